Source: an optimization exercise on an open RTL-to-GDS flow (aim: small area, a short achievable clock period and few clock cycles). Production flows keep margins and buffers that such runs may drop. RTL that was checked went through simulation tests only; none was proved equivalent to the original. Order is by start time. A run may have started before the one above it ended, and the first run may already hold edits. Some runs may be left out. An edit can pass the tests and still lose a function that they never use. Only the layout flow was run in runs 2 to 5, 7 to 11 and 13; the RTL was not checked for function there. No activity file was given, so power comes from the tool's default toggle rates.

## config.mk

```make
export PLATFORM = sky130hd
export DESIGN_NAME = comb_divsqrt
export DESIGN_NICKNAME = comb_divsqrt
export VERILOG_FILES = /design/flow/design.v
export SDC_FILE = /design/flow/constraint.sdc
export NUM_CORES = 4
export LEC_CHECK = 0
export CAP_MARGIN = 20
export CORE_MARGIN = 2
export CORE_UTILIZATION = 40
export SLEW_MARGIN = 20
```

## constraint.sdc

```tcl
create_clock -name core_clock -period 9.0 [get_ports {clk}]
set_input_delay 1.8000 -clock core_clock [delete_from_list [all_inputs] [get_ports {clk}]]
set_output_delay 1.8000 -clock core_clock [all_outputs]
set_load 0.01 [all_outputs]
```

## design.v

```verilog
module comb_divsqrt (
    input  wire        clk,
    input  wire        rst,        
    input  wire        start,      
    input  wire        op,         
    input  wire        sat,
    input  wire [55:0] a,          
    input  wire [55:0] b,          
    output wire        ready,
    output reg         done,
    output reg  [55:0] result,
    output reg         flag_n,
    output reg         flag_z,
    output reg         flag_v,
    output reg         trap
);
    localparam S_IDLE = 2'd0, S_DIV = 2'd1, S_SQRT = 2'd2, S_FIN = 2'd3;
    reg  [1:0]  state;
    reg  [5:0]  count;
    reg         r_op, r_sat, r_neg;
    reg  [56:0] rem;
    reg  [55:0] quo;
    reg  [55:0] dvs;
    reg  [55:0] rad;
    reg  [27:0] root;
    reg  [29:0] srem;
    assign ready = (state == S_IDLE);
    wire [55:0] abs_a = a[55] ? (~a + 56'd1) : a;
    wire [55:0] abs_b = b[55] ? (~b + 56'd1) : b;
    wire [56:0] rem_sh  = {rem[55:0], quo[55]};
    wire        q_bit   = (rem_sh >= {1'b0, dvs});
    wire [56:0] rem_nx  = q_bit ? (rem_sh - {1'b0, dvs}) : rem_sh;
    wire [29:0] srem_sh = {srem[27:0], rad[55:54]};
    wire [29:0] trial   = {root, 2'b01};
    wire        r_bit   = (srem_sh >= trial);
    wire [29:0] srem_nx = r_bit ? (srem_sh - trial) : srem_sh;
    wire        d_up    = ({rem[55:0], 1'b0} > {1'b0, dvs}) ||
                          (({rem[55:0], 1'b0} == {1'b0, dvs}) && quo[0]);
    wire [56:0] d_mag   = {1'b0, quo} + {56'd0, d_up};
    wire [56:0] d_val   = r_neg ? (~d_mag + 57'd1) : d_mag;
    wire        d_ovf   = !r_neg && d_mag[55];      
    wire        s_up    = (srem > {2'b00, root});
    wire [28:0] s_val   = {1'b0, root} + {28'd0, s_up};
    always @(posedge clk) begin
        if (rst) begin
            state  <= S_IDLE;
            done   <= 1'b0;
            result <= 56'd0;
            flag_n <= 1'b0;
            flag_z <= 1'b0;
            flag_v <= 1'b0;
            trap   <= 1'b0;
        end else begin
            done <= 1'b0;
            case (state)
                S_IDLE: begin
                    if (start) begin
                        r_op  <= op;
                        r_sat <= sat;
                        if (op == 1'b0) begin
                            r_neg <= a[55] ^ b[55];
                            rem   <= 57'd0;
                            quo   <= abs_a;
                            dvs   <= abs_b;
                            count <= 6'd55;
                            if (b == 56'd0) begin
                                state  <= S_IDLE;
                                done   <= 1'b1;
                                trap   <= 1'b1;
                                flag_v <= 1'b0;
                            end else begin
                                state <= S_DIV;
                            end
                        end else begin
                            rad   <= b;
                            root  <= 28'd0;
                            srem  <= 30'd0;
                            count <= 6'd27;
                            if (b[55]) begin
                                state  <= S_IDLE;
                                done   <= 1'b1;
                                trap   <= 1'b0;
                                result <= 56'd0;
                                flag_n <= 1'b0;
                                flag_z <= 1'b1;
                                flag_v <= 1'b1;
                            end else begin
                                state <= S_SQRT;
                            end
                        end
                    end
                end
                S_DIV: begin
                    rem   <= rem_nx;
                    quo   <= {quo[54:0], q_bit};
                    count <= count - 6'd1;
                    if (count == 6'd0) state <= S_FIN;
                end
                S_SQRT: begin
                    srem  <= srem_nx;
                    root  <= {root[26:0], r_bit};
                    rad   <= {rad[53:0], 2'b00};
                    count <= count - 6'd1;
                    if (count == 6'd0) state <= S_FIN;
                end
                default: begin  
                    state <= S_IDLE;
                    done  <= 1'b1;
                    trap  <= 1'b0;
                    if (r_op == 1'b0) begin
                        if (d_ovf) begin
                            result <= r_sat ? 56'h7fffffffffffff : 56'h80000000000000;
                            flag_n <= !r_sat;
                            flag_z <= 1'b0;
                            flag_v <= 1'b1;
                        end else begin
                            result <= d_val[55:0];
                            flag_n <= d_val[55];
                            flag_z <= (d_val[55:0] == 56'd0);
                            flag_v <= 1'b0;
                        end
                    end else begin
                        result <= {27'd0, s_val};
                        flag_n <= 1'b0;
                        flag_z <= (s_val == 29'd0);
                        flag_v <= 1'b0;
                    end
                end
            endcase
        end
    end
endmodule
```

## run.sh

```bash
#!/bin/bash
# synth_recipe.tcl (not shown) runs the flow's synth.tcl, then flattens the netlist and writes it again
# the make line also repeats each setting of config.mk as NAME=value (left out here)
make -C /OpenROAD-flow-scripts/flow DESIGN_CONFIG=/design/flow/config.mk WORK_HOME=/design/flow/orfs CLKGATE_MAP_FILE= SYNTH_SCRIPT=/design/flow/synth_recipe.tcl finish
```

==> impl_results.md, run 1 <==
* Post-Layout Cell Count at approximately 3900
* Htree depth at 2
* Num CTS Buffers at 44
* Final clock skew at 44.7 ps
* Maximum root-to-sink buffer count at 3
* Commonest cells post-synth: 336 x nand2_1, 291 x edfxtp_1, 224 x a21oi_1
* Count of pins over their slew limit at 0
* Root buf cell: clkbuf_16
* Peak Freq at between 100 and 150 MHz
* Post-CTS Setup Inserts at 0
* Cells after DPL at about 3800
* # hold bufs at CTS at 0
* Global-route wire length before repair at between 100000 and 150000 um
* Core area at 0.0643 mm2
* Via count at 22753
* Leak pwr at 10.7 nW
* Overall routing resource usage at 0.224
* Clk pin slew, worst setup/hold paths at ~60 ps
* Worst-Margin Slew at 1010 ps
* Setup Viol. Count Final at 0
* Synthesized area at 0.0260 mm2
* Reg2reg start: rem[25]
* Most frequently used flop master after synthesis: edfxtp_1
* Syn Inst Count at 2948
* Boundary pin count at 179
* Critical Path Fanout Max at 12
* GPL Wtd Cong at roughly 0.9
* Die H at 259 um
* Number of global-route vias before repair at approximately 22000
* Initial Utilization at 0.405
* Synthesis-stage register bit count at 353
* Clock Latency Late Sink at around 620 ps
* Area added between synthesis and finish at 15.3%
* Initial drt markers at 1895
* CP arrival at approximately 8800 ps
* RSZ-0062 raised after global routing: no
* Max VDD drop at 0.121 mV
* Syn nets at 3166
* Max stage delay on crit path at 700 ps
* Flop-to-flop setup slack at 760 ps
* Share of cells above drive strength 1 at 0.0709
* Initial antenna violation count at 7
* Remaining DRCs at 0
* Area of the die at 0.0671 mm2
* End of the worst hold path: result[41]
* # rows at 93
* Final #Nets at 3242
* Yosys cell types at between 80 and 90
* Worst Hold Depth at 2
* Post-synth EDFFs at between 200 and 300
* Top-count cell post-synth: nand2_1
* Avg Vias per Cell at 5.81
* Worst Slack Setup Final at 756 ps
* Outcome: finished clean
* Worst setup SP type: register
* R2r endpoint: flag_z
* CP Class: register to register
* Pre-antenna DRT Iters at 5
* Synth top area share at 0.336
* DPL Wire Length at just under 60000 um
* PortBufs at 178
* Cell mode on critical path: a21o_1
* Async set-or-reset flop fraction in the synthesized netlist at 0
* Global route overflow at 0
* Seq/Total Area, Yosys at 0.383
* Final hold vios at 0
* Pre-CTS setup slack at 931 ps
* Final worst-path cycle share at 0.916
* Largest area contributor in the synthesized netlist: edfxtp_1
* Hold Worst Slack at approximately 450 ps
* Cts repair resizes at 0
* Largest net degree at the start of global routing at 81
* Clock sink count at 353
* Largest cells by area after synthesis: edfxtp_1 34%, xnor2_1 6.4%, nand2_1 4.8%
* CP endpoint kind: register
* Cell Chain, Critical Path: ha_1, a21o_1, a21o_1, a21o_1, a21o_1, a21oi_1, o21ai_0, a21oi_1, o21a_1, o21a_1, a21oi_1, ha_1, ha_1, and4_1, nand2_1, nor4_1, o2111ai_1, or4b_1, nand4bb_1, or4_1, o41ai_1, xor2_1, nor4_1, a31o_1
* Worst path required time at 9540 ps
* CTS tree: built
* Average cell area after synthesis at between 8 and 9 um2
* Slew Limit Headroom at 0.318
* Yosys warning count at 1
* Slowest cell on the critical path: or4_1
* Tmin final at slightly above 8000 ps
* Max Cap Violations at 0
* Number of routed nets with antenna violations at 0
* HP Class: register to register
* Worst hold start: result[41]
* P per Cell Area at 224 mW/mm2
* Setup TNS at 0 ps
* DR WL/cell at 19.8 um
* Routed WL at just under 80000 um
* Die width at 259 um
* Worst r2r path cells at 24
[layout by cell type (no fill, tap or decap), drive strengths merged, types with 91 or more instances in the layout]
cell / instances
ha: 100
edfxtp: 291
xnor2: 190
nand3: 91
nand2: 336
a21oi: 224
inv: 144
xor2: 117
o21ai: 207
clkdlybuf4s50: 175
nor2: 184
[cell type report]
cell class | count | area [um2]
Tap cell | 855 | 1070
Antenna cell | 2 | 5.00
Timing Repair Buffer | 206 | 2030
Clock buffer | 51 | 1140
Inverter | 142 | 533
Clock inverter | 30 | 348
Sequential cell | 353 | 9980
Fill cell | 6094 | 34300
Multi-Input combinational cell | 2277 | 14900
[where the power goes]
part           total, mW  switching (mW)  internal (mW)  leakage (nW)
combinational       2.54            1.54          0.994          6.82
clock               1.82           0.754           1.06         0.721
sequential          2.37           0.210           2.16          3.20
[layer usage]
| metal | vias to the layer above | wire length [um] | track usage |
|---|---|---|---|
| met1 | 10978 | 34300 | 0.300 |
| li1 | 10976 | - | - |
| met4 | 14 | 1910 | 0.0652 |
| met3 | 124 | 5100 | 0.0395 |
| met2 | 661 | 36000 | 0.371 |
| met5 | - | 80 | 0 |
[per-stage QoR]
step	power, mW	utilization	area, um2
2_1_floorplan	4.11	-	26000
3_3_place_gp	4.84	0.442	28400
3_5_place_dp	4.89	0.442	28500
4_1_cts	6.74	0.466	30000
5_1_grt	7.13	0.466	30000
6_report	6.72	0.467	30000
[worst max-delay path by stage]
| stage | endpoint | startpoint | cells after the start |
|---|---|---|---|
| CTS | flag_z | rem[50] | 21 |
| finish | flag_z | rem[25] | 24 |
| detailed placement | flag_z | rem[49] | 21 |
| floorplan | rad[0] | rst | 3 |
| global placement | flag_z | rem[25] | 24 |
| global route | flag_z | rem[49] | 21 |
[critical path, delay by kind of cell (launching register included)]
family	cells	cell delay, ps
adder cells (fa/ha/maj)	3	1130
XOR/XNOR	1	230
AND/OR/NAND/NOR	7	3330
AO/OA/AOI/OAI	13	3060
flip-flops	1	390
[kinds of logic after synthesis]
group | after synthesis | synth area share
compound gates | 773 | 0.185
xor+xnor | 307 | 0.103
fa+ha+maj | 101 | 0.0488
buf+inv | 318 | 0.0470
flops | 353 | 0.383
mux | 92 | 0.0383
simple gates | 1004 | 0.194
[flip-flops by register name, summed over array words and instances (netlist names)]
signal / flops
result: 56
done: 1
rad: 56
dvs: 56
r_sat: 1
r_neg: 1
flag_v: 1
r_op: 1
quo: 56
srem: 30
trap: 1
rem: 56
flag_z: 1
state: 2
count: 6
root: 28
Testbench counts, summed over its fixed seeds: cycles 104,012.
==> inputs of run 2 (changes only) <==
==> design.v (replaced) <==
module comb_divsqrt (
    input  wire        clk,
    input  wire        rst,        
    input  wire        start,      
    input  wire        op,         
    input  wire        sat,
    input  wire [55:0] a,          
    input  wire [55:0] b,          
    output wire        ready,
    output reg         done,
    output wire [55:0] result,
    output reg         flag_n,
    output reg         flag_z,
    output reg         flag_v,
    output reg         trap
);
    localparam S_IDLE = 2'd0, S_PREP = 2'd1, S_ITER = 2'd2, S_FIN = 2'd3;
    reg  [1:0]  state;
    reg  [5:0]  cnt;
    reg         r_sqrt, r_sat, r_neg;    
    reg         r_trap, r_zero, first;
    reg  [56:0] R;       
    reg  [55:0] B;       
    reg  [55:0] Q;       
    assign ready  = (state == S_IDLE) || (state == S_FIN);
    assign result = Q;
    wire take = start && ready;
    function [5:0] lzc56(input [55:0] v);
        integer i;
        reg found;
        begin
            lzc56 = 6'd56;
            found = 1'b0;
            for (i = 55; i >= 0; i = i - 1)
                if (!found && v[i]) begin
                    lzc56 = 6'd55 - i[5:0];
                    found = 1'b1;
                end
        end
    endfunction
    wire [55:0] abs_a = (a ^ {56{a[55]}}) + {55'd0, a[55]};
    wire [55:0] abs_b = (b ^ {56{b[55]}}) + {55'd0, b[55]};
    wire [5:0]  lza    = lzc56(R[55:0]);
    wire [5:0]  lzb    = lzc56(B);
    wire [5:0]  shb    = r_sqrt ? {lzb[5:1], 1'b0} : lzb;
    wire [55:0] a_n    = R[55:0] << lza;
    wire [55:0] b_n    = B << shb;
    wire        b_zero = (lzb == 6'd56);
    wire [6:0]  kd     = {1'b0, lzb} - {1'b0, lza};         
    wire        k_neg  = kd[6] && (kd != 7'h7f);            
    wire        k_zero = (kd == 7'h7f);                     
    wire [5:0]  js     = 6'd28 - {1'b0, shb[5:1]};          
    wire [5:0]  cnt_p  = r_sqrt ? js - 6'd1 : kd[5:0];
    wire        no_it  = r_sqrt ? (r_neg || js == 6'd0) : (b_zero || kd[6]);
    wire [55:0] Qg   = first ? 56'd0 : Q;
    wire [56:0] sub  = r_sqrt ? {1'b0, Qg[53:0], 2'b01} : {1'b0, B};
    wire [57:0] diff = {1'b0, R} - {1'b0, sub};
    wire        q    = !diff[57];
    wire [56:0] sel  = q ? diff[56:0] : R;
    wire [56:0] R_it = r_sqrt ? {sel[54:0], B[55:54]} : {sel[55:0], 1'b0};
    wire        tie   = (R == {1'b0, B});
    wire        up    = !r_zero && q && (r_sqrt || !tie || Qg[0]);
    wire        negd  = !r_sqrt && r_neg;
    wire        ovf   = !r_sqrt && !r_neg && Qg[55];        
    wire [55:0] X     = (ovf && r_sat) ? 56'h7fffffffffffff : (negd ? ~Qg : Qg);
    wire [55:0] X1    = X + 56'd1;
    wire        inc   = up ^ negd;
    wire [55:0] res   = inc ? X1 : X;
    wire        res_z = inc ? (X1 == 56'd0) : (X == 56'd0);
    always @(posedge clk) begin
        if (rst) begin
            state <= S_IDLE;
            done  <= 1'b0;
        end else begin
            done <= 1'b0;
            case (state)
                S_PREP: begin
                    first  <= 1'b1;
                    r_trap <= !r_sqrt && b_zero;
                    r_zero <= r_sqrt ? r_neg : k_neg;
                    cnt    <= cnt_p;
                    if (r_sqrt) begin
                        R <= {55'd0, b_n[55:54]};
                        B <= {b_n[53:0], 2'b00};
                    end else begin
                        R <= {1'b0, a_n};
                        B <= b_n;
                    end
                    state <= no_it ? S_FIN : S_ITER;
                end
                S_ITER: begin
                    first <= 1'b0;
                    R     <= R_it;
                    if (r_sqrt) B <= {B[53:0], 2'b00};
                    Q     <= {Qg[54:0], q};
                    cnt   <= cnt - 6'd1;
                    if (cnt == 6'd0) state <= S_FIN;
                end
                S_FIN: begin
                    done   <= 1'b1;
                    trap   <= r_trap;
                    Q      <= res;
                    flag_n <= res[55];
                    flag_z <= res_z;
                    flag_v <= ovf || (r_sqrt && r_neg);
                    state  <= S_IDLE;
                end
                default: ;
            endcase
            if (take) begin
                state  <= S_PREP;
                R      <= {1'b0, abs_a};
                B      <= abs_b;
                r_sqrt <= op;
                r_sat  <= sat;
                r_neg  <= op ? b[55] : (a[55] ^ b[55]);
            end
        end
    end
endmodule
==> run 2 against run 1 <==
Maximum frequency up 17%. Sequential cell count down 165. Largest cell class unchanged. Global-route usage up 13 points. Critical endpoint is now R[53]. Still clean on timing, DRC and antenna. Utilization down 2.4 points. Register-to-register slack better by 1200 ps. Critical path depth down 9. Non-clock buffer count up 62. Synthesized area up 20%. Clock skew down 13 ps. Synthesized cell count up 41%. Critical path type unchanged. Setup slack better by 1200 ps. Hold slack better by 22 ps.
==> impl_results.md, run 2 <==
* Outcome: finished clean
* Average cell area after synthesis at 7.48 um2 (-15%)
* Final clock skew at 31.7 ps (-13.0 ps)
* Synth top area share at 0.178 (-0.158)
* Worst path required time at 9350 ps (-190 ps)
* Area added between synthesis and finish at 9.72%
* Seq/Total Area, Yosys at 0.180 (-0.203)
* Share of cells above drive strength 1 at 0.0689 (-0.00207)
* Worst hold start: r_trap
* Top-count cell post-synth: nor2_1
* Largest area contributor in the synthesized netlist: edfxtp_1
* GPL Wtd Cong at 1.06 (+18%)
* Tmin final at 7060 ps (-1190 ps)
* Worst-Margin Slew at 1330 ps (+320 ps)
* Worst Hold Depth at 0 (-2)
* Peak Freq at 142 MHz (+17%)
* Post-CTS Setup Inserts at 0 (unchanged)
* Num CTS Buffers at 17 (-61%)
* Worst r2r path cells at 15 (-38%)
* Complex-gate fraction of the synthesized area at 0.252 (+0.0669)
* Largest cells by area after synthesis: edfxtp_1 18%, mux2i_1 12%, xnor2_1 6.1%
* PortBufs at 178 (unchanged)
* Setup TNS at 0 ps (unchanged)
* Largest family of logic cells by synthesized area: compound AO/OA/AOI/OAI gates
* Synthesis-stage register bit count at 188 (-47%)
* Pre-antenna DRT Iters at 6 (+1)
* Final worst-path cycle share at 0.784 (-0.132)
* Cell mode on critical path: buf_4
* Die width at 283 um (+9.4%)
* Count of pins over their slew limit at 0 (unchanged)
* Die H at 283 um (+9.4%)
* Clock Latency Late Sink at 540 ps (-80 ps)
* Initial drt markers at 5450 (+190%)
* Core area at 0.0773 mm2 (+20%)
* Number of routed nets with antenna violations at 0 (unchanged)
* Initial Utilization at 0.404 (-0.000950)
* Max reg flops at 57
* CP endpoint kind: register
* Most frequent cells in the layout: 378 x nand2_1, 378 x nor2_1, 368 x mux2i_1
* Area of the die at 0.0803 mm2 (+20%)
* Fillers at 7973 (+31%)
* CP arrival at 7410 ps (-1370 ps)
* Via count at 34866 (+53%)
* Yosys cell types at 101 (+17%)
* R2r endpoint: R[53]
* Overall routing resource usage at 0.350 (+0.125)
* Slew Limit Headroom at 0.104 (-0.214)
* Largest net degree at the start of global routing at 127 (+57%)
* CTS tree: built
* CP Class: register to register
* Maximum root-to-sink buffer count at 2 (-1)
* Syn nets at 4367 (+38%)
* Post-synth EDFFs at 185 (-36%)
* RSZ-0062 raised after global routing: no
* # hold bufs at CTS at 0 (unchanged)
* Critical Path Fanout Max at 25 (+13)
* Most flop-heavy register: R
* Avg Vias per Cell at 6.77 (+16%)
* Boundary pin count at 179 (unchanged)
* Met2 wire len at 59400 um (+65%)
* Final #Nets at 4292 (+32%)
* Slowest cell on the critical path: and4_1
* Synthesized area at 0.0312 mm2 (+20%)
* HP Class: register to register
* Global-route wire length before repair at 214000 um (+76%)
* Multiplexer share of the synthesized area at 0.146 (+0.108)
* DR WL/cell at 28.5 um (+44%)
* Highest metal used: met5
* Post-route cell area at 0.0342 mm2 (+14%)
* Number of global-route vias before repair at 31669 (+45%)
* Setup Viol. Count Final at 0 (unchanged)
* XOR/XNOR share of the synthesized area at 0.0976 (-0.00564)
* Global route overflow at 0 (unchanged)
* Worst setup SP type: register
* Cell Chain, Critical Path: nor4_1, and4_1, and3_1, buf_4, inv_1, a21oi_1, or4_2, buf_4, nor2_1, a22o_1, a221oi_1, mux2i_1, o21ai_0, a31oi_1, a22oi_1
* # rows at 102 (+9.7%)
* Initial antenna violation count at 5 (-2)
* Wl on met1 at 60500 um (+76%)
* Remaining DRCs at 0 (unchanged)
* Max Cap Violations at 0 (unchanged)
* End of the worst hold path: trap
* Cell family with most CP delay: simple AND/OR/NAND/NOR gates
* Final hold vios at 0 (unchanged)
* Simple-gate share of the synthesized area at 0.234 (+0.0395)
* Root buf cell: clkbuf_16
* Yosys warning count at 1 (unchanged)
* Routed WL at 147000 um (+90%)
* Reg2reg start: R[55]
* Commonest cells post-synth: 383 x nor2_1, 379 x nand2_1, 368 x mux2i_1
* Htree depth at 4 (+2)
* Cts repair resizes at 0 (unchanged)
* Clock sink count at 188 (-47%)
* CP Buf/Inv Count at 3 (+3)
* DPL Wire Length at 110000 um (+90%)
* Async set-or-reset flop fraction in the synthesized netlist at 0 (unchanged)
* Post-Place Cell Area at 0.0336 mm2 (+18%)
* Adder-cell share of the synthesized area at 0.0321 (-0.0167)
* Max stage delay on crit path at 1000 ps (+300 ps)
* Largest regs: R x57, B x56, Q x56
* Met3 routed WL at 20200 um (+290%)
* Flop-to-flop setup slack at 1940 ps (+1190 ps)
* Most frequently used flop master after synthesis: edfxtp_1
* Syn Inst Count at 4171 (+41%)
* Clk pin slew, worst setup/hold paths at 80 ps (+20 ps)
run 2: cell families (layout without fill, tap and decap cells):
| logic type | Yosys count | count (layout) |
|---|---|---|
| other cells | 0 | 2 |
| flops | 188 | 188 |
| compound gates | 1186 | 1186 |
| mux | 443 | 443 |
| simple gates | 1468 | 1468 |
| fa+ha+maj | 79 | 79 |
| xor+xnor | 348 | 348 |
| buf+inv | 459 | 397 |
run 2: final cells by class:
cell class | instances | area (um2) | area share
Timing Repair Buffer | 268 | 2480 | 0.0723
Tap cell | 1040 | 1300 | 0.0380
Inverter | 97 | 367 | 0.0107
Clock buffer | 19 | 433 | 0.0126
Antenna cell | 2 | 5.00 | 0.000146
Sequential cell | 188 | 5620 | 0.164
Clock inverter | 13 | 180 | 0.00526
Multi-Input combinational cell | 3524 | 23900 | 0.697
run 2: how the worst max path moves through the flow:
stage | start | endpoint | cells after the start
finish | R[55] | R[53] | 15
global route | R[55] | R[53] | 15
CTS | R[55] | R[53] | 15
detailed placement | R[55] | R[53] | 15
global placement | R[55] | R[53] | 15
floorplan | b[55] | B[50] | 19
run 2: layer usage:
| layer | GRT usage | vias up |
|---|---|---|
| met5 | 0 | - |
| met4 | 0.141 | 4 |
| met3 | 0.103 | 386 |
| met2 | 0.499 | 2551 |
| met1 | 0.489 | 16522 |
| li1 | - | 15403 |
run 2: metrics by stage:
stage          utilization  setup slack, ps  cells  hold WS (ps)
6_report             0.443             1940   5151           476
5_1_grt              0.443             1930   5149           481
4_1_cts              0.443             2290   5149           479
3_5_place_dp         0.435             2300   5117           462
3_3_place_gp         0.435             2250   5117           447
2_1_floorplan            -             2380   4171           400
Power of run 2 is not shown: the default activity estimate is doubtful for this run.
==> inputs of run 3 (changes only) <==
==> design.v (replaced) <==
module comb_divsqrt (
    input  wire        clk,
    input  wire        rst,        
    input  wire        start,      
    input  wire        op,         
    input  wire        sat,
    input  wire [55:0] a,          
    input  wire [55:0] b,          
    output wire        ready,
    output reg         done,
    output wire [55:0] result,
    output reg         flag_n,
    output reg         flag_z,
    output reg         flag_v,
    output reg         trap
);
    localparam S_IDLE = 2'd0, S_PREP = 2'd1, S_ITER = 2'd2, S_FIN = 2'd3;
    reg  [1:0]  state;
    reg  [5:0]  cnt;
    reg         r_sqrt, r_sat, r_neg;    
    reg         r_trap, r_zero, first;
    reg  [5:0]  lza, lzb;                
    reg         a_p2;                    
    reg  [57:0] R;       
    reg  [57:0] B;       
    reg  [55:0] Q;       
    assign ready  = (state == S_IDLE) || (state == S_FIN);
    assign result = Q;
    wire take = start && ready;
    wire [55:0] a_1 = a ^ {56{a[55]}};
    wire [55:0] b_1 = b ^ {56{b[55]}};
    wire [55:0] abs_a = a_1 + {55'd0, a[55]};
    wire [55:0] abs_b = b_1 + {55'd0, b[55]};
    wire [5:0]  lz_a, lz_b;
    comb_divsqrt_lzc u_lza (.v(a_1), .n(lz_a));
    comb_divsqrt_lzc u_lzb (.v(b_1), .n(lz_b));
    wire        a_p2_in = a[55] && !(|(~a[55:1] & a[54:0]));
    wire        b_zero  = (b == 56'd0);
    wire [5:0]  kd    = lzb - lza + {5'd0, a_p2};         
    wire        kd_n  = (lzb + {5'd0, a_p2}) < lza;        
    wire        k_neg = (lzb + {5'd0, a_p2} + 6'd1) < lza;  
    wire [5:0]  amt   = r_sqrt ? {lzb[5:1], 1'b1} : (kd + 6'd1);
    wire [57:0] sh    = {2'd0, B[55:0]} << amt;
    wire [5:0]  js    = 6'd28 - {1'b0, lzb[5:1]};          
    wire [5:0]  cnt_p = r_sqrt ? js - 6'd1 : kd;
    wire        no_it = r_sqrt ? (r_neg || js == 6'd0) : (r_trap || kd_n);
    wire [55:0] Qg   = first ? 56'd0 : Q;
    wire [57:0] sub  = r_sqrt ? {1'b0, Qg[54:0], 2'b01} : B;
    wire [58:0] diff = {1'b0, R} - {1'b0, sub};
    wire        q    = !diff[58];
    wire [57:0] sel  = q ? diff[57:0] : R;
    wire [57:0] R_it = r_sqrt ? {sel[55:0], B[54:53]} : {sel[56:0], 1'b0};
    wire        tie   = (R == B);
    wire        up    = !r_zero && q && (r_sqrt || !tie || Qg[0]);
    wire        negd  = !r_sqrt && r_neg;
    wire        ovf   = !r_sqrt && !r_neg && Qg[55];        
    wire [55:0] X     = (ovf && r_sat) ? 56'h7fffffffffffff : (negd ? ~Qg : Qg);
    wire [55:0] X1    = X + 56'd1;
    wire        inc   = up ^ negd;
    wire [55:0] res   = inc ? X1 : X;
    wire        res_z = inc ? (X1 == 56'd0) : (X == 56'd0);
    always @(posedge clk) begin
        if (rst) begin
            state <= S_IDLE;
            done  <= 1'b0;
        end else begin
            done <= 1'b0;
            case (state)
                S_PREP: begin
                    first  <= 1'b1;
                    r_zero <= r_sqrt ? r_neg : k_neg;
                    cnt    <= cnt_p;
                    B      <= sh;
                    if (r_sqrt) R <= {56'd0, sh[56:55]};
                    state  <= no_it ? S_FIN : S_ITER;
                end
                S_ITER: begin
                    first <= 1'b0;
                    R     <= R_it;
                    if (r_sqrt) B <= {B[55:0], 2'b00};
                    Q     <= {Qg[54:0], q};
                    cnt   <= cnt - 6'd1;
                    if (cnt == 6'd0) state <= S_FIN;
                end
                S_FIN: begin
                    done   <= 1'b1;
                    trap   <= r_trap;
                    Q      <= res;
                    flag_n <= res[55];
                    flag_z <= res_z;
                    flag_v <= ovf || (r_sqrt && r_neg);
                    state  <= S_IDLE;
                end
                default: ;
            endcase
            if (take) begin
                state  <= S_PREP;
                R      <= {1'b0, abs_a, 1'b0};
                B      <= {2'b0, abs_b};
                lza    <= lz_a;
                lzb    <= lz_b;
                a_p2   <= a_p2_in;
                r_trap <= !op && b_zero;
                r_sqrt <= op;
                r_sat  <= sat;
                r_neg  <= op ? b[55] : (a[55] ^ b[55]);
            end
        end
    end
endmodule
module comb_divsqrt_lzc (
    input  wire [55:0] v,
    output wire [5:0]  n
);
    wire [63:0] x = {v, 8'hff};
    wire [31:0] z1;  wire [31:0]     c1;
    wire [15:0] z2;  wire [16*2-1:0] c2;
    wire [7:0]  z3;  wire [8*3-1:0]  c3;
    wire [3:0]  z4;  wire [4*4-1:0]  c4;
    wire [1:0]  z5;  wire [2*5-1:0]  c5;
    genvar i;
    generate
        for (i = 0; i < 32; i = i + 1) begin : l1
            assign z1[i] = !(x[2*i+1] | x[2*i]);
            assign c1[i] = !x[2*i+1];
        end
        for (i = 0; i < 16; i = i + 1) begin : l2
            assign z2[i] = z1[2*i+1] & z1[2*i];
            assign c2[2*i+1:2*i] = z1[2*i+1] ? {1'b1, c1[2*i]} : {1'b0, c1[2*i+1]};
        end
        for (i = 0; i < 8; i = i + 1) begin : l3
            assign z3[i] = z2[2*i+1] & z2[2*i];
            assign c3[3*i+2:3*i] = z2[2*i+1] ? {1'b1, c2[2*(2*i)+1:2*(2*i)]}
                                             : {1'b0, c2[2*(2*i+1)+1:2*(2*i+1)]};
        end
        for (i = 0; i < 4; i = i + 1) begin : l4
            assign z4[i] = z3[2*i+1] & z3[2*i];
            assign c4[4*i+3:4*i] = z3[2*i+1] ? {1'b1, c3[3*(2*i)+2:3*(2*i)]}
                                             : {1'b0, c3[3*(2*i+1)+2:3*(2*i+1)]};
        end
        for (i = 0; i < 2; i = i + 1) begin : l5
            assign z5[i] = z4[2*i+1] & z4[2*i];
            assign c5[5*i+4:5*i] = z4[2*i+1] ? {1'b1, c4[4*(2*i)+3:4*(2*i)]}
                                             : {1'b0, c4[4*(2*i+1)+3:4*(2*i+1)]};
        end
    endgenerate
    assign n = z5[1] ? {1'b1, c5[4:0]} : {1'b0, c5[9:5]};
endmodule
==> run 3 against run 2 <==
Final area decreased by 3.7%. Highest routed layer is now met4. Still clean on timing, DRC and antenna. Largest cell class unchanged. Global-route usage down 4.0 points. Clock skew fell by 14 ps. Sequential cell count grew 16.
==> impl_results.md, run 3 <==
* Setup TNS at 0 ps (unchanged)
* Yosys warning count at 1 (unchanged)
* Worst Hold Depth at 0 (unchanged)
* Worst setup SP type: register
* Clk pin slew, worst setup/hold paths at 70 ps (about the same)
* Maximum root-to-sink buffer count at 3 (+1)
* Post-Layout Cell Count at 4888 (-5.1%)
* Outcome: finished clean
* Syn nets at 4191 (-4.0%)
* Peak Freq at 163 MHz (+15%)
* Slew Limit Headroom at 0.177 (+0.0725)
* Most common cell after layout, fill and taps aside: nor2_1
* Post-Place Cell Area at 0.0321 mm2 (-4.4%)
* Post-CTS Setup Inserts at 0 (unchanged)
* Post-route cell area at 0.0330 mm2 (-3.7%)
* P per Cell Area at 357 mW/mm2
* Largest regs: B x58, R x58, Q x56
* Overall routing resource usage at 0.309 (-0.0401)
* Initial antenna violation count at 2 (-3)
* Share of cells above drive strength 1 at 0.0556 (-0.0132)
* Core area at 0.0742 mm2 (-4.1%)
* Critical Path Fanout Max at 68 (+170%)
* Worst path required time at 9420 ps (+70 ps)
* Boundary pin count at 179 (unchanged)
* Seq/Total Area, Yosys at 0.204 (+0.0239)
* Die width at 277 um (-2.1%)
* PortBufs at 178 (unchanged)
* CTS tree: built
* Final clock skew at 17.7 ps (-13.9 ps)
* Post-synth EDFFs at 201 (+8.6%)
* Initial drt markers at 4571 (-16%)
* Routed WL at 124000 um (-15%)
* Via count at 31700 (-9.1%)
* Final worst-path cycle share at 0.682 (-0.102)
* Final hold vios at 0 (unchanged)
* Count of pins over their slew limit at 0 (unchanged)
* Root buf cell: clkbuf_16
* Clock sink count at 204 (+8.5%)
* DR WL/cell at 25.4 um (-11%)
* Flop-to-flop setup slack at 2860 ps (+920 ps)
* Area of the die at 0.0770 mm2 (-4.1%)
* Average cell area after synthesis at 7.53 um2 (+0.64%)
* Num CTS Buffers at 26 (+9)
* End of the worst hold path: trap
* Cts repair resizes at 0 (unchanged)
* RSZ-0062 raised after global routing: no
* Htree depth at 1 (-3)
* CP Class: register to register
* Pre-antenna DRT Iters at 6 (unchanged)
* Global route overflow at 0 (unchanged)
* Number of global-route vias before repair at 28300 (-11%)
* DPL Wire Length at 94100 um (-15%)
* Cells after DPL at 4842 (-5.4%)
* Worst hold start: r_trap
* Reg2reg start: r_sqrt
* Largest cells by area after synthesis: edfxtp_1 20%, mux2i_1 9.7%, xnor2_1 6.1%
* Worst r2r path cells at 15 (unchanged)
* HP Class: register to register
* Die H at 277 um (-2.1%)
* Global-route wire length before repair at 185000 um (-14%)
* Most frequent cells in the layout: 376 x nor2_1, 359 x nand2_1, 298 x a21oi_1
* Leak pwr at 12.0 nW
* Clock Latency Late Sink at 590 ps (+50 ps)
* CP endpoint kind: register
* Async set-or-reset flop fraction in the synthesized netlist at 0 (unchanged)
* Remaining DRCs at 0 (unchanged)
* Avg Vias per Cell at 6.49 (-4.2%)
* R2r endpoint: R[49]
* Largest area contributor in the synthesized netlist: edfxtp_1
* Tmin final at 6140 ps (-921 ps)
* # hold bufs at CTS at 0 (unchanged)
* Commonest cells post-synth: 379 x nor2_1, 360 x nand2_1, 301 x a21oi_1
* Worst-Margin Slew at 1220 ps (-108 ps)
* Final #Nets at 4121 (-4.0%)
* GPL Wtd Cong at 1.03 (-3.5%)
* CP arrival at 6550 ps (-860 ps)
* Setup Viol. Count Final at 0 (unchanged)
* Syn Inst Count at 3971 (-4.8%)
* Max Cap Violations at 0 (unchanged)
* Initial Utilization at 0.403 (-0.000507)
* Max VDD drop at 0.223 mV
* Total power at 11.8 mW
* Area added between synthesis and finish at 10.3%
* Most frequently used flop master after synthesis: edfxtp_1
* Synthesis-stage register bit count at 204 (+8.5%)
* Synthesized area at 0.0299 mm2 (-4.2%)
* Top-count cell post-synth: nor2_1
* Number of routed nets with antenna violations at 0 (unchanged)
* Yosys cell types at 100 (-0.99%)
* Largest net degree at the start of global routing at 91 (-28%)
* Synth top area share at 0.202 (+0.0238)
* # rows at 100 (-2.0%)
-- run 3: worst max path at each step --
stage | startpoint | to | slack [ps]
2_1_floorplan | a[55] | R[53] | 2440
6_report | r_sqrt | R[49] | 2860
5_1_grt | first | R[49] | 2550
4_1_cts | r_sqrt | R[46] | 3100
3_5_place_dp | a[55] | R[53] | 2840
3_3_place_gp | a[55] | R[54] | 2940
-- run 3: area by class of cell --
| type | instances | area [um2] |
|---|---|---|
| sequential | 204 | 6100 |
| antenna | 1 | 2.50 |
| multi-input combinational | 3320 | 22200 |
| inverter | 117 | 440 |
| tap | 969 | 1210 |
| clock inverter | 16 | 165 |
| clock buffer | 29 | 683 |
| timing repair buffer | 232 | 2180 |
| fill | 7539 | 41200 |
-- run 3: per-layer routing --
layer / track usage / up-vias / routed length, um / share of wire
met5: 0 / - / 0 / 0
met4: 0.125 / 0 / 5560 / 0.045
met3: 0.0490 / 224 / 12900 / 0.10
met2: 0.448 / 1856 / 51400 / 0.41
met1: 0.453 / 15010 / 54400 / 0.44
li1: - / 14610 / - / -
-- run 3: per-stage QoR --
| stage | setup WS (ps) | hold WS [ps] | utilization |
|---|---|---|---|
| 3_5_place_dp | 2840 | 454 | 0.433 |
| 3_3_place_gp | 2940 | 453 | 0.433 |
| 2_1_floorplan | 2440 | 429 | - |
| 5_1_grt | 2550 | 493 | 0.445 |
| 4_1_cts | 3100 | 475 | 0.445 |
| 6_report | 2860 | 478 | 0.445 |
-- run 3: where the power goes --
part	internal (mW)	total [mW]	switching (mW)
Sequential	1.60	2.34	0.741
Clock	0.628	1.10	0.473
Combinational	3.05	8.33	5.28
-- run 3: critical path, stage by stage (launching register included) --
cell,delay (ps)
edfxtp_1,590
buf_4,760
mux2i_1,180
ha_1,410
a211oi_1,130
o21ai_0,330
a21oi_1,170
o31ai_1,670
o2111ai_1,250
a21oi_1,350
or2_2,520
buf_4,630
o2111ai_1,280
a22oi_1,210
o311ai_0,240
o21ai_0,160
-- run 3: logic make-up after synthesis --
logic type,synth area share
XOR/XNOR,0.104
AO/OA/AOI/OAI,0.241
AND/OR/NAND/NOR,0.237
adder cells (fa/ha/maj),0.0436
flip-flops,0.204
multiplexers,0.112
buffers and inverters,0.0587
==> inputs of run 4 (changes only) <==
--- a/design.v
+++ b/design.v
@@ -23,2 +23,3 @@
     reg         a_p2;                    
+    reg         r_bneg;                  
     reg  [57:0] R;       
@@ -32,3 +33,2 @@
     wire [55:0] abs_a = a_1 + {55'd0, a[55]};
-    wire [55:0] abs_b = b_1 + {55'd0, b[55]};
     wire [5:0]  lz_a, lz_b;
@@ -42,3 +42,8 @@
     wire [5:0]  amt   = r_sqrt ? {lzb[5:1], 1'b1} : (kd + 6'd1);
-    wire [57:0] sh    = {2'd0, B[55:0]} << amt;
+    wire [57:0] sh0   = amt[0] ? {1'b0, B[55:0], r_bneg}    : {2'd0, B[55:0]};
+    wire [57:0] sh1   = amt[1] ? {sh0[55:0], {2{r_bneg}}}   : sh0;
+    wire [57:0] sh2   = amt[2] ? {sh1[53:0], {4{r_bneg}}}   : sh1;
+    wire [57:0] sh3   = amt[3] ? {sh2[49:0], {8{r_bneg}}}   : sh2;
+    wire [57:0] sh4   = amt[4] ? {sh3[41:0], {16{r_bneg}}}  : sh3;
+    wire [57:0] sh    = amt[5] ? {sh4[25:0], {32{r_bneg}}}  : sh4;
     wire [5:0]  js    = 6'd28 - {1'b0, lzb[5:1]};          
@@ -46,5 +51,8 @@
     wire        no_it = r_sqrt ? (r_neg || js == 6'd0) : (r_trap || kd_n);
-    wire [55:0] Qg   = first ? 56'd0 : Q;
+    wire        negd = !r_sqrt && r_neg;
+    wire [55:0] Qg   = first ? {56{negd}} : Q;
     wire [57:0] sub  = r_sqrt ? {1'b0, Qg[54:0], 2'b01} : B;
-    wire [58:0] diff = {1'b0, R} - {1'b0, sub};
+    wire        cin  = r_sqrt || !r_bneg;
+    wire [59:0] dfx  = {1'b0, R, 1'b1} + {1'b1, ~sub, cin};    
+    wire [58:0] diff = dfx[59:1];
     wire        q    = !diff[58];
@@ -52,7 +60,8 @@
     wire [57:0] R_it = r_sqrt ? {sel[55:0], B[54:53]} : {sel[56:0], 1'b0};
-    wire        tie   = (R == B);
-    wire        up    = !r_zero && q && (r_sqrt || !tie || Qg[0]);
-    wire        negd  = !r_sqrt && r_neg;
+    wire [57:0] t_p   = R ^ ~B;
+    wire [57:0] t_o   = R | ~B;
+    wire        tie   = (t_p[0] == cin) && (t_p[57:1] == t_o[56:0]);
+    wire        up    = !r_zero && q && (r_sqrt || !tie || (Qg[0] ^ negd));
     wire        ovf   = !r_sqrt && !r_neg && Qg[55];        
-    wire [55:0] X     = (ovf && r_sat) ? 56'h7fffffffffffff : (negd ? ~Qg : Qg);
+    wire [55:0] X     = (ovf && r_sat) ? 56'h7fffffffffffff : Qg;
     wire [55:0] X1    = X + 56'd1;
@@ -80,3 +89,3 @@
                     if (r_sqrt) B <= {B[55:0], 2'b00};
-                    Q     <= {Qg[54:0], q};
+                    Q     <= {Qg[54:0], q ^ negd};
                     cnt   <= cnt - 6'd1;
@@ -98,3 +107,4 @@
                 R      <= {1'b0, abs_a, 1'b0};
-                B      <= {2'b0, abs_b};
+                B      <= {2'b0, b_1};
+                r_bneg <= !op && b[55];
                 lza    <= lz_a;
--- a/config.mk
+++ b/config.mk
@@ -10,2 +10,3 @@
 export CORE_UTILIZATION = 40
+export SETUP_SLACK_MARGIN = 4
 export SLEW_MARGIN = 20
==> run 4 against run 3 <==
Critical path depth is 3 lower. Maximum frequency increased by 24%. Setup slack better by 1200 ps. Synthesized area fell by 4.3%. Largest power group unchanged.
==> impl_results.md, run 4 <==
* Die H at 272 um (-2.1%)
* Worst setup SP type: register
* Slew Limit Headroom at 0.221 (+0.0448)
* Leak pwr at 12.2 nW (+1.6%)
* CP arrival at 5220 ps (-1330 ps)
* Clk pin slew, worst setup/hold paths at 60 ps (about the same)
* CP Class: register to register
* Die width at 272 um (-2.1%)
* Htree depth at 1 (unchanged)
* Setup TNS at 0 ps (unchanged)
* Syn Inst Count at 3784 (-4.7%)
* Yosys warning count at 1 (unchanged)
* Synthesis-stage register bit count at 205 (+0.49%)
* Initial antenna violation count at 1 (-1)
* Root buf cell: clkbuf_16
* Post-synth EDFFs at 202 (+0.50%)
* Pre-antenna DRT Iters at 6 (unchanged)
* RSZ-0062 raised after global routing: yes
* Largest net degree at the start of global routing at 82 (-9.9%)
* Global-route wire length before repair at 182000 um (-1.5%)
* Clock sink count at 205 (+0.49%)
* Critical Path Fanout Max at 66 (-2.9%)
* CP endpoint kind: register
* Most frequently used flop master after synthesis: edfxtp_1
* Seq/Total Area, Yosys at 0.214 (+0.0102)
* PortBufs at 178 (unchanged)
* Setup Viol. Count Final at 0 (unchanged)
* Global route overflow at 0 (unchanged)
* Number of global-route vias before repair at 26951 (-4.8%)
* Max VDD drop at 0.212 mV (-4.7%)
* Largest cells by area after synthesis: edfxtp_1 21%, mux2i_1 8.7%, ha_1 6.8%
* DR WL/cell at 26.2 um (+3.1%)
* Most common cell after layout, fill and taps aside: nor2_1
* HP Class: register to register
* Area of the die at 0.0737 mm2 (-4.2%)
* Fillers at 7239 (-4.0%)
* Num CTS Buffers at 28 (+7.7%)
* Synth top area share at 0.212 (+0.0101)
* Worst-Margin Slew at 1150 ps (-70.5 ps)
* Hold Worst Slack at 598 ps (+121 ps)
* Average cell area after synthesis at 7.57 um2 (+0.46%)
* GPL Wtd Cong at 1.04 (+0.97%)
* Max Cap Violations at 0 (unchanged)
* DPL Wire Length at 95100 um (+0.99%)
* Yosys cell types at 109 (+9.0%)
* Cells after DPL at 4681 (-3.3%)
* Final hold vios at 0 (unchanged)
* Core area at 0.0711 mm2 (-4.1%)
* Routed WL at 125000 um (+0.37%)
* Tmin final at 4940 ps (-1190 ps)
* Largest area contributor in the synthesized netlist: edfxtp_1
* Peak Freq at 202 MHz (+24%)
* Number of routed nets with antenna violations at 0 (unchanged)
* Synthesized area at 0.0286 mm2 (-4.3%)
* Overall routing resource usage at 0.324 (+0.0141)
* Post-Layout Cell Count at 4757 (-2.7%)
* Antenna diodes at 0 (-1)
* Final clock skew at 48.5 ps (+30.8 ps)
* Commonest cells post-synth: 362 x nor2_1, 355 x nand2_1, 328 x a21oi_1
* Final worst-path cycle share at 0.549 (-0.132)
* Syn nets at 4059 (-3.1%)
* Area added between synthesis and finish at 13.6%
* Clock Latency Late Sink at 610 ps (+20 ps)
* Outcome: finished clean
* Async set-or-reset flop fraction in the synthesized netlist at 0 (unchanged)
* Initial drt markers at 4152 (-9.2%)
* Boundary pin count at 179 (unchanged)
* Most frequent cells in the layout: 358 x nor2_1, 352 x nand2_1, 321 x a21oi_1
* Avg Vias per Cell at 6.36 (-1.9%)
* P per Cell Area at 389 mW/mm2 (+9.0%)
* Worst path required time at 9270 ps (-150 ps)
* Largest regs: B x58, R x58, Q x56
* Share of cells above drive strength 1 at 0.0720 (+0.0163)
* CTS tree: built
* Maximum root-to-sink buffer count at 3 (unchanged)
* Final #Nets at 4061 (-1.5%)
* Top-count cell post-synth: nor2_1
* Via count at 30274 (-4.5%)
* Count of pins over their slew limit at 0 (unchanged)
* Initial Utilization at 0.403 (-0.000534)
* # rows at 98 (-2.0%)
* Flop-to-flop setup slack at 4060 ps (+1190 ps)
* Remaining DRCs at 0 (unchanged)
* # hold bufs at CTS at 0 (unchanged)
-- run 4: cell types whose count changed after synthesis, moves of 26 or more --
cell / previous run / this run
clkbuf_1: 243 / 207
mux2i_1: 291 / 249
xnor2_1: 210 / 179
xor2_1: 144 / 108
ha_1: 101 / 156
a21oi_1: 301 / 328
nor3_1: 128 / 102
-- run 4: worst paths after layout --
path,start,end,cells after the start
max,lzb[1],B[38],12
min,state[1],state[1],2
max reg2reg,lzb[1],B[38],12
min reg2reg,state[1],state[1],2
-- run 4: final cells by class --
cell class / count / area [um2] / share of cell area
multi-input combinational: 3164 / 21300 / 0.655
sequential: 205 / 6130 / 0.188
timing repair buffer: 252 / 2520 / 0.0773
tap: 950 / 1190 / 0.0365
clock buffer: 36 / 752 / 0.0231
inverter: 135 / 517 / 0.0159
clock inverter: 15 / 128 / 0.00392
-- run 4: cells by family after synthesis --
family	Yosys count	synth area share
simple gates	1353	0.231
compound gates	1071	0.235
buf+inv	416	0.0566
mux	293	0.105
xor+xnor	288	0.0886
flops	205	0.214
fa+ha+maj	158	0.0696
-- run 4: per-layer routing --
metal | global-route usage | part of all wire | up-vias
met4 | 0.129 | 0.047 | 2
met5 | 0 | 0.00010 | -
met1 | 0.470 | 0.44 | 14260
met3 | 0.0726 | 0.11 | 268
li1 | - | - | 13990
met2 | 0.459 | 0.41 | 1754
-- run 4: critical path, cell delays in order, from the launching register on --
cell and delay, ps:
edfxtp_1 580, ha_1 390, inv_1 60, fa_1 450, xnor2_1 390, xor2_1 170
mux2i_4 190, buf_6 550, mux2i_1 350, mux2_2 210, nor2_1 40, o311ai_0 1000
a31oi_1 180
-- run 4: power by group --
part,switching (mW),leakage (nW),internal (mW)
clock,0.469,0.426,0.642
sequential,0.736,1.92,1.63
combinational,5.79,9.82,3.40
-- run 4: per-stage QoR --
| stage | area, um2 | power [mW] | worst slack, ps | utilization |
|---|---|---|---|---|
| CTS | 32100 | 12.1 | 4010 | 0.451 |
| finish | 32500 | 12.7 | 4060 | 0.457 |
| detailed placement | 31000 | 10.9 | 3040 | 0.436 |
| global route | 32500 | 13.3 | 3960 | 0.457 |
| floorplan | 28700 | 7.99 | 3880 | - |
| global placement | 31000 | 11.0 | 3130 | 0.436 |
-- run 4: what timing repair did --
action / in CTS / in global routing
setup buffers: 6 / 15
resized for setup: 31 / 86
endpoints found under the setup margin: 124 / 134
gates cloned: 1 / 3
pin swaps: 1 / 3
==> inputs of run 5 (changes only) <==
--- a/design.v
+++ b/design.v
@@ -21,2 +21,3 @@
     reg         r_trap, r_zero, first;
+    reg         q0;                      
     reg  [5:0]  lza, lzb;                
@@ -41,14 +42,15 @@
     wire        k_neg = (lzb + {5'd0, a_p2} + 6'd1) < lza;  
-    wire [5:0]  amt   = r_sqrt ? {lzb[5:1], 1'b1} : (kd + 6'd1);
-    wire [57:0] sh0   = amt[0] ? {1'b0, B[55:0], r_bneg}    : {2'd0, B[55:0]};
-    wire [57:0] sh1   = amt[1] ? {sh0[55:0], {2{r_bneg}}}   : sh0;
-    wire [57:0] sh2   = amt[2] ? {sh1[53:0], {4{r_bneg}}}   : sh1;
-    wire [57:0] sh3   = amt[3] ? {sh2[49:0], {8{r_bneg}}}   : sh2;
-    wire [57:0] sh4   = amt[4] ? {sh3[41:0], {16{r_bneg}}}  : sh3;
-    wire [57:0] sh    = amt[5] ? {sh4[25:0], {32{r_bneg}}}  : sh4;
-    wire [5:0]  js    = 6'd28 - {1'b0, lzb[5:1]};          
-    wire [5:0]  cnt_p = r_sqrt ? js - 6'd1 : kd;
-    wire        no_it = r_sqrt ? (r_neg || js == 6'd0) : (r_trap || kd_n);
+    wire [5:0]  amt   = r_sqrt ? {lzb[5:1] + 5'd1, 1'b1} : (kd + 6'd1);
+    wire [58:0] sh0   = amt[0] ? {2'b0, B[55:0], r_bneg}    : {3'd0, B[55:0]};
+    wire [58:0] sh1   = amt[1] ? {sh0[56:0], {2{r_bneg}}}   : sh0;
+    wire [58:0] sh2   = amt[2] ? {sh1[54:0], {4{r_bneg}}}   : sh1;
+    wire [58:0] sh3   = amt[3] ? {sh2[50:0], {8{r_bneg}}}   : sh2;
+    wire [58:0] sh4   = amt[4] ? {sh3[42:0], {16{r_bneg}}}  : sh3;
+    wire [58:0] sh    = amt[5] ? {sh4[26:0], {32{r_bneg}}}  : sh4;
+    wire        sq_b0 = (lzb[5:1] == 5'd28);                  
+    wire [5:0]  js    = 6'd26 - {1'b0, lzb[5:1]};          
+    wire [5:0]  cnt_p = r_sqrt ? js : kd;
+    wire        no_it = r_sqrt ? (r_neg || lzb[5:1] >= 5'd27) : (r_trap || kd_n);
     wire        negd = !r_sqrt && r_neg;
-    wire [55:0] Qg   = first ? {56{negd}} : Q;
+    wire [55:0] Qg   = first ? {{55{negd}}, q0} : Q;
     wire [57:0] sub  = r_sqrt ? {1'b0, Qg[54:0], 2'b01} : B;
@@ -79,6 +81,7 @@
                     first  <= 1'b1;
-                    r_zero <= r_sqrt ? r_neg : k_neg;
+                    r_zero <= r_sqrt ? (r_neg || sq_b0) : k_neg;
+                    q0     <= r_sqrt ? !(r_neg || sq_b0) : r_neg;
                     cnt    <= cnt_p;
-                    B      <= sh;
-                    if (r_sqrt) R <= {56'd0, sh[56:55]};
+                    B      <= sh[57:0];
+                    if (r_sqrt) R <= {54'd0, sh[58:57] - 2'd1, sh[56:55]};
                     state  <= no_it ? S_FIN : S_ITER;
--- a/config.mk
+++ b/config.mk
@@ -9,3 +9,3 @@
 export CORE_MARGIN = 2
-export CORE_UTILIZATION = 40
+export CORE_UTILIZATION = 55
 export SETUP_SLACK_MARGIN = 4
==> run 5 against run 4 <==
Sequential cell count grew 1. Clock skew decreased by 24 ps. Non-clock buffer count decreased by 5. Global-route usage grew 12 points. Cell count decreased by 5.7%. Utilization up 17 points. Hold slack lost 55 ps. Largest cell class unchanged.
==> impl_results.md, run 5 <==
* Number of routed nets with antenna violations at 0 (unchanged)
* CP Class: register to register
* Largest area contributor in the synthesized netlist: edfxtp_1
* CP arrival at 5320 ps (+100 ps)
* Yosys cell types at 95 (-13%)
* # rows at 83 (-15%)
* DR WL/cell at 28.1 um (+7.0%)
* GPL Wtd Cong at 1.11 (+7.5%)
* # hold bufs at CTS at 0 (unchanged)
* Setup Viol. Count Final at 0 (unchanged)
* Clock sink count at 206 (+0.49%)
* Num CTS Buffers at 27 (-3.6%)
* Share of cells above drive strength 1 at 0.0668 (-0.00518)
* Commonest cells post-synth: 375 x nand2_1, 359 x a21oi_1, 346 x nor2_1
* Largest regs: B x58, R x58, Q x56
* Worst hold start: r_trap
* Die H at 233 um (-14%)
* Most frequently used flop master after synthesis: edfxtp_1
* Setup TNS at 0 ps (unchanged)
* Root buf cell: clkbuf_16
* CP endpoint kind: register
* Maximum root-to-sink buffer count at 3 (unchanged)
* Overall routing resource usage at 0.443 (+0.119)
* Remaining DRCs at 0 (unchanged)
* PortBufs at 178 (unchanged)
* Count of pins over their slew limit at 0 (unchanged)
* Flop-to-flop setup slack at 4010 ps (-50 ps)
* Most common cell after layout, fill and taps aside: nand2_1
* Worst r2r path cells at 15 (+3)
* Seq/Total Area, Yosys at 0.213 (-0.000592)
* Yosys warning count at 1 (unchanged)
* RSZ-0062 raised after global routing: yes
* Worst path required time at 9330 ps (+60 ps)
* Initial antenna violation count at 1 (unchanged)
* R2r endpoint: R[2]
* Initial drt markers at 5296 (+28%)
* Worst-Margin Slew at 1050 ps (-100 ps)
* Synthesis-stage register bit count at 206 (+0.49%)
* Top-count cell post-synth: nand2_1
* Peak Freq at 200 MHz (-0.96%)
* Via count at 31917 (+5.4%)
* Final clock skew at 25.0 ps (-23.6 ps)
* Area added between synthesis and finish at 12.2%
* Syn Inst Count at 3806 (+0.58%)
* Worst Hold Depth at 0 (-2)
* Final #Nets at 4056 (-0.12%)
* Number of global-route vias before repair at 28664 (+6.4%)
* Htree depth at 1 (unchanged)
* Final hold vios at 0 (unchanged)
* Synthesized area at 0.0289 mm2 (+0.77%)
* Fillers at 4633 (-36%)
* End of the worst hold path: trap
* Syn nets at 4080 (+0.52%)
* Die width at 233 um (-14%)
* Final worst-path cycle share at 0.555 (+0.00535)
* Worst setup SP type: register
* Async set-or-reset flop fraction in the synthesized netlist at 0 (unchanged)
* Tmin final at 4990 ps (+48.1 ps)
* Clock Latency Late Sink at 610 ps (about the same)
* Clk pin slew, worst setup/hold paths at 60 ps (about the same)
* Post-synth EDFFs at 203 (+0.50%)
* Global route overflow at 0 (unchanged)
* Flip-flop and latch area at 0.00616 mm2 (+0.49%)
* Synth top area share at 0.211 (-0.000576)
* Initial Utilization at 0.559 (+0.156)
* Global-route wire length before repair at 182000 um (about the same)
* Largest cells by area after synthesis: edfxtp_1 21%, mux2i_1 10%, ha_1 6.7%
* Slew Limit Headroom at 0.295 (+0.0739)
* Largest net degree at the start of global routing at 85 (+3.7%)
* Most frequent cells in the layout: 373 x nand2_1, 352 x a21oi_1, 339 x nor2_1
* Reg2reg start: lzb[1]
* Average cell area after synthesis at 7.58 um2 (+0.19%)
* CTS tree: built
* DPL Wire Length at 94700 um (-0.36%)
* Routed WL at 126000 um (+0.87%)
* Core area at 0.0516 mm2 (-27%)
* HP Class: register to register
* Boundary pin count at 179 (unchanged)
* Max Cap Violations at 0 (unchanged)
* Avg Vias per Cell at 7.12 (+12%)
* Outcome: finished clean
* Critical Path Fanout Max at 33 (-50%)
* Area occupied by multi-input gates at 0.0215 mm2 (+0.83%)
* Pre-antenna DRT Iters at 9 (+3)
* Area of the die at 0.0543 mm2 (-26%)
[run 5: cell count changes in the layout (fill, tap and decap cells not counted), moves of 21 or more]
cell	change
mux2_2	-26
a21oi_1	+31
mux2i_1	+45
a21o_1	+27
a31oi_1	+23
nand3_1	-28
xor2_1	-29
nor3_1	-21
xnor2_1	+32
nand2_1	+21
[run 5: kinds of logic after synthesis]
logic type / Yosys count / share of synthesized area
adders and majority gates: 157 / 0.0686
buffers and inverters: 440 / 0.0594
and+or+nand+nor: 1279 / 0.213
muxes: 318 / 0.114
DFF: 206 / 0.213
xor gates and xnor gates: 293 / 0.0899
AOI/OAI and AO/OA: 1113 / 0.242
[run 5: worst max path at each step]
stage	start	end	slack, ps	cells past startpoint
after detailed placement	r_sqrt	Q[21]	3070	14
final	lzb[1]	R[2]	4010	15
after global routing	first	Q[21]	3960	16
after floorplan	start	B[0]	3240	5
after global placement	r_sqrt	Q[47]	3220	16
after CTS	first	Q[21]	3940	15
[run 5: final cells by class]
class                           count  area share
Multi-Input combinational cell   3164       0.664
Sequential cell                   206       0.190
Timing Repair Buffer              247      0.0747
Tap cell                          680      0.0263
Clock buffer                       37      0.0236
Inverter                          136      0.0158
Clock inverter                     13     0.00572
Antenna cell                        1   0.0000773
[run 5: metrics by stage]
stage           util  worst slack, ps  cells  hold WS [ps]  instance area (um2)
3_5_place_dp   0.596             3070   4403           513                30800
4_1_cts        0.617             3940   4457           538                31900
3_3_place_gp   0.596             3220   4403           523                30800
6_report       0.627             4010   4484           543                32400
2_1_floorplan      -             3240   3806           428                28900
5_1_grt        0.627             3960   4483           558                32400
[run 5: metal layers]
layer  track usage  wire (um)
met1         0.599      49100
met2         0.652      51600
met3         0.115      17200
met4         0.214       7920
met5             0          0
[run 5: critical path, cell delays in order, from the launching register on]
cell	delay, ps
edfxtp_1	530
ha_1	370
inv_1	70
fa_1	530
inv_1	80
ha_1	270
xnor2_4	350
o21a_4	340
buf_6	370
mux2i_1	160
mux2i_1	500
mux2i_2	260
mux2i_1	400
nand2_1	260
o21ai_0	130
a21oi_1	70
[run 5: repair_timing]
action,in CTS,in global routing
endpoints found under the setup margin,117,68
pin swaps,2,3
gates resized for setup,32,70
setup buffers,2,22
cloned,2,4
Power of run 5 is not shown: the default activity estimate is doubtful for this run.
==> inputs of run 6 (changes only) <==
--- a/design.v
+++ b/design.v
@@ -20,2 +20,3 @@
     reg         r_sqrt, r_sat, r_neg;    
+    reg         r_div;                   
     reg         r_trap, r_zero, first;
@@ -28,2 +29,3 @@
     reg  [55:0] Q;       
+    reg         f2, f_up, f_negd, f_pos, f_sat, f_trap, f_vsq;
     assign ready  = (state == S_IDLE) || (state == S_FIN);
@@ -55,3 +57,3 @@
     wire [55:0] Qg   = first ? {{55{negd}}, q0} : Q;
-    wire [57:0] sub  = r_sqrt ? {1'b0, Qg[54:0], 2'b01} : B;
+    wire [57:0] sub  = r_div ? B : {1'b0, Qg[54:0], 2'b01};
     wire        cin  = r_sqrt || !r_bneg;
@@ -66,6 +68,7 @@
     wire        up    = !r_zero && q && (r_sqrt || !tie || (Qg[0] ^ negd));
-    wire        ovf   = !r_sqrt && !r_neg && Qg[55];        
-    wire [55:0] X     = (ovf && r_sat) ? 56'h7fffffffffffff : Qg;
+    wire [55:0] Qf    = first ? {{55{f_negd}}, q0} : Q;
+    wire        ovf   = f_pos && Qf[55];                    
+    wire [55:0] X     = (ovf && f_sat) ? 56'h7fffffffffffff : Qf;
     wire [55:0] X1    = X + 56'd1;
-    wire        inc   = up ^ negd;
+    wire        inc   = f_up ^ f_negd;
     wire [55:0] res   = inc ? X1 : X;
@@ -76,4 +79,14 @@
             done  <= 1'b0;
+            f2    <= 1'b0;
         end else begin
             done <= 1'b0;
+            f2   <= 1'b0;
+            if (f2) begin
+                done   <= 1'b1;
+                trap   <= f_trap;
+                Q      <= res;
+                flag_n <= res[55];
+                flag_z <= res_z;
+                flag_v <= ovf || f_vsq;
+            end
             case (state)
@@ -97,8 +110,9 @@
                 S_FIN: begin
-                    done   <= 1'b1;
-                    trap   <= r_trap;
-                    Q      <= res;
-                    flag_n <= res[55];
-                    flag_z <= res_z;
-                    flag_v <= ovf || (r_sqrt && r_neg);
+                    f2     <= 1'b1;
+                    f_up   <= up;
+                    f_negd <= negd;
+                    f_pos  <= !r_sqrt && !r_neg;
+                    f_sat  <= r_sat;
+                    f_trap <= r_trap;
+                    f_vsq  <= r_sqrt && r_neg;
                     state  <= S_IDLE;
@@ -117,2 +131,3 @@
                 r_sqrt <= op;
+                r_div  <= !op;
                 r_sat  <= sat;
--- a/config.mk
+++ b/config.mk
@@ -9,3 +9,3 @@
 export CORE_MARGIN = 2
-export CORE_UTILIZATION = 55
+export CORE_UTILIZATION = 40
 export SETUP_SLACK_MARGIN = 4
==> run 6 against run 5 <==
Utilization fell by 17 points. Sequential share of layout area fell by 0.23 points. Clock-buffer cell count down 4. Setup slack better by 61 ps. First-iteration DRC count down 6.9%. Critical path depth unchanged. Global-route usage decreased by 12 points. Clock skew up 25 ps. Maximum frequency increased by 1.2%. Synthesized cell count rose by 1.7%. Largest cell class unchanged.
==> impl_results.md, run 6 <==
* Final #Nets at 4157 (+2.5%)
* Async set-or-reset flop fraction in the synthesized netlist at 0 (unchanged)
* Final worst-path cycle share at 0.548 (-0.00673)
* Core area at 0.0741 mm2 (+44%)
* Maximum root-to-sink buffer count at 3 (unchanged)
* Final hold vios at 0 (unchanged)
* Syn Inst Count at 3870 (+1.7%)
* Worst setup SP type: register
* Number of global-route vias before repair at 28922 (+0.90%)
* Worst-Margin Slew at 1210 ps (+162 ps)
* Slew Limit Headroom at 0.182 (-0.114)
* Synthesis-stage register bit count at 214 (+3.9%)
* Worst hold start: r_sat
* Avg Vias per Cell at 6.59 (-7.4%)
* Syn nets at 4144 (+1.6%)
* Area of the die at 0.0766 mm2 (+41%)
* Clock sink count at 214 (+3.9%)
* Most frequently used flop master after synthesis: edfxtp_1
* Pre-antenna DRT Iters at 7 (-2)
* CP Class: register to register
* Yosys cell types at 98 (+3.2%)
* Top-count cell post-synth: nand2_1
* Clk pin slew, worst setup/hold paths at 70 ps (about the same)
* # rows at 100 (+20%)
* Average cell area after synthesis at 7.69 um2 (+1.5%)
* Most frequent cells in the layout: 475 x nand2_1, 313 x mux2i_1, 271 x nor2_1
* Root buf cell: clkbuf_16
* Critical Path Fanout Max at 16 (-52%)
* Overall routing resource usage at 0.318 (-0.125)
* Number of routed nets with antenna violations at 0 (unchanged)
* Initial antenna violation count at 1 (unchanged)
* Boundary pin count at 179 (unchanged)
* Post-synth EDFFs at 210 (+3.4%)
* End of the worst hold path: f_sat
* Routed WL at 129000 um (+2.5%)
* Synth top area share at 0.212 (+0.000481)
* Worst Hold Depth at 0 (unchanged)
* Flop-to-flop setup slack at 4070 ps (+60 ps)
* CP Buf/Inv Count at 2 (-1)
* Worst r2r path cells at 15 (unchanged)
* Worst path required time at 9450 ps (+120 ps)
* Hold Worst Slack at 417 ps (-126 ps)
* Largest net degree at the start of global routing at 81 (-4.7%)
* Total power at 13.6 mW
* Global route overflow at 0 (unchanged)
* Clock Latency Late Sink at 630 ps (+20 ps)
* R2r endpoint: flag_z
* Most common cell after layout, fill and taps aside: nand2_1
* Initial drt markers at 4932 (-6.9%)
* Cell Chain, Critical Path: nand2_1, and2_4, nand2_4, ha_4, inv_1, a21oi_1, buf_4, o21ai_1, nor4_4, nor2b_1, o32ai_1, nand3_1, or4_1, or4_1, o31ai_4
* Peak Freq at 203 MHz (+1.2%)
* CP endpoint kind: register
* Largest area contributor in the synthesized netlist: edfxtp_1
* Yosys warning count at 1 (unchanged)
* Leak pwr at 13.0 nW
* P per Cell Area at 399 mW/mm2
* Global-route wire length before repair at 188000 um (+3.4%)
* Max VDD drop at roughly 0.24 mV
* Setup TNS at 0 ps (unchanged)
* GPL Wtd Cong at 1.02 (-8.7%)
* Die H at 277 um (+19%)
* PortBufs at 178 (unchanged)
* CP arrival at 5380 ps (+60 ps)
* Synthesized area at 0.0298 mm2 (+3.2%)
* Layout Utilization at 0.459 (-0.168)
* CTS tree: built
* # hold bufs at CTS at 0 (unchanged)
* Worst Slack Setup Final at 4070 ps (+60.5 ps)
* Largest cells by area after synthesis: edfxtp_1 21%, mux2i_1 11%, ha_1 6.5%
* Fillers at 7492 (+62%)
* Slowest cell on the critical path: o21ai_1
* DPL Wire Length at 96600 um (+2.0%)
* Max stage delay on crit path at 730 ps (+200 ps)
* DR WL/cell at 26.4 um (-5.8%)
* Htree depth at 1 (unchanged)
* Via count at 32130 (+0.67%)
* Reg2reg start: f_negd
* Remaining DRCs at 0 (unchanged)
* Max Cap Violations at 0 (unchanged)
* Tmin final at 4930 ps (-60.5 ps)
* Initial Utilization at 0.402 (-0.157)
* Largest regs: B x58, R x58, Q x56
* Outcome: finished clean
* Setup Viol. Count Final at 0 (unchanged)
* Pre-CTS setup slack at 2940 ps (-136 ps)
* Die width at 277 um (+19%)
* Cell family with most CP delay: simple AND/OR/NAND/NOR gates
* Count of pins over their slew limit at 0 (unchanged)
* Commonest cells post-synth: 480 x nand2_1, 320 x mux2i_1, 275 x nor2_1
* Num CTS Buffers at 30 (+11%)
* Area added between synthesis and finish at 14.1%
* RSZ-0062 raised after global routing: yes
* Share of cells above drive strength 1 at 0.0760 (+0.00923)
* HP Class: register to register
* Final clock skew at 50.2 ps (+25.2 ps)
* Cell mode on critical path: or4_1
* Seq/Total Area, Yosys at 0.214 (+0.00109)
==> run 6: cell types whose count changed after synthesis, moves of 24 or more <==
cell     change
mux2i_1     +26
nor2b_1     -24
a21oi_1     -96
nand2_1    +105
nor2_1      -71
==> run 6: power breakdown <==
group / leakage (nW) / internal [mW] / total (mW) / switching (mW)
registers: 2.00 / 1.70 / 2.30 / 0.597
logic: 10.5 / 3.81 / 10.0 / 6.19
clock network: 0.493 / 0.729 / 1.26 / 0.535
==> run 6: final cells by class <==
type | instances | area, um2 | area share
Inverter | 151 | 567 | 0.0167
Sequential cell | 214 | 6390 | 0.188
Clock inverter | 23 | 249 | 0.00733
Clock buffer | 33 | 762 | 0.0224
Multi-Input combinational cell | 3222 | 22200 | 0.654
Timing Repair Buffer | 264 | 2590 | 0.0762
Antenna cell | 1 | 2.50 | 0.0000736
Tap cell | 969 | 1210 | 0.0357
==> run 6: metrics by stage <==
step                instance area, um2  std cells
floorplan                        30000       3870
global placement                 32300       4787
detailed placement               32300       4787
CTS                              33600       4856
global route                     34000       4876
finish                           34000       4877
==> run 6: worst register-to-register path, delay by kind of cell, from the launching register on <==
kind,cells,cell delay (ps)
adder cells (fa/ha/maj),1,220
flip-flops,1,520
AND/OR/NAND/NOR,8,2230
buffers and inverters,2,330
AO/OA/AOI/OAI,4,1450
==> run 6: cells by family after synthesis <==
group,after synthesis,synth area share
AOI/OAI and AO/OA,1075,0.234
xor gates and xnor gates,275,0.0818
muxes,366,0.129
adders and majority gates,157,0.0665
and+or+nand+nor,1343,0.217
DFF,214,0.214
buffers and inverters,440,0.0567
==> run 6: how the worst max path moves through the flow <==
stage	start	to	slack [ps]	cells after the start
floorplan	start	B[0]	3320	4
global placement	r_neg	R[54]	3110	16
detailed placement	r_neg	R[54]	2940	16
CTS	a[11]	R[54]	3980	12
global route	first	R[22]	3940	17
finish	f_negd	flag_z	4070	15
==> run 6: routing by layer <==
layer	wire length, um	vias up	GRT usage
li1	-	14403	-
met4	7110	2	0.135
met5	11	-	0
met1	53600	15225	0.448
met3	14500	378	0.0537
met2	53700	2122	0.478
==> run 6: repair_timing <==
item | in CTS | in global routing
pin swaps | 4 | 6
gates resized for setup | 23 | 50
setup endpoints to repair | 79 | 70
gates cloned | 3 | 3
setup buffers | 10 | 17
Testbench counts for the RTL of run 6, summed over its fixed seeds: cycles 40,179.
==> inputs of run 7 (changes only) <==
--- a/design.v
+++ b/design.v
@@ -20,3 +20,4 @@
     reg         r_sqrt, r_sat, r_neg;    
-    reg         r_div;                   
+    reg         r_aneg;                  
+    reg         r_bneg;                  
     reg         r_trap, r_zero, first;
@@ -25,7 +26,7 @@
     reg         a_p2;                    
-    reg         r_bneg;                  
-    reg  [57:0] R;       
+    reg         s_b, s_t, s_0;           
+    reg  [58:0] R;       
     reg  [57:0] B;       
     reg  [55:0] Q;       
-    reg         f2, f_up, f_negd, f_pos, f_sat, f_trap, f_vsq;
+    reg         f2, f_up, f_negd, f_pos, f_ovs, f_trap, f_vsq;
     assign ready  = (state == S_IDLE) || (state == S_FIN);
@@ -35,13 +36,13 @@
     wire [55:0] b_1 = b ^ {56{b[55]}};
-    wire [55:0] abs_a = a_1 + {55'd0, a[55]};
     wire [5:0]  lz_a, lz_b;
-    comb_divsqrt_lzc u_lza (.v(a_1), .n(lz_a));
-    comb_divsqrt_lzc u_lzb (.v(b_1), .n(lz_b));
+    comb_divsqrt_lzc u_lza (.v({1'b0, a[55:1] ^ a[54:0]}), .n(lz_a));
+    comb_divsqrt_lzc u_lzb (.v({1'b0, b[55:1] ^ b[54:0]}), .n(lz_b));
     wire        a_p2_in = a[55] && !(|(~a[55:1] & a[54:0]));
     wire        b_zero  = (b == 56'd0);
-    wire [5:0]  kd    = lzb - lza + {5'd0, a_p2};         
-    wire        kd_n  = (lzb + {5'd0, a_p2}) < lza;        
-    wire        k_neg = (lzb + {5'd0, a_p2} + 6'd1) < lza;  
-    wire [5:0]  amt   = r_sqrt ? {lzb[5:1] + 5'd1, 1'b1} : (kd + 6'd1);
-    wire [58:0] sh0   = amt[0] ? {2'b0, B[55:0], r_bneg}    : {3'd0, B[55:0]};
+    wire [6:0]  dl    = {1'b0, lzb} - {1'b0, lza};            
+    wire [5:0]  kd    = dl[5:0] + {5'd0, a_p2};               
+    wire        k_neg = (lzb + {5'd0, a_p2} + 6'd1) < lza;    
+    wire [5:0]  amt   = r_sqrt ? {lzb[5:1] + 5'd1, 1'b0} : (dl[6] ? 6'd0 : dl[5:0]);
+    wire [57:0] shp   = a_p2 ? {B[55:0], {2{r_bneg}}} : {1'b0, B[55:0], r_bneg};
+    wire [58:0] sh0   = amt[0] ? {shp[57:0], r_bneg}        : {1'b0, shp};
     wire [58:0] sh1   = amt[1] ? {sh0[56:0], {2{r_bneg}}}   : sh0;
@@ -52,17 +53,21 @@
     wire        sq_b0 = (lzb[5:1] == 5'd28);                  
-    wire [5:0]  js    = 6'd26 - {1'b0, lzb[5:1]};          
-    wire [5:0]  cnt_p = r_sqrt ? js : kd;
-    wire        no_it = r_sqrt ? (r_neg || lzb[5:1] >= 5'd27) : (r_trap || kd_n);
+    wire [5:0]  js    = 6'd26 - {1'b0, lzb[5:1]};             
+    wire [5:0]  cnt_p = r_sqrt ? js : (dl[6] ? {5'd0, a_p2} : kd);
+    wire        no_it = r_sqrt ? (r_neg || lzb[5:1] >= 5'd27) : (r_trap || k_neg);
+    wire [55:0] abs_a = R[56:1] + {55'd0, r_aneg};
+    wire        sub   = !R[58];                               
     wire        negd = !r_sqrt && r_neg;
     wire [55:0] Qg   = first ? {{55{negd}}, q0} : Q;
-    wire [57:0] sub  = r_div ? B : {1'b0, Qg[54:0], 2'b01};
-    wire        cin  = r_sqrt || !r_bneg;
-    wire [59:0] dfx  = {1'b0, R, 1'b1} + {1'b1, ~sub, cin};    
-    wire [58:0] diff = dfx[59:1];
-    wire        q    = !diff[58];
-    wire [57:0] sel  = q ? diff[57:0] : R;
-    wire [57:0] R_it = r_sqrt ? {sel[55:0], B[54:53]} : {sel[56:0], 1'b0};
-    wire [57:0] t_p   = R ^ ~B;
-    wire [57:0] t_o   = R | ~B;
-    wire        tie   = (t_p[0] == cin) && (t_p[57:1] == t_o[56:0]);
+    wire [57:0] opd  = ({58{s_b}} & B) |
+                       ({58{s_t}} & {1'b0, Q[54:0], 2'b11}) |
+                       ({58{s_0}} & {55'd0, q0, 2'b11});
+    wire [58:0] Y    = {sub, opd[57:2] ^ {56{sub}}, opd[1] ^ (sub & s_b), opd[0] ^ sub};
+    wire        cin  = sub ^ (s_b && r_bneg);
+    wire [59:0] dfx  = {R, 1'b1} + {Y, cin};
+    wire [58:0] D    = dfx[59:1];
+    wire        q    = !D[58];
+    wire [58:0] R_it = r_sqrt ? {D[56:0], B[54:53]} : {D[57:0], 1'b0};
+    wire [58:0] t_p   = R ^ Y;
+    wire [58:0] t_o   = R | Y;
+    wire        tie   = (t_p[0] == cin) && (t_p[58:1] == t_o[57:0]);
     wire        up    = !r_zero && q && (r_sqrt || !tie || (Qg[0] ^ negd));
@@ -70,3 +75,3 @@
     wire        ovf   = f_pos && Qf[55];                    
-    wire [55:0] X     = (ovf && f_sat) ? 56'h7fffffffffffff : Qf;
+    wire [55:0] X     = Qf ^ {56{f_ovs}};
     wire [55:0] X1    = X + 56'd1;
@@ -76,2 +81,21 @@
     always @(posedge clk) begin
+        R      <= R_it;
+        cnt    <= cnt - 6'd1;
+        lza    <= lz_a;
+        lzb    <= lz_b;
+        a_p2   <= a_p2_in && !op;
+        r_aneg <= a[55];
+        s_b    <= !r_sqrt;
+        s_t    <= (state != S_PREP) && r_sqrt;
+        s_0    <= (state == S_PREP) && r_sqrt;
+        f_up   <= up;
+        f_negd <= negd;
+        f_pos  <= !r_sqrt && !r_neg;
+        f_ovs  <= !r_sqrt && !r_neg && r_sat && Qg[55];
+        f_trap <= r_trap;
+        f_vsq  <= r_sqrt && r_neg;
+        trap   <= f_trap;
+        flag_n <= res[55];
+        flag_z <= res_z;
+        flag_v <= ovf || f_vsq;
         if (rst) begin
@@ -85,7 +109,3 @@
                 done   <= 1'b1;
-                trap   <= f_trap;
                 Q      <= res;
-                flag_n <= res[55];
-                flag_z <= res_z;
-                flag_v <= ovf || f_vsq;
             end
@@ -96,5 +116,6 @@
                     q0     <= r_sqrt ? !(r_neg || sq_b0) : r_neg;
+                    B      <= sh[57:0];
+                    if (r_sqrt) R <= {55'd0, sh[58:57] - 2'd1, sh[56:55]};
+                    else        R <= {2'b0, abs_a, 1'b0};
                     cnt    <= cnt_p;
-                    B      <= sh[57:0];
-                    if (r_sqrt) R <= {54'd0, sh[58:57] - 2'd1, sh[56:55]};
                     state  <= no_it ? S_FIN : S_ITER;
@@ -103,6 +124,4 @@
                     first <= 1'b0;
-                    R     <= R_it;
                     if (r_sqrt) B <= {B[55:0], 2'b00};
                     Q     <= {Qg[54:0], q ^ negd};
-                    cnt   <= cnt - 6'd1;
                     if (cnt == 6'd0) state <= S_FIN;
@@ -111,8 +130,2 @@
                     f2     <= 1'b1;
-                    f_up   <= up;
-                    f_negd <= negd;
-                    f_pos  <= !r_sqrt && !r_neg;
-                    f_sat  <= r_sat;
-                    f_trap <= r_trap;
-                    f_vsq  <= r_sqrt && r_neg;
                     state  <= S_IDLE;
@@ -123,11 +136,7 @@
                 state  <= S_PREP;
-                R      <= {1'b0, abs_a, 1'b0};
+                R      <= {2'b0, a_1, 1'b0};
                 B      <= {2'b0, b_1};
                 r_bneg <= !op && b[55];
-                lza    <= lz_a;
-                lzb    <= lz_b;
-                a_p2   <= a_p2_in;
                 r_trap <= !op && b_zero;
                 r_sqrt <= op;
-                r_div  <= !op;
                 r_sat  <= sat;
--- a/config.mk
+++ b/config.mk
@@ -10,3 +10,3 @@
 export CORE_UTILIZATION = 40
-export SETUP_SLACK_MARGIN = 4
+export SETUP_SLACK_MARGIN = 5
 export SLEW_MARGIN = 20
==> run 7 against run 6 <==
Clock-buffer cell count is 7 higher. Register-to-register slack improved by 900 ps. Global-route usage rose by 2.4 points. Via count increased by 6.1%. Die area is 3.7% higher. Setup slack improved by 900 ps. Non-clock buffer count grew 185. Final area up 13%. Critical path type unchanged. Critical endpoint is now R[54].
==> impl_results.md, run 7 <==
* Outcome: finished clean
* CP endpoint kind: register
* Max reg flops at 59
* Via count at 34085 (+6.1%)
* Global-route wire length before repair at 206000 um (+9.6%)
* Average cell area after synthesis at 7.45 um2 (-3.1%)
* Seq/Total Area, Yosys at 0.181 (-0.0336)
* Num CTS Buffers at 31 (+3.3%)
* Clk pin slew, worst setup/hold paths at 60 ps (about the same)
* Final clock skew at 18.5 ps (-31.6 ps)
* Largest net degree at the start of global routing at 120 (+48%)
* Critical Path Fanout Max at 5 (-11)
* Count of pins over their slew limit at 0 (unchanged)
* Clock Latency Late Sink at 620 ps (about the same)
* Synthesis-stage register bit count at 218 (+1.9%)
* Routed WL at 143000 um (+11%)
* Syn nets at 4434 (+7.0%)
* Initial antenna violation count at 6 (+5)
* Initial Utilization at 0.405 (+0.00329)
* Post-synth EDFFs at 122 (-42%)
* Syn Inst Count at 4143 (+7.1%)
* Number of routed nets with antenna violations at 0 (unchanged)
* Met3 routed WL at 14500 um (about the same)
* Async set-or-reset flop fraction in the synthesized netlist at 0 (unchanged)
* Slew Limit Headroom at 0.346 (+0.165)
* Worst setup SP type: register
* Top-count cell post-synth: nor2_1
* Worst-Margin Slew at 979 ps (-235 ps)
* Slowest cell on the critical path: dfxtp_4
* Wl on met1 at 56400 um (+5.2%)
* Htree depth at 1 (unchanged)
* Worst Slack Setup Final at 4970 ps (+900 ps)
* Synth top area share at 0.119 (-0.0932)
* Clock sink count at 218 (+1.9%)
* Final #Nets at 4589 (+10%)
* CP Class: register to register
* CTS tree: built
* Commonest cells post-synth: 367 x nor2_1, 365 x nand2_1, 365 x xnor2_1
* Antenna diodes at 0 (-1)
* Largest regs: R x59, B x58, Q x56
* Remaining DRCs at 0 (unchanged)
* Setup Viol. Count Final at 0 (unchanged)
* Share of cells above drive strength 1 at 0.174 (+0.0982)
* Most frequently used flop master after synthesis: edfxtp_1
* Most frequent cells in the layout: 355 x nand2_1, 344 x nor2_1, 326 x xnor2_1
* Pre-antenna DRT Iters at 6 (-1)
* # rows at 101 (+1.0%)
* Max Cap Violations at 0 (unchanged)
* Boundary pin count at 179 (unchanged)
* Most common cell after layout, fill and taps aside: nand2_1
* Pre-CTS setup slack at 3920 ps (+979 ps)
* Final hold vios at 0 (unchanged)
* RSZ-0062 raised after global routing: yes
* DR WL/cell at 26.7 um (+1.2%)
* Die H at 282 um (+1.8%)
* Initial drt markers at 4180 (-15%)
* Layout Utilization at 0.505 (+0.0458)
* Synthesized area at 0.0309 mm2 (+3.7%)
* PortBufs at 178 (unchanged)
* Area added between synthesis and finish at 24.5%
* Cell Chain, Critical Path: clkbuf_16, a22oi_2, xnor2_2, inv_1, ha_4, nand4_1, or2_4, or3_1, o211ai_1, buf_4, a32oi_4, a31oi_4, o21ai_2, o21bai_1, xor2_1, a22o_1, a211o_1
* CP arrival at 4540 ps (-840 ps)
* Worst path required time at 9510 ps (+60 ps)
* DPL Wire Length at 102000 um (+5.8%)
* GPL Wtd Cong at 1.02 (+0.11%)
* Yosys cell types at 114 (+16%)
* Met2 wire len at 61400 um (+14%)
* Final worst-path cycle share at 0.448 (-0.100)
* Maximum root-to-sink buffer count at 3 (unchanged)
* Avg Vias per Cell at 6.37 (-3.3%)
* Setup TNS at 0 ps (unchanged)
* Number of global-route vias before repair at 31134 (+7.6%)
* Die width at 282 um (+1.8%)
* Global route overflow at 0 (unchanged)
* Largest area contributor in the synthesized netlist: edfxtp_1
* Most flop-heavy register: R
* Yosys warning count at 1 (unchanged)
* Tmin final at 4030 ps (-900 ps)
* Root buf cell: clkbuf_16
* Largest cells by area after synthesis: edfxtp_1 12%, xnor2_1 10%, ha_1 7.0%
* Hold Worst Slack at 328 ps (-88.9 ps)
* Area of the die at 0.0795 mm2 (+3.7%)
* Overall routing resource usage at 0.342 (+0.0239)
* Peak Freq at 248 MHz (+22%)
* HP Class: register to register
* Highest metal used: met5
* # hold bufs at CTS at 0 (unchanged)
* Core area at 0.0762 mm2 (+2.9%)
* Max stage delay on crit path at 400 ps (-330 ps)
[run 7: cell count changes in the layout (fill, tap and decap cells not counted), sizes merged, moves of 27 or more]
cell	delta
a211oi	+27
a21oi	+30
a22oi	+60
buf	+175
dfxtp	+92
edfxtp	-88
inv	+97
mux2i	-185
nand2	-115
nor2	+97
o211ai	+33
o21ai	-46
xnor2	+171
xor2	+68
[run 7: cell type report]
class	count	area, um2
Fill cell	7373	37700
Multi-Input combinational cell	3348	25200
Sequential cell	218	5610
Timing Repair Buffer	449	4440
Tap cell	1030	1290
Inverter	250	960
Clock buffer	40	810
Clock inverter	18	168
[run 7: worst paths after layout]
| check | start | endpoint | cells past startpoint | slack, ps |
|---|---|---|---|---|
| setup / recovery | s_b | R[54] | 17 | 4970 |
| hold / removal | f_trap | trap | 0 | 330 |
| setup reg to reg | s_b | R[54] | 17 | 4970 |
| hold reg to reg | f_trap | trap | 0 | 330 |
[run 7: worst max-delay path, delay by kind of cell, from the launching register on]
kind	cells	cell delay, ps
xor+xnor	2	290
flops	1	400
fa+ha+maj	1	280
compound gates	8	1700
simple gates	3	780
buf+inv	3	460
[run 7: through the flow]
stage                     instances  cell area (um2)
after CTS                      5257            36400
final                          5353            38500
after global routing           5353            38500
after detailed placement       5076            33100
after floorplan                4143            31000
after global placement         5076            33100
[run 7: kinds of logic after synthesis]
group,share of synthesized area
adders and majority gates,0.0710
buffers and inverters,0.0756
xor gates and xnor gates,0.145
and+or+nand+nor,0.205
muxes,0.0715
DFF,0.181
AOI/OAI and AO/OA,0.251
[run 7: timing repair]
action | in CTS | in global routing
resized for setup | 246 | 255
gates cloned | 8 | 11
pin swaps | 47 | 108
setup endpoints to repair | 145 | 105
setup buffers | 115 | 85
[run 7: per-layer routing]
metal	vias up	track usage
li1	15280	-
met1	16299	0.443
met2	2030	0.521
met3	472	0.0697
met4	4	0.208
met5	-	0
Power of run 7 is not shown: the default activity estimate is doubtful for this run.
==> inputs of run 8 (changes only) <==
--- a/design.v
+++ b/design.v
@@ -69,5 +69,3 @@
     wire [58:0] R_it = r_sqrt ? {D[56:0], B[54:53]} : {D[57:0], 1'b0};
-    wire [58:0] t_p   = R ^ Y;
-    wire [58:0] t_o   = R | Y;
-    wire        tie   = (t_p[0] == cin) && (t_p[58:1] == t_o[57:0]);
+    wire        tie   = (D == 59'd0);                       
     wire        up    = !r_zero && q && (r_sqrt || !tie || (Qg[0] ^ negd));
==> run 8 against run 7 <==
Still clean. Hold slack worse by 2.0 ps. Final area shrank 7.8%. Sequential share of layout area grew 1.2 points. Synthesized cell count is 5.8% lower. Clock skew rose by 9.3 ps. Highest routed layer unchanged.
==> impl_results.md, run 8 <==
* Number of routed nets with antenna violations at 0 (unchanged)
* Final #Nets at 4266 (-7.0%)
* Htree depth at 1 (unchanged)
* Wl on met1 at 52900 um (-6.2%)
* Fillers at 7084 (-3.9%)
* Yosys cell types at 98 (-14%)
* Tmin final at 4570 ps (+543 ps)
* Outcome: finished clean
* Synth top area share at 0.127 (+0.00887)
* Worst path required time at 9480 ps (-30 ps)
* CP arrival at 5050 ps (+510 ps)
* Synthesis-stage register bit count at 218 (unchanged)
* Highest metal used: met5
* Via count at 32062 (-5.9%)
* Num CTS Buffers at 29 (-6.5%)
* Async set-or-reset flop fraction in the synthesized netlist at 0 (unchanged)
* Pre-antenna DRT Iters at 6 (unchanged)
* Area occupied by multi-input gates at 0.0232 mm2 (-7.7%)
* Final clock skew at 27.9 ps (+9.33 ps)
* Met3 routed WL at 14300 um (-1.3%)
* Final worst-path cycle share at 0.508 (+0.0604)
* Global-route wire length before repair at 193000 um (-6.2%)
* Initial antenna violation count at 10 (+4)
* Syn nets at 4135 (-6.7%)
* DR WL/cell at 26.9 um (+0.55%)
* Worst-Margin Slew at 1060 ps (+82.2 ps)
* Average cell area after synthesis at 7.36 um2 (-1.2%)
* Initial drt markers at 3736 (-11%)
* Max stage delay on crit path at 550 ps (+150 ps)
* Seq/Total Area, Yosys at 0.194 (+0.0135)
* Post-synth EDFFs at 122 (unchanged)
* Cell family with most CP delay: simple AND/OR/NAND/NOR gates
* Antenna diodes at 0 (unchanged)
* Most flop-heavy register: R
* Commonest cells post-synth: 432 x nand2_1, 361 x nor2_1, 298 x a21oi_1
* Setup TNS at 0 ps (unchanged)
* Max Cap Violations at 0 (unchanged)
* Initial Utilization at 0.403 (-0.00264)
* Yosys warning count at 1 (unchanged)
* Most common cell after layout, fill and taps aside: nand2_1
* Top-count cell post-synth: nand2_1
* Die H at 272 um (-3.5%)
* CTS tree: built
* Clock Latency Late Sink at 620 ps (about the same)
* Root buf cell: clkbuf_16
* Area added between synthesis and finish at 23.4%
* CP endpoint kind: register
* Largest regs: R x59, B x58, Q x56
* Boundary pin count at 179 (unchanged)
* GPL Wtd Cong at 1.02 (about the same)
* Largest cells by area after synthesis: edfxtp_1 13%, xnor2_1 9.1%, dfxtp_1 6.7%
* Cell Chain, Critical Path: a22oi_1, xnor2_1, ha_2, nand2_1, o21ai_0, a21oi_2, buf_4, a31oi_4, nor2_2, xor2_2, or4bb_4, nor4_4, nand4b_1, nor4_2, a41oi_1
* CP Class: register to register
* DPL Wire Length at 96200 um (-5.9%)
* Slowest cell on the critical path: edfxtp_1
* RSZ-0062 raised after global routing: yes
* Critical Path Fanout Max at 10 (+5)
* Core area at 0.0714 mm2 (-6.3%)
* Count of pins over their slew limit at 0 (unchanged)
* Met2 wire len at 58700 um (-4.3%)
* Worst setup SP type: register
* Routed WL at 135000 um (-6.0%)
* PortBufs at 178 (unchanged)
* Most frequently used flop master after synthesis: edfxtp_1
* Number of global-route vias before repair at 29408 (-5.5%)
* Global route overflow at 0 (unchanged)
* Clk pin slew, worst setup/hold paths at 70 ps (about the same)
* Remaining DRCs at 0 (unchanged)
* Maximum root-to-sink buffer count at 3 (unchanged)
* Die width at 272 um (-3.5%)
* Overall routing resource usage at 0.341 (-0.000755)
* Flip-flop and latch area at 0.00561 mm2 (about the same)
* Max reg flops at 59 (unchanged)
* Synthesized area at 0.0287 mm2 (-7.0%)
* Largest area contributor in the synthesized netlist: edfxtp_1
* Final hold vios at 0 (unchanged)
* Share of cells above drive strength 1 at 0.158 (-0.0161)
* Most frequent cells in the layout: 426 x nand2_1, 348 x nor2_1, 281 x xnor2_1
* Largest net degree at the start of global routing at 71 (-41%)
* # rows at 98 (-3.0%)
* Avg Vias per Cell at 6.40 (+0.59%)
* CP Buf/Inv Count at 1 (-2)
* Slew Limit Headroom at 0.286 (-0.0607)
* Peak Freq at 219 MHz (-12%)
* Area of the die at 0.0740 mm2 (-6.9%)
* Setup Viol. Count Final at 0 (unchanged)
* HP Class: register to register
* Clock sink count at 218 (unchanged)
* Syn Inst Count at 3902 (-5.8%)
==> run 8: changes by cell type in the layout (fill, tap and decap cells not counted), moves of 18 or more <==
cell,delta
nand2_1,+71
buf_4,-44
nor2b_1,-20
xnor2_2,-18
a31oi_1,+27
o21ai_0,+22
xnor2_1,-45
ha_1,-52
mux2i_1,+45
inv_1,-105
o221ai_1,+23
o211ai_1,-26
o22ai_1,-27
==> run 8: worst paths after layout <==
path,cells after the start,startpoint,slack [ps],end
worst max-delay path,15,Q[8],4430,f_up
worst max register to register,15,Q[8],4430,f_up
worst min-delay path,0,f_trap,330,trap
worst min register to register,0,f_trap,330,trap
==> run 8: kinds of logic after synthesis <==
logic type	after synthesis	synth area share
and+or+nand+nor	1382	0.231
AOI/OAI and AO/OA	1082	0.243
xor gates and xnor gates	446	0.136
buffers and inverters	433	0.0581
muxes	225	0.0855
DFF	218	0.194
adders and majority gates	116	0.0510
==> run 8: stage by stage <==
stage | cell area (um2) | cells | hold WS [ps] | utilization | setup WS [ps]
after detailed placement | 31100 | 4790 | 314 | 0.436 | 3500
after floorplan | 28900 | 3902 | 310 | - | 5030
after CTS | 34100 | 4946 | 327 | 0.477 | 4570
final | 35500 | 5006 | 326 | 0.497 | 4430
after global placement | 31100 | 4790 | 311 | 0.436 | 3470
after global routing | 35500 | 5006 | 329 | 0.497 | 4410
==> run 8: what timing repair did <==
action	CTS	global route
gates cloned	5	6
setup endpoints to repair	154	96
hold buffers	0	0
setup buffers	97	54
hold endpoints to repair	0	0
pin swaps	52	56
gates resized for setup	229	208
==> run 8: layer usage <==
layer,global-route usage,vias to the layer above
met2,0.524,1851
li1,-,14543
met5,0,-
met4,0.192,6
met3,0.0705,413
met1,0.445,15249
==> run 8: final cells by class <==
cell class,count,area share
multi-input combinational,3251,0.655
inverter,139,0.0152
timing repair buffer,394,0.110
sequential,218,0.158
tap,950,0.0335
clock buffer,39,0.0241
clock inverter,15,0.00370
==> run 8: worst register-to-register path, stage by stage (launching register included) <==
cell and delay [ps]:
edfxtp_1 550, a22oi_1 290, xnor2_1 130, ha_2 450, nand2_1 170, o21ai_0 470
a21oi_2 210, buf_4 190, a31oi_4 190, nor2_2 70, xor2_2 240, or4bb_4 500
nor4_4 330, nand4b_1 190, nor4_2 280, a41oi_1 150
Power of run 8 is not shown: the default activity estimate is doubtful for this run.
==> inputs of run 9 (changes only) <==
--- a/design.v
+++ b/design.v
@@ -20,6 +20,6 @@
     reg         r_sqrt, r_sat, r_neg;    
-    reg         r_aneg;                  
+    reg         c_x;                     
     reg         r_bneg;                  
     reg         r_trap, r_zero, first;
-    reg         q0;                      
+    reg  [1:0]  q0;                      
     reg  [5:0]  lza, lzb;                
@@ -44,23 +44,26 @@
     wire        k_neg = (lzb + {5'd0, a_p2} + 6'd1) < lza;    
-    wire [5:0]  amt   = r_sqrt ? {lzb[5:1] + 5'd1, 1'b0} : (dl[6] ? 6'd0 : dl[5:0]);
+    wire [5:0]  amt   = r_sqrt ? {lzb[5:1] + 5'd2, 1'b0} : (dl[6] ? 6'd0 : dl[5:0]);
     wire [57:0] shp   = a_p2 ? {B[55:0], {2{r_bneg}}} : {1'b0, B[55:0], r_bneg};
-    wire [58:0] sh0   = amt[0] ? {shp[57:0], r_bneg}        : {1'b0, shp};
-    wire [58:0] sh1   = amt[1] ? {sh0[56:0], {2{r_bneg}}}   : sh0;
-    wire [58:0] sh2   = amt[2] ? {sh1[54:0], {4{r_bneg}}}   : sh1;
-    wire [58:0] sh3   = amt[3] ? {sh2[50:0], {8{r_bneg}}}   : sh2;
-    wire [58:0] sh4   = amt[4] ? {sh3[42:0], {16{r_bneg}}}  : sh3;
-    wire [58:0] sh    = amt[5] ? {sh4[26:0], {32{r_bneg}}}  : sh4;
+    wire [60:0] sh0   = amt[0] ? {2'b0, shp[57:0], r_bneg}  : {3'b0, shp};
+    wire [60:0] sh1   = amt[1] ? {sh0[58:0], {2{r_bneg}}}   : sh0;
+    wire [60:0] sh2   = amt[2] ? {sh1[56:0], {4{r_bneg}}}   : sh1;
+    wire [60:0] sh3   = amt[3] ? {sh2[52:0], {8{r_bneg}}}   : sh2;
+    wire [60:0] sh4   = amt[4] ? {sh3[44:0], {16{r_bneg}}}  : sh3;
+    wire [60:0] sh    = amt[5] ? {sh4[28:0], {32{r_bneg}}}  : sh4;
+    wire [3:0]  nib   = sh[60:57];
+    wire        ge9   = (nib >= 4'd9);
+    wire [2:0]  nrem  = ge9 ? nib[2:0] - 3'd1 : nib[2:0] - 3'd4;  
+    wire        j1    = (lzb[5:1] == 5'd27);                  
     wire        sq_b0 = (lzb[5:1] == 5'd28);                  
-    wire [5:0]  js    = 6'd26 - {1'b0, lzb[5:1]};             
+    wire [5:0]  js    = 6'd25 - {1'b0, lzb[5:1]};             
     wire [5:0]  cnt_p = r_sqrt ? js : (dl[6] ? {5'd0, a_p2} : kd);
-    wire        no_it = r_sqrt ? (r_neg || lzb[5:1] >= 5'd27) : (r_trap || k_neg);
-    wire [55:0] abs_a = R[56:1] + {55'd0, r_aneg};
+    wire        no_it = r_sqrt ? (r_neg || lzb[5:1] >= 5'd26) : (r_trap || k_neg);
     wire        sub   = !R[58];                               
     wire        negd = !r_sqrt && r_neg;
-    wire [55:0] Qg   = first ? {{55{negd}}, q0} : Q;
+    wire [55:0] Qg   = first ? {{54{negd}}, q0} : Q;
     wire [57:0] opd  = ({58{s_b}} & B) |
                        ({58{s_t}} & {1'b0, Q[54:0], 2'b11}) |
-                       ({58{s_0}} & {55'd0, q0, 2'b11});
+                       ({58{s_0}} & {54'd0, q0, 2'b11});
     wire [58:0] Y    = {sub, opd[57:2] ^ {56{sub}}, opd[1] ^ (sub & s_b), opd[0] ^ sub};
-    wire        cin  = sub ^ (s_b && r_bneg);
+    wire        cin  = sub ^ c_x;
     wire [59:0] dfx  = {R, 1'b1} + {Y, cin};
@@ -69,5 +72,7 @@
     wire [58:0] R_it = r_sqrt ? {D[56:0], B[54:53]} : {D[57:0], 1'b0};
-    wire        tie   = (D == 59'd0);                       
+    wire [58:0] t_p   = R ^ Y;
+    wire [58:0] t_o   = R | Y;
+    wire        tie   = (t_p[0] == cin) && (t_p[58:1] == t_o[57:0]);
     wire        up    = !r_zero && q && (r_sqrt || !tie || (Qg[0] ^ negd));
-    wire [55:0] Qf    = first ? {{55{f_negd}}, q0} : Q;
+    wire [55:0] Qf    = first ? {{54{f_negd}}, q0} : Q;
     wire        ovf   = f_pos && Qf[55];                    
@@ -84,5 +89,5 @@
         a_p2   <= a_p2_in && !op;
-        r_aneg <= a[55];
-        s_b    <= !r_sqrt;
-        s_t    <= (state != S_PREP) && r_sqrt;
+        c_x    <= take ? a[55] : (!r_sqrt && r_bneg);
+        s_b    <= !take && !r_sqrt;
+        s_t    <= !take && (state != S_PREP) && r_sqrt;
         s_0    <= (state == S_PREP) && r_sqrt;
@@ -113,6 +118,6 @@
                     r_zero <= r_sqrt ? (r_neg || sq_b0) : k_neg;
-                    q0     <= r_sqrt ? !(r_neg || sq_b0) : r_neg;
+                    q0     <= r_sqrt ? ((r_neg || sq_b0) ? 2'b00 : j1 ? 2'b01 : {1'b1, ge9})
+                                     : {2{r_neg}};
                     B      <= sh[57:0];
-                    if (r_sqrt) R <= {55'd0, sh[58:57] - 2'd1, sh[56:55]};
-                    else        R <= {2'b0, abs_a, 1'b0};
+                    if (r_sqrt) R <= {54'd0, nrem[2] && !j1, nrem[1:0], sh[56:55]};
                     cnt    <= cnt_p;
@@ -134,3 +139,3 @@
                 state  <= S_PREP;
-                R      <= {2'b0, a_1, 1'b0};
+                R      <= {3'b100, a_1};
                 B      <= {2'b0, b_1};
--- a/config.mk
+++ b/config.mk
@@ -7,2 +7,3 @@
 export LEC_CHECK = 0
+export ABC_AREA = 1
 export CAP_MARGIN = 20
==> run 9 against run 8 <==
Setup slack gained 550 ps. First-iteration DRC count grew 3.1%. Wire length shrank 0.21%. Sequential cell count grew 1. Still clean. Hold slack gained 2.3 ps. Via count grew 5.9%. Clock-buffer cell count shrank 2. Maximum frequency grew 14%.
==> impl_results.md, run 9 <==
* Outcome: finished clean
* Count of pins over their slew limit at 0 (unchanged)
* HP Class: register to register
* Largest net degree at the start of global routing at 82 (+15%)
* Flop-to-flop setup slack at 4970 ps (+550 ps)
* CP Launch Point: lzb[0]
* Async set-or-reset flop fraction in the synthesized netlist at 0 (unchanged)
* Setup Viol. Count Final at 0 (unchanged)
* GPL Wtd Cong at 1.06 (+3.9%)
* Peak Freq at 248 MHz (+14%)
* PortBufs at 178 (unchanged)
* RSZ-0062 raised after global routing: yes
* Maximum root-to-sink buffer count at 3 (unchanged)
* Initial drt markers at 3853 (+3.1%)
* Clock Latency Late Sink at 610 ps (about the same)
* Largest area contributor in the synthesized netlist: nand2_1
* Tmin final at 4030 ps (-547 ps)
* Synthesized area at 0.0297 mm2 (+3.5%)
* Final clock skew at 17.8 ps (-10.1 ps)
* Global-route wire length before repair at 193000 um (about the same)
* R2r endpoint: B[46]
* Avg Vias per Cell at 5.75 (-10%)
* Syn nets at 5185 (+25%)
* Most flop-heavy register: R
* Global route overflow at 0 (unchanged)
* Die width at 277 um (+1.7%)
* Most frequent cells in the layout: 1086 x nand2_1, 659 x inv_1, 528 x o21ai_0
* Number of global-route vias before repair at 30679 (+4.3%)
* Post-synth EDFFs at 123 (+0.82%)
* Routed WL at 134000 um (-0.21%)
* Number of routed nets with antenna violations at 0 (unchanged)
* DPL Wire Length at 102000 um (+6.0%)
* Top-count cell post-synth: nand2_1
* Root buf cell: clkbuf_16
* Pre-CTS setup slack at 3950 ps (+453 ps)
* Antenna diodes at 0 (unchanged)
* Yosys warning count at 1 (unchanged)
* Die H at 277 um (+1.7%)
* Remaining DRCs at 0 (unchanged)
* Largest regs: R x59, B x58, Q x56
* Setup TNS at 0 ps (unchanged)
* CTS tree: built
* CP arrival at 4320 ps (-730 ps)
* Reg2reg start: lzb[0]
* Share of cells above drive strength 1 at 0.0782 (-0.0798)
* Final #Nets at 5214 (+22%)
* Area added between synthesis and finish at 17.1%
* Setup crit end: B[46]
* Commonest cells post-synth: 1098 x nand2_1, 666 x inv_1, 557 x o21ai_0
* Max reg flops at 59 (unchanged)
* Synth top area share at 0.139 (+0.0111)
* Core area at 0.0733 mm2 (+2.8%)
* Largest cells by area after synthesis: nand2_1 14%, edfxtp_1 12%, o21ai_0 9.4%
* Num CTS Buffers at 31 (+6.9%)
* Htree depth at 1 (unchanged)
* Max Cap Violations at 0 (unchanged)
* Worst r2r path cells at 20 (+5)
* Most frequently used flop master after synthesis: edfxtp_1
* Clk pin slew, worst setup/hold paths at 60 ps (about the same)
* Synthesis-stage register bit count at 219 (+0.46%)
* Critical Path Fanout Max at 17 (+7)
* Clock sink count at 219 (+0.46%)
* Seq/Total Area, Yosys at 0.189 (-0.00560)
* Pre-antenna DRT Iters at 9 (+3)
* Syn Inst Count at 4893 (+25%)
* Final worst-path cycle share at 0.447 (-0.0608)
* Worst setup SP type: register
* Most common cell after layout, fill and taps aside: nand2_1
* Worst Slack Setup Final at 4970 ps (+547 ps)
* CP endpoint kind: register
* Initial Utilization at 0.406 (+0.00299)
* Yosys cell types at 67 (-32%)
* Final hold vios at 0 (unchanged)
* # rows at 99 (+1.0%)
* Worst path required time at 9290 ps (-190 ps)
* Slew Limit Headroom at 0.390 (+0.104)
* Fillers at 7811 (+10%)
* Area of the die at 0.0766 mm2 (+3.5%)
* Boundary pin count at 179 (unchanged)
* Worst-Margin Slew at 906 ps (-156 ps)
* Initial antenna violation count at 3 (-7)
* Average cell area after synthesis at 6.08 um2 (-17%)
* DR WL/cell at 22.7 um (-15%)
* CP Class: register to register
* Via count at 33964 (+5.9%)
* Overall routing resource usage at 0.328 (-0.0127)
* # hold bufs at CTS at 0 (unchanged)
## run 9: repair_timing
action                                  4_1_cts  5_1_grt
setup buffers                                 2       15
resized for setup                           101      150
pin swaps                                     1        9
cloned                                        6       10
endpoints found under the setup margin      111      170
## run 9: worst min-delay path by stage
stage                 from    to  slack [ps]  depth (start not counted)
finish              f_trap  trap         330                          0
CTS                 f_trap  trap         330                          0
floorplan           f_trap  trap         310                          0
detailed placement  f_trap  trap         320                          0
global placement    f_trap  trap         310                          0
global route        f_trap  trap         340                          0
## run 9: logic make-up after synthesis
family / after synthesis / synth area share
compound gates: 1114 / 0.212
xor+xnor: 332 / 0.102
fa+ha+maj: 175 / 0.0741
simple gates: 2117 / 0.301
buf+inv: 935 / 0.122
mux: 1 / 0.000379
flops: 219 / 0.189
## run 9: stage by stage
| step | util | instances | instance area (um2) | hold WS (ps) |
|---|---|---|---|---|
| after floorplan | - | 4893 | 29800 | 310 |
| after detailed placement | 0.437 | 5815 | 32100 | 316 |
| after CTS | 0.461 | 5880 | 33800 | 331 |
| after global routing | 0.475 | 5905 | 34800 | 345 |
| after global placement | 0.437 | 5815 | 32100 | 311 |
| final | 0.475 | 5905 | 34800 | 329 |
## run 9: routing by layer
layer | vias up | global-route usage | wire length, um
li1 | 16096 | - | -
met1 | 15659 | 0.437 | 55600
met2 | 1841 | 0.514 | 58300
met3 | 362 | 0.0512 | 12200
met4 | 6 | 0.167 | 8190
met5 | - | 0 | 39
## run 9: area by class of cell
type | count | area, um2 | share of cell area
Inverter | 681 | 2600 | 0.0746
Tap cell | 959 | 1200 | 0.0345
Sequential cell | 219 | 5630 | 0.162
Timing Repair Buffer | 249 | 2840 | 0.0814
Multi-Input combinational cell | 3740 | 21500 | 0.617
Clock inverter | 20 | 213 | 0.00611
Clock buffer | 37 | 861 | 0.0247
## run 9: critical path, stage by stage (launching register included)
cell and delay (ps):
dfxtp_1 310, inv_1 50, ha_1 170, inv_1 90
fa_2 210, nand2_1 60, nand2_1 110, nand3_2 100
nand2_4 140, buf_12 160, nand3_1 120, nand2_4 120
buf_12 170, clkinvlp_4 260, buf_16 240, o21ai_0 380
nand2_1 90, o21ai_0 170, o21ai_0 170, o21ai_0 350
o21ai_0 230
Power of run 9 is not shown: the default activity estimate is doubtful for this run.
==> inputs of run 10 (changes only) <==
--- a/design.v
+++ b/design.v
@@ -23,3 +23,3 @@
     reg         r_trap, r_zero, first;
-    reg  [1:0]  q0;                      
+    reg  [2:0]  q0;                      
     reg  [5:0]  lza, lzb;                
@@ -34,2 +34,71 @@
     wire take = start && ready;
+    function [12:0] isqrt6(input [5:0] t);
+        case (t)
+            6'd0: isqrt6 = {3'd0, 4'd0, 3'd0, 3'd0};
+            6'd1: isqrt6 = {3'd1, 4'd0, 3'd1, 3'd0};
+            6'd2: isqrt6 = {3'd1, 4'd1, 3'd1, 3'd0};
+            6'd3: isqrt6 = {3'd1, 4'd2, 3'd1, 3'd0};
+            6'd4: isqrt6 = {3'd2, 4'd0, 3'd1, 3'd1};
+            6'd5: isqrt6 = {3'd2, 4'd1, 3'd1, 3'd1};
+            6'd6: isqrt6 = {3'd2, 4'd2, 3'd1, 3'd1};
+            6'd7: isqrt6 = {3'd2, 4'd3, 3'd1, 3'd1};
+            6'd8: isqrt6 = {3'd2, 4'd4, 3'd1, 3'd1};
+            6'd9: isqrt6 = {3'd3, 4'd0, 3'd2, 3'd1};
+            6'd10: isqrt6 = {3'd3, 4'd1, 3'd2, 3'd1};
+            6'd11: isqrt6 = {3'd3, 4'd2, 3'd2, 3'd1};
+            6'd12: isqrt6 = {3'd3, 4'd3, 3'd2, 3'd1};
+            6'd13: isqrt6 = {3'd3, 4'd4, 3'd2, 3'd1};
+            6'd14: isqrt6 = {3'd3, 4'd5, 3'd2, 3'd1};
+            6'd15: isqrt6 = {3'd3, 4'd6, 3'd2, 3'd1};
+            6'd16: isqrt6 = {3'd4, 4'd0, 3'd2, 3'd1};
+            6'd17: isqrt6 = {3'd4, 4'd1, 3'd2, 3'd1};
+            6'd18: isqrt6 = {3'd4, 4'd2, 3'd2, 3'd1};
+            6'd19: isqrt6 = {3'd4, 4'd3, 3'd2, 3'd1};
+            6'd20: isqrt6 = {3'd4, 4'd4, 3'd2, 3'd1};
+            6'd21: isqrt6 = {3'd4, 4'd5, 3'd2, 3'd1};
+            6'd22: isqrt6 = {3'd4, 4'd6, 3'd2, 3'd1};
+            6'd23: isqrt6 = {3'd4, 4'd7, 3'd2, 3'd1};
+            6'd24: isqrt6 = {3'd4, 4'd8, 3'd2, 3'd1};
+            6'd25: isqrt6 = {3'd5, 4'd0, 3'd3, 3'd1};
+            6'd26: isqrt6 = {3'd5, 4'd1, 3'd3, 3'd1};
+            6'd27: isqrt6 = {3'd5, 4'd2, 3'd3, 3'd1};
+            6'd28: isqrt6 = {3'd5, 4'd3, 3'd3, 3'd1};
+            6'd29: isqrt6 = {3'd5, 4'd4, 3'd3, 3'd1};
+            6'd30: isqrt6 = {3'd5, 4'd5, 3'd3, 3'd1};
+            6'd31: isqrt6 = {3'd5, 4'd6, 3'd3, 3'd1};
+            6'd32: isqrt6 = {3'd5, 4'd7, 3'd3, 3'd1};
+            6'd33: isqrt6 = {3'd5, 4'd8, 3'd3, 3'd1};
+            6'd34: isqrt6 = {3'd5, 4'd9, 3'd3, 3'd1};
+            6'd35: isqrt6 = {3'd5, 4'd10, 3'd3, 3'd1};
+            6'd36: isqrt6 = {3'd6, 4'd0, 3'd3, 3'd2};
+            6'd37: isqrt6 = {3'd6, 4'd1, 3'd3, 3'd2};
+            6'd38: isqrt6 = {3'd6, 4'd2, 3'd3, 3'd2};
+            6'd39: isqrt6 = {3'd6, 4'd3, 3'd3, 3'd2};
+            6'd40: isqrt6 = {3'd6, 4'd4, 3'd3, 3'd2};
+            6'd41: isqrt6 = {3'd6, 4'd5, 3'd3, 3'd2};
+            6'd42: isqrt6 = {3'd6, 4'd6, 3'd3, 3'd2};
+            6'd43: isqrt6 = {3'd6, 4'd7, 3'd3, 3'd2};
+            6'd44: isqrt6 = {3'd6, 4'd8, 3'd3, 3'd2};
+            6'd45: isqrt6 = {3'd6, 4'd9, 3'd3, 3'd2};
+            6'd46: isqrt6 = {3'd6, 4'd10, 3'd3, 3'd2};
+            6'd47: isqrt6 = {3'd6, 4'd11, 3'd3, 3'd2};
+            6'd48: isqrt6 = {3'd6, 4'd12, 3'd3, 3'd2};
+            6'd49: isqrt6 = {3'd7, 4'd0, 3'd4, 3'd2};
+            6'd50: isqrt6 = {3'd7, 4'd1, 3'd4, 3'd2};
+            6'd51: isqrt6 = {3'd7, 4'd2, 3'd4, 3'd2};
+            6'd52: isqrt6 = {3'd7, 4'd3, 3'd4, 3'd2};
+            6'd53: isqrt6 = {3'd7, 4'd4, 3'd4, 3'd2};
+            6'd54: isqrt6 = {3'd7, 4'd5, 3'd4, 3'd2};
+            6'd55: isqrt6 = {3'd7, 4'd6, 3'd4, 3'd2};
+            6'd56: isqrt6 = {3'd7, 4'd7, 3'd4, 3'd2};
+            6'd57: isqrt6 = {3'd7, 4'd8, 3'd4, 3'd2};
+            6'd58: isqrt6 = {3'd7, 4'd9, 3'd4, 3'd2};
+            6'd59: isqrt6 = {3'd7, 4'd10, 3'd4, 3'd2};
+            6'd60: isqrt6 = {3'd7, 4'd11, 3'd4, 3'd2};
+            6'd61: isqrt6 = {3'd7, 4'd12, 3'd4, 3'd2};
+            6'd62: isqrt6 = {3'd7, 4'd13, 3'd4, 3'd2};
+            6'd63: isqrt6 = {3'd7, 4'd14, 3'd4, 3'd2};
+            default: isqrt6 = 13'd0;
+        endcase
+    endfunction
     wire [55:0] a_1 = a ^ {56{a[55]}};
@@ -43,25 +112,28 @@
     wire [5:0]  kd    = dl[5:0] + {5'd0, a_p2};               
-    wire        k_neg = (lzb + {5'd0, a_p2} + 6'd1) < lza;    
-    wire [5:0]  amt   = r_sqrt ? {lzb[5:1] + 5'd2, 1'b0} : (dl[6] ? 6'd0 : dl[5:0]);
-    wire [57:0] shp   = a_p2 ? {B[55:0], {2{r_bneg}}} : {1'b0, B[55:0], r_bneg};
-    wire [60:0] sh0   = amt[0] ? {2'b0, shp[57:0], r_bneg}  : {3'b0, shp};
-    wire [60:0] sh1   = amt[1] ? {sh0[58:0], {2{r_bneg}}}   : sh0;
-    wire [60:0] sh2   = amt[2] ? {sh1[56:0], {4{r_bneg}}}   : sh1;
-    wire [60:0] sh3   = amt[3] ? {sh2[52:0], {8{r_bneg}}}   : sh2;
-    wire [60:0] sh4   = amt[4] ? {sh3[44:0], {16{r_bneg}}}  : sh3;
-    wire [60:0] sh    = amt[5] ? {sh4[28:0], {32{r_bneg}}}  : sh4;
-    wire [3:0]  nib   = sh[60:57];
-    wire        ge9   = (nib >= 4'd9);
-    wire [2:0]  nrem  = ge9 ? nib[2:0] - 3'd1 : nib[2:0] - 3'd4;  
-    wire        j1    = (lzb[5:1] == 5'd27);                  
+    wire        k_neg = dl[6] && !(dl[5:1] == 5'b11111 && (dl[0] || a_p2));
+    wire [5:0]  amt   = r_sqrt ? {lzb[5:1], 1'b0} : (dl[6] ? 6'd0 : dl[5:0]);
+    wire [59:0] shp   = r_sqrt ? {B[55:0], 4'd0} :
+                        a_p2   ? {2'd0, B[55:0], {2{r_bneg}}} : {3'd0, B[55:0], r_bneg};
+    wire [59:0] sh0   = amt[0] ? {shp[58:0], r_bneg}        : shp;
+    wire [59:0] sh1   = amt[1] ? {sh0[57:0], {2{r_bneg}}}   : sh0;
+    wire [59:0] sh2   = amt[2] ? {sh1[55:0], {4{r_bneg}}}   : sh1;
+    wire [59:0] sh3   = amt[3] ? {sh2[51:0], {8{r_bneg}}}   : sh2;
+    wire [59:0] sh4   = amt[4] ? {sh3[43:0], {16{r_bneg}}}  : sh3;
+    wire [59:0] sh    = amt[5] ? {sh4[27:0], {32{r_bneg}}}  : sh4;
+    wire [5:0]  t6    = sh[59:54];
+    wire [2:0]  r3, r3h, r3q;
+    wire [3:0]  rem3;                                         
+    assign {r3, rem3, r3h, r3q} = isqrt6(t6);
+    wire        jle2  = (lzb[5:1] >= 5'd26);
+    wire [2:0]  r3rnd = (lzb[5:1] == 5'd27) ? r3q : r3h;
     wire        sq_b0 = (lzb[5:1] == 5'd28);                  
-    wire [5:0]  js    = 6'd25 - {1'b0, lzb[5:1]};             
+    wire [5:0]  js    = 6'd24 - {1'b0, lzb[5:1]};             
     wire [5:0]  cnt_p = r_sqrt ? js : (dl[6] ? {5'd0, a_p2} : kd);
-    wire        no_it = r_sqrt ? (r_neg || lzb[5:1] >= 5'd26) : (r_trap || k_neg);
+    wire        no_it = r_sqrt ? (r_neg || lzb[5:1] >= 5'd25) : (r_trap || k_neg);
     wire        sub   = !R[58];                               
     wire        negd = !r_sqrt && r_neg;
-    wire [55:0] Qg   = first ? {{54{negd}}, q0} : Q;
+    wire [55:0] Qg   = first ? {{53{negd}}, q0} : Q;
     wire [57:0] opd  = ({58{s_b}} & B) |
                        ({58{s_t}} & {1'b0, Q[54:0], 2'b11}) |
-                       ({58{s_0}} & {54'd0, q0, 2'b11});
+                       ({58{s_0}} & {53'd0, q0, 2'b11});
     wire [58:0] Y    = {sub, opd[57:2] ^ {56{sub}}, opd[1] ^ (sub & s_b), opd[0] ^ sub};
@@ -71,3 +143,3 @@
     wire        q    = !D[58];
-    wire [58:0] R_it = r_sqrt ? {D[56:0], B[54:53]} : {D[57:0], 1'b0};
+    wire [58:0] R_it = r_sqrt ? {D[56:0], B[51:50]} : {D[57:0], 1'b0};
     wire [58:0] t_p   = R ^ Y;
@@ -76,3 +148,3 @@
     wire        up    = !r_zero && q && (r_sqrt || !tie || (Qg[0] ^ negd));
-    wire [55:0] Qf    = first ? {{54{f_negd}}, q0} : Q;
+    wire [55:0] Qf    = first ? {{53{f_negd}}, q0} : Q;
     wire        ovf   = f_pos && Qf[55];                    
@@ -82,3 +154,3 @@
     wire [55:0] res   = inc ? X1 : X;
-    wire        res_z = inc ? (X1 == 56'd0) : (X == 56'd0);
+    wire        res_z = inc ? (&X) : ~(|X);
     always @(posedge clk) begin
@@ -117,7 +189,7 @@
                     first  <= 1'b1;
-                    r_zero <= r_sqrt ? (r_neg || sq_b0) : k_neg;
-                    q0     <= r_sqrt ? ((r_neg || sq_b0) ? 2'b00 : j1 ? 2'b01 : {1'b1, ge9})
-                                     : {2{r_neg}};
+                    r_zero <= r_sqrt ? (r_neg || jle2) : k_neg;
+                    q0     <= r_sqrt ? ((r_neg || sq_b0) ? 3'd0 : jle2 ? r3rnd : r3)
+                                     : {3{r_neg}};
                     B      <= sh[57:0];
-                    if (r_sqrt) R <= {54'd0, nrem[2] && !j1, nrem[1:0], sh[56:55]};
+                    if (r_sqrt) R <= {53'd0, rem3, sh[53:52]};
                     cnt    <= cnt_p;
==> run 10 against run 9 <==
Final area rose by 1.2%. Largest cell class unchanged. Utilization barely moved. Synthesized area rose by 0.62%.
==> impl_results.md, run 10 <==
* Routed WL at 131000 um (-2.8%)
* R2r endpoint: B[45]
* Number of global-route vias before repair at 30541 (-0.45%)
* Area of the die at 0.0770 mm2 (+0.61%)
* Syn nets at 5167 (-0.35%)
* Synth top area share at 0.147 (+0.00893)
* Worst path required time at 9360 ps (+70 ps)
* Root buf cell: clkbuf_16
* Grt peak-use layer: met2
* Peak Freq at 247 MHz (-0.73%)
* HP Class: register to register
* Top-count cell post-synth: nand2_1
* Post-Place Cell Area at 0.0320 mm2 (about the same)
* Syn Inst Count at 4881 (-0.25%)
* CTS tree: built
* Initial antenna violation count at 6 (+3)
* Num CTS Buffers at 31 (unchanged)
* Die width at 278 um (+0.30%)
* Reg2reg start: lza[0]
* Tmin final at 4060 ps (+29.4 ps)
* Max Cap Violations at 0 (unchanged)
* CP Class: register to register
* Seq/Total Area, Yosys at 0.189 (about the same)
* Synthesized area at 0.0299 mm2 (+0.62%)
* Most flop-heavy register: R
* # rows at 100 (+1.0%)
* Slew Limit Headroom at 0.352 (-0.0383)
* Worst Hold Depth at 0 (unchanged)
* Via count at 33996 (+0.094%)
* RSZ-0062 raised after global routing: yes
* Outcome: finished clean
* Post-route cell area at 0.0353 mm2 (+1.2%)
* Overall routing resource usage at 0.318 (-0.0103)
* Pre-antenna DRT Iters at 7 (-2)
* Setup TNS at 0 ps (unchanged)
* Worst setup SP type: register
* Final #Nets at 5234 (+0.38%)
* Worst hold start: f_trap
* Number of routed nets with antenna violations at 0 (unchanged)
* Worst r2r path cells at 18 (-10%)
* Commonest cells post-synth: 1176 x nand2_1, 622 x inv_1, 497 x nand3_1
* Async set-or-reset flop fraction in the synthesized netlist at 0 (unchanged)
* Global route overflow at 0 (unchanged)
* Boundary pin count at 179 (unchanged)
* PortBufs at 178 (unchanged)
* Initial drt markers at 3976 (+3.2%)
* CP arrival at 4420 ps (+100 ps)
* Final worst-path cycle share at 0.451 (+0.00327)
* DPL Wire Length at 95600 um (-6.2%)
* GPL Wtd Cong at 1.07 (+1.3%)
* Max reg flops at 59 (unchanged)
* CP endpoint kind: register
* Core area at 0.0743 mm2 (+1.4%)
* M3 GR Usage at 0.0468 (-0.00438)
* Yosys cell types at 77 (+15%)
* Setup Viol. Count Final at 0 (unchanged)
* Share of cells above drive strength 1 at 0.0855 (+0.00722)
* Maximum root-to-sink buffer count at 3 (unchanged)
* Global-route wire length before repair at 190000 um (-1.8%)
* Largest regs: R x59, B x58, Q x56
* Largest net degree at the start of global routing at 129 (+57%)
* Avg Vias per Cell at 5.72 (-0.60%)
* Count of pins over their slew limit at 0 (unchanged)
* Layout Utilization at 0.474 (-0.000490)
* Hold Worst Slack at 346 ps (+17.0 ps)
* Synthesis-stage register bit count at 220 (+0.46%)
* Post-synth EDFFs at 124 (+0.81%)
* Largest area contributor in the synthesized netlist: nand2_1
* Htree depth at 1 (unchanged)
* End of the worst hold path: trap
* Flop-to-flop setup slack at 4940 ps (-30 ps)
* Area added between synthesis and finish at 17.8%
* Clock sink count at 220 (+0.46%)
* Final hold vios at 0 (unchanged)
* Remaining DRCs at 0 (unchanged)
* Largest cells by area after synthesis: nand2_1 15%, edfxtp_1 12%, nand3_1 8.3%
* Yosys warning count at 1 (unchanged)
* Clk pin slew, worst setup/hold paths at 60 ps (about the same)
* Critical Path Fanout Max at 31 (+14)
* Most frequently used flop master after synthesis: edfxtp_1
* Worst-Margin Slew at 962 ps (+56.8 ps)
* Final clock skew at 43.0 ps (+25.3 ps)
* Die H at 278 um (+0.30%)
* Clock Latency Late Sink at 650 ps (+40 ps)
* Met2 Use GR at 0.463 (-0.0510)
* DR WL/cell at 22.0 um (-3.5%)
* Initial Utilization at 0.403 (-0.00293)
* Met1 Use GR at 0.462 (+0.0250)
* Average cell area after synthesis at 6.13 um2 (+0.87%)
* Most frequent cells in the layout: 1169 x nand2_1, 617 x inv_1, 488 x nand3_1
* Most common cell after layout, fill and taps aside: nand2_1
run 10: area by class of cell:
type                            count  area, um2
Fill cell                        7848      39100
Multi-Input combinational cell   3765      21800
Sequential cell                   220       5660
Timing Repair Buffer              287       3120
Inverter                          642       2470
Tap cell                          969       1210
Clock buffer                       38        802
Clock inverter                     20        219
Antenna cell                        4       10.0
Timing Repair inverter              1       5.00
run 10: kinds of logic (layout without fill, tap and decap cells):
logic type               after synthesis  in the layout  synth area share
multiplexers                           4              4           0.00138
flip-flops                           220            220             0.189
adder cells (fa/ha/maj)              169            169            0.0711
other                                  0              4                 0
XOR/XNOR                             356            356             0.104
buffers and inverters                902            988             0.123
AO/OA/AOI/OAI                        930            930             0.180
AND/OR/NAND/NOR                     2300           2306             0.331
run 10: how the worst max path moves through the flow:
stage | from | to | slack [ps]
final | lza[0] | B[45] | 4940
after global routing | b[6] | lzb[2] | 4780
after CTS | r_sqrt | B[51] | 4930
after detailed placement | b[55] | lzb[1] | 3420
after global placement | b[55] | lzb[0] | 3130
after floorplan | start | B[0] | 4880
run 10: worst max-delay path: stages (launching register included):
cell and delay [ps]:
dfxtp_1 340, ha_1 140, inv_1 60, fa_2 370
nand2_1 80, nand2_1 110, nand3_4 140, nand2_8 130
buf_16 190, nand3_4 150, nand2_8 200, nand2_1 140
o21ai_1 80, o21ai_0 360, nand2_1 80, o21ai_0 220
o21ai_0 200, o21ai_0 600, o221ai_1 210
run 10: stage by stage:
stage          setup WS (ps)  cells
6_report                4940   5946
2_1_floorplan           4880   4881
3_3_place_gp            3130   5804
4_1_cts                 4930   5889
5_1_grt                 4780   5943
3_5_place_dp            3420   5805
run 10: metal layers:
layer  wire length (um)  part of all wire
met5                 28           0.00021
met4               6130             0.047
met3              13800              0.11
met2              54000              0.41
met1              56600              0.43
run 10: what timing repair did:
action                     CTS  global route
setup buffers               16            42
hold buffers                 0             0
setup endpoints to repair  179           177
pin swaps                    6            28
resized for setup          118           194
gates cloned                10            11
Power of run 10 is not shown: the default activity estimate is doubtful for this run.
==> inputs of run 11 (changes only) <==
--- a/design.v
+++ b/design.v
@@ -144,5 +144,3 @@
     wire [58:0] R_it = r_sqrt ? {D[56:0], B[51:50]} : {D[57:0], 1'b0};
-    wire [58:0] t_p   = R ^ Y;
-    wire [58:0] t_o   = R | Y;
-    wire        tie   = (t_p[0] == cin) && (t_p[58:1] == t_o[57:0]);
+    wire        tie   = (D == 59'd0);
     wire        up    = !r_zero && q && (r_sqrt || !tie || (Qg[0] ^ negd));
==> run 11 against run 10 <==
Hold slack got worse by 20 ps. Final area decreased by 5.0%. Synthesized cell count decreased by 6.8%. Synthesized area decreased by 6.7%. Critical path type unchanged. Non-clock buffer count increased by 2. Sequential cell count unchanged. Via count decreased by 3.5%. Cell count decreased by 5.7%. Global-route usage increased by 3.2 points. Utilization increased by 1.2 points. Clock skew decreased by 6.1 ps. Register-to-register slack got worse by 40 ps.
==> impl_results.md, run 11 <==
* Outcome: finished clean
* Peak Freq at 244 MHz (-1.1%)
* Htree depth at 1 (unchanged)
* Initial antenna violation count at 9 (+3)
* Max Cap Violations at 0 (unchanged)
* Num CTS Buffers at 30 (-3.2%)
* Async set-or-reset flop fraction in the synthesized netlist at 0 (unchanged)
* Largest area contributor in the synthesized netlist: nand2_1
* Final worst-path cycle share at 0.456 (+0.00491)
* Worst-Margin Slew at 911 ps (-51.9 ps)
* Yosys cell types at 76 (-1.3%)
* Commonest cells post-synth: 1074 x nand2_1, 533 x inv_1, 447 x nor2_1
* Setup TNS at 0 ps (unchanged)
* Area of the die at 0.0719 mm2 (-6.6%)
* RSZ-0062 raised after global routing: yes
* Overall routing resource usage at 0.350 (+0.0321)
* Setup Viol. Count Final at 0 (unchanged)
* Syn nets at 4782 (-7.5%)
* GPL Wtd Cong at 1.03 (-3.7%)
* Synthesis-stage register bit count at 220 (unchanged)
* Final #Nets at 4884 (-6.7%)
* Global-route wire length before repair at 190000 um (about the same)
* Maximum root-to-sink buffer count at 3 (unchanged)
* # rows at 96 (-4.0%)
* DR WL/cell at 23.4 um (+6.7%)
* Initial drt markers at 4643 (+17%)
* Largest cells by area after synthesis: nand2_1 14%, edfxtp_1 13%, o21ai_0 7.7%
* Post-synth EDFFs at 124 (unchanged)
* Synthesized area at 0.0279 mm2 (-6.7%)
* Syn Inst Count at 4550 (-6.8%)
* Number of global-route vias before repair at 29475 (-3.5%)
* CTS tree: built
* Worst setup SP type: register
* Clock sink count at 220 (unchanged)
* Core area at 0.0688 mm2 (-7.4%)
* Routed WL at 131000 um (+0.68%)
* Most flop-heavy register: R
* Final clock skew at 37.0 ps (-6.07 ps)
* Die H at 268 um (-3.4%)
* Max reg flops at 59 (unchanged)
* Initial Utilization at 0.406 (+0.00292)
* Synth top area share at 0.144 (-0.00309)
* PortBufs at 178 (unchanged)
* Remaining DRCs at 0 (unchanged)
* Most common cell after layout, fill and taps aside: nand2_1
* Via count at 32792 (-3.5%)
* Largest regs: R x59, B x58, Q x56
* CP arrival at 4620 ps (+200 ps)
* Area added between synthesis and finish at 20.0%
* Largest net degree at the start of global routing at 88 (-32%)
* Global route overflow at 0 (unchanged)
* Top-count cell post-synth: nand2_1
* Worst Slack Setup Final at 4900 ps (-44.2 ps)
* Clk pin slew, worst setup/hold paths at 60 ps (about the same)
* Tmin final at 4100 ps (+44.2 ps)
* Count of pins over their slew limit at 0 (unchanged)
* Die width at 268 um (-3.4%)
* Pre-antenna DRT Iters at 6 (-1)
* Most frequent cells in the layout: 1053 x nand2_1, 522 x inv_1, 422 x nor2_1
* Worst path required time at 9520 ps (+160 ps)
* Yosys warning count at 1 (unchanged)
* Critical Path Fanout Max at 26 (-16%)
* DPL Wire Length at 99500 um (+4.0%)
* Final hold vios at 0 (unchanged)
* Seq/Total Area, Yosys at 0.202 (+0.0136)
* CP endpoint kind: register
* Slew Limit Headroom at 0.388 (+0.0367)
* Pre-CTS setup slack at 3150 ps (-266 ps)
* CP Class: register to register
* Number of routed nets with antenna violations at 0 (unchanged)
* Root buf cell: clkbuf_16
* Clock Latency Late Sink at 640 ps (about the same)
* Share of cells above drive strength 1 at 0.0941 (+0.00864)
* Boundary pin count at 179 (unchanged)
* Most frequently used flop master after synthesis: edfxtp_1
* HP Class: register to register
* Avg Vias per Cell at 5.85 (+2.3%)
* # hold bufs at CTS at 0 (unchanged)
* Average cell area after synthesis at 6.14 um2 (about the same)
-- run 11: per-layer routing --
layer / vias to the layer above / wire (um) / track usage
met5: - / 98 / 0
met4: 14 / 6280 / 0.137
met3: 252 / 17200 / 0.0925
met2: 1873 / 52200 / 0.491
met1: 15255 / 55700 / 0.505
li1: 15398 / - / -
-- run 11: area by class of cell --
class / count / area, um2
diodes: 2 / 5.00
multi-input cells: 3550 / 20300
flip-flops and latches: 220 / 5670
inverters: 556 / 2160
clock inverters: 12 / 130
fillers: 7200 / 35300
well taps: 931 / 1160
repair inverters: 5 / 37.5
clock buffers: 44 / 843
repair buffers: 289 / 3220
-- run 11: kinds of logic (layout without fill, tap and decap cells) --
group / count (synthesis) / in the layout / synth area share
mux: 2 / 2 / 0.00121
compound gates: 973 / 974 / 0.203
other cells: 0 / 2 / 0
buf+inv: 783 / 906 / 0.112
flops: 220 / 220 / 0.202
fa+ha+maj: 115 / 115 / 0.0521
xor+xnor: 312 / 312 / 0.0995
simple gates: 2145 / 2147 / 0.330
-- run 11: timing repair --
item | CTS | global route
cloned | 13 | 7
gates resized for setup | 193 | 181
pin swaps | 19 | 36
setup buffers | 26 | 34
endpoints found under the setup margin | 189 | 125
-- run 11: stage by stage --
step / instances / hold WS, ps / util / instance area (um2)
3_5_place_dp: 5471 / 312 / 0.439 / 30200
6_report: 5609 / 326 / 0.487 / 33500
4_1_cts: 5566 / 326 / 0.471 / 32400
2_1_floorplan: 4550 / 310 / - / 28000
5_1_grt: 5608 / 358 / 0.487 / 33500
3_3_place_gp: 5470 / 312 / 0.439 / 30200
-- run 11: worst max-delay path: stages (launching register included) --
cell	delay [ps]
dfxtp_4	380
clkinvlp_4	150
buf_6	220
o21ai_0	220
xor2_1	470
ha_2	450
a21oi_1	280
o21a_1	200
o21ai_0	130
nor2_1	120
nand3_1	200
nand2_1	140
nand3b_1	80
nand2_1	150
nand2_1	80
nor2_1	110
nand3_1	90
nor2_1	170
nand4_1	100
nand2_1	160
inv_1	70
-- run 11: path summary, 6_finish.rpt --
| check | startpoint | endpoint | slack (ps) | depth (start not counted) |
|---|---|---|---|---|
| worst max-delay path | s_t | f_up | 4900 | 20 |
| worst min-delay path | f_trap | trap | 330 | 0 |
| worst max register to register | s_t | f_up | 4900 | 20 |
| worst min register to register | f_trap | trap | 330 | 0 |
Power of run 11 is not shown: the default activity estimate is doubtful for this run.
==> inputs of run 12 (changes only) <==
--- a/design.v
+++ b/design.v
@@ -30,3 +30,3 @@
     reg  [55:0] Q;       
-    reg         f2, f_up, f_negd, f_pos, f_ovs, f_trap, f_vsq;
+    reg         f2, f_g, f_tie, f_even, f_negd, f_pos, f_ovs, f_trap, f_vsq;
     assign ready  = (state == S_IDLE) || (state == S_FIN);
@@ -145,3 +145,3 @@
     wire        tie   = (D == 59'd0);
-    wire        up    = !r_zero && q && (r_sqrt || !tie || (Qg[0] ^ negd));
+    wire        f_up  = f_g && !(f_tie && f_even);
     wire [55:0] Qf    = first ? {{53{f_negd}}, q0} : Q;
@@ -163,3 +163,5 @@
         s_0    <= (state == S_PREP) && r_sqrt;
-        f_up   <= up;
+        f_g    <= !r_zero && q;
+        f_tie  <= tie;
+        f_even <= !r_sqrt && !(Qg[0] ^ negd);
         f_negd <= negd;
==> run 12 against run 11 <==
Register-to-register slack better by 200 ps. Final area down 1.2%. Non-clock buffer count is 7 lower. Synthesized area down 0.52%. Sequential share of layout area increased by 0.30 points. Cell count fell by 0.45%. Hold slack better by 2.6 ps. Maximum frequency rose by 4.8%. Critical path depth shrank 9. Largest cell class unchanged.
==> impl_results.md, run 12 <==
* Pre-antenna DRT Iters at 8 (+2)
* Global route overflow at 0 (unchanged)
* Post-Layout Cell Count at 5584 (-0.45%)
* Area occupied by multi-input gates at 0.0201 mm2 (-0.93%)
* Simple-gate share of the synthesized area at 0.337 (+0.00680)
* Syn Inst Count at 4526 (-0.53%)
* Tmin final at 3910 ps (-188 ps)
* Final worst-path cycle share at 0.435 (-0.0209)
* Core area at 0.0687 mm2 (-0.17%)
* Final clock skew at 50.0 ps (+13.0 ps)
* Most flop-heavy register: R
* Syn nets at 4754 (-0.59%)
* Critical Path Fanout Max at 55 (+110%)
* Area added between synthesis and finish at 19.1%
* Largest area contributor in the synthesized netlist: nand2_1
* Die width at 268 um (-0.26%)
* Most frequently used flop master after synthesis: edfxtp_1
* Worst-Margin Slew at 902 ps (-8.66 ps)
* GPL Wtd Cong at 1.02 (-0.89%)
* Worst setup SP type: input port
* Initial Utilization at 0.404 (-0.00139)
* RSZ-0062 raised after global routing: yes
* CTS tree: built
* Routed WL at 128000 um (-2.6%)
* Die H at 268 um (-0.26%)
* Met2 wire len at 52200 um (about the same)
* Met3 routed WL at 15500 um (-9.8%)
* Via count at 32891 (+0.30%)
* CP Class: input port to register
* Overall routing resource usage at 0.334 (-0.0166)
* Worst path required time at 9410 ps (-110 ps)
* Synth top area share at 0.145 (+0.00102)
* Largest cells by area after synthesis: nand2_1 15%, edfxtp_1 13%, nand3_1 7.8%
* # rows at 96 (unchanged)
* Synthesized area at 0.0278 mm2 (-0.52%)
* Area of the die at 0.0716 mm2 (-0.51%)
* Count of pins over their slew limit at 0 (unchanged)
* Initial drt markers at 4612 (-0.67%)
* Final hold vios at 0 (unchanged)
* PortBufs at 178 (unchanged)
* Share of cells above drive strength 1 at 0.0813 (-0.0128)
* HP Class: register to register
* Outcome: finished clean
* CP endpoint kind: register
* Num CTS Buffers at 30 (unchanged)
* Maximum root-to-sink buffer count at 3 (unchanged)
* Wl on met1 at 54300 um (-2.4%)
* Max reg flops at 59 (unchanged)
* Max Cap Violations at 0 (unchanged)
* Most common cell after layout, fill and taps aside: nand2_1
* Yosys warning count at 1 (unchanged)
* Most frequent cells in the layout: 1066 x nand2_1, 492 x inv_1, 428 x nor2_1
* Slowest cell on the critical path: buf_6
* Number of routed nets with antenna violations at 0 (unchanged)
* Flip-flop and latch area at 0.00570 mm2 (+0.53%)
* # hold bufs at CTS at 0 (unchanged)
* Highest metal used: met5
* Multiplexer share of the synthesized area at 0.00230 (+0.00109)
* Top-count cell post-synth: nand2_1
* DPL Wire Length at 92600 um (-6.9%)
* Number of global-route vias before repair at 29110 (-1.2%)
* Yosys cell types at 71 (-6.6%)
* Boundary pin count at 179 (unchanged)
* Htree depth at 1 (unchanged)
* Largest net degree at the start of global routing at 115 (+31%)
* Final #Nets at 4856 (-0.57%)
* Largest family of logic cells by synthesized area: simple AND/OR/NAND/NOR gates
* Setup Viol. Count Final at 0 (unchanged)
* Adder-cell share of the synthesized area at 0.0505 (-0.00153)
* Remaining DRCs at 0 (unchanged)
* Initial antenna violation count at 4 (-5)
* CP arrival at 4320 ps (-300 ps)
* Post-synth EDFFs at 124 (unchanged)
* Seq/Total Area, Yosys at 0.205 (+0.00249)
* Synthesis-stage register bit count at 222 (+0.91%)
* Root buf cell: clkbuf_16
* XOR/XNOR share of the synthesized area at 0.0993 (-0.000205)
* DR WL/cell at 22.9 um (-2.2%)
* Async set-or-reset flop fraction in the synthesized netlist at 0 (unchanged)
* Avg Vias per Cell at 5.89 (+0.75%)
* Fillers at 7345 (+2.0%)
* Peak Freq at 256 MHz (+4.8%)
* Max stage delay on crit path at 440 ps (-30 ps)
* Largest regs: R x59, B x58, Q x56
* Slew Limit Headroom at 0.399 (+0.0104)
* Setup TNS at 0 ps (unchanged)
* Cells after DPL at 5441 (-0.55%)
* Clk pin slew, worst setup/hold paths at 60 ps (about the same)
* Cell mode on critical path: inv_1
* Clock Latency Late Sink at 630 ps (about the same)
* Complex-gate fraction of the synthesized area at 0.196 (-0.00710)
* Cell Chain, Critical Path: buf_2, buf_6, clkinvlp_4, ha_1, inv_1, nand2_1, nor3_1, inv_1, nor2_4, nand3_1, o211a_1
* Global-route wire length before repair at 182000 um (-4.1%)
* Clock sink count at 222 (+0.91%)
* Commonest cells post-synth: 1076 x nand2_1, 497 x inv_1, 443 x nor2_1
* Average cell area after synthesis at 6.14 um2 (about the same)
* Layout Utilization at 0.482 (-0.00498)
==> run 12: timing repair <==
action / 4_1_cts / 5_1_grt
endpoints found under the setup margin: 187 / 99
resized for setup: 118 / 161
pin swaps: 7 / 26
setup buffers: 9 / 46
cloned: 10 / 21
==> run 12: stage by stage <==
step                      hold WS (ps)  area (um2)  worst slack [ps]
after floorplan                    310       27800              4860
after global placement             325       30000              3560
after detailed placement           320       30000              3530
after CTS                          333       31600              5000
after global routing               336       33100              4960
final                              328       33100              5090
==> run 12: area by class of cell <==
class	instances	area share
clock buffers	45	0.0281
repair buffers	282	0.0922
clock inverters	11	0.00212
well taps	931	0.0352
repair inverters	4	0.00151
inverters	521	0.0619
flip-flops and latches	222	0.172
multi-input cells	3567	0.607
diodes	1	0.0000756
==> run 12: logic make-up after synthesis <==
family | Yosys count
AND/OR/NAND/NOR | 2175
AO/OA/AOI/OAI | 948
buffers and inverters | 750
XOR/XNOR | 314
flip-flops | 222
adder cells (fa/ha/maj) | 111
multiplexers | 6
==> run 12: critical path, delay by kind of cell <==
family	cells	cell delay, ps
adders and majority gates	1	320
buffers and inverters	5	1210
AOI/OAI and AO/OA	1	270
and+or+nand+nor	4	690
==> run 12: path summary, 6_finish.rpt <==
check	from	slack (ps)	to	cells past startpoint
worst max-delay path	b[55]	5090	lzb[0]	11
worst min-delay path	f_trap	330	trap	0
worst min register to register	f_trap	330	trap	0
worst max register to register	s_b	5100	f_tie	21
==> run 12: layer usage <==
layer / track usage / vias up
met5: 0.00554 / -
met4: 0.121 / 4
met3: 0.0599 / 320
met2: 0.486 / 1956
met1: 0.486 / 15175
li1: - / 15436
Testbench counts for the RTL of run 12, summed over its fixed seeds: cycles 37,870.
Power of run 12 is not shown: the default activity estimate is doubtful for this run.
==> inputs of run 13 (changes only) <==
--- a/design.v
+++ b/design.v
@@ -149,5 +149,4 @@
     wire [55:0] X     = Qf ^ {56{f_ovs}};
-    wire [55:0] X1    = X + 56'd1;
     wire        inc   = f_up ^ f_negd;
-    wire [55:0] res   = inc ? X1 : X;
+    wire [55:0] res   = X + {55'd0, inc};
     wire        res_z = inc ? (&X) : ~(|X);
==> flow/run.sh (new file) <==
#!/bin/bash
# The standard layout (standard.sh, unchanged synthesis and steps),
# with one difference: the port buffers that global placement inserts are
# plain sky130_fd_sc_hd__buf_1 cells instead of the flow's default pick
# (clkdlybuf4s50_1, a slower delay cell of larger area). Every input and
# output port still gets its buffer. The make output goes to standard.log;
# each ORFS step's full log stays under orfs/logs/.
set -euo pipefail
bash standard.sh "BUFFER_PORTS_ARGS=-buffer_cell sky130_fd_sc_hd__buf_1" finish > standard.log 2>&1
==> standard.sh (new file) <==
#!/bin/bash
# synth_recipe.tcl (not shown) runs the flow's synth.tcl, then flattens the netlist and writes it again
# the make line also repeats each setting of config.mk as NAME=value (left out here)
make -C /OpenROAD-flow-scripts/flow DESIGN_CONFIG=/design/flow/config.mk WORK_HOME=/design/flow/orfs CLKGATE_MAP_FILE= SYNTH_SCRIPT=/design/flow/synth_recipe.tcl "${@:-finish}"
removed: run.sh
==> run 13 against run 12 <==
Still clean on timing, DRC and antenna. Sequential cell count is the same. Clock-buffer cell count shrank 4. Synthesized area shrank 1.6%. Non-clock buffer count grew 30. Utilization shrank 0.86 points. Die area shrank 1.6%. Wire length shrank 1.0%. Hold slack gained 12 ps. Via count shrank 2.3%. Global-route usage shrank 0.33 points. Critical path depth shrank 2. Clock skew shrank 34 ps. Critical endpoint is now R[20].
==> impl_results.md, run 13 <==
* Worst Hold Depth at 0 (unchanged)
* Tmin final at 3940 ps (+24.6 ps)
* Overall routing resource usage at 0.330 (-0.00331)
* # hold bufs at CTS at 0 (unchanged)
* Seq/Total Area, Yosys at 0.208 (+0.00328)
* Remaining DRCs at 0 (unchanged)
* Largest regs: R x59, B x58, Q x56
* Max stage delay on crit path at 570 ps (+130 ps)
* Yosys cell types at 71 (unchanged)
* RSZ-0062 raised after global routing: yes
* GPL Wtd Cong at 1.03 (+0.93%)
* Worst path required time at 9540 ps (+130 ps)
* Largest area contributor in the synthesized netlist: nand2_1
* Clock sink count at 222 (unchanged)
* Peak Freq at 254 MHz (-0.62%)
* Clk pin slew, worst setup/hold paths at 70 ps (about the same)
* Initial antenna violation count at 1 (-3)
* Setup Viol. Count Final at 0 (unchanged)
* Top-count cell post-synth: nand2_1
* Core area at 0.0674 mm2 (-1.9%)
* R2r endpoint: B[52]
* Largest cells by area after synthesis: nand2_1 14%, edfxtp_1 14%, o21ai_0 8.3%
* Synth top area share at 0.143 (-0.00289)
* Avg Vias per Cell at 5.88 (-0.18%)
* Syn Inst Count at 4444 (-1.8%)
* Boundary pin count at 179 (unchanged)
* Num CTS Buffers at 29 (-3.3%)
* Final clock skew at 16.2 ps (-33.8 ps)
* Most frequently used flop master after synthesis: edfxtp_1
* Die width at 265 um (-0.78%)
* Number of routed nets with antenna violations at 0 (unchanged)
* Slew Limit Headroom at 0.348 (-0.0510)
* Root buf cell: clkbuf_16
* CP arrival at 4480 ps (+160 ps)
* Worst hold start: f_trap
* Worst-Margin Slew at 978 ps (+76.5 ps)
* Global-route wire length before repair at 178000 um (-2.1%)
* End of the worst hold path: trap
* Htree depth at 1 (unchanged)
* Fillers at 7129 (-2.9%)
* PortBufs at 178 (unchanged)
* CP Class: input port to register
* DPL Wire Length at 93700 um (+1.1%)
* Synthesis-stage register bit count at 222 (unchanged)
* Die H at 265 um (-0.78%)
* Final hold vios at 0 (unchanged)
* Pre-antenna DRT Iters at 6 (-2)
* Largest net degree at the start of global routing at 97 (-16%)
* Global route overflow at 0 (unchanged)
* Average cell area after synthesis at 6.15 um2 (+0.24%)
* Initial Utilization at 0.406 (+0.00136)
* Clock Latency Late Sink at 590 ps (-40 ps)
* Flip-flop and latch area at 0.00569 mm2 (about the same)
* Yosys warning count at 1 (unchanged)
* Post-synth EDFFs at 124 (unchanged)
* Initial drt markers at 4171 (-9.6%)
* Syn nets at 4672 (-1.7%)
* HP Class: register to register
* Max reg flops at 59 (unchanged)
* CP Buf/Inv Count at 4 (-1)
* Most common cell after layout, fill and taps aside: nand2_1
* Reg2reg start: r_sqrt
* Maximum root-to-sink buffer count at 3 (unchanged)
* Area added between synthesis and finish at 16.6%
* Slowest cell on the critical path: clkinvlp_4
* Area occupied by multi-input gates at 0.0196 mm2 (-2.3%)
* # rows at 95 (-1.0%)
* Cell mode on critical path: nand2_1
* Count of pins over their slew limit at 0 (unchanged)
* Outcome: finished clean
* Share of cells above drive strength 1 at 0.0929 (+0.0117)
* Commonest cells post-synth: 1038 x nand2_1, 535 x inv_1, 453 x o21ai_0
* Most frequent cells in the layout: 1013 x nand2_1, 522 x inv_1, 428 x o21ai_0
* DR WL/cell at 23.2 um (+1.1%)
* Cell Chain, Critical Path: buf_1, nand2_8, inv_6, nor2_1, nand2_1, clkinvlp_4, a21oi_1, nand2_1, inv_1
* Final #Nets at 4800 (-1.2%)
* Area of the die at 0.0705 mm2 (-1.6%)
* Worst setup SP type: input port
* CTS tree: built
* Final worst-path cycle share at 0.437 (+0.00273)
* Worst r2r path cells at 13 (-38%)
* CP endpoint kind: register
* Cell family with most CP delay: buffers and inverters
* Routed WL at 127000 um (-1.0%)
* Async set-or-reset flop fraction in the synthesized netlist at 0 (unchanged)
* Max Cap Violations at 0 (unchanged)
* Number of global-route vias before repair at 28522 (-2.0%)
* Via count at 32150 (-2.3%)
* Synthesized area at 0.0273 mm2 (-1.6%)
* Flop-to-flop setup slack at 5080 ps (-20 ps)
* Most flop-heavy register: R
* Setup TNS at 0 ps (unchanged)
* Critical Path Fanout Max at 96 (+75%)
-- run 13: logic make-up after synthesis --
kind of cell	Yosys count	share of synthesized area
DFF	222	0.208
xor gates and xnor gates	305	0.0985
AOI/OAI and AO/OA	1012	0.212
adders and majority gates	111	0.0514
and+or+nand+nor	2008	0.316
buffers and inverters	780	0.112
muxes	6	0.00220
-- run 13: how the worst max path moves through the flow --
stage / cells past startpoint / endpoint / start / slack [ps]
global route: 29 / q0[0] / lzb[0] / 4920
finish: 9 / R[20] / start / 5060
floorplan: 5 / B[0] / start / 4890
global placement: 25 / q0[0] / lzb[0] / 3880
CTS: 20 / q0[0] / r_sqrt / 4900
detailed placement: 27 / q0[0] / lzb[0] / 3870
-- run 13: area by class of cell --
| type | count | share of cell area |
|---|---|---|
| Antenna cell | 1 | 0.0000785 |
| Clock inverter | 12 | 0.00310 |
| Timing Repair Buffer | 312 | 0.0708 |
| Clock buffer | 41 | 0.0281 |
| Inverter | 557 | 0.0684 |
| Tap cell | 873 | 0.0343 |
| Timing Repair inverter | 4 | 0.00169 |
| Multi-Input combinational cell | 3446 | 0.615 |
| Sequential cell | 222 | 0.179 |
-- run 13: repair_timing --
action	4_1_cts	5_1_grt
cloned	8	18
gates resized for setup	89	198
setup buffers	15	69
pin swaps	12	51
endpoints found under the setup margin	145	67
endpoints found under the hold margin	0	0
-- run 13: routing by layer --
metal  GRT usage  wire [um]
met1       0.466      53800
met2       0.506      53300
met3      0.0420      12500
met5           0          0
met4       0.138       7060
-- run 13: stage by stage --
| step | worst slack, ps | instance area (um2) | cells | hold slack, ps | utilization |
|---|---|---|---|---|---|
| finish | 5060 | 31900 | 5468 | 340 | 0.473 |
| global route | 4920 | 31900 | 5467 | 358 | 0.473 |
| CTS | 4900 | 30100 | 5380 | 344 | 0.446 |
| detailed placement | 3870 | 28500 | 5304 | 321 | 0.423 |
| global placement | 3880 | 28500 | 5304 | 316 | 0.423 |
| floorplan | 4890 | 27400 | 4444 | 310 | - |
Power of run 13 is not shown: the default activity estimate is doubtful for this run.
==> inputs of run 14 (changes only) <==
--- a/design.v
+++ b/design.v
@@ -149,4 +149,5 @@
     wire [55:0] X     = Qf ^ {56{f_ovs}};
+    wire [55:0] X1    = X + 56'd1;
     wire        inc   = f_up ^ f_negd;
-    wire [55:0] res   = X + {55'd0, inc};
+    wire [55:0] res   = inc ? X1 : X;
     wire        res_z = inc ? (&X) : ~(|X);
==> run 14 against run 13 <==
Still clean on timing, DRC and antenna. Maximum frequency decreased by 0.45%. Critical path depth up 13. Clock skew up 26 ps. Cell count rose by 1.8%. Highest routed layer is now met5.
==> impl_results.md, run 14 <==
* Outcome: finished clean
* Average cell area after synthesis at 6.14 um2 (-0.24%)
* Die H at 268 um (+0.79%)
* Final worst-path cycle share at 0.439 (+0.00199)
* Syn Inst Count at 4526 (+1.8%)
* Critical Path Fanout Max at 57 (-41%)
* Clock sink count at 222 (unchanged)
* Max Cap Violations at 0 (unchanged)
* Commonest cells post-synth: 1076 x nand2_1, 497 x inv_1, 443 x nor2_1
* Pre-CTS setup slack at 3410 ps (-468 ps)
* Setup Viol. Count Final at 0 (unchanged)
* Global route overflow at 0 (unchanged)
* Die width at 268 um (+0.79%)
* Syn nets at 4754 (+1.8%)
* DPL Wire Length at 90300 um (-3.6%)
* Tmin final at 3950 ps (+17.9 ps)
* Cell mode on critical path: nand2_1
* Most frequently used flop master after synthesis: edfxtp_1
* CP Buf/Inv Count at 3 (-1)
* Most common cell after layout, fill and taps aside: nand2_1
* Avg Vias per Cell at 5.83 (-0.92%)
* DR WL/cell at 22.2 um (-4.2%)
* Peak Freq at 253 MHz (-0.45%)
* Area added between synthesis and finish at 13.7%
* Largest area contributor in the synthesized netlist: nand2_1
* Worst Slack Setup Final at 5050 ps (-17.9 ps)
* Max reg flops at 59 (unchanged)
* Maximum root-to-sink buffer count at 3 (unchanged)
* Via count at 32412 (+0.81%)
* CP Class: register to register
* Initial Utilization at 0.404 (-0.00136)
* Slew Limit Headroom at 0.438 (+0.0908)
* Largest cells by area after synthesis: nand2_1 15%, edfxtp_1 13%, nand3_1 7.8%
* Seq/Total Area, Yosys at 0.205 (-0.00328)
* Most flop-heavy register: R
* Max stage delay on crit path at 440 ps (-130 ps)
* Post-Layout Cell Count at 5564 (+1.8%)
* CP arrival at 4530 ps (+50 ps)
* Worst path required time at 9570 ps (+30 ps)
* Core area at 0.0687 mm2 (+1.9%)
* Boundary pin count at 179 (unchanged)
* Count of pins over their slew limit at 0 (unchanged)
* Top-count cell post-synth: nand2_1
* Clk pin slew, worst setup/hold paths at 70 ps (about the same)
* CTS tree: built
* Most frequent cells in the layout: 1069 x nand2_1, 492 x inv_1, 430 x nor2_1
* Cell Chain, Critical Path: inv_2, buf_16, xor2_2, ha_1, nand2_1, o21ai_1, inv_1, nand2_2, nand3_2, nand2_1, nand2_1, nand2_2, nand3_1, nand2_2, nand4_1, nand2_1, nand2_1, nand2_1, nand4_1, nor2_1, nand4_1, nor2_1
* Clock Latency Late Sink at 640 ps (+50 ps)
* Routed WL at 123000 um (-2.6%)
* Global-route wire length before repair at 176000 um (-1.3%)
* HP Class: register to register
* Largest regs: R x59, B x58, Q x56
* Htree depth at 1 (unchanged)
* Num CTS Buffers at 29 (unchanged)
* Final #Nets at 4837 (+0.77%)
* Yosys cell types at 71 (unchanged)
* Final clock skew at 42.1 ps (+26.0 ps)
* Worst setup SP type: register
* Post-synth EDFFs at 124 (unchanged)
* CP endpoint kind: register
* Slowest cell on the critical path: dfxtp_2
* Number of routed nets with antenna violations at 0 (unchanged)
* Pre-antenna DRT Iters at 9 (+3)
* Cell family with most CP delay: simple AND/OR/NAND/NOR gates
* Root buf cell: clkbuf_16
* Initial antenna violation count at 4 (+3)
* Setup TNS at 0 ps (unchanged)
* Worst-Margin Slew at 833 ps (-145 ps)
* Yosys warning count at 1 (unchanged)
* GPL Wtd Cong at 1.01 (-2.7%)
* Area of the die at 0.0716 mm2 (+1.6%)
* Initial drt markers at 4409 (+5.7%)
* PortBufs at 178 (unchanged)
* Cells after DPL at 5440 (+2.6%)
* Remaining DRCs at 0 (unchanged)
* Synth top area share at 0.145 (+0.00289)
* Overall routing resource usage at 0.322 (-0.00866)
* Share of cells above drive strength 1 at 0.0745 (-0.0185)
* # rows at 96 (+1.1%)
* Synthesis-stage register bit count at 222 (unchanged)
* Largest net degree at the start of global routing at 100 (+3.1%)
* Synthesized area at 0.0278 mm2 (+1.6%)
* Async set-or-reset flop fraction in the synthesized netlist at 0 (unchanged)
* RSZ-0062 raised after global routing: yes
* Layout Utilization at 0.460 (-0.0132)
* Number of global-route vias before repair at 28136 (-1.4%)
* Final hold vios at 0 (unchanged)
-- run 14: cell count changes in the layout (fill, tap and decap cells not counted), sizes merged, moves of 7 or more --
| cell | delta |
|---|---|
| inv | -32 |
| a21o | +9 |
| nand4 | +32 |
| o21ai | -51 |
| xnor2 | +14 |
| nor2 | +55 |
| buf | -38 |
| o211ai | -7 |
| clkbuf | -13 |
| nand3 | +38 |
| a31oi | -7 |
| nand2 | +50 |
-- run 14: cell families (layout without fill, tap and decap cells) --
family          Yosys count  in the layout  synth area share
other cells               0              1                 0
compound gates          948            948             0.196
xor+xnor                314            314            0.0993
simple gates           2175           2188             0.337
flops                   222            222             0.205
fa+ha+maj               111            111            0.0505
mux                       6              6           0.00230
buf+inv                 750            843             0.110
-- run 14: routing by layer --
layer | GRT usage | up-vias | wire [um]
met2 | 0.467 | 1845 | 49600
met5 | 0 | - | 29
li1 | - | 15378 | -
met3 | 0.0626 | 320 | 13500
met4 | 0.120 | 4 | 6360
met1 | 0.466 | 14865 | 53900
-- run 14: area by class of cell --
| type | count | area (um2) |
|---|---|---|
| fillers | 7467 | 37100 |
| multi-input cells | 3567 | 19900 |
| flip-flops and latches | 222 | 5700 |
| inverters | 521 | 2040 |
| repair buffers | 262 | 1690 |
| well taps | 931 | 1160 |
| clock buffers | 37 | 825 |
| clock inverters | 17 | 184 |
| repair inverters | 6 | 88.8 |
| diodes | 1 | 2.50 |
-- run 14: stage by stage --
stage	area (um2)	hold slack (ps)
2_1_floorplan	27800	310
3_3_place_gp	28900	315
3_5_place_dp	28900	312
4_1_cts	30500	326
5_1_grt	31600	334
6_report	31600	326
-- run 14: path summary, 6_finish.rpt --
check | start | endpoint | slack [ps] | depth (start not counted)
max | R[58] | f_tie | 5050 | 22
min | f_trap | trap | 330 | 0
max reg2reg | R[58] | f_tie | 5050 | 22
min reg2reg | f_trap | trap | 330 | 0
-- run 14: timing repair --
action,in CTS,in global routing
cloned,8,16
hold buffers,0,0
hold endpoints to repair,0,0
setup buffers,15,30
pin swaps,11,21
setup endpoints to repair,141,158
resized for setup,104,130
Testbench counts for the RTL of run 14, summed over its fixed seeds: cycles 37,870.
Power of run 14 is not shown: the default activity estimate is doubtful for this run.
==> inputs of run 15 (changes only) <==
--- a/config.mk
+++ b/config.mk
@@ -11,2 +11,3 @@
 export CORE_UTILIZATION = 40
+export PLACE_DENSITY = 0.7
 export SETUP_SLACK_MARGIN = 5
==> run 15 against run 14 <==
Synthesized area did not move. Clock-buffer cell count rose by 3. Clock skew fell by 20 ps. Global-route usage fell by 0.15 points. Non-clock buffer count rose by 3. Register-to-register slack got worse by 20 ps. Critical path depth fell by 6. Largest cell class unchanged. Via count rose by 2.2%. Synthesized cell count did not move. Die area did not move. Hold slack barely moved. Critical path type unchanged. Highest routed layer unchanged. Cell count did not move.
==> impl_results.md, run 15 <==
* Outcome: finished clean
* Worst-Margin Slew at 822 ps (-11.7 ps)
* Flip-flop and latch area at 0.00570 mm2 (unchanged)
* PortBufs at 178 (unchanged)
* Num CTS Buffers at 29 (unchanged)
* Seq/Total Area, Yosys at 0.205 (unchanged)
* Most flop-heavy register: R
* HP Class: register to register
* Final #Nets at 4836 (-0.021%)
* Synthesized area at 0.0278 mm2 (unchanged)
* Async set-or-reset flop fraction in the synthesized netlist at 0 (unchanged)
* Most frequent cells in the layout: 1065 x nand2_1, 488 x inv_1, 429 x nor2_1
* CP endpoint kind: register
* Clock Latency Late Sink at 630 ps (about the same)
* Synthesis-stage register bit count at 222 (unchanged)
* Global-route wire length before repair at 176000 um (about the same)
* Clk pin slew, worst setup/hold paths at 60 ps (about the same)
* DR WL/cell at 22.4 um (+0.85%)
* Area occupied by multi-input gates at 0.0200 mm2 (+0.55%)
* Count of pins over their slew limit at 0 (unchanged)
* Pre-CTS setup slack at 3430 ps (+23.0 ps)
* Post-synth EDFFs at 124 (unchanged)
* CP arrival at 4320 ps (-210 ps)
* Fillers at 7311 (-2.1%)
* Initial antenna violation count at 2 (-2)
* Share of cells above drive strength 1 at 0.0790 (+0.00455)
* # rows at 96 (unchanged)
* DPL Wire Length at 89600 um (-0.81%)
* Boundary pin count at 179 (unchanged)
* Setup crit end: Q[0]
* Number of global-route vias before repair at 28605 (+1.7%)
* Htree depth at 1 (unchanged)
* Avg Vias per Cell at 5.96 (+2.2%)
* Area added between synthesis and finish at 14.0%
* Most common cell after layout, fill and taps aside: nand2_1
* Die H at 268 um (unchanged)
* Flop-to-flop setup slack at 5030 ps (-20 ps)
* Complex-gate fraction of the synthesized area at 0.196 (unchanged)
* Slew Limit Headroom at 0.446 (+0.00791)
* Peak Freq at 252 MHz (-0.43%)
* Post-Place Cell Area at 0.0289 mm2 (unchanged)
* Final worst-path cycle share at 0.441 (+0.00191)
* Initial Utilization at 0.404 (unchanged)
* Commonest cells post-synth: 1076 x nand2_1, 497 x inv_1, 443 x nor2_1
* Worst r2r path cells at 16 (-27%)
* Max reg flops at 59 (unchanged)
* Setup Viol. Count Final at 0 (unchanged)
* Tmin final at 3970 ps (+17.2 ps)
* Worst setup SP type: register
* Yosys cell types at 71 (unchanged)
* Reg2reg start: s_t
* R2r endpoint: Q[0]
* Initial drt markers at 5119 (+16%)
* Final clock skew at 22.1 ps (-20.0 ps)
* Number of routed nets with antenna violations at 0 (unchanged)
* Largest net degree at the start of global routing at 130 (+30%)
* CP Class: register to register
* Largest regs: R x59, B x58, Q x56
* Worst path required time at 9350 ps (-220 ps)
* Root buf cell: clkbuf_16
* XOR/XNOR share of the synthesized area at 0.0993 (unchanged)
* Maximum root-to-sink buffer count at 3 (unchanged)
* Area of the die at 0.0716 mm2 (unchanged)
* Average cell area after synthesis at 6.14 um2 (unchanged)
* Via count at 33135 (+2.2%)
* Yosys warning count at 1 (unchanged)
* Setup TNS at 0 ps (unchanged)
* Simple-gate share of the synthesized area at 0.337 (unchanged)
* Global route overflow at 0 (unchanged)
* Synth top area share at 0.145 (unchanged)
* Remaining DRCs at 0 (unchanged)
* GPL Wtd Cong at 1.03 (+2.1%)
* Largest cells by area after synthesis: nand2_1 15%, edfxtp_1 13%, nand3_1 7.8%
* Adder-cell share of the synthesized area at 0.0505 (unchanged)
* Routed WL at 124000 um (+0.85%)
* Top-count cell post-synth: nand2_1
* RSZ-0062 raised after global routing: yes
* Die width at 268 um (unchanged)
* Pre-antenna DRT Iters at 13 (+4)
* Largest area contributor in the synthesized netlist: nand2_1
* Overall routing resource usage at 0.320 (-0.00153)
* Core area at 0.0687 mm2 (unchanged)
* Post-route cell area at 0.0317 mm2 (+0.27%)
* Final hold vios at 0 (unchanged)
* Largest family of logic cells by synthesized area: simple AND/OR/NAND/NOR gates
* Max Cap Violations at 0 (unchanged)
* Syn nets at 4754 (unchanged)
* Most frequently used flop master after synthesis: edfxtp_1
* Worst Slack Setup Final at 5030 ps (-17.2 ps)
* CTS tree: built
* Clock sink count at 222 (unchanged)
* Critical Path Fanout Max at 43 (-25%)
* Multiplexer share of the synthesized area at 0.00230 (unchanged)
* CP Launch Point: s_t
* Syn Inst Count at 4526 (unchanged)
-- run 15: cell families (layout without fill, tap and decap cells) --
| group | after synthesis | count (layout) |
|---|---|---|
| compound gates | 948 | 948 |
| other cells | 0 | 2 |
| flops | 222 | 222 |
| fa+ha+maj | 111 | 111 |
| buf+inv | 750 | 843 |
| simple gates | 2175 | 2187 |
| mux | 6 | 6 |
| xor+xnor | 314 | 314 |
-- run 15: area by class of cell --
cell class / count / share of cell area
Timing Repair Buffer: 265 / 0.0562
Multi-Input combinational cell: 3566 / 0.632
Inverter: 521 / 0.0638
Antenna cell: 2 / 0.000158
Sequential cell: 222 / 0.180
Tap cell: 931 / 0.0368
Timing Repair inverter: 3 / 0.00174
Clock buffer: 40 / 0.0256
Clock inverter: 14 / 0.00415
-- run 15: how the worst min path moves through the flow --
| stage | cells past startpoint | slack [ps] | startpoint | endpoint |
|---|---|---|---|---|
| 3_3_place_gp | 0 | 310 | f_trap | trap |
| 6_report | 0 | 330 | f_trap | trap |
| 3_5_place_dp | 0 | 310 | f_trap | trap |
| 2_1_floorplan | 0 | 310 | f_trap | trap |
| 4_1_cts | 0 | 330 | f_trap | trap |
| 5_1_grt | 0 | 330 | f_trap | trap |
-- run 15: timing repair --
| item | 4_1_cts | 5_1_grt |
|---|---|---|
| pin swaps | 6 | 36 |
| hold buffers | 0 | 0 |
| cloned | 9 | 19 |
| gates resized for setup | 91 | 166 |
| endpoints found under the setup margin | 124 | 107 |
| setup buffers | 5 | 35 |
-- run 15: worst max-delay path: stages (launching register included) --
cell      delay [ps]
dfxtp_4          440
clkinv_1         140
buf_12           210
o21ai_0          450
xor2_1           170
ha_1             410
nand2_1          150
nor2_1           260
nand2_1          130
nor2_1           140
inv_1             70
o311ai_2         400
inv_1            140
o21ai_4          260
inv_1            100
nor2_1           100
o32ai_1           90
-- run 15: metal layers --
layer  track usage  vias to the layer above  part of all wire
met5             0                        -           0.00055
li1              -                    15384                 -
met4         0.146                        4             0.059
met3        0.0656                      404              0.12
met1         0.456                    15257              0.41
met2         0.460                     2086              0.40
-- run 15: through the flow --
stage                      util  hold WS, ps  std cells
final                     0.461          327       5564
after global routing      0.461          334       5562
after CTS                 0.441          327       5508
after detailed placement  0.420          313       5440
after global placement    0.420          313       5440
after floorplan               -          310       4526
Power of run 15 is not shown: the default activity estimate is doubtful for this run.
==> inputs of run 16 (changes only) <==
--- a/config.mk
+++ b/config.mk
@@ -10,4 +10,3 @@
 export CORE_MARGIN = 2
-export CORE_UTILIZATION = 40
-export PLACE_DENSITY = 0.7
+export CORE_UTILIZATION = 50
 export SETUP_SLACK_MARGIN = 5
==> run 16 against run 15 <==
Still clean. Final area rose by 0.21%. Synthesized area unchanged. Critical path depth rose by 5. Via count fell by 1.4%. Maximum frequency fell by 0.18%. Die area shrank 20%. Clock-buffer cell count increased by 2. Synthesized cell count stayed put. Wire length down 1.9%. Largest cell class unchanged.
==> impl_results.md, run 16 <==
* Peak Freq at 251 MHz (-0.18%)
* Initial Utilization at 0.505 (+0.101)
* Complex-gate fraction of the synthesized area at 0.196 (unchanged)
* Tmin final at 3980 ps (+7.12 ps)
* Worst r2r path cells at 21 (+5)
* Maximum root-to-sink buffer count at 3 (unchanged)
* Top-count cell post-synth: nand2_1
* Overall routing resource usage at 0.402 (+0.0820)
* Async set-or-reset flop fraction in the synthesized netlist at 0 (unchanged)
* Seq/Total Area, Yosys at 0.205 (unchanged)
* Pre-CTS setup slack at 3490 ps (+64.8 ps)
* CP arrival at 4320 ps (about the same)
* Most frequently used flop master after synthesis: edfxtp_1
* Cell mode on critical path: nand2_1
* Remaining DRCs at 0 (unchanged)
* Final worst-path cycle share at 0.442 (+0.000791)
* Critical Path Fanout Max at 8 (-81%)
* Count of pins over their slew limit at 0 (unchanged)
* HP Class: register to register
* Setup Viol. Count Final at 0 (unchanged)
* Clock Latency Late Sink at 630 ps (about the same)
* Most frequent cells in the layout: 1057 x nand2_1, 492 x inv_1, 426 x nor2_1
* Initial antenna violation count at 7 (+5)
* Slowest cell on the critical path: a31oi_1
* Largest area contributor in the synthesized netlist: nand2_1
* Synth top area share at 0.145 (unchanged)
* CP Class: register to register
* Max reg flops at 59 (unchanged)
* Syn nets at 4754 (unchanged)
* Syn Inst Count at 4526 (unchanged)
* Final hold vios at 0 (unchanged)
* Area of the die at 0.0575 mm2 (-20%)
* Yosys cell types at 71 (unchanged)
* Area occupied by multi-input gates at 0.0201 mm2 (+0.56%)
* Post-synth EDFFs at 124 (unchanged)
* Worst path required time at 9340 ps (about the same)
* R2r endpoint: B[50]
* Largest regs: R x59, B x58, Q x56
* CP endpoint kind: register
* Worst hold start: f_trap
* DPL Wire Length at 90000 um (+0.51%)
* Routed WL at 122000 um (-1.9%)
* Area added between synthesis and finish at 14.3%
* Pre-antenna DRT Iters at 7 (-6)
* Fillers at 5577 (-24%)
* Largest cells by area after synthesis: nand2_1 15%, edfxtp_1 13%, nand3_1 7.8%
* Number of routed nets with antenna violations at 0 (unchanged)
* Worst Hold Depth at 0 (unchanged)
* Share of cells above drive strength 1 at 0.0858 (+0.00674)
* RSZ-0062 raised after global routing: yes
* Commonest cells post-synth: 1076 x nand2_1, 497 x inv_1, 443 x nor2_1
* Final clock skew at 12.8 ps (-9.33 ps)
* Cell Chain, Critical Path: inv_1, ha_1, inv_1, fa_2, nand2_1, nand2_1, nand3_4, nand2_8, buf_6, buf_4, nand4_1, nand2_1, nand2_1, nand2_1, nand2_1, nand2_1, nor2_1, a31oi_1, o21ai_0, o21ai_0, o221ai_1
* Via count at 32680 (-1.4%)
* Reg2reg start: lzb[0]
* Simple-gate share of the synthesized area at 0.337 (unchanged)
* Synthesis-stage register bit count at 222 (unchanged)
* DR WL/cell at 22.6 um (+1.1%)
* Root buf cell: clkbuf_16
* Multiplexer share of the synthesized area at 0.00230 (unchanged)
* Htree depth at 1 (unchanged)
* CTS tree: built
* Yosys warning count at 1 (unchanged)
* Worst-Margin Slew at 948 ps (+126 ps)
* Outcome: finished clean
* Number of global-route vias before repair at 28214 (-1.4%)
* Num CTS Buffers at 31 (+6.9%)
* Global route overflow at 0 (unchanged)
* Clk pin slew, worst setup/hold paths at 60 ps (about the same)
* Boundary pin count at 179 (unchanged)
* Synthesized area at 0.0278 mm2 (unchanged)
* Clock sink count at 222 (unchanged)
* Global-route wire length before repair at 175000 um (-0.24%)
* Die H at 240 um (-10%)
* Die width at 240 um (-10%)
* Average cell area after synthesis at 6.14 um2 (unchanged)
* Flop-to-flop setup slack at 5020 ps (about the same)
* Flip-flop and latch area at 0.00569 mm2 (about the same)
* Core area at 0.0550 mm2 (-20%)
* Final #Nets at 4855 (+0.39%)
* Setup TNS at 0 ps (unchanged)
* XOR/XNOR share of the synthesized area at 0.0993 (unchanged)
* GPL Wtd Cong at 1.02 (-0.73%)
* Worst Slack Setup Final at 5020 ps (-7.12 ps)
* Largest family of logic cells by synthesized area: simple AND/OR/NAND/NOR gates
* PortBufs at 178 (unchanged)
* Adder-cell share of the synthesized area at 0.0505 (unchanged)
* Slew Limit Headroom at 0.367 (-0.0791)
* Largest net degree at the start of global routing at 100 (-23%)
* Most flop-heavy register: R
* End of the worst hold path: trap
* Max stage delay on crit path at 430 ps (-20 ps)
* Max Cap Violations at 0 (unchanged)
* Most common cell after layout, fill and taps aside: nand2_1
* # rows at 86 (-10%)
* Initial drt markers at 4624 (-9.7%)
* Avg Vias per Cell at 6.05 (+1.6%)
* Worst setup SP type: register
## run 16: metrics by stage
stage	hold slack (ps)	std cells	util	instance area (um2)
2_1_floorplan	310	4526	-	27800
3_3_place_gp	317	5256	0.521	28600
3_5_place_dp	319	5256	0.521	28600
4_1_cts	333	5340	0.552	30300
5_1_grt	356	5401	0.577	31700
6_report	328	5403	0.577	31700
## run 16: kinds of logic (layout without fill, tap and decap cells)
| family | after synthesis | in the layout |
|---|---|---|
| AO/OA/AOI/OAI | 948 | 948 |
| XOR/XNOR | 314 | 314 |
| adder cells (fa/ha/maj) | 111 | 111 |
| buffers and inverters | 750 | 865 |
| flip-flops | 222 | 222 |
| multiplexers | 6 | 6 |
| other | 0 | 3 |
| AND/OR/NAND/NOR | 2175 | 2186 |
## run 16: cell type report
cell class | count | share of cell area
diodes | 3 | 0.000237
clock buffers | 42 | 0.0283
clock inverters | 16 | 0.00737
inverters | 521 | 0.0638
multi-input cells | 3565 | 0.634
flip-flops and latches | 222 | 0.179
well taps | 748 | 0.0295
repair buffers | 283 | 0.0556
repair inverters | 3 | 0.00193
## run 16: per-layer routing
layer	global-route usage	part of all wire	vias up
li1	-	-	15437
met1	0.589	0.43	14903
met2	0.564	0.39	2012
met3	0.0921	0.13	322
met4	0.153	0.050	6
met5	0	0.00066	-
## run 16: repair_timing
| action | 4_1_cts | 5_1_grt |
|---|---|---|
| gates cloned | 8 | 11 |
| setup endpoints to repair | 143 | 151 |
| setup buffers | 18 | 49 |
| gates resized for setup | 98 | 185 |
| hold buffers | 0 | 0 |
| pin swaps | 10 | 39 |
| endpoints found under the hold margin | 0 | 0 |
## run 16: worst max-delay path: cells and delay by family (launching register included)
kind,cells,cell delay [ps]
AOI/OAI and AO/OA,4,1270
and+or+nand+nor,11,1160
buffers and inverters,4,550
adders and majority gates,2,400
DFF,1,310
## run 16: worst max path at each step
stage / cells past startpoint / end / startpoint
floorplan: 5 / B[0] / start
global placement: 8 / B[21] / start
detailed placement: 11 / lza[2] / a[55]
CTS: 20 / Q[0] / s_b
global route: 26 / f_tie / s_b
finish: 21 / B[50] / lzb[0]
Power of run 16 is not shown: the default activity estimate is doubtful for this run.

[separate check: timing with driven ports]
How much do the figures lean on ideal ports? The routed layouts below were timed once more, with nothing changed but the port constraints. Step 1 assumes that a clkbuf_16 drives the clock port and a buf_2 every other input. Step 2 adds t to the input delays and takes it off the output delays; t is the mean of the earliest and latest rising clock arrival at the registers after step 1. Input paths then give back, and output paths get back, about the clock's delay inside the block. Three values: no drivers, after step 1, after step 2; two values: the first two.
run	t (ns)	slack for setup (ns)	hold WS [ns]	worst setup path after step 2	clock arrival spread, ns
run 1	0.659	0.756 / 0.756 / 0.756	0.454 / 0.454 / 0.454	register to register	0.045 / 0.045
run 2	0.589	1.943 / 1.943 / 1.943	0.476 / 0.476 / 0.476	register to register	0.031 / 0.031
run 3	0.644	2.864 / 2.864 / 2.728	0.478 / 0.478 / 0.478	input to register	0.017 / 0.018
run 4	0.645	4.056 / 4.056 / 3.633	0.598 / 0.598 / 0.598	input to register	0.049 / 0.050
run 5	0.659	4.008 / 4.008 / 3.553	0.543 / 0.543 / 0.543	input to register	0.025 / 0.025
run 6	0.674	4.068 / 4.068 / 3.495	0.417 / 0.417 / 0.417	input to register	0.051 / 0.051
run 7	0.682	4.969 / 4.969 / 4.385	0.328 / 0.328 / 0.328	input to register	0.018 / 0.019
run 8	0.676	4.426 / 4.426 / 4.395	0.326 / 0.326 / 0.326	input to register	0.029 / 0.028
run 9	0.672	4.973 / 4.973 / 4.411	0.329 / 0.329 / 0.329	input to register	0.018 / 0.018
run 10	0.688	4.944 / 4.917 / 4.331	0.346 / 0.346 / 0.346	input to register	0.043 / 0.043
run 11	0.688	4.899 / 4.899 / 4.408	0.326 / 0.326 / 0.326	input to register	0.037 / 0.037
run 12	0.669	5.088 / 5.037 / 4.462	0.328 / 0.328 / 0.328	input to register	0.050 / 0.050
run 13	0.644	5.063 / 5.077 / 4.458	0.340 / 0.340 / 0.340	input to register	0.018 / 0.018
run 14	0.686	5.045 / 5.045 / 4.455	0.326 / 0.326 / 0.326	input to register	0.042 / 0.042
run 15	0.684	5.028 / 5.028 / 4.485	0.327 / 0.327 / 0.327	input to register	0.023 / 0.023
run 16	0.690	5.021 / 5.021 / 4.472	0.328 / 0.328 / 0.328	input to register	0.013 / 0.013
After both steps every run listed still meets setup and hold. For run 12, which loses most, drivers alone change the setup slack by -0.051 ns; drivers and shift together by -0.626 ns.
